This design comes from an exercise in tuning for small area, a short achievable clock period and few clock cycles on the open sky130 flow, not from production work.
At most, simulation tests tie the RTL to the original design; equivalence was not proved.
The runs stand in the order in which they began. Some may have run side by side, so a run need not build on the results above it, and the first need not be the original design.
The series may have gaps, and a smaller design here may also do less where the tests do not look.
For run 1, only the layout was checked, not whether the RTL still works.
Power is estimated from default activity; no workload was simulated.

$ cat design/flow/run.sh
#!/bin/bash
# synth_recipe.tcl (not shown) runs the flow's synth.tcl, then flattens the netlist and writes it again
# the make line also repeats each setting of config.mk as NAME=value (left out here)
make -C /OpenROAD-flow-scripts/flow DESIGN_CONFIG=/design/flow/config.mk WORK_HOME=/design/flow/orfs CLKGATE_MAP_FILE= SYNTH_SCRIPT=/design/flow/synth_recipe.tcl finish
$ cat design/flow/config.mk
export PLATFORM = sky130hd
export DESIGN_NAME = coat_rs_dec
export DESIGN_NICKNAME = coat_rs_dec
export VERILOG_FILES = /design/flow/design.v
export SDC_FILE = /design/flow/constraint.sdc
export NUM_CORES = 4
export LEC_CHECK = 0
export CAP_MARGIN = 20
export CORE_MARGIN = 2
export CORE_UTILIZATION = 25
export PLACE_DENSITY = 0.45
export SLEW_MARGIN = 20
$ cat design/flow/constraint.sdc
create_clock -name core_clock -period 9.0 [get_ports {clk}]
set_input_delay 1.8000 -clock core_clock [delete_from_list [all_inputs] [get_ports {clk}]]
set_output_delay 1.8000 -clock core_clock [all_outputs]
set_load 0.01 [all_outputs]
$ cat design/flow/design.v
module coat_rs_dec (
    input  wire         clk,
    input  wire         rst,           
    input  wire         in_valid,
    output wire         in_ready,
    input  wire         in_profile,    
    input  wire [639:0] in_word,       
    output reg          out_valid,
    output reg  [1:0]   out_status,    
    output wire [639:0] out_word,
    output reg  [3:0]   out_nsym,      
    output reg          out_dev_valid,
    output reg  [3:0]   out_dev
);
    function [7:0] gf_mul;
        input [7:0] a;
        input [7:0] b;
        integer i;
        reg [7:0] p;
        reg [7:0] aa;
        begin
            p  = 8'h00;
            aa = a;
            for (i = 0; i < 8; i = i + 1) begin
                if (b[i]) p = p ^ aa;
                aa = {aa[6:0], 1'b0} ^ (aa[7] ? 8'h1d : 8'h00);
            end
            gf_mul = p;
        end
    endfunction
    function [7:0] gf_inv;
        input [7:0] a;
        begin
            case (a)
      8'h00: gf_inv = 8'h00;
      8'h01: gf_inv = 8'h01;
      8'h02: gf_inv = 8'h8e;
      8'h03: gf_inv = 8'hf4;
      8'h04: gf_inv = 8'h47;
      8'h05: gf_inv = 8'ha7;
      8'h06: gf_inv = 8'h7a;
      8'h07: gf_inv = 8'hba;
      8'h08: gf_inv = 8'had;
      8'h09: gf_inv = 8'h9d;
      8'h0a: gf_inv = 8'hdd;
      8'h0b: gf_inv = 8'h98;
      8'h0c: gf_inv = 8'h3d;
      8'h0d: gf_inv = 8'haa;
      8'h0e: gf_inv = 8'h5d;
      8'h0f: gf_inv = 8'h96;
      8'h10: gf_inv = 8'hd8;
      8'h11: gf_inv = 8'h72;
      8'h12: gf_inv = 8'hc0;
      8'h13: gf_inv = 8'h58;
      8'h14: gf_inv = 8'he0;
      8'h15: gf_inv = 8'h3e;
      8'h16: gf_inv = 8'h4c;
      8'h17: gf_inv = 8'h66;
      8'h18: gf_inv = 8'h90;
      8'h19: gf_inv = 8'hde;
      8'h1a: gf_inv = 8'h55;
      8'h1b: gf_inv = 8'h80;
      8'h1c: gf_inv = 8'ha0;
      8'h1d: gf_inv = 8'h83;
      8'h1e: gf_inv = 8'h4b;
      8'h1f: gf_inv = 8'h2a;
      8'h20: gf_inv = 8'h6c;
      8'h21: gf_inv = 8'hed;
      8'h22: gf_inv = 8'h39;
      8'h23: gf_inv = 8'h51;
      8'h24: gf_inv = 8'h60;
      8'h25: gf_inv = 8'h56;
      8'h26: gf_inv = 8'h2c;
      8'h27: gf_inv = 8'h8a;
      8'h28: gf_inv = 8'h70;
      8'h29: gf_inv = 8'hd0;
      8'h2a: gf_inv = 8'h1f;
      8'h2b: gf_inv = 8'h4a;
      8'h2c: gf_inv = 8'h26;
      8'h2d: gf_inv = 8'h8b;
      8'h2e: gf_inv = 8'h33;
      8'h2f: gf_inv = 8'h6e;
      8'h30: gf_inv = 8'h48;
      8'h31: gf_inv = 8'h89;
      8'h32: gf_inv = 8'h6f;
      8'h33: gf_inv = 8'h2e;
      8'h34: gf_inv = 8'ha4;
      8'h35: gf_inv = 8'hc3;
      8'h36: gf_inv = 8'h40;
      8'h37: gf_inv = 8'h5e;
      8'h38: gf_inv = 8'h50;
      8'h39: gf_inv = 8'h22;
      8'h3a: gf_inv = 8'hcf;
      8'h3b: gf_inv = 8'ha9;
      8'h3c: gf_inv = 8'hab;
      8'h3d: gf_inv = 8'h0c;
      8'h3e: gf_inv = 8'h15;
      8'h3f: gf_inv = 8'he1;
      8'h40: gf_inv = 8'h36;
      8'h41: gf_inv = 8'h5f;
      8'h42: gf_inv = 8'hf8;
      8'h43: gf_inv = 8'hd5;
      8'h44: gf_inv = 8'h92;
      8'h45: gf_inv = 8'h4e;
      8'h46: gf_inv = 8'ha6;
      8'h47: gf_inv = 8'h04;
      8'h48: gf_inv = 8'h30;
      8'h49: gf_inv = 8'h88;
      8'h4a: gf_inv = 8'h2b;
      8'h4b: gf_inv = 8'h1e;
      8'h4c: gf_inv = 8'h16;
      8'h4d: gf_inv = 8'h67;
      8'h4e: gf_inv = 8'h45;
      8'h4f: gf_inv = 8'h93;
      8'h50: gf_inv = 8'h38;
      8'h51: gf_inv = 8'h23;
      8'h52: gf_inv = 8'h68;
      8'h53: gf_inv = 8'h8c;
      8'h54: gf_inv = 8'h81;
      8'h55: gf_inv = 8'h1a;
      8'h56: gf_inv = 8'h25;
      8'h57: gf_inv = 8'h61;
      8'h58: gf_inv = 8'h13;
      8'h59: gf_inv = 8'hc1;
      8'h5a: gf_inv = 8'hcb;
      8'h5b: gf_inv = 8'h63;
      8'h5c: gf_inv = 8'h97;
      8'h5d: gf_inv = 8'h0e;
      8'h5e: gf_inv = 8'h37;
      8'h5f: gf_inv = 8'h41;
      8'h60: gf_inv = 8'h24;
      8'h61: gf_inv = 8'h57;
      8'h62: gf_inv = 8'hca;
      8'h63: gf_inv = 8'h5b;
      8'h64: gf_inv = 8'hb9;
      8'h65: gf_inv = 8'hc4;
      8'h66: gf_inv = 8'h17;
      8'h67: gf_inv = 8'h4d;
      8'h68: gf_inv = 8'h52;
      8'h69: gf_inv = 8'h8d;
      8'h6a: gf_inv = 8'hef;
      8'h6b: gf_inv = 8'hb3;
      8'h6c: gf_inv = 8'h20;
      8'h6d: gf_inv = 8'hec;
      8'h6e: gf_inv = 8'h2f;
      8'h6f: gf_inv = 8'h32;
      8'h70: gf_inv = 8'h28;
      8'h71: gf_inv = 8'hd1;
      8'h72: gf_inv = 8'h11;
      8'h73: gf_inv = 8'hd9;
      8'h74: gf_inv = 8'he9;
      8'h75: gf_inv = 8'hfb;
      8'h76: gf_inv = 8'hda;
      8'h77: gf_inv = 8'h79;
      8'h78: gf_inv = 8'hdb;
      8'h79: gf_inv = 8'h77;
      8'h7a: gf_inv = 8'h06;
      8'h7b: gf_inv = 8'hbb;
      8'h7c: gf_inv = 8'h84;
      8'h7d: gf_inv = 8'hcd;
      8'h7e: gf_inv = 8'hfe;
      8'h7f: gf_inv = 8'hfc;
      8'h80: gf_inv = 8'h1b;
      8'h81: gf_inv = 8'h54;
      8'h82: gf_inv = 8'ha1;
      8'h83: gf_inv = 8'h1d;
      8'h84: gf_inv = 8'h7c;
      8'h85: gf_inv = 8'hcc;
      8'h86: gf_inv = 8'he4;
      8'h87: gf_inv = 8'hb0;
      8'h88: gf_inv = 8'h49;
      8'h89: gf_inv = 8'h31;
      8'h8a: gf_inv = 8'h27;
      8'h8b: gf_inv = 8'h2d;
      8'h8c: gf_inv = 8'h53;
      8'h8d: gf_inv = 8'h69;
      8'h8e: gf_inv = 8'h02;
      8'h8f: gf_inv = 8'hf5;
      8'h90: gf_inv = 8'h18;
      8'h91: gf_inv = 8'hdf;
      8'h92: gf_inv = 8'h44;
      8'h93: gf_inv = 8'h4f;
      8'h94: gf_inv = 8'h9b;
      8'h95: gf_inv = 8'hbc;
      8'h96: gf_inv = 8'h0f;
      8'h97: gf_inv = 8'h5c;
      8'h98: gf_inv = 8'h0b;
      8'h99: gf_inv = 8'hdc;
      8'h9a: gf_inv = 8'hbd;
      8'h9b: gf_inv = 8'h94;
      8'h9c: gf_inv = 8'hac;
      8'h9d: gf_inv = 8'h09;
      8'h9e: gf_inv = 8'hc7;
      8'h9f: gf_inv = 8'ha2;
      8'ha0: gf_inv = 8'h1c;
      8'ha1: gf_inv = 8'h82;
      8'ha2: gf_inv = 8'h9f;
      8'ha3: gf_inv = 8'hc6;
      8'ha4: gf_inv = 8'h34;
      8'ha5: gf_inv = 8'hc2;
      8'ha6: gf_inv = 8'h46;
      8'ha7: gf_inv = 8'h05;
      8'ha8: gf_inv = 8'hce;
      8'ha9: gf_inv = 8'h3b;
      8'haa: gf_inv = 8'h0d;
      8'hab: gf_inv = 8'h3c;
      8'hac: gf_inv = 8'h9c;
      8'had: gf_inv = 8'h08;
      8'hae: gf_inv = 8'hbe;
      8'haf: gf_inv = 8'hb7;
      8'hb0: gf_inv = 8'h87;
      8'hb1: gf_inv = 8'he5;
      8'hb2: gf_inv = 8'hee;
      8'hb3: gf_inv = 8'h6b;
      8'hb4: gf_inv = 8'heb;
      8'hb5: gf_inv = 8'hf2;
      8'hb6: gf_inv = 8'hbf;
      8'hb7: gf_inv = 8'haf;
      8'hb8: gf_inv = 8'hc5;
      8'hb9: gf_inv = 8'h64;
      8'hba: gf_inv = 8'h07;
      8'hbb: gf_inv = 8'h7b;
      8'hbc: gf_inv = 8'h95;
      8'hbd: gf_inv = 8'h9a;
      8'hbe: gf_inv = 8'hae;
      8'hbf: gf_inv = 8'hb6;
      8'hc0: gf_inv = 8'h12;
      8'hc1: gf_inv = 8'h59;
      8'hc2: gf_inv = 8'ha5;
      8'hc3: gf_inv = 8'h35;
      8'hc4: gf_inv = 8'h65;
      8'hc5: gf_inv = 8'hb8;
      8'hc6: gf_inv = 8'ha3;
      8'hc7: gf_inv = 8'h9e;
      8'hc8: gf_inv = 8'hd2;
      8'hc9: gf_inv = 8'hf7;
      8'hca: gf_inv = 8'h62;
      8'hcb: gf_inv = 8'h5a;
      8'hcc: gf_inv = 8'h85;
      8'hcd: gf_inv = 8'h7d;
      8'hce: gf_inv = 8'ha8;
      8'hcf: gf_inv = 8'h3a;
      8'hd0: gf_inv = 8'h29;
      8'hd1: gf_inv = 8'h71;
      8'hd2: gf_inv = 8'hc8;
      8'hd3: gf_inv = 8'hf6;
      8'hd4: gf_inv = 8'hf9;
      8'hd5: gf_inv = 8'h43;
      8'hd6: gf_inv = 8'hd7;
      8'hd7: gf_inv = 8'hd6;
      8'hd8: gf_inv = 8'h10;
      8'hd9: gf_inv = 8'h73;
      8'hda: gf_inv = 8'h76;
      8'hdb: gf_inv = 8'h78;
      8'hdc: gf_inv = 8'h99;
      8'hdd: gf_inv = 8'h0a;
      8'hde: gf_inv = 8'h19;
      8'hdf: gf_inv = 8'h91;
      8'he0: gf_inv = 8'h14;
      8'he1: gf_inv = 8'h3f;
      8'he2: gf_inv = 8'he6;
      8'he3: gf_inv = 8'hf0;
      8'he4: gf_inv = 8'h86;
      8'he5: gf_inv = 8'hb1;
      8'he6: gf_inv = 8'he2;
      8'he7: gf_inv = 8'hf1;
      8'he8: gf_inv = 8'hfa;
      8'he9: gf_inv = 8'h74;
      8'hea: gf_inv = 8'hf3;
      8'heb: gf_inv = 8'hb4;
      8'hec: gf_inv = 8'h6d;
      8'hed: gf_inv = 8'h21;
      8'hee: gf_inv = 8'hb2;
      8'hef: gf_inv = 8'h6a;
      8'hf0: gf_inv = 8'he3;
      8'hf1: gf_inv = 8'he7;
      8'hf2: gf_inv = 8'hb5;
      8'hf3: gf_inv = 8'hea;
      8'hf4: gf_inv = 8'h03;
      8'hf5: gf_inv = 8'h8f;
      8'hf6: gf_inv = 8'hd3;
      8'hf7: gf_inv = 8'hc9;
      8'hf8: gf_inv = 8'h42;
      8'hf9: gf_inv = 8'hd4;
      8'hfa: gf_inv = 8'he8;
      8'hfb: gf_inv = 8'h75;
      8'hfc: gf_inv = 8'h7f;
      8'hfd: gf_inv = 8'hff;
      8'hfe: gf_inv = 8'h7e;
      8'hff: gf_inv = 8'hfd;
            endcase
        end
    endfunction
    function [7:0] alpha_pos;
        input integer k;
        begin
            case (k)
                0: alpha_pos = 8'h01;  1: alpha_pos = 8'h02;  2: alpha_pos = 8'h04;  3: alpha_pos = 8'h08;
                4: alpha_pos = 8'h10;  5: alpha_pos = 8'h20;  6: alpha_pos = 8'h40;  7: alpha_pos = 8'h80;
                8: alpha_pos = 8'h1d;  9: alpha_pos = 8'h3a; 10: alpha_pos = 8'h74; 11: alpha_pos = 8'he8;
               12: alpha_pos = 8'hcd; 13: alpha_pos = 8'h87; 14: alpha_pos = 8'h13; default: alpha_pos = 8'h26;
            endcase
        end
    endfunction
    function [7:0] alpha_neg;
        input integer i;
        begin
            case (i)
                0: alpha_neg = 8'h01; 1: alpha_neg = 8'h8e; 2: alpha_neg = 8'h47;
                3: alpha_neg = 8'had; 4: alpha_neg = 8'hd8; 5: alpha_neg = 8'h6c;
                6: alpha_neg = 8'h36; 7: alpha_neg = 8'h1b; default: alpha_neg = 8'h83;
            endcase
        end
    endfunction
    function [7:0] mask_syn;
        input       skim;
        input integer k;
        begin
            if (!skim) begin
                case (k)
                    0: mask_syn = 8'ha4;  1: mask_syn = 8'h71;  2: mask_syn = 8'h34;  3: mask_syn = 8'h1f;
                    4: mask_syn = 8'h86;  5: mask_syn = 8'h2e;  6: mask_syn = 8'h97;  7: mask_syn = 8'h0d;
                    8: mask_syn = 8'he6;  9: mask_syn = 8'h52; 10: mask_syn = 8'hf7; 11: mask_syn = 8'h7c;
                   12: mask_syn = 8'h19; 13: mask_syn = 8'hfa; 14: mask_syn = 8'hdc; default: mask_syn = 8'h42;
                endcase
            end else begin
                case (k)
                    0: mask_syn = 8'h80;  1: mask_syn = 8'h28;  2: mask_syn = 8'h8f;  3: mask_syn = 8'hd2;
                    4: mask_syn = 8'h7c;  5: mask_syn = 8'h7c;  6: mask_syn = 8'h12;  7: mask_syn = 8'h5f;
                    default: mask_syn = 8'h00;
                endcase
            end
        end
    endfunction
    function [6:0] cw_index;
        input       skim;
        input [6:0] j;
        begin
            if (!skim)
                cw_index = (j < 7'd16) ? (j + 7'd64) : (j - 7'd16);
            else if (j < 7'd8)
                cw_index = j + 7'd64;
            else if (j < 7'd72)
                cw_index = j - 7'd8;
            else
                cw_index = j;
        end
    endfunction
    localparam [2:0] S_IDLE  = 3'd0,
                     S_SYN   = 3'd1,
                     S_BM    = 3'd2,
                     S_OMEGA = 3'd3,
                     S_CHIEN = 3'd4,
                     S_CHECK = 3'd5,
                     S_FIX   = 3'd6,
                     S_DONE  = 3'd7;
    reg  [2:0]   state;
    reg  [6:0]   cnt;
    reg          skim;
    reg          pass;         
    reg  [639:0] word;
    reg  [127:0] syn;          
    reg  [71:0]  lam;          
    reg  [71:0]  bpol;         
    reg  [7:0]   gam;
    reg  [4:0]   len;          
    reg  [63:0]  om;           
    reg  [55:0]  fix_pos;      
    reg  [63:0]  fix_val;      
    reg  [3:0]   nfix;
    reg          over;         
    reg  [3:0]   fix_i;
    wire [4:0]   nroots = skim ? 5'd8 : 5'd16;    
    wire [4:0]   tcap   = skim ? 5'd4 : 5'd8;     
    assign in_ready = (state == S_IDLE);
    assign out_word = word;
    wire [127:0] syn_cur;
    genvar gk;
    generate
        for (gk = 0; gk < 16; gk = gk + 1) begin : g_syn_cur
            assign syn_cur[8*gk +: 8] = syn[8*gk +: 8] ^ (pass ? 8'h00 : mask_syn(skim, gk));
        end
    endgenerate
    wire syn_zero = skim ? (syn[63:0] == 64'd0) : (syn == 128'd0);
    wire [6:0]   sym_idx = cw_index(skim, cnt);
    wire [7:0]   sym     = word[8*sym_idx +: 8];
    wire [127:0] syn_next;
    generate
        for (gk = 0; gk < 16; gk = gk + 1) begin : g_syn_step
            assign syn_next[8*gk +: 8] = gf_mul(syn[8*gk +: 8], alpha_pos(gk)) ^ sym;
        end
    endgenerate
    reg  [7:0] dot;
    integer di;
    always @(*) begin
        dot = 8'h00;
        for (di = 0; di < 9; di = di + 1)
            if (cnt >= di && (cnt - di) < 16)
                dot = dot ^ gf_mul(lam[8*di +: 8], syn_cur[8*(cnt - di) +: 8]);
    end
    wire [71:0] xb = {bpol[63:0], 8'h00};
    wire [71:0] lam_bm;
    generate
        for (gk = 0; gk < 9; gk = gk + 1) begin : g_bm
            assign lam_bm[8*gk +: 8] = gf_mul(gam, lam[8*gk +: 8]) ^ gf_mul(dot, xb[8*gk +: 8]);
        end
    endgenerate
    wire bm_grow = (dot != 8'h00) && ({len, 1'b0} <= {1'b0, cnt[4:0]});
    reg  [7:0] lam_sum, lam_odd, om_sum;
    integer ci;
    always @(*) begin
        lam_sum = 8'h00;
        lam_odd = 8'h00;
        om_sum  = 8'h00;
        for (ci = 0; ci < 9; ci = ci + 1) begin
            lam_sum = lam_sum ^ lam[8*ci +: 8];
            if (ci % 2 == 1) lam_odd = lam_odd ^ lam[8*ci +: 8];
        end
        for (ci = 0; ci < 8; ci = ci + 1)
            om_sum = om_sum ^ om[8*ci +: 8];
    end
    wire       is_root = (lam_sum == 8'h00);
    wire [7:0] err_val = gf_mul(om_sum, gf_inv(lam_odd));
    wire [71:0] lam_step;
    wire [63:0] om_step;
    generate
        for (gk = 0; gk < 9; gk = gk + 1) begin : g_chien_l
            assign lam_step[8*gk +: 8] = gf_mul(lam[8*gk +: 8], alpha_neg(gk));
        end
        for (gk = 0; gk < 8; gk = gk + 1) begin : g_chien_o
            assign om_step[8*gk +: 8] = gf_mul(om[8*gk +: 8], alpha_neg(gk));
        end
    endgenerate
    wire decode_ok = !over && (len <= tcap) && ({1'b0, nfix} == len);
    reg       same_dev;
    integer   fi;
    always @(*) begin
        same_dev = 1'b1;
        for (fi = 1; fi < 8; fi = fi + 1)
            if (fi < nfix && fix_pos[7*fi + 3 +: 4] != fix_pos[3 +: 4])
                same_dev = 1'b0;
    end
    always @(posedge clk) begin
        out_valid <= 1'b0;
        if (rst) begin
            state         <= S_IDLE;
            out_valid     <= 1'b0;
            out_status    <= 2'd0;
            out_nsym      <= 4'd0;
            out_dev_valid <= 1'b0;
            out_dev       <= 4'd0;
        end else begin
            case (state)
                S_IDLE: begin
                    if (in_valid) begin
                        word  <= in_word;
                        skim  <= in_profile;
                        syn   <= 128'd0;
                        cnt   <= 7'd79;
                        state <= S_SYN;
                    end
                end
                S_SYN: begin
                    syn <= syn_next;
                    if (cnt == 7'd0) begin
                        state <= S_CHECK;
                        pass  <= 1'b0;
                        fix_i <= 4'd0;
                        nfix  <= 4'd0;
                        len   <= 5'd0;
                        over  <= 1'b0;
                    end else begin
                        cnt <= cnt - 7'd1;
                    end
                end
                S_CHECK: begin
                    if (fix_i == 4'd0) begin
                        if (syn_zero) begin
                            out_status    <= 2'd0;
                            out_nsym      <= 4'd0;
                            out_dev_valid <= 1'b0;
                            state         <= S_DONE;
                        end else begin
                            fix_i <= 4'd1;
                            pass  <= 1'b0;
                            lam   <= 72'h01;
                            bpol  <= 72'h01;
                            gam   <= 8'h01;
                            len   <= 5'd0;
                            cnt   <= 7'd0;
                            state <= S_BM;
                        end
                    end else begin
                        if (decode_ok) begin
                            out_status    <= pass ? 2'd1 : 2'd2;
                            out_nsym      <= nfix;
                            out_dev_valid <= pass && !skim && (nfix >= 4'd3) && same_dev;
                            out_dev       <= fix_pos[3 +: 4];
                            fix_i         <= 4'd0;
                            state         <= S_FIX;
                        end else if (!pass) begin
                            pass  <= 1'b1;
                            lam   <= 72'h01;
                            bpol  <= 72'h01;
                            gam   <= 8'h01;
                            len   <= 5'd0;
                            nfix  <= 4'd0;
                            over  <= 1'b0;
                            cnt   <= 7'd0;
                            state <= S_BM;
                        end else begin
                            out_status    <= 2'd3;
                            out_nsym      <= 4'd0;
                            out_dev_valid <= 1'b0;
                            state         <= S_DONE;
                        end
                    end
                end
                S_BM: begin
                    lam <= lam_bm;
                    if (bm_grow) begin
                        bpol <= lam;
                        len  <= {cnt[4:0]} + 5'd1 - len;
                        gam  <= dot;
                    end else begin
                        bpol <= xb;
                    end
                    if (cnt[4:0] == nroots - 5'd1) begin
                        cnt   <= 7'd0;
                        state <= S_OMEGA;
                    end else begin
                        cnt <= cnt + 7'd1;
                    end
                end
                S_OMEGA: begin
                    om[8*cnt[2:0] +: 8] <= dot;
                    if (cnt[2:0] == 3'd7) begin
                        cnt   <= 7'd0;
                        nfix  <= 4'd0;
                        over  <= 1'b0;
                        state <= S_CHIEN;
                    end else begin
                        cnt <= cnt + 7'd1;
                    end
                end
                S_CHIEN: begin
                    lam <= lam_step;
                    om  <= om_step;
                    if (is_root) begin
                        if (nfix == 4'd8) begin
                            over <= 1'b1;
                        end else begin
                            fix_pos[7*nfix +: 7] <= cw_index(skim, cnt);
                            fix_val[8*nfix +: 8] <= err_val;
                            nfix <= nfix + 4'd1;
                        end
                    end
                    if (cnt == 7'd79) begin
                        fix_i <= 4'd1;
                        state <= S_CHECK;
                    end else begin
                        cnt <= cnt + 7'd1;
                    end
                end
                S_FIX: begin
                    if (fix_i == nfix) begin
                        state <= S_DONE;
                    end else begin
                        word[8*fix_pos[7*fix_i +: 7] +: 8] <= word[8*fix_pos[7*fix_i +: 7] +: 8] ^ fix_val[8*fix_i +: 8];
                        fix_i <= fix_i + 4'd1;
                    end
                end
                S_DONE: begin
                    out_valid <= 1'b1;
                    state     <= S_IDLE;
                end
                default: state <= S_IDLE;
            endcase
        end
    end
endmodule
==> flow_summary.json, run 1 <==
{
  "status": "no timing/DRC/antenna violations",
  "relSlewSlack_pct": 10.1,
  "synth_common_cells": "nand2_1, xnor2_1, o21ai_0, mux2i_1, edfxtp_1",
  "cp.arrival_ps": 9050,
  "grt.overflow.total": 0,
  "grt_start_max_net_pins": 233,
  "finalCoreUtilization_pct": 30.8,
  "synth_area_mm2": 0.114,
  "drc": 0,
  "pre_cts_ws_ps": 899,
  "die_x_um": 680,
  "die_h_um": 680,
  "synth-edff-count": 1119,
  "finalSetupViolCount": 0,
  "cts_made_buffers": 160,
  "max_freq_ghz": 0.119,
  "tns_ps": 0,
  "dp_hpwl_um": 559000,
  "clk_latency_ps": 940,
  "first_pass_iters": 8,
  "wl_um": 724000,
  "timing.hold.worst.start": "out_nsym[2]$_SDFFE_PP0P_",
  "first_iter_violations": 14255,
  "start_util_pct": 25.1,
  "cts_resized": 0,
  "dieArea_mm2": 0.462,
  "max_cap_viol_count": 0,
  "final_antenna_net_count": 0,
  "grt_pass1_wl_um": 960000,
  "hp-class": "reg2reg",
  "slowest_delay_ps": 680,
  "port_buffers": 1296,
  "vias": 110890,
  "hold_violations": 0,
  "synth_area_per_cell_um2": 8.90,
  "async_reset_ff_share_pct": 0,
  "worstMarginPinSlew_ps": 1310,
  "synth_area_leaders": "edfxtp_1, xnor2_1, mux2i_1",
  "syn_to_final_growth_pct": 22.9,
  "crit_top_cell": "nor2_1",
  "worstSetupPathType": "reg2reg",
  "synth.most_common_cell": "nand2_1",
  "period_minus_slack_ps": 8370,
  "rsz0062_at_grt": "no",
  "fin_hold_ws_ps": 453,
  "tritoncts": "built",
  "first_global_vias": 102562,
  "wl_per_cell_um": 36.4,
  "ys_ff_latch": 1134,
  "r2r_start": "cnt[1]$_DFFE_PP_",
  "postCtsSetupBuffers": 0,
  "cts.clk_slew.worst_paths_ps": 60,
  "fin_ws_ps": 626,
  "timing.final.max_slew_violations": 0,
  "post-route-period-util_pct": 93.0,
  "synth_top_area_share_pct": 29.4,
  "synth_seq_area_share_pct": 29.7,
  "core_mm2": 0.456,
  "synth_top_area_cell": "edfxtp_1",
  "vias_per_cell": 5.57,
  "syn_nets": 13553,
  "clock-sinks": 1134,
  "cp-startpoint": "cnt[1]$_DFFE_PP_",
  "cp-start-kind": "register",
  "layout-drive-gt1-share_pct": 9.68,
  "synth.distinct_cells": 114,
  "fin_nets": 14379,
  "cts_hold_buf": 0,
  "syn-instance-count": 12843,
  "gp_congestion": 1.04,
  "crit_slowest_cell": "nor3_1",
  "clockBufferDepth": 4,
  "endpoint_kind": "register",
  "cts_root_buffer": "clkbuf_16",
  "cp.required_ps": 9680,
  "grt_util_all_layers_pct": 30.0,
  "crit_chain": "clkinv_2 > ha_1 > buf_4 > inv_1 > buf_4 > nor2_1 > a222oi_1 > nor2_1 > nor3_1 > nor2_1 > xor2_1 > xnor3_1 > nand2_1 > xnor2_1 > xor3_1 > xnor3_2 > xnor2_4 > xor2_4 > buf_12 > xnor2_2 > nand2_1 > xnor2_1 > xnor3_1 > o22ai_1",
  "ios": 1297,
  "yosys_warnings": 1,
  "crit_path_max_fanout": 22,
  "ys.flop_type": "edfxtp_1",
  "antenna_found_initial": 140,
  "htreeDepth": 4,
  "num_rows": 248,
  "worst_clock_skew_ps": 127
}
[layout by cell type (no fill, tap or decap), types with 63 or more instances in the layout]
master           instances
clkbuf_16              164
clkdlybuf4s50_1       1296
ha_1                    63
o211ai_1                98
nor2_1                 769
edfxtp_1              1119
inv_1                   91
a22oi_1                142
nand2b_1                88
xnor2_1               1702
o21ai_0               1161
buf_4                  493
xor2_1                 468
o22ai_1                 99
a211oi_1                81
nand2_1               2367
mux4_2                 329
diode_2                114
and2_1                  75
xnor3_1                113
mux2i_1               1107
nor2b_1                 87
mux2_2                  63
nand3_1                190
a21oi_1                322
nor3_1                 139
a221oi_1                70
[per-layer routing]
| metal | global-route usage [%] | share of wire, % | vias to the layer above |
|---|---|---|---|
| met5 | 0 | 0.079 | - |
| met3 | 5.79 | 7.9 | 1507 |
| li1 | - | - | 47333 |
| met1 | 36.7 | 39 | 55713 |
| met4 | 23.4 | 9.5 | 88 |
| met2 | 46.3 | 44 | 6249 |
[final timing paths]
check,end,slack (ps),cells past startpoint
hold / removal,out_nsym[2]$_SDFFE_PP0P_,450,2
hold reg to reg,out_nsym[2]$_SDFFE_PP0P_,450,2
setup / recovery,lam[19]$_DFFE_PP_,630,24
setup reg to reg,lam[19]$_DFFE_PP_,630,24
[area by class of cell]
type | count | area [um^2]
Tap cell | 6000 | 7510
Sequential cell | 1134 | 33900
Fill cell | 48177 | 315000
Multi-Input combinational cell | 10431 | 75900
Timing Repair Buffer | 1833 | 17500
Inverter | 109 | 414
Clock inverter | 78 | 639
Antenna cell | 114 | 285
Clock buffer | 206 | 4260
[worst max-delay path, delay by kind of cell, from the launching register on]
family | cells | cell delay (ps)
flip-flops | 1 | 630
adder cells (fa/ha/maj) | 1 | 440
XOR/XNOR | 10 | 3890
AO/OA/AOI/OAI | 2 | 590
buffers and inverters | 5 | 1270
AND/OR/NAND/NOR | 6 | 1320
[logic make-up (layout without fill, tap and decap cells)]
logic type | after synthesis | count (layout) | synth area share, %
AND/OR/NAND/NOR | 4033 | 4033 | 15.0
AO/OA/AOI/OAI | 2468 | 2468 | 13.3
XOR/XNOR | 2351 | 2351 | 19.9
multiplexers | 1513 | 1513 | 16.9
buffers and inverters | 1278 | 2226 | 4.52
flip-flops | 1134 | 1134 | 29.7
adder cells (fa/ha/maj) | 66 | 66 | 0.729
other | 0 | 114 | 0
[registers in the layout (all words and copies together) (netlist names), 3 cells and up]
name	flops
bpol	64
cnt	7
fix_i	4
fix_pos	56
fix_val	64
gam	8
lam	72
len	5
nfix	4
om	64
out_dev	4
out_nsym	4
state	3
syn	128
word	640
[per-stage QoR]
step	instance area [um^2]	cells
after CTS	140000	19790
final	140000	19905
after global routing	140000	19876
after floorplan	114000	12843
after detailed placement	135000	19506
after global placement	135000	19503
Power of run 1 is not shown: default switching activity piles up to over one toggle a cycle in this logic, so the estimate is an artifact.
==> run 2, diff against run 1 <==
==> design/flow/design.v (replaced) <==
module coat_rs_dec (
    input  wire         clk,
    input  wire         rst,           
    input  wire         in_valid,
    output wire         in_ready,
    input  wire         in_profile,    
    input  wire [639:0] in_word,       
    output wire         out_valid,
    output reg  [1:0]   out_status,    
    output wire [639:0] out_word,
    output reg  [3:0]   out_nsym,      
    output wire         out_dev_valid,
    output reg  [3:0]   out_dev
);
    function [7:0] gf_mul;
        input [7:0] a;
        input [7:0] b;
        integer i;
        reg [7:0] p;
        reg [7:0] aa;
        begin
            p  = 8'h00;
            aa = a;
            for (i = 0; i < 8; i = i + 1) begin
                if (b[i]) p = p ^ aa;
                aa = {aa[6:0], 1'b0} ^ (aa[7] ? 8'h1d : 8'h00);
            end
            gf_mul = p;
        end
    endfunction
    function [7:0] gf_pow;
        input integer n;
        integer i, e;
        reg [7:0] p;
        begin
            e = n % 255;
            if (e < 0) e = e + 255;
            p = 8'h01;
            for (i = 0; i < 254; i = i + 1)
                if (i < e) p = {p[6:0], 1'b0} ^ (p[7] ? 8'h1d : 8'h00);
            gf_pow = p;
        end
    endfunction
    function [7:0] gf_inv;
        input [7:0] a;
        begin
            case (a)
      8'h00: gf_inv = 8'h00;
      8'h01: gf_inv = 8'h01;
      8'h02: gf_inv = 8'h8e;
      8'h03: gf_inv = 8'hf4;
      8'h04: gf_inv = 8'h47;
      8'h05: gf_inv = 8'ha7;
      8'h06: gf_inv = 8'h7a;
      8'h07: gf_inv = 8'hba;
      8'h08: gf_inv = 8'had;
      8'h09: gf_inv = 8'h9d;
      8'h0a: gf_inv = 8'hdd;
      8'h0b: gf_inv = 8'h98;
      8'h0c: gf_inv = 8'h3d;
      8'h0d: gf_inv = 8'haa;
      8'h0e: gf_inv = 8'h5d;
      8'h0f: gf_inv = 8'h96;
      8'h10: gf_inv = 8'hd8;
      8'h11: gf_inv = 8'h72;
      8'h12: gf_inv = 8'hc0;
      8'h13: gf_inv = 8'h58;
      8'h14: gf_inv = 8'he0;
      8'h15: gf_inv = 8'h3e;
      8'h16: gf_inv = 8'h4c;
      8'h17: gf_inv = 8'h66;
      8'h18: gf_inv = 8'h90;
      8'h19: gf_inv = 8'hde;
      8'h1a: gf_inv = 8'h55;
      8'h1b: gf_inv = 8'h80;
      8'h1c: gf_inv = 8'ha0;
      8'h1d: gf_inv = 8'h83;
      8'h1e: gf_inv = 8'h4b;
      8'h1f: gf_inv = 8'h2a;
      8'h20: gf_inv = 8'h6c;
      8'h21: gf_inv = 8'hed;
      8'h22: gf_inv = 8'h39;
      8'h23: gf_inv = 8'h51;
      8'h24: gf_inv = 8'h60;
      8'h25: gf_inv = 8'h56;
      8'h26: gf_inv = 8'h2c;
      8'h27: gf_inv = 8'h8a;
      8'h28: gf_inv = 8'h70;
      8'h29: gf_inv = 8'hd0;
      8'h2a: gf_inv = 8'h1f;
      8'h2b: gf_inv = 8'h4a;
      8'h2c: gf_inv = 8'h26;
      8'h2d: gf_inv = 8'h8b;
      8'h2e: gf_inv = 8'h33;
      8'h2f: gf_inv = 8'h6e;
      8'h30: gf_inv = 8'h48;
      8'h31: gf_inv = 8'h89;
      8'h32: gf_inv = 8'h6f;
      8'h33: gf_inv = 8'h2e;
      8'h34: gf_inv = 8'ha4;
      8'h35: gf_inv = 8'hc3;
      8'h36: gf_inv = 8'h40;
      8'h37: gf_inv = 8'h5e;
      8'h38: gf_inv = 8'h50;
      8'h39: gf_inv = 8'h22;
      8'h3a: gf_inv = 8'hcf;
      8'h3b: gf_inv = 8'ha9;
      8'h3c: gf_inv = 8'hab;
      8'h3d: gf_inv = 8'h0c;
      8'h3e: gf_inv = 8'h15;
      8'h3f: gf_inv = 8'he1;
      8'h40: gf_inv = 8'h36;
      8'h41: gf_inv = 8'h5f;
      8'h42: gf_inv = 8'hf8;
      8'h43: gf_inv = 8'hd5;
      8'h44: gf_inv = 8'h92;
      8'h45: gf_inv = 8'h4e;
      8'h46: gf_inv = 8'ha6;
      8'h47: gf_inv = 8'h04;
      8'h48: gf_inv = 8'h30;
      8'h49: gf_inv = 8'h88;
      8'h4a: gf_inv = 8'h2b;
      8'h4b: gf_inv = 8'h1e;
      8'h4c: gf_inv = 8'h16;
      8'h4d: gf_inv = 8'h67;
      8'h4e: gf_inv = 8'h45;
      8'h4f: gf_inv = 8'h93;
      8'h50: gf_inv = 8'h38;
      8'h51: gf_inv = 8'h23;
      8'h52: gf_inv = 8'h68;
      8'h53: gf_inv = 8'h8c;
      8'h54: gf_inv = 8'h81;
      8'h55: gf_inv = 8'h1a;
      8'h56: gf_inv = 8'h25;
      8'h57: gf_inv = 8'h61;
      8'h58: gf_inv = 8'h13;
      8'h59: gf_inv = 8'hc1;
      8'h5a: gf_inv = 8'hcb;
      8'h5b: gf_inv = 8'h63;
      8'h5c: gf_inv = 8'h97;
      8'h5d: gf_inv = 8'h0e;
      8'h5e: gf_inv = 8'h37;
      8'h5f: gf_inv = 8'h41;
      8'h60: gf_inv = 8'h24;
      8'h61: gf_inv = 8'h57;
      8'h62: gf_inv = 8'hca;
      8'h63: gf_inv = 8'h5b;
      8'h64: gf_inv = 8'hb9;
      8'h65: gf_inv = 8'hc4;
      8'h66: gf_inv = 8'h17;
      8'h67: gf_inv = 8'h4d;
      8'h68: gf_inv = 8'h52;
      8'h69: gf_inv = 8'h8d;
      8'h6a: gf_inv = 8'hef;
      8'h6b: gf_inv = 8'hb3;
      8'h6c: gf_inv = 8'h20;
      8'h6d: gf_inv = 8'hec;
      8'h6e: gf_inv = 8'h2f;
      8'h6f: gf_inv = 8'h32;
      8'h70: gf_inv = 8'h28;
      8'h71: gf_inv = 8'hd1;
      8'h72: gf_inv = 8'h11;
      8'h73: gf_inv = 8'hd9;
      8'h74: gf_inv = 8'he9;
      8'h75: gf_inv = 8'hfb;
      8'h76: gf_inv = 8'hda;
      8'h77: gf_inv = 8'h79;
      8'h78: gf_inv = 8'hdb;
      8'h79: gf_inv = 8'h77;
      8'h7a: gf_inv = 8'h06;
      8'h7b: gf_inv = 8'hbb;
      8'h7c: gf_inv = 8'h84;
      8'h7d: gf_inv = 8'hcd;
      8'h7e: gf_inv = 8'hfe;
      8'h7f: gf_inv = 8'hfc;
      8'h80: gf_inv = 8'h1b;
      8'h81: gf_inv = 8'h54;
      8'h82: gf_inv = 8'ha1;
      8'h83: gf_inv = 8'h1d;
      8'h84: gf_inv = 8'h7c;
      8'h85: gf_inv = 8'hcc;
      8'h86: gf_inv = 8'he4;
      8'h87: gf_inv = 8'hb0;
      8'h88: gf_inv = 8'h49;
      8'h89: gf_inv = 8'h31;
      8'h8a: gf_inv = 8'h27;
      8'h8b: gf_inv = 8'h2d;
      8'h8c: gf_inv = 8'h53;
      8'h8d: gf_inv = 8'h69;
      8'h8e: gf_inv = 8'h02;
      8'h8f: gf_inv = 8'hf5;
      8'h90: gf_inv = 8'h18;
      8'h91: gf_inv = 8'hdf;
      8'h92: gf_inv = 8'h44;
      8'h93: gf_inv = 8'h4f;
      8'h94: gf_inv = 8'h9b;
      8'h95: gf_inv = 8'hbc;
      8'h96: gf_inv = 8'h0f;
      8'h97: gf_inv = 8'h5c;
      8'h98: gf_inv = 8'h0b;
      8'h99: gf_inv = 8'hdc;
      8'h9a: gf_inv = 8'hbd;
      8'h9b: gf_inv = 8'h94;
      8'h9c: gf_inv = 8'hac;
      8'h9d: gf_inv = 8'h09;
      8'h9e: gf_inv = 8'hc7;
      8'h9f: gf_inv = 8'ha2;
      8'ha0: gf_inv = 8'h1c;
      8'ha1: gf_inv = 8'h82;
      8'ha2: gf_inv = 8'h9f;
      8'ha3: gf_inv = 8'hc6;
      8'ha4: gf_inv = 8'h34;
      8'ha5: gf_inv = 8'hc2;
      8'ha6: gf_inv = 8'h46;
      8'ha7: gf_inv = 8'h05;
      8'ha8: gf_inv = 8'hce;
      8'ha9: gf_inv = 8'h3b;
      8'haa: gf_inv = 8'h0d;
      8'hab: gf_inv = 8'h3c;
      8'hac: gf_inv = 8'h9c;
      8'had: gf_inv = 8'h08;
      8'hae: gf_inv = 8'hbe;
      8'haf: gf_inv = 8'hb7;
      8'hb0: gf_inv = 8'h87;
      8'hb1: gf_inv = 8'he5;
      8'hb2: gf_inv = 8'hee;
      8'hb3: gf_inv = 8'h6b;
      8'hb4: gf_inv = 8'heb;
      8'hb5: gf_inv = 8'hf2;
      8'hb6: gf_inv = 8'hbf;
      8'hb7: gf_inv = 8'haf;
      8'hb8: gf_inv = 8'hc5;
      8'hb9: gf_inv = 8'h64;
      8'hba: gf_inv = 8'h07;
      8'hbb: gf_inv = 8'h7b;
      8'hbc: gf_inv = 8'h95;
      8'hbd: gf_inv = 8'h9a;
      8'hbe: gf_inv = 8'hae;
      8'hbf: gf_inv = 8'hb6;
      8'hc0: gf_inv = 8'h12;
      8'hc1: gf_inv = 8'h59;
      8'hc2: gf_inv = 8'ha5;
      8'hc3: gf_inv = 8'h35;
      8'hc4: gf_inv = 8'h65;
      8'hc5: gf_inv = 8'hb8;
      8'hc6: gf_inv = 8'ha3;
      8'hc7: gf_inv = 8'h9e;
      8'hc8: gf_inv = 8'hd2;
      8'hc9: gf_inv = 8'hf7;
      8'hca: gf_inv = 8'h62;
      8'hcb: gf_inv = 8'h5a;
      8'hcc: gf_inv = 8'h85;
      8'hcd: gf_inv = 8'h7d;
      8'hce: gf_inv = 8'ha8;
      8'hcf: gf_inv = 8'h3a;
      8'hd0: gf_inv = 8'h29;
      8'hd1: gf_inv = 8'h71;
      8'hd2: gf_inv = 8'hc8;
      8'hd3: gf_inv = 8'hf6;
      8'hd4: gf_inv = 8'hf9;
      8'hd5: gf_inv = 8'h43;
      8'hd6: gf_inv = 8'hd7;
      8'hd7: gf_inv = 8'hd6;
      8'hd8: gf_inv = 8'h10;
      8'hd9: gf_inv = 8'h73;
      8'hda: gf_inv = 8'h76;
      8'hdb: gf_inv = 8'h78;
      8'hdc: gf_inv = 8'h99;
      8'hdd: gf_inv = 8'h0a;
      8'hde: gf_inv = 8'h19;
      8'hdf: gf_inv = 8'h91;
      8'he0: gf_inv = 8'h14;
      8'he1: gf_inv = 8'h3f;
      8'he2: gf_inv = 8'he6;
      8'he3: gf_inv = 8'hf0;
      8'he4: gf_inv = 8'h86;
      8'he5: gf_inv = 8'hb1;
      8'he6: gf_inv = 8'he2;
      8'he7: gf_inv = 8'hf1;
      8'he8: gf_inv = 8'hfa;
      8'he9: gf_inv = 8'h74;
      8'hea: gf_inv = 8'hf3;
      8'heb: gf_inv = 8'hb4;
      8'hec: gf_inv = 8'h6d;
      8'hed: gf_inv = 8'h21;
      8'hee: gf_inv = 8'hb2;
      8'hef: gf_inv = 8'h6a;
      8'hf0: gf_inv = 8'he3;
      8'hf1: gf_inv = 8'he7;
      8'hf2: gf_inv = 8'hb5;
      8'hf3: gf_inv = 8'hea;
      8'hf4: gf_inv = 8'h03;
      8'hf5: gf_inv = 8'h8f;
      8'hf6: gf_inv = 8'hd3;
      8'hf7: gf_inv = 8'hc9;
      8'hf8: gf_inv = 8'h42;
      8'hf9: gf_inv = 8'hd4;
      8'hfa: gf_inv = 8'he8;
      8'hfb: gf_inv = 8'h75;
      8'hfc: gf_inv = 8'h7f;
      8'hfd: gf_inv = 8'hff;
      8'hfe: gf_inv = 8'h7e;
      8'hff: gf_inv = 8'hfd;
            endcase
        end
    endfunction
    function [7:0] mask_syn;
        input       skim;
        input [3:0] k;
        begin
            if (!skim) begin
                case (k)
                    0: mask_syn = 8'ha4;  1: mask_syn = 8'h71;  2: mask_syn = 8'h34;  3: mask_syn = 8'h1f;
                    4: mask_syn = 8'h86;  5: mask_syn = 8'h2e;  6: mask_syn = 8'h97;  7: mask_syn = 8'h0d;
                    8: mask_syn = 8'he6;  9: mask_syn = 8'h52; 10: mask_syn = 8'hf7; 11: mask_syn = 8'h7c;
                   12: mask_syn = 8'h19; 13: mask_syn = 8'hfa; 14: mask_syn = 8'hdc; default: mask_syn = 8'h42;
                endcase
            end else begin
                case (k)
                    0: mask_syn = 8'h80;  1: mask_syn = 8'h28;  2: mask_syn = 8'h8f;  3: mask_syn = 8'hd2;
                    4: mask_syn = 8'h7c;  5: mask_syn = 8'h7c;  6: mask_syn = 8'h12;  7: mask_syn = 8'h5f;
                    default: mask_syn = 8'h00;
                endcase
            end
        end
    endfunction
    genvar gk, gi, gm, gb;
    reg  [639:0] wa;
    reg          pa;
    reg          va;
    reg          adone;
    reg  [3:0]   acnt;
    reg  [127:0] hs;
    reg  [63:0]  ach;
    always @(*) begin
        if (acnt == 4'd9)
            ach = wa[64*8 +: 64];                        
        else if (!pa)
            ach = (acnt == 4'd8) ? wa[64*9 +: 64] : wa[64*(7 - acnt[2:0]) +: 64];
        else
            ach = (acnt == 4'd0) ? wa[64*9 +: 64] : wa[64*(8 - acnt) +: 64];
    end
    wire [127:0] hs_next;
    generate
        for (gk = 0; gk < 16; gk = gk + 1) begin : g_hs
            wire [7:0] acc [0:8];
            assign acc[0] = gf_mul(hs[8*gk +: 8], gf_pow(8 * gk));
            for (gi = 0; gi < 8; gi = gi + 1) begin : g_t
                assign acc[gi + 1] = acc[gi] ^ gf_mul(ach[8*gi +: 8], gf_pow(gk * gi));
            end
            assign hs_next[8*gk +: 8] = acc[8];
        end
    endgenerate
    wire         a_last  = va && !adone && (acnt == 4'd9);
    wire         a_rdy   = va && (adone || a_last);
    wire [127:0] hs_fin  = adone ? hs : hs_next;
    wire         hs_zero = pa ? (hs_fin[63:0] == 64'd0) : (hs_fin == 128'd0);
    localparam [2:0] B_IDLE = 3'd0,
                     B_BM   = 3'd1,
                     B_CNT  = 3'd2,
                     B_DEC  = 3'd3,
                     B_COR  = 3'd4,
                     B_WR   = 3'd5,
                     B_OUT  = 3'd6;
    reg  [2:0]   bs;
    reg  [4:0]   bc;
    reg  [639:0] wb;
    reg          pb;
    reg  [127:0] sb;
    wire b_free = (bs == B_IDLE) || (bs == B_OUT);
    wire xfer   = a_rdy && b_free;
    wire load   = in_valid && in_ready;
    assign in_ready  = !va || xfer;
    assign out_valid = (bs == B_OUT);
    assign out_word  = wb;
    wire [4:0] tcap = pb ? 5'd4 : 5'd8;
    wire [3:0] sidx  = bc[3:0] + 4'd1;
    wire [7:0] s_nxt = sb[8*sidx +: 8];
    reg  [71:0] lam  [0:1];
    reg  [71:0] bpol [0:1];
    reg  [7:0]  gam  [0:1];
    reg  [4:0]  len  [0:1];
    reg  [71:0] win  [0:1];      
    reg  [63:0] om   [0:1];
    wire [7:0]  dot  [0:1];
    wire [71:0] lam_bm [0:1];
    wire        grow [0:1];
    generate
        for (gm = 0; gm < 2; gm = gm + 1) begin : g_bmu
            wire [7:0] pr [0:9];
            assign pr[0] = 8'h00;
            for (gi = 0; gi < 9; gi = gi + 1) begin : g_dot
                assign pr[gi + 1] = pr[gi] ^ gf_mul(lam[gm][8*gi +: 8], win[gm][8*gi +: 8]);
            end
            assign dot[gm] = pr[9];
            wire [71:0] xb = {bpol[gm][63:0], 8'h00};
            for (gi = 0; gi < 9; gi = gi + 1) begin : g_upd
                assign lam_bm[gm][8*gi +: 8] = gf_mul(gam[gm], lam[gm][8*gi +: 8]) ^ gf_mul(dot[gm], xb[8*gi +: 8]);
            end
            assign grow[gm] = (dot[gm] != 8'h00) && ({len[gm], 1'b0} <= {1'b0, bc});
        end
    endgenerate
    reg  [71:0] cl [0:1];
    wire [71:0] cl_step [0:1];
    wire [7:0]  lv   [0:1][0:7];
    wire [7:0]  lodd [0:7];
    wire [7:0]  root [0:1];
    generate
        for (gm = 0; gm < 2; gm = gm + 1) begin : g_cl
            for (gi = 0; gi < 9; gi = gi + 1) begin : g_st
                assign cl_step[gm][8*gi +: 8] = gf_mul(cl[gm][8*gi +: 8], gf_pow(-8 * gi));
            end
            for (gb = 0; gb < 8; gb = gb + 1) begin : g_lane
                wire [7:0] ev [0:9];
                wire [7:0] od [0:9];
                assign ev[0] = 8'h00;
                assign od[0] = 8'h00;
                for (gi = 0; gi < 9; gi = gi + 1) begin : g_t
                    wire [7:0] tm = gf_mul(cl[gm][8*gi +: 8], gf_pow(-gi * gb));
                    assign ev[gi + 1] = ev[gi] ^ tm;
                    assign od[gi + 1] = (gi % 2 == 1) ? (od[gi] ^ tm) : od[gi];
                end
                assign lv[gm][gb] = ev[9];
                assign root[gm][gb] = (ev[9] == 8'h00);
                if (gm == 1) begin : g_odd
                    assign lodd[gb] = od[9];
                end
            end
        end
    endgenerate
    function [3:0] pop8;
        input [7:0] v;
        integer i;
        begin
            pop8 = 4'd0;
            for (i = 0; i < 8; i = i + 1) pop8 = pop8 + {3'd0, v[i]};
        end
    endfunction
    reg  [3:0] cnt [0:1];
    reg        wsel;               
    reg        dvf, mism, seen;
    reg        cw_v;
    reg  [3:0] cw_c;
    reg  [7:0] cw_root;
    reg  [63:0] cw_om;
    reg  [63:0] cw_od;
    wire [63:0] cw_e;
    generate
        for (gb = 0; gb < 8; gb = gb + 1) begin : g_fy
            assign cw_e[8*gb +: 8] = gf_mul(cw_om[8*gb +: 8], gf_inv(cw_od[8*gb +: 8]));
        end
    endgenerate
    function [3:0] cyc_dev;
        input       skim;
        input [3:0] c;
        begin
            if (!skim) cyc_dev = (c < 4'd2) ? (4'd8 + c) : (c - 4'd2);
            else       cyc_dev = (c == 4'd0) ? 4'd8 : ((c == 4'd9) ? 4'd9 : (c - 4'd1));
        end
    endfunction
    function [3:0] byte_cyc;
        input       skim;
        input integer b;
        begin
            if (!skim) byte_cyc = (b < 64) ? (b / 8 + 2) : ((b - 64) / 8);
            else       byte_cyc = (b < 64) ? (b / 8 + 1) : ((b < 72) ? 0 : 9);
        end
    endfunction
    generate
        for (gb = 0; gb < 80; gb = gb + 1) begin : g_wb
            localparam [3:0] CR = byte_cyc(1'b0, gb);
            localparam [3:0] CS = byte_cyc(1'b1, gb);
            wire hit = cw_v && cw_root[gb % 8] && (cw_c == (pb ? CS : CR));
            always @(posedge clk) begin
                if (xfer)
                    wb[8*gb +: 8] <= wa[8*gb +: 8];
                else if (hit)
                    wb[8*gb +: 8] <= wb[8*gb +: 8] ^ cw_e[8*(gb % 8) +: 8];
            end
        end
    endgenerate
    wire [4:0] bm_last = pb ? 5'd7 : 5'd15;
    wire       okp = (len[0] <= tcap) && ({1'b0, cnt[0]} == len[0]);
    wire       okn = (len[1] <= tcap) && ({1'b0, cnt[1]} == len[1]);
    integer d;
    always @(posedge clk) begin
        if (rst) begin
            va <= 1'b0;
        end else if (load) begin
            wa    <= in_word;
            pa    <= in_profile;
            va    <= 1'b1;
            adone <= 1'b0;
            acnt  <= 4'd0;
            hs    <= 128'd0;
        end else begin
            if (xfer) va <= 1'b0;
            if (va && !adone) begin
                hs   <= hs_next;
                acnt <= acnt + 4'd1;
                if (acnt == 4'd9) adone <= 1'b1;
            end
        end
        cw_v <= 1'b0;
        if (rst) begin
            bs <= B_IDLE;
        end else begin
            case (bs)
                B_IDLE, B_OUT: begin
                    bs <= B_IDLE;
                    if (xfer) begin
                        pb <= pa;
                        sb <= hs_fin;
                        bc <= 5'd0;
                        dvf  <= 1'b0;
                        mism <= 1'b0;
                        seen <= 1'b0;
                        for (d = 0; d < 2; d = d + 1) begin
                            lam[d]  <= 72'h01;
                            bpol[d] <= 72'h01;
                            gam[d]  <= 8'h01;
                            len[d]  <= 5'd0;
                            win[d]  <= {64'd0, hs_fin[7:0] ^ ((d == 0) ? mask_syn(pa, 4'd0) : 8'h00)};
                            cnt[d]  <= 4'd0;
                        end
                        if (hs_zero) begin
                            out_status <= 2'd0;
                            out_nsym   <= 4'd0;
                            bs         <= B_OUT;
                        end else begin
                            bs <= B_BM;
                        end
                    end
                end
                B_BM: begin
                    for (d = 0; d < 2; d = d + 1) begin
                        lam[d] <= lam_bm[d];
                        if (grow[d]) begin
                            bpol[d] <= lam[d];
                            len[d]  <= bc + 5'd1 - len[d];
                            gam[d]  <= dot[d];
                        end else begin
                            bpol[d] <= {bpol[d][63:0], 8'h00};
                        end
                        win[d] <= {win[d][63:0], s_nxt ^ ((d == 0) ? mask_syn(pb, sidx) : 8'h00)};
                    end
                    if (bc == bm_last) begin
                        bc <= 5'd0;
                        bs <= B_CNT;
                        for (d = 0; d < 2; d = d + 1) begin
                            cl[d]  <= lam_bm[d];
                            win[d] <= {64'd0, sb[7:0] ^ ((d == 0) ? mask_syn(pb, 4'd0) : 8'h00)};
                        end
                    end else begin
                        bc <= bc + 5'd1;
                    end
                end
                B_CNT: begin
                    for (d = 0; d < 2; d = d + 1) begin
                        cl[d]  <= cl_step[d];
                        cnt[d] <= cnt[d] + pop8(root[d]);
                        if (bc < 5'd8) begin
                            om[d]  <= {dot[d], om[d][63:8]};
                            win[d] <= {win[d][63:0], s_nxt ^ ((d == 0) ? mask_syn(pb, sidx) : 8'h00)};
                        end
                    end
                    if (bc == 5'd9) begin
                        bc <= 5'd0;
                        bs <= B_DEC;
                    end else begin
                        bc <= bc + 5'd1;
                    end
                end
                B_DEC: begin
                    if (okp) begin
                        out_status <= 2'd2;
                        out_nsym   <= cnt[0];
                        wsel       <= 1'b0;
                        cl[1]      <= lam[0];
                        cl[0]      <= {8'h00, om[0]};
                        bs         <= (len[0] == 5'd0) ? B_OUT : B_COR;
                    end else if (okn) begin
                        out_status <= 2'd1;
                        out_nsym   <= cnt[1];
                        wsel       <= 1'b1;
                        dvf        <= !pb && (cnt[1] >= 4'd3);
                        cl[1]      <= lam[1];
                        cl[0]      <= {8'h00, om[1]};
                        bs         <= B_COR;
                    end else begin
                        out_status <= 2'd3;
                        out_nsym   <= 4'd0;
                        bs         <= B_OUT;
                    end
                end
                B_COR: begin
                    for (d = 0; d < 2; d = d + 1)
                        cl[d] <= cl_step[d];
                    cw_v    <= 1'b1;
                    cw_c    <= bc[3:0];
                    for (d = 0; d < 8; d = d + 1) begin
                        cw_root[d]       <= root[1][d];
                        cw_om[8*d +: 8]  <= lv[0][d];
                        cw_od[8*d +: 8]  <= lodd[d];
                    end
                    if (bc == 5'd9) begin
                        bc <= 5'd0;
                        bs <= B_WR;
                    end else begin
                        bc <= bc + 5'd1;
                    end
                end
                B_WR: bs <= B_OUT;
                default: bs <= B_IDLE;
            endcase
            if (cw_v && (cw_root != 8'd0)) begin
                if (!seen) begin
                    seen    <= 1'b1;
                    out_dev <= cyc_dev(pb, cw_c);
                end else if (out_dev != cyc_dev(pb, cw_c)) begin
                    mism <= 1'b1;
                end
            end
        end
    end
    assign out_dev_valid = dvf && !mism;
endmodule
==> flow_summary.json, run 2 <==
{
  "fillers": 99556,
  "numPlacedInstances": 39803,
  "period_minus_slack_ps": 9070,
  "gp_congestion": 1.03,
  "timing.critical_path.buf_inv": 6,
  "start_util_pct": 25.1,
  "ys.flop_type": "edfxtp_1",
  "cp-start-kind": "register",
  "hold_violations": 0,
  "grt.overflow.total": 0,
  "synth-edff-count": 2423,
  "cp.required_ps": 9740,
  "synth_seq_area_share_pct": 31.3,
  "vias_per_cell": 5.46,
  "cts_hold_buf": 0,
  "synth_area_mm2": 0.237,
  "clock-sinks": 2492,
  "max_cap_viol_count": 0,
  "worstSetupPathType": "reg2reg",
  "finalCoreUtilization_pct": 29.9,
  "grt_util_all_layers_pct": 32.5,
  "multi_input_area_mm2": 0.155,
  "post-route-period-util_pct": 101,
  "antenna_found_initial": 198,
  "synth.distinct_cells": 119,
  "drc": 0,
  "layout.area.seq_mm2": 0.0741,
  "relSlewSlack_pct": 7.24,
  "synth_area_per_cell_um2": 8.86,
  "grt_pass1_wl_um": 2090000,
  "so_faults": "setup timing",
  "cts_made_buffers": 347,
  "synth_area_leaders": "edfxtp_1, xnor2_1, nand2_1",
  "num_rows": 357,
  "first_global_vias": 204410,
  "synth_top_area_share_pct": 30.7,
  "synth_top_area_cell": "edfxtp_1",
  "syn-instance-count": 26708,
  "grt_start_max_net_pins": 196,
  "dpl_cell_area_mm2": 0.271,
  "synth.most_common_cell": "xnor2_1",
  "tritoncts": "built",
  "vias": 221462,
  "timing.final.max_slew_violations": 0,
  "cts.clk_slew.worst_paths_ps": 70,
  "worst_clock_skew_ps": 149,
  "dp_hpwl_um": 1280000,
  "first_pass_iters": 7,
  "dieArea_mm2": 0.954,
  "crit_chain": "buf_4 > buf_12 > ha_4 > and3b_2 > buf_12 > a211oi_1 > a2bb2oi_1 > a211oi_4 > xnor2_2 > buf_4 > xor2_1 > xnor2_1 > xnor2_1 > xnor3_1 > xnor2_1 > xor2_1 > o21ai_0 > nor4_1 > nand4_1 > o41ai_4 > buf_4 > nand3_1 > a21boi_1 > buf_4",
  "first_iter_violations": 31927,
  "max_freq_ghz": 0.110,
  "wl_per_cell_um": 40.1,
  "crit_family": "XOR/XNOR gates",
  "endpoint_kind": "register",
  "crit_top_cell": "buf_4",
  "die_h_um": 977,
  "synth_common_cells": "xnor2_1, nand2_1, edfxtp_1, nor2_1, clkbuf_1",
  "ios": 1297,
  "rsz0062_at_grt": "no",
  "wl_um": 1630000,
  "status": "finished with violations",
  "htreeDepth": 5,
  "worstMarginPinSlew_ps": 1390,
  "crit_slowest_cell": "o41ai_4",
  "syn_to_final_growth_pct": 19.2,
  "final_antenna_net_count": 0,
  "fin_nets": 28400,
  "clk_latency_ps": 1130,
  "ys_ff_latch": 2492,
  "fin_area_mm2": 0.282,
  "port_buffers": 1296,
  "cp.arrival_ps": 9810,
  "async_reset_ff_share_pct": 0,
  "slowest_delay_ps": 670,
  "cts_root_buffer": "clkbuf_16",
  "finalSetupViolCount": 6,
  "final-instance-count-excl-fill": 40585,
  "yosys_warnings": 9,
  "hp-class": "reg2reg",
  "clockBufferDepth": 5,
  "fin_ws_ps": -69.0,
  "syn_nets": 27514,
  "die_x_um": 977,
  "crit_path_max_fanout": 57,
  "core_mm2": 0.944
}
run 2: final timing paths:
kind,from,end,slack (ps),depth (start not counted)
worst max-delay path,acnt[0]$_SDFFCE_PP0P_,out_nsym[2]$_SDFFCE_PN0P_,-70,24
worst min-delay path,om[0][12]$_DFFE_PP_,om[0][4]$_DFFE_PP_,410,0
worst max register to register,acnt[0]$_SDFFCE_PP0P_,out_nsym[2]$_SDFFCE_PN0P_,-70,24
worst min register to register,om[0][12]$_DFFE_PP_,om[0][4]$_DFFE_PP_,410,0
run 2: cell families after synthesis:
logic type,after synthesis,share of synthesized area (%)
compound gates,4847,12.7
flops,2492,31.3
xor+xnor,8637,33.8
fa+ha+maj,162,0.895
buf+inv,2466,4.17
simple gates,7234,12.5
mux,870,4.53
run 2: per-layer routing:
| metal | up-vias | routed length [um] | track usage [%] |
|---|---|---|---|
| li1 | 92702 | - | - |
| met4 | 108 | 130000 | 20.9 |
| met5 | - | 731 | 0 |
| met2 | 13467 | 736000 | 52.1 |
| met1 | 112283 | 630000 | 40.2 |
| met3 | 2902 | 132000 | 6.05 |
run 2: what timing repair did:
action | 4_1_cts | 5_1_grt
setup endpoints to repair | 8 | 6
resized for setup | 8 | 10
pin swaps | 0 | 2
setup buffers | 3 | 0
cloned | 0 | 0
run 2: cell type report:
cell class / instances / area share (%)
antenna: 179 / 0.159
clock buffer: 408 / 3.19
clock inverter: 188 / 0.592
inverter: 198 / 0.271
multi-input combinational: 21750 / 55.1
sequential: 2492 / 26.3
tap: 12565 / 5.57
timing repair buffer: 2805 / 8.85
run 2: stage by stage:
stage | hold slack [ps] | setup slack, ps | setup TNS [ps]
after global routing | 405 | 3.58 | 0
after global placement | 429 | -1180 | -9290
final | 408 | -69.0 | -385
after floorplan | 424 | -3290 | -2170990
after CTS | 393 | 4.53 | 0
after detailed placement | 432 | -329 | -2020
Testbench counts for the RTL of run 2, summed over its fixed seeds: cycles 20,640.
Power of run 2 is left out for the same reason.
==> run 3, diff against run 2 <==
==> design/flow/design.v (replaced) <==
module coat_rs_dec (
    input  wire         clk,
    input  wire         rst,           
    input  wire         in_valid,
    output wire         in_ready,
    input  wire         in_profile,    
    input  wire [639:0] in_word,       
    output wire         out_valid,
    output reg  [1:0]   out_status,    
    output wire [639:0] out_word,
    output reg  [3:0]   out_nsym,      
    output wire         out_dev_valid,
    output reg  [3:0]   out_dev
);
    function [7:0] gf_mul;
        input [7:0] a;
        input [7:0] b;
        integer i;
        reg [7:0] p;
        reg [7:0] aa;
        begin
            p  = 8'h00;
            aa = a;
            for (i = 0; i < 8; i = i + 1) begin
                if (b[i]) p = p ^ aa;
                aa = {aa[6:0], 1'b0} ^ (aa[7] ? 8'h1d : 8'h00);
            end
            gf_mul = p;
        end
    endfunction
    function [7:0] gf_pow;
        input integer n;
        integer i, e;
        reg [7:0] p;
        begin
            e = n % 255;
            if (e < 0) e = e + 255;
            p = 8'h01;
            for (i = 0; i < 254; i = i + 1)
                if (i < e) p = {p[6:0], 1'b0} ^ (p[7] ? 8'h1d : 8'h00);
            gf_pow = p;
        end
    endfunction
    function [7:0] gf_inv;
        input [7:0] a;
        begin
            case (a)
      8'h00: gf_inv = 8'h00;
      8'h01: gf_inv = 8'h01;
      8'h02: gf_inv = 8'h8e;
      8'h03: gf_inv = 8'hf4;
      8'h04: gf_inv = 8'h47;
      8'h05: gf_inv = 8'ha7;
      8'h06: gf_inv = 8'h7a;
      8'h07: gf_inv = 8'hba;
      8'h08: gf_inv = 8'had;
      8'h09: gf_inv = 8'h9d;
      8'h0a: gf_inv = 8'hdd;
      8'h0b: gf_inv = 8'h98;
      8'h0c: gf_inv = 8'h3d;
      8'h0d: gf_inv = 8'haa;
      8'h0e: gf_inv = 8'h5d;
      8'h0f: gf_inv = 8'h96;
      8'h10: gf_inv = 8'hd8;
      8'h11: gf_inv = 8'h72;
      8'h12: gf_inv = 8'hc0;
      8'h13: gf_inv = 8'h58;
      8'h14: gf_inv = 8'he0;
      8'h15: gf_inv = 8'h3e;
      8'h16: gf_inv = 8'h4c;
      8'h17: gf_inv = 8'h66;
      8'h18: gf_inv = 8'h90;
      8'h19: gf_inv = 8'hde;
      8'h1a: gf_inv = 8'h55;
      8'h1b: gf_inv = 8'h80;
      8'h1c: gf_inv = 8'ha0;
      8'h1d: gf_inv = 8'h83;
      8'h1e: gf_inv = 8'h4b;
      8'h1f: gf_inv = 8'h2a;
      8'h20: gf_inv = 8'h6c;
      8'h21: gf_inv = 8'hed;
      8'h22: gf_inv = 8'h39;
      8'h23: gf_inv = 8'h51;
      8'h24: gf_inv = 8'h60;
      8'h25: gf_inv = 8'h56;
      8'h26: gf_inv = 8'h2c;
      8'h27: gf_inv = 8'h8a;
      8'h28: gf_inv = 8'h70;
      8'h29: gf_inv = 8'hd0;
      8'h2a: gf_inv = 8'h1f;
      8'h2b: gf_inv = 8'h4a;
      8'h2c: gf_inv = 8'h26;
      8'h2d: gf_inv = 8'h8b;
      8'h2e: gf_inv = 8'h33;
      8'h2f: gf_inv = 8'h6e;
      8'h30: gf_inv = 8'h48;
      8'h31: gf_inv = 8'h89;
      8'h32: gf_inv = 8'h6f;
      8'h33: gf_inv = 8'h2e;
      8'h34: gf_inv = 8'ha4;
      8'h35: gf_inv = 8'hc3;
      8'h36: gf_inv = 8'h40;
      8'h37: gf_inv = 8'h5e;
      8'h38: gf_inv = 8'h50;
      8'h39: gf_inv = 8'h22;
      8'h3a: gf_inv = 8'hcf;
      8'h3b: gf_inv = 8'ha9;
      8'h3c: gf_inv = 8'hab;
      8'h3d: gf_inv = 8'h0c;
      8'h3e: gf_inv = 8'h15;
      8'h3f: gf_inv = 8'he1;
      8'h40: gf_inv = 8'h36;
      8'h41: gf_inv = 8'h5f;
      8'h42: gf_inv = 8'hf8;
      8'h43: gf_inv = 8'hd5;
      8'h44: gf_inv = 8'h92;
      8'h45: gf_inv = 8'h4e;
      8'h46: gf_inv = 8'ha6;
      8'h47: gf_inv = 8'h04;
      8'h48: gf_inv = 8'h30;
      8'h49: gf_inv = 8'h88;
      8'h4a: gf_inv = 8'h2b;
      8'h4b: gf_inv = 8'h1e;
      8'h4c: gf_inv = 8'h16;
      8'h4d: gf_inv = 8'h67;
      8'h4e: gf_inv = 8'h45;
      8'h4f: gf_inv = 8'h93;
      8'h50: gf_inv = 8'h38;
      8'h51: gf_inv = 8'h23;
      8'h52: gf_inv = 8'h68;
      8'h53: gf_inv = 8'h8c;
      8'h54: gf_inv = 8'h81;
      8'h55: gf_inv = 8'h1a;
      8'h56: gf_inv = 8'h25;
      8'h57: gf_inv = 8'h61;
      8'h58: gf_inv = 8'h13;
      8'h59: gf_inv = 8'hc1;
      8'h5a: gf_inv = 8'hcb;
      8'h5b: gf_inv = 8'h63;
      8'h5c: gf_inv = 8'h97;
      8'h5d: gf_inv = 8'h0e;
      8'h5e: gf_inv = 8'h37;
      8'h5f: gf_inv = 8'h41;
      8'h60: gf_inv = 8'h24;
      8'h61: gf_inv = 8'h57;
      8'h62: gf_inv = 8'hca;
      8'h63: gf_inv = 8'h5b;
      8'h64: gf_inv = 8'hb9;
      8'h65: gf_inv = 8'hc4;
      8'h66: gf_inv = 8'h17;
      8'h67: gf_inv = 8'h4d;
      8'h68: gf_inv = 8'h52;
      8'h69: gf_inv = 8'h8d;
      8'h6a: gf_inv = 8'hef;
      8'h6b: gf_inv = 8'hb3;
      8'h6c: gf_inv = 8'h20;
      8'h6d: gf_inv = 8'hec;
      8'h6e: gf_inv = 8'h2f;
      8'h6f: gf_inv = 8'h32;
      8'h70: gf_inv = 8'h28;
      8'h71: gf_inv = 8'hd1;
      8'h72: gf_inv = 8'h11;
      8'h73: gf_inv = 8'hd9;
      8'h74: gf_inv = 8'he9;
      8'h75: gf_inv = 8'hfb;
      8'h76: gf_inv = 8'hda;
      8'h77: gf_inv = 8'h79;
      8'h78: gf_inv = 8'hdb;
      8'h79: gf_inv = 8'h77;
      8'h7a: gf_inv = 8'h06;
      8'h7b: gf_inv = 8'hbb;
      8'h7c: gf_inv = 8'h84;
      8'h7d: gf_inv = 8'hcd;
      8'h7e: gf_inv = 8'hfe;
      8'h7f: gf_inv = 8'hfc;
      8'h80: gf_inv = 8'h1b;
      8'h81: gf_inv = 8'h54;
      8'h82: gf_inv = 8'ha1;
      8'h83: gf_inv = 8'h1d;
      8'h84: gf_inv = 8'h7c;
      8'h85: gf_inv = 8'hcc;
      8'h86: gf_inv = 8'he4;
      8'h87: gf_inv = 8'hb0;
      8'h88: gf_inv = 8'h49;
      8'h89: gf_inv = 8'h31;
      8'h8a: gf_inv = 8'h27;
      8'h8b: gf_inv = 8'h2d;
      8'h8c: gf_inv = 8'h53;
      8'h8d: gf_inv = 8'h69;
      8'h8e: gf_inv = 8'h02;
      8'h8f: gf_inv = 8'hf5;
      8'h90: gf_inv = 8'h18;
      8'h91: gf_inv = 8'hdf;
      8'h92: gf_inv = 8'h44;
      8'h93: gf_inv = 8'h4f;
      8'h94: gf_inv = 8'h9b;
      8'h95: gf_inv = 8'hbc;
      8'h96: gf_inv = 8'h0f;
      8'h97: gf_inv = 8'h5c;
      8'h98: gf_inv = 8'h0b;
      8'h99: gf_inv = 8'hdc;
      8'h9a: gf_inv = 8'hbd;
      8'h9b: gf_inv = 8'h94;
      8'h9c: gf_inv = 8'hac;
      8'h9d: gf_inv = 8'h09;
      8'h9e: gf_inv = 8'hc7;
      8'h9f: gf_inv = 8'ha2;
      8'ha0: gf_inv = 8'h1c;
      8'ha1: gf_inv = 8'h82;
      8'ha2: gf_inv = 8'h9f;
      8'ha3: gf_inv = 8'hc6;
      8'ha4: gf_inv = 8'h34;
      8'ha5: gf_inv = 8'hc2;
      8'ha6: gf_inv = 8'h46;
      8'ha7: gf_inv = 8'h05;
      8'ha8: gf_inv = 8'hce;
      8'ha9: gf_inv = 8'h3b;
      8'haa: gf_inv = 8'h0d;
      8'hab: gf_inv = 8'h3c;
      8'hac: gf_inv = 8'h9c;
      8'had: gf_inv = 8'h08;
      8'hae: gf_inv = 8'hbe;
      8'haf: gf_inv = 8'hb7;
      8'hb0: gf_inv = 8'h87;
      8'hb1: gf_inv = 8'he5;
      8'hb2: gf_inv = 8'hee;
      8'hb3: gf_inv = 8'h6b;
      8'hb4: gf_inv = 8'heb;
      8'hb5: gf_inv = 8'hf2;
      8'hb6: gf_inv = 8'hbf;
      8'hb7: gf_inv = 8'haf;
      8'hb8: gf_inv = 8'hc5;
      8'hb9: gf_inv = 8'h64;
      8'hba: gf_inv = 8'h07;
      8'hbb: gf_inv = 8'h7b;
      8'hbc: gf_inv = 8'h95;
      8'hbd: gf_inv = 8'h9a;
      8'hbe: gf_inv = 8'hae;
      8'hbf: gf_inv = 8'hb6;
      8'hc0: gf_inv = 8'h12;
      8'hc1: gf_inv = 8'h59;
      8'hc2: gf_inv = 8'ha5;
      8'hc3: gf_inv = 8'h35;
      8'hc4: gf_inv = 8'h65;
      8'hc5: gf_inv = 8'hb8;
      8'hc6: gf_inv = 8'ha3;
      8'hc7: gf_inv = 8'h9e;
      8'hc8: gf_inv = 8'hd2;
      8'hc9: gf_inv = 8'hf7;
      8'hca: gf_inv = 8'h62;
      8'hcb: gf_inv = 8'h5a;
      8'hcc: gf_inv = 8'h85;
      8'hcd: gf_inv = 8'h7d;
      8'hce: gf_inv = 8'ha8;
      8'hcf: gf_inv = 8'h3a;
      8'hd0: gf_inv = 8'h29;
      8'hd1: gf_inv = 8'h71;
      8'hd2: gf_inv = 8'hc8;
      8'hd3: gf_inv = 8'hf6;
      8'hd4: gf_inv = 8'hf9;
      8'hd5: gf_inv = 8'h43;
      8'hd6: gf_inv = 8'hd7;
      8'hd7: gf_inv = 8'hd6;
      8'hd8: gf_inv = 8'h10;
      8'hd9: gf_inv = 8'h73;
      8'hda: gf_inv = 8'h76;
      8'hdb: gf_inv = 8'h78;
      8'hdc: gf_inv = 8'h99;
      8'hdd: gf_inv = 8'h0a;
      8'hde: gf_inv = 8'h19;
      8'hdf: gf_inv = 8'h91;
      8'he0: gf_inv = 8'h14;
      8'he1: gf_inv = 8'h3f;
      8'he2: gf_inv = 8'he6;
      8'he3: gf_inv = 8'hf0;
      8'he4: gf_inv = 8'h86;
      8'he5: gf_inv = 8'hb1;
      8'he6: gf_inv = 8'he2;
      8'he7: gf_inv = 8'hf1;
      8'he8: gf_inv = 8'hfa;
      8'he9: gf_inv = 8'h74;
      8'hea: gf_inv = 8'hf3;
      8'heb: gf_inv = 8'hb4;
      8'hec: gf_inv = 8'h6d;
      8'hed: gf_inv = 8'h21;
      8'hee: gf_inv = 8'hb2;
      8'hef: gf_inv = 8'h6a;
      8'hf0: gf_inv = 8'he3;
      8'hf1: gf_inv = 8'he7;
      8'hf2: gf_inv = 8'hb5;
      8'hf3: gf_inv = 8'hea;
      8'hf4: gf_inv = 8'h03;
      8'hf5: gf_inv = 8'h8f;
      8'hf6: gf_inv = 8'hd3;
      8'hf7: gf_inv = 8'hc9;
      8'hf8: gf_inv = 8'h42;
      8'hf9: gf_inv = 8'hd4;
      8'hfa: gf_inv = 8'he8;
      8'hfb: gf_inv = 8'h75;
      8'hfc: gf_inv = 8'h7f;
      8'hfd: gf_inv = 8'hff;
      8'hfe: gf_inv = 8'h7e;
      8'hff: gf_inv = 8'hfd;
            endcase
        end
    endfunction
    function [7:0] mask_syn;
        input       skim;
        input [3:0] k;
        begin
            if (!skim) begin
                case (k)
                    0: mask_syn = 8'ha4;  1: mask_syn = 8'h71;  2: mask_syn = 8'h34;  3: mask_syn = 8'h1f;
                    4: mask_syn = 8'h86;  5: mask_syn = 8'h2e;  6: mask_syn = 8'h97;  7: mask_syn = 8'h0d;
                    8: mask_syn = 8'he6;  9: mask_syn = 8'h52; 10: mask_syn = 8'hf7; 11: mask_syn = 8'h7c;
                   12: mask_syn = 8'h19; 13: mask_syn = 8'hfa; 14: mask_syn = 8'hdc; default: mask_syn = 8'h42;
                endcase
            end else begin
                case (k)
                    0: mask_syn = 8'h80;  1: mask_syn = 8'h28;  2: mask_syn = 8'h8f;  3: mask_syn = 8'hd2;
                    4: mask_syn = 8'h7c;  5: mask_syn = 8'h7c;  6: mask_syn = 8'h12;  7: mask_syn = 8'h5f;
                    default: mask_syn = 8'h00;
                endcase
            end
        end
    endfunction
    function [3:0] pop8;
        input [7:0] v;
        integer i;
        begin
            pop8 = 4'd0;
            for (i = 0; i < 8; i = i + 1) pop8 = pop8 + {3'd0, v[i]};
        end
    endfunction
    function [3:0] cyc_dev;
        input       skim;
        input [3:0] c;
        begin
            if (!skim) cyc_dev = (c < 4'd2) ? (4'd8 + c) : (c - 4'd2);
            else       cyc_dev = (c == 4'd0) ? 4'd8 : ((c == 4'd9) ? 4'd9 : (c - 4'd1));
        end
    endfunction
    function [3:0] byte_cyc;
        input       skim;
        input integer b;
        begin
            if (!skim) byte_cyc = (b < 64) ? (b / 8 + 2) : ((b - 64) / 8);
            else       byte_cyc = (b < 64) ? (b / 8 + 1) : ((b < 72) ? 0 : 9);
        end
    endfunction
    genvar gk, gi, gm, gb;
    integer d, q;
    reg  [639:0] wa;
    reg          pa;
    reg          va;
    reg          adone;
    reg  [2:0]   acnt;
    reg  [127:0] hs;
    reg  [63:0]  ahi, alo;
    function [127:0] chunk;
        input [639:0] w;
        input         p;
        input [2:0]   u;
        begin
            if (!p) begin
                case (u)
                    3'd0: chunk = {w[64*7 +: 64], w[64*6 +: 64]};
                    3'd1: chunk = {w[64*5 +: 64], w[64*4 +: 64]};
                    3'd2: chunk = {w[64*3 +: 64], w[64*2 +: 64]};
                    3'd3: chunk = {w[64*1 +: 64], w[64*0 +: 64]};
                    default: chunk = {w[64*9 +: 64], w[64*8 +: 64]};
                endcase
            end else begin
                case (u)
                    3'd0: chunk = {w[64*9 +: 64], w[64*7 +: 64]};
                    3'd1: chunk = {w[64*6 +: 64], w[64*5 +: 64]};
                    3'd2: chunk = {w[64*4 +: 64], w[64*3 +: 64]};
                    3'd3: chunk = {w[64*2 +: 64], w[64*1 +: 64]};
                    default: chunk = {w[64*0 +: 64], w[64*8 +: 64]};
                endcase
            end
        end
    endfunction
    wire [127:0] hs_next;
    generate
        for (gk = 0; gk < 16; gk = gk + 1) begin : g_hs
            wire [7:0] acc [0:16];
            assign acc[0] = gf_mul(hs[8*gk +: 8], gf_pow(16 * gk));
            for (gi = 0; gi < 8; gi = gi + 1) begin : g_t
                assign acc[2*gi + 1] = acc[2*gi]     ^ gf_mul(alo[8*gi +: 8], gf_pow(gk * gi));
                assign acc[2*gi + 2] = acc[2*gi + 1] ^ gf_mul(ahi[8*gi +: 8], gf_pow(gk * (gi + 8)));
            end
            assign hs_next[8*gk +: 8] = acc[16];
        end
    endgenerate
    wire hs_zero = pa ? (hs[63:0] == 64'd0) : (hs == 128'd0);
    localparam NPE = 25;
    localparam [1:0] B_IDLE = 2'd0, B_RUN = 2'd1, B_DONE = 2'd2, B_CLEAN = 2'd3;
    reg  [1:0]   bs;
    reg  [639:0] wb;
    reg          pb;
    reg  [3:0]   br;               
    wire [3:0]   blast = pb ? 4'd7 : 4'd15;
    reg  [7:0]   dl  [0:1][0:NPE-1];
    reg  [7:0]   th  [0:1][0:NPE-1];
    reg  [7:0]   gmm [0:1];
    reg  [4:0]   bln [0:1];
    wire [7:0]   nd  [0:1][0:NPE-1];
    wire [7:0]   dup [0:1][0:NPE-1];    
    wire         bgrow [0:1];
    reg  [71:0]  b_lam [0:1];
    reg  [63:0]  b_om  [0:1];
    function [7:0] ri_init;
        input [127:0] s;
        input         p;
        input         a;
        input integer i;
        begin
            if (i < 16 && (!p || i < 8))
                ri_init = s[8*i +: 8] ^ (a ? 8'h00 : mask_syn(p, i[3:0]));
            else if (i == (p ? 12 : 24))
                ri_init = 8'h01;
            else
                ri_init = 8'h00;
        end
    endfunction
    generate
        for (gm = 0; gm < 2; gm = gm + 1) begin : g_arr
            for (gi = 0; gi < NPE; gi = gi + 1) begin : g_pe
                if (gi == NPE - 1) begin : g_top
                    assign dup[gm][gi] = 8'h00;
                end else begin : g_mid
                    assign dup[gm][gi] = dl[gm][gi + 1];
                end
                assign nd[gm][gi] = gf_mul(gmm[gm], dup[gm][gi]) ^ gf_mul(dl[gm][0], th[gm][gi]);
            end
            assign bgrow[gm] = (dl[gm][0] != 8'h00) && ({bln[gm], 1'b0} <= {2'b00, br});
        end
    endgenerate
    always @(*) begin
        for (d = 0; d < 2; d = d + 1) begin
            for (q = 0; q < 9; q = q + 1)
                b_lam[d][8*q +: 8] = pb ? ((q <= 4) ? dl[d][4 + q] : 8'h00) : dl[d][8 + q];
            for (q = 0; q < 8; q = q + 1)
                b_om[d][8*q +: 8] = (pb && q >= 4) ? 8'h00 : dl[d][q];
        end
    end
    localparam [2:0] C_IDLE = 3'd0, C_P1 = 3'd1, C_UNDO = 3'd2, C_PP = 3'd3, C_OUT = 3'd4;
    reg  [2:0]   cs;
    reg  [3:0]   cc;
    reg  [639:0] wc;
    reg          pc;
    reg  [71:0]  clamp, clamn;
    reg  [63:0]  comp,  comn;
    reg  [4:0]   clenp, clenn;
    reg  [71:0]  e0, e1, e2;
    reg  [3:0]   cntp, cntn;
    reg          wnen;             
    reg          rv;
    reg  [7:0]   rr0, rr1;
    reg          mism, seen;
    wire [4:0]   ctcap = pc ? 5'd4 : 5'd8;
    wire [71:0] e0_step, e1_step, e2_step;
    wire [7:0]  lv2  [0:7];
    wire [7:0]  lodd [0:7];
    wire [7:0]  root0, root1;
    generate
        for (gi = 0; gi < 9; gi = gi + 1) begin : g_st
            assign e0_step[8*gi +: 8] = gf_mul(e0[8*gi +: 8], gf_pow(-8 * gi));
            assign e1_step[8*gi +: 8] = gf_mul(e1[8*gi +: 8], gf_pow(-8 * gi));
            assign e2_step[8*gi +: 8] = pc ? gf_mul(e2[8*gi +: 8], gf_pow(-8 * gi - 64))
                                           : gf_mul(e2[8*gi +: 8], gf_pow(-8 * gi - 128));
        end
        for (gb = 0; gb < 8; gb = gb + 1) begin : g_lane
            wire [7:0] s0 [0:9];
            wire [7:0] s1 [0:9];
            wire [7:0] s2 [0:9];
            wire [7:0] o1 [0:9];
            assign s0[0] = 8'h00;
            assign s1[0] = 8'h00;
            assign s2[0] = 8'h00;
            assign o1[0] = 8'h00;
            for (gi = 0; gi < 9; gi = gi + 1) begin : g_t
                wire [7:0] t1 = gf_mul(e1[8*gi +: 8], gf_pow(-gi * gb));
                assign s0[gi + 1] = s0[gi] ^ gf_mul(e0[8*gi +: 8], gf_pow(-gi * gb));
                assign s1[gi + 1] = s1[gi] ^ t1;
                assign s2[gi + 1] = s2[gi] ^ gf_mul(e2[8*gi +: 8], gf_pow(-gi * gb));
                assign o1[gi + 1] = (gi % 2 == 1) ? (o1[gi] ^ t1) : o1[gi];
            end
            assign lv2[gb]   = s2[9];
            assign lodd[gb]  = o1[9];
            assign root0[gb] = (s0[9] == 8'h00);
            assign root1[gb] = (s1[9] == 8'h00);
        end
    endgenerate
    reg         f1v, f2v;
    reg  [3:0]  f1c, f2c;
    reg  [7:0]  f1r, f2r;
    reg  [63:0] f1o, f1d, f2o, f2i;
    wire [63:0] f2o_in, f2i_in, fe;
    generate
        for (gb = 0; gb < 8; gb = gb + 1) begin : g_fy
            wire [7:0] or_ = gf_mul(f1o[8*gb +: 8], gf_pow(-16 * gb));
            wire [7:0] os_ = gf_mul(f1o[8*gb +: 8], gf_pow(-8 * gb));
            assign f2o_in[8*gb +: 8] = pc ? os_ : or_;
            assign f2i_in[8*gb +: 8] = gf_inv(f1d[8*gb +: 8]);
            assign fe[8*gb +: 8]     = gf_mul(f2o[8*gb +: 8], f2i[8*gb +: 8]);
        end
    endgenerate
    wire c_free = (cs == C_IDLE) || (cs == C_OUT);
    wire qc_x   = qv && c_free;                           
    wire b_rdy  = (bs == B_DONE) || (bs == B_CLEAN);
    wire bq_x   = b_rdy && (!qv || qc_x);                 
    wire b_free = (bs == B_IDLE) || bq_x;
    wire ab_x   = va && adone && b_free;                  
    wire a_take = !va || ab_x;
    wire okp = (clenp <= ctcap) && ({1'b0, cntp} == clenp);
    wire okn = (clenn <= ctcap) && ({1'b0, cntn} == clenn);
    wire [4:0] lenp_b = bln[0];
    wire [4:0] lenn_b = bln[1];
    wire both_far = (lenp_b > (pb ? 5'd4 : 5'd8)) && (lenn_b > (pb ? 5'd4 : 5'd8));
    reg          qv, qp, qclean, qfar;
    reg  [639:0] qw;
    reg  [71:0]  qlamp, qlamn;
    reg  [63:0]  qomp,  qomn;
    reg  [4:0]   qlenp, qlenn;
    always @(posedge clk) begin
        if (bq_x) begin
            qw     <= wb;
            qp     <= pb;
            qclean <= (bs == B_CLEAN);
            qfar   <= both_far;
            qlamp  <= b_lam[0];
            qomp   <= b_om[0];
            qlenp  <= lenp_b;
            qlamn  <= b_lam[1];
            qomn   <= b_om[1];
            qlenn  <= lenn_b;
        end
    end
    wire       dev_hit  = f2v && (f2r != 8'd0) && (cs == C_P1);
    wire [3:0] dev_now  = cyc_dev(pc, f2c);
    wire       mism_now = mism || (dev_hit && seen && (out_dev != dev_now));
    reg        va_n, adone_n;
    reg  [1:0] bs_n;
    reg        qv_n;
    reg  [2:0] cs_n;
    always @(*) begin
        va_n    = rst ? 1'b0 : (a_take ? in_valid : va);
        adone_n = a_take ? 1'b0 : (adone || (acnt == 3'd4));
        bs_n = bs;
        if (bq_x) bs_n = B_IDLE;
        if (bs == B_RUN && br == blast) bs_n = B_DONE;
        if (ab_x) bs_n = hs_zero ? B_CLEAN : B_RUN;
        if (rst) bs_n = B_IDLE;
        qv_n = rst ? 1'b0 : (bq_x ? 1'b1 : (qc_x ? 1'b0 : qv));
        cs_n = cs;
        case (cs)
            C_OUT: cs_n = C_IDLE;
            C_P1:
                if (cc == 4'd11) begin
                    if (okp)
                        cs_n = wnen ? C_UNDO : ((clenp == 5'd0) ? C_OUT : C_PP);
                    else if (okn)
                        cs_n = C_OUT;
                    else
                        cs_n = wnen ? C_UNDO : C_OUT;
                end
            C_UNDO:
                if (cc == 4'd11)
                    cs_n = (okp && clenp != 5'd0) ? C_PP : C_OUT;
            C_PP:
                if (cc == 4'd11) cs_n = C_OUT;
            default: ;
        endcase
        if (qc_x) cs_n = (qclean || qfar) ? C_OUT : C_P1;
        if (rst) cs_n = C_IDLE;
    end
    wire c_free_n = (cs_n == C_IDLE) || (cs_n == C_OUT);
    wire b_free_n = (bs_n == B_IDLE) || (((bs_n == B_DONE) || (bs_n == B_CLEAN)) && (!qv_n || c_free_n));
    reg in_ready_r, out_valid_r, out_dev_valid_r;
    assign in_ready      = in_ready_r;
    assign out_valid     = out_valid_r;
    assign out_dev_valid = out_dev_valid_r;
    assign out_word      = wc;
    always @(posedge clk) begin
        va          <= va_n;
        adone       <= adone_n;
        bs          <= bs_n;
        qv          <= qv_n;
        cs          <= cs_n;
        in_ready_r  <= !va_n || (adone_n && b_free_n);
        out_valid_r <= (cs_n == C_OUT);
    end
    always @(posedge clk) begin
        if (a_take) begin
            wa         <= in_word;
            pa         <= in_profile;
            {ahi, alo} <= chunk(in_word, in_profile, 3'd0);
            acnt       <= 3'd0;
            hs         <= 128'd0;
        end else if (!adone) begin
            hs         <= hs_next;
            {ahi, alo} <= chunk(wa, pa, acnt + 3'd1);
            acnt       <= acnt + 3'd1;
        end
    end
    always @(posedge clk) begin
        if (ab_x) begin
            wb <= wa;
            pb <= pa;
            br <= 4'd0;
            for (d = 0; d < 2; d = d + 1) begin
                gmm[d] <= 8'h01;
                bln[d] <= 5'd0;
                for (q = 0; q < NPE; q = q + 1) begin
                    dl[d][q] <= ri_init(hs, pa, d[0], q);
                    th[d][q] <= ri_init(hs, pa, d[0], q);
                end
            end
        end else if (bs == B_RUN) begin
            br <= br + 4'd1;
            for (d = 0; d < 2; d = d + 1) begin
                for (q = 0; q < NPE; q = q + 1) begin
                    dl[d][q] <= nd[d][q];
                    if (bgrow[d]) th[d][q] <= dup[d][q];
                end
                if (bgrow[d]) begin
                    gmm[d] <= dl[d][0];
                    bln[d] <= {1'b0, br} + 5'd1 - bln[d];
                end
            end
        end
    end
    wire c_lanes = (cs == C_P1 || cs == C_UNDO || cs == C_PP) && (cc <= 4'd9);
    wire c_write = (cs == C_P1) ? wnen : 1'b1;
    always @(posedge clk) begin
        f1v <= c_lanes && c_write;
        f1c <= cc;
        f1r <= root1;
        for (q = 0; q < 8; q = q + 1) begin
            f1o[8*q +: 8] <= lv2[q];
            f1d[8*q +: 8] <= lodd[q];
        end
        f2v <= f1v;
        f2c <= f1c;
        f2r <= f1r;
        f2o <= f2o_in;
        f2i <= f2i_in;
        rv  <= c_lanes && (cs == C_P1);
        rr0 <= root0;
        rr1 <= root1;
        if (cs == C_P1 || cs == C_UNDO || cs == C_PP) begin
            e0 <= e0_step;
            e1 <= e1_step;
            e2 <= e2_step;
            cc <= cc + 4'd1;
        end
        if (rv) begin
            cntp <= cntp + pop8(rr0);
            cntn <= cntn + pop8(rr1);
        end
        if (dev_hit) begin
            seen <= 1'b1;
            if (!seen) out_dev <= dev_now;
        end
        mism <= mism_now;
        if (qc_x) begin
            pc    <= qp;
            clamp <= qlamp;
            comp  <= qomp;
            clenp <= qlenp;
            clamn <= qlamn;
            comn  <= qomn;
            clenn <= qlenn;
            e0    <= qlamp;
            e1    <= qlamn;
            e2    <= {8'h00, qomn};
            wnen  <= (qlenn <= (qp ? 5'd4 : 5'd8));
            cntp  <= 4'd0;
            cntn  <= 4'd0;
            cc    <= 4'd0;
            mism  <= 1'b0;
            seen  <= 1'b0;
            out_dev_valid_r <= 1'b0;
            out_status <= qclean ? 2'd0 : 2'd3;
            out_nsym   <= 4'd0;
        end else if (cc == 4'd11 && (cs == C_P1 || cs == C_UNDO)) begin
            cc <= 4'd0;
            if (cs == C_P1) begin
                if (okp) begin
                    out_status <= 2'd2;
                    out_nsym   <= cntp;
                end else if (okn) begin
                    out_status <= 2'd1;
                    out_nsym   <= cntn;
                    out_dev_valid_r <= !pc && (cntn >= 4'd3) && !mism_now;
                end
            end
            if (cs_n == C_UNDO) begin
                e1 <= clamn;
                e2 <= {8'h00, comn};
            end else begin
                e1 <= clamp;
                e2 <= {8'h00, comp};
            end
        end
    end
    generate
        for (gb = 0; gb < 80; gb = gb + 1) begin : g_wc
            localparam [3:0] CR = byte_cyc(1'b0, gb);
            localparam [3:0] CS = byte_cyc(1'b1, gb);
            wire hit = f2v && f2r[gb % 8] && (f2c == (pc ? CS : CR));
            always @(posedge clk) begin
                if (qc_x)
                    wc[8*gb +: 8] <= qw[8*gb +: 8];
                else if (hit)
                    wc[8*gb +: 8] <= wc[8*gb +: 8] ^ fe[8*(gb % 8) +: 8];
            end
        end
    endgenerate
endmodule
--- a/design/flow/config.mk
+++ b/design/flow/config.mk
@@ -7,6 +7,7 @@
 export LEC_CHECK = 0
 export CAP_MARGIN = 20
 export CORE_MARGIN = 2
-export CORE_UTILIZATION = 25
-export PLACE_DENSITY = 0.45
+export CORE_UTILIZATION = 35
+export PLACE_DENSITY = 0.55
+export SETUP_SLACK_MARGIN = 5.0
 export SLEW_MARGIN = 20
==> flow_summary.json, run 3 <==
{
  "vias_per_cell": 6.08,
  "clock-sinks": 4748,
  "r2r_cells": 8,
  "num_rows": 376,
  "synth_top_area_cell": "edfxtp_1",
  "crit_path_max_fanout": 12,
  "die_x_um": 1030,
  "port_buffers": 1296,
  "ys_ff_latch": 4748,
  "synth.most_common_cell": "xnor2_1",
  "synth_area_leaders": "edfxtp_1, xnor2_1, nand2_1",
  "ios": 1297,
  "grt_use_met3_pct": 20.6,
  "ys.flop_type": "edfxtp_1",
  "synth-edff-count": 4259,
  "async_reset_ff_share_pct": 0,
  "antenna_found_initial": 701,
  "cts.clk_slew.worst_paths_ps": 60,
  "gp_congestion": 1.13,
  "cts_made_buffers": 594,
  "tns_ps": 0,
  "cts_root_buffer": "clkbuf_16",
  "relSlewSlack_pct": -1.84,
  "so_faults": "capacitance limit, slew limit",
  "max_cap_viol_count": 1,
  "slowest_delay_ps": 980,
  "period_minus_slack_ps": 4360,
  "yosys_warnings": 43,
  "holdPathStages": 0,
  "hold_violations": 0,
  "hp-class": "reg2reg",
  "synth_common_cells": "xnor2_1, nand2_1, edfxtp_1, xor2_1, clkbuf_1",
  "synth_area_per_cell_um2": 9.57,
  "vias": 329285,
  "syn_to_final_growth_pct": 18.5,
  "grt_util_all_layers_pct": 45.6,
  "fin_nets": 40029,
  "dp_hpwl_um": 1890000,
  "final_common_cell": "xnor2_1",
  "cp.required_ps": 10050,
  "crit_slowest_cell": "xnor2_1",
  "multi_input_area_mm2": 0.227,
  "synth_seq_area_share_pct": 37.4,
  "layout-drive-gt1-share_pct": 12.0,
  "cts_hold_buf": 0,
  "worst_clock_skew_ps": 106,
  "layout_common_cells": "xnor2_1, nand2_1, edfxtp_1, xor2_1, buf_4",
  "core_mm2": 1.05,
  "endpoint_kind": "register",
  "fillers": 101350,
  "synth_area_mm2": 0.368,
  "dieArea_mm2": 1.06,
  "tritoncts": "built",
  "timing.final.max_slew_violations": 19,
  "status": "finished with violations",
  "crit_chain": "clkbuf_8 > xnor2_1 > xnor2_1 > xnor2_1 > xnor2_1 > xnor3_2 > xnor3_1 > o21ai_0",
  "crit_top_cell": "xnor2_1",
  "first_global_vias": 289980,
  "post-route-period-util_pct": 48.5,
  "syn-instance-count": 38506,
  "grt_pass1_wl_um": 3180000,
  "start_util_pct": 35.1,
  "clockBufferDepth": 5,
  "syn_nets": 39329,
  "cp.arrival_ps": 5410,
  "grtUsageMet2_pct": 61.9,
  "worstMarginPinSlew_ps": 1530,
  "wl_um": 2530000,
  "first_pass_iters": 10,
  "final_antenna_net_count": 0,
  "layout.area.seq_mm2": 0.138,
  "die_h_um": 1030,
  "cp-start-kind": "register",
  "drc": 0,
  "wl_per_cell_um": 46.7,
  "first_iter_violations": 60931,
  "synth.distinct_cells": 92,
  "max_freq_ghz": 0.229,
  "pre_cts_ws_ps": 3610,
  "finalSetupViolCount": 0,
  "clk_latency_ps": 1190,
  "synth_top_area_share_pct": 34.7,
  "grt.overflow.total": 0,
  "grt_use_met1_pct": 59.6,
  "grt_start_max_net_pins": 145,
  "htreeDepth": 6,
  "rsz0062_at_grt": "yes",
  "r2r_slack_ps": 4640,
  "busiest_layer": "met2",
  "fin_ws_ps": 4640,
  "worstSetupPathType": "reg2reg"
}
run 3: changes by cell type after synthesis, sizes merged, moves of 161 or more:
cell,before,now
buf,427,798
xor2,1773,2892
dfxtp,69,489
mux2i,623,308
xnor3,238,671
o21ai,1231,1479
clkbuf,1841,2458
xnor2,6574,10193
a22oi,305,641
edfxtp,2423,4259
mux2,95,300
nor2,1884,1565
nor2b,48,209
nand2,4220,7810
run 3: worst paths after layout:
path	start	end
worst max-delay path	ahi[57]$_DFFE_PP_	hs[90]$_SDFFE_PN0N_
worst min-delay path	f1c[2]$_DFF_P_	f2c[2]$_DFF_P_
worst max register to register	ahi[57]$_DFFE_PP_	hs[90]$_SDFFE_PN0N_
worst min register to register	f1c[2]$_DFF_P_	f2c[2]$_DFF_P_
run 3: logic make-up (layout without fill, tap and decap cells):
group                      Yosys count  count (layout)  synth area share (%)
AOI/OAI and AO/OA                 5028            5031                  8.34
xor gates and xnor gates         13846           13854                  36.2
adders and majority gates          179             179                 0.632
buffers and inverters             3453            4619                  3.70
DFF                               4748            4748                  37.4
muxes                              697             697                  2.30
other                                0             494                     0
and+or+nand+nor                  10555           10561                  11.5
run 3: timing repair:
item / in CTS / in global routing
pin swaps: 58 / 34
hold endpoints to repair: 0 / 0
gates resized for setup: 1170 / 238
setup buffers: 321 / 85
endpoints found under the setup margin: 3116 / 892
gates cloned: 31 / 8
run 3: worst max-delay path: cells and delay by family, from the launching register on:
kind,cells,cell delay [ps]
flops,1,390
compound gates,1,150
xor+xnor,6,3250
buf+inv,1,260
run 3: final cells by class:
class / instances / area share [%]
diodes: 494 / 0.283
clock buffers: 743 / 3.63
clock inverters: 336 / 0.906
inverters: 197 / 0.187
multi-input cells: 30322 / 52.1
flip-flops and latches: 4748 / 31.6
well taps: 13986 / 4.01
repair buffers: 3343 / 7.29
run 3: per-stage QoR:
| stage | area, um^2 | util [%] | hold slack, ps | std cells |
|---|---|---|---|---|
| 2_1_floorplan | 368000 | - | 310 | 38506 |
| 3_3_place_gp | 403000 | 38.4 | 311 | 52084 |
| 3_5_place_dp | 405000 | 38.6 | 313 | 52142 |
| 4_1_cts | 433000 | 41.3 | 294 | 53573 |
| 5_1_grt | 436000 | 41.5 | 315 | 53849 |
| 6_report | 436000 | 41.6 | 309 | 54169 |
run 3: routing by layer:
metal  routed length [um]  share of wire, %
met5                 2670              0.11
met1               982000                39
met4               179000               7.1
met2               987000                39
met3               379000                15
Testbench counts for the RTL of run 3, summed over its fixed seeds: cycles 11,499.
Power of run 3 is not shown: the default activity estimate is doubtful for this run.
==> run 4, diff against run 3 <==
--- a/design/flow/design.v
+++ b/design/flow/design.v
@@ -6,11 +6,11 @@
     input  wire         in_profile,    
     input  wire [639:0] in_word,       
     output wire         out_valid,
-    output reg  [1:0]   out_status,    
+    output wire [1:0]   out_status,    
     output wire [639:0] out_word,
-    output reg  [3:0]   out_nsym,      
+    output wire [3:0]   out_nsym,      
     output wire         out_dev_valid,
-    output reg  [3:0]   out_dev
+    output wire [3:0]   out_dev
 );
     function [7:0] gf_mul;
         input [7:0] a;
@@ -28,6 +28,98 @@
             gf_mul = p;
         end
     endfunction
+    function [3:0] g16;
+        input [3:0] a;
+        input [3:0] b;
+        integer i;
+        reg [6:0] p;
+        begin
+            p = 7'd0;
+            for (i = 0; i < 4; i = i + 1)
+                if (b[i]) p = p ^ ({3'b000, a} << i);
+            for (i = 6; i > 3; i = i - 1)
+                if (p[i]) p = p ^ (7'h13 << (i - 4));
+            g16 = p[3:0];
+        end
+    endfunction
+    function [7:0] cmul;
+        input [7:0] a;
+        input [7:0] b;
+        reg [3:0] h, m, l;
+        begin
+            h = g16(a[7:4], b[7:4]);
+            m = g16(a[7:4] ^ a[3:0], b[7:4] ^ b[3:0]);
+            l = g16(a[3:0], b[3:0]);
+            cmul = {m ^ l, l ^ g16(h, 4'h8)};
+        end
+    endfunction
+    function [7:0] cmul2;
+        input [7:0] a;
+        input [7:0] b;
+        input [7:0] c;
+        input [7:0] d;
+        reg [3:0] h, m, l;
+        begin
+            h = g16(a[7:4], b[7:4]) ^ g16(c[7:4], d[7:4]);
+            m = g16(a[7:4] ^ a[3:0], b[7:4] ^ b[3:0]) ^ g16(c[7:4] ^ c[3:0], d[7:4] ^ d[3:0]);
+            l = g16(a[3:0], b[3:0]) ^ g16(c[3:0], d[3:0]);
+            cmul2 = {m ^ l, l ^ g16(h, 4'h8)};
+        end
+    endfunction
+    function [15:0] pre16;
+        input [3:0] x;
+        begin
+            pre16[3:0]   = x;
+            pre16[7:4]   = g16(x, 4'h2);
+            pre16[11:8]  = g16(x, 4'h4);
+            pre16[15:12] = g16(x, 4'h8);
+        end
+    endfunction
+    function [47:0] bpre;
+        input [7:0] p;
+        begin
+            bpre = {pre16(p[7:4]), pre16(p[7:4] ^ p[3:0]), pre16(p[3:0])};
+        end
+    endfunction
+    function [3:0] pmul16;
+        input [15:0] px;
+        input [3:0]  y;
+        begin
+            pmul16 = (y[0] ? px[3:0]   : 4'h0) ^ (y[1] ? px[7:4]   : 4'h0) ^
+                     (y[2] ? px[11:8]  : 4'h0) ^ (y[3] ? px[15:12] : 4'h0);
+        end
+    endfunction
+    function [7:0] cmul2p;
+        input [47:0] pa_;
+        input [7:0]  b;
+        input [47:0] pc_;
+        input [7:0]  d;
+        reg [3:0] h, m, l;
+        begin
+            h = pmul16(pa_[47:32], b[7:4]) ^ pmul16(pc_[47:32], d[7:4]);
+            m = pmul16(pa_[31:16], b[7:4] ^ b[3:0]) ^ pmul16(pc_[31:16], d[7:4] ^ d[3:0]);
+            l = pmul16(pa_[15:0], b[3:0]) ^ pmul16(pc_[15:0], d[3:0]);
+            cmul2p = {m ^ l, l ^ g16(h, 4'h8)};
+        end
+    endfunction
+    function [7:0] phi;
+        input [7:0] a;
+        begin
+            phi = (a[0] ? 8'h01 : 8'h00) ^ (a[1] ? 8'h21 : 8'h00) ^
+                  (a[2] ? 8'h47 : 8'h00) ^ (a[3] ? 8'h2b : 8'h00) ^
+                  (a[4] ? 8'h3d : 8'h00) ^ (a[5] ? 8'hc8 : 8'h00) ^
+                  (a[6] ? 8'h4f : 8'h00) ^ (a[7] ? 8'h13 : 8'h00);
+        end
+    endfunction
+    function [7:0] phinv;
+        input [7:0] a;
+        begin
+            phinv = (a[0] ? 8'h01 : 8'h00) ^ (a[1] ? 8'h4e : 8'h00) ^
+                    (a[2] ? 8'h99 : 8'h00) ^ (a[3] ? 8'h44 : 8'h00) ^
+                    (a[4] ? 8'hcf : 8'h00) ^ (a[5] ? 8'h03 : 8'h00) ^
+                    (a[6] ? 8'hd2 : 8'h00) ^ (a[7] ? 8'hb6 : 8'h00);
+        end
+    endfunction
     function [7:0] gf_pow;
         input integer n;
         integer i, e;
@@ -403,7 +495,8 @@
     wire [3:0]   blast = pb ? 4'd7 : 4'd15;
     reg  [7:0]   dl  [0:1][0:NPE-1];
     reg  [7:0]   th  [0:1][0:NPE-1];
-    reg  [7:0]   gmm [0:1];
+    reg  [47:0]  gpre [0:1];       
+    reg  [47:0]  dpre [0:1];       
     reg  [4:0]   bln [0:1];
     wire [7:0]   nd  [0:1][0:NPE-1];
     wire [7:0]   dup [0:1][0:NPE-1];    
@@ -417,7 +510,7 @@
         input integer i;
         begin
             if (i < 16 && (!p || i < 8))
-                ri_init = s[8*i +: 8] ^ (a ? 8'h00 : mask_syn(p, i[3:0]));
+                ri_init = phi(s[8*i +: 8] ^ (a ? 8'h00 : mask_syn(p, i[3:0])));
             else if (i == (p ? 12 : 24))
                 ri_init = 8'h01;
             else
@@ -432,20 +525,26 @@
                 end else begin : g_mid
                     assign dup[gm][gi] = dl[gm][gi + 1];
                 end
-                assign nd[gm][gi] = gf_mul(gmm[gm], dup[gm][gi]) ^ gf_mul(dl[gm][0], th[gm][gi]);
+                assign nd[gm][gi] = cmul2p(gpre[gm], dup[gm][gi], dpre[gm], th[gm][gi]);
             end
             assign bgrow[gm] = (dl[gm][0] != 8'h00) && ({bln[gm], 1'b0} <= {2'b00, br});
         end
     endgenerate
+    wire       b_last = (bs == B_RUN) && (br == blast);
+    reg  [7:0] bsrc [0:1][0:NPE-1];
+    reg  [4:0] blen [0:1];
     always @(*) begin
         for (d = 0; d < 2; d = d + 1) begin
+            for (q = 0; q < NPE; q = q + 1)
+                bsrc[d][q] = b_last ? nd[d][q] : dl[d][q];
+            blen[d] = (b_last && bgrow[d]) ? ({1'b0, br} + 5'd1 - bln[d]) : bln[d];
             for (q = 0; q < 9; q = q + 1)
-                b_lam[d][8*q +: 8] = pb ? ((q <= 4) ? dl[d][4 + q] : 8'h00) : dl[d][8 + q];
+                b_lam[d][8*q +: 8] = phinv(pb ? ((q <= 4) ? bsrc[d][4 + q] : 8'h00) : bsrc[d][8 + q]);
             for (q = 0; q < 8; q = q + 1)
-                b_om[d][8*q +: 8] = (pb && q >= 4) ? 8'h00 : dl[d][q];
+                b_om[d][8*q +: 8] = phinv((pb && q >= 4) ? 8'h00 : bsrc[d][q]);
         end
     end
-    localparam [2:0] C_IDLE = 3'd0, C_P1 = 3'd1, C_UNDO = 3'd2, C_PP = 3'd3, C_OUT = 3'd4;
+    localparam [2:0] C_IDLE = 3'd0, C_P1 = 3'd1, C_UNDO = 3'd2, C_PP = 3'd3, C_OUT = 3'd4, C_RL = 3'd5;
     reg  [2:0]   cs;
     reg  [3:0]   cc;
     reg  [639:0] wc;
@@ -453,14 +552,16 @@
     reg  [71:0]  clamp, clamn;
     reg  [63:0]  comp,  comn;
     reg  [4:0]   clenp, clenn;
-    reg  [71:0]  e0, e1, e2;
-    reg  [3:0]   cntp, cntn;
+    reg  [71:0]  e0, e1;
+    reg  [63:0]  e2;
+    reg  [5:0]   needp, needn;     
     reg          wnen;             
     reg          rv;
     reg  [7:0]   rr0, rr1;
     reg          mism, seen;
     wire [4:0]   ctcap = pc ? 5'd4 : 5'd8;
-    wire [71:0] e0_step, e1_step, e2_step;
+    wire [71:0] e0_step, e1_step;
+    wire [63:0] e2_step;
     wire [7:0]  lv2  [0:7];
     wire [7:0]  lodd [0:7];
     wire [7:0]  root0, root1;
@@ -468,8 +569,10 @@
         for (gi = 0; gi < 9; gi = gi + 1) begin : g_st
             assign e0_step[8*gi +: 8] = gf_mul(e0[8*gi +: 8], gf_pow(-8 * gi));
             assign e1_step[8*gi +: 8] = gf_mul(e1[8*gi +: 8], gf_pow(-8 * gi));
-            assign e2_step[8*gi +: 8] = pc ? gf_mul(e2[8*gi +: 8], gf_pow(-8 * gi - 64))
-                                           : gf_mul(e2[8*gi +: 8], gf_pow(-8 * gi - 128));
+            if (gi < 8) begin : g_e2
+                assign e2_step[8*gi +: 8] = pc ? gf_mul(e2[8*gi +: 8], gf_pow(-8 * gi - 64))
+                                               : gf_mul(e2[8*gi +: 8], gf_pow(-8 * gi - 128));
+            end
         end
         for (gb = 0; gb < 8; gb = gb + 1) begin : g_lane
             wire [7:0] s0 [0:9];
@@ -484,7 +587,11 @@
                 wire [7:0] t1 = gf_mul(e1[8*gi +: 8], gf_pow(-gi * gb));
                 assign s0[gi + 1] = s0[gi] ^ gf_mul(e0[8*gi +: 8], gf_pow(-gi * gb));
                 assign s1[gi + 1] = s1[gi] ^ t1;
-                assign s2[gi + 1] = s2[gi] ^ gf_mul(e2[8*gi +: 8], gf_pow(-gi * gb));
+                if (gi < 8) begin : g_s2
+                    assign s2[gi + 1] = s2[gi] ^ gf_mul(e2[8*gi +: 8], gf_pow(-gi * gb));
+                end else begin : g_s2n
+                    assign s2[gi + 1] = s2[gi];
+                end
                 assign o1[gi + 1] = (gi % 2 == 1) ? (o1[gi] ^ t1) : o1[gi];
             end
             assign lv2[gb]   = s2[9];
@@ -493,31 +600,32 @@
             assign root1[gb] = (s1[9] == 8'h00);
         end
     endgenerate
-    reg         f1v, f2v;
-    reg  [3:0]  f1c, f2c;
-    reg  [7:0]  f1r, f2r;
-    reg  [63:0] f1o, f1d, f2o, f2i;
-    wire [63:0] f2o_in, f2i_in, fe;
+    reg         f1v;
+    reg  [3:0]  f1c;
+    reg  [7:0]  f1r;
+    reg  [63:0] f1o, f1i;
+    wire [63:0] linv, fe;
     generate
         for (gb = 0; gb < 8; gb = gb + 1) begin : g_fy
+            assign linv[8*gb +: 8] = gf_inv(lodd[gb]);
             wire [7:0] or_ = gf_mul(f1o[8*gb +: 8], gf_pow(-16 * gb));
             wire [7:0] os_ = gf_mul(f1o[8*gb +: 8], gf_pow(-8 * gb));
-            assign f2o_in[8*gb +: 8] = pc ? os_ : or_;
-            assign f2i_in[8*gb +: 8] = gf_inv(f1d[8*gb +: 8]);
-            assign fe[8*gb +: 8]     = gf_mul(f2o[8*gb +: 8], f2i[8*gb +: 8]);
+            assign fe[8*gb +: 8] = gf_mul(pc ? os_ : or_, f1i[8*gb +: 8]);
         end
     endgenerate
     wire c_free = (cs == C_IDLE) || (cs == C_OUT);
     wire qc_x   = qv && c_free;                           
-    wire b_rdy  = (bs == B_DONE) || (bs == B_CLEAN);
+    wire b_rdy  = (bs == B_DONE) || (bs == B_CLEAN) || b_last;
     wire bq_x   = b_rdy && (!qv || qc_x);                 
     wire b_free = (bs == B_IDLE) || bq_x;
     wire ab_x   = va && adone && b_free;                  
     wire a_take = !va || ab_x;
-    wire okp = (clenp <= ctcap) && ({1'b0, cntp} == clenp);
-    wire okn = (clenn <= ctcap) && ({1'b0, cntn} == clenn);
-    wire [4:0] lenp_b = bln[0];
-    wire [4:0] lenn_b = bln[1];
+    wire [3:0] popp = rv ? pop8(rr0) : 4'd0;
+    wire [3:0] popn = rv ? pop8(rr1) : 4'd0;
+    wire okp = (clenp <= ctcap) && (needp == {2'b00, popp});
+    wire okn = (clenn <= ctcap) && (needn == {2'b00, popn});
+    wire [4:0] lenp_b = blen[0];
+    wire [4:0] lenn_b = blen[1];
     wire both_far = (lenp_b > (pb ? 5'd4 : 5'd8)) && (lenn_b > (pb ? 5'd4 : 5'd8));
     reg          qv, qp, qclean, qfar;
     reg  [639:0] qw;
@@ -538,9 +646,9 @@
             qlenn  <= lenn_b;
         end
     end
-    wire       dev_hit  = f2v && (f2r != 8'd0) && (cs == C_P1);
-    wire [3:0] dev_now  = cyc_dev(pc, f2c);
-    wire       mism_now = mism || (dev_hit && seen && (out_dev != dev_now));
+    wire       dev_hit  = f1v && (f1r != 8'd0) && (cs == C_P1);
+    wire [3:0] dev_now  = cyc_dev(pc, f1c);
+    wire       mism_now = mism || (dev_hit && seen && (dev_h != dev_now));
     reg        va_n, adone_n;
     reg  [1:0] bs_n;
     reg        qv_n;
@@ -549,8 +657,8 @@
         va_n    = rst ? 1'b0 : (a_take ? in_valid : va);
         adone_n = a_take ? 1'b0 : (adone || (acnt == 3'd4));
         bs_n = bs;
+        if (b_last) bs_n = B_DONE;
         if (bq_x) bs_n = B_IDLE;
-        if (bs == B_RUN && br == blast) bs_n = B_DONE;
         if (ab_x) bs_n = hs_zero ? B_CLEAN : B_RUN;
         if (rst) bs_n = B_IDLE;
         qv_n = rst ? 1'b0 : (bq_x ? 1'b1 : (qc_x ? 1'b0 : qv));
@@ -558,30 +666,44 @@
         case (cs)
             C_OUT: cs_n = C_IDLE;
             C_P1:
-                if (cc == 4'd11) begin
+                if (cc == 4'd10) begin
                     if (okp)
-                        cs_n = wnen ? C_UNDO : ((clenp == 5'd0) ? C_OUT : C_PP);
+                        cs_n = C_RL;
                     else if (okn)
                         cs_n = C_OUT;
                     else
-                        cs_n = wnen ? C_UNDO : C_OUT;
+                        cs_n = wnen ? C_RL : C_OUT;
                 end
+            C_RL:
+                if (okp)
+                    cs_n = wnen ? C_UNDO : ((clenp == 5'd0) ? C_OUT : C_PP);
+                else
+                    cs_n = C_UNDO;
             C_UNDO:
-                if (cc == 4'd11)
+                if (cc == 4'd10)
                     cs_n = (okp && clenp != 5'd0) ? C_PP : C_OUT;
             C_PP:
-                if (cc == 4'd11) cs_n = C_OUT;
+                if (cc == 4'd10) cs_n = C_OUT;
             default: ;
         endcase
         if (qc_x) cs_n = (qclean || qfar) ? C_OUT : C_P1;
         if (rst) cs_n = C_IDLE;
     end
     wire c_free_n = (cs_n == C_IDLE) || (cs_n == C_OUT);
-    wire b_free_n = (bs_n == B_IDLE) || (((bs_n == B_DONE) || (bs_n == B_CLEAN)) && (!qv_n || c_free_n));
-    reg in_ready_r, out_valid_r, out_dev_valid_r;
+    wire [3:0] br_n    = ab_x ? 4'd0 : ((bs == B_RUN) ? br + 4'd1 : br);
+    wire [3:0] blast_n = (ab_x ? pa : pb) ? 4'd7 : 4'd15;
+    wire b_rdy_n  = (bs_n == B_DONE) || (bs_n == B_CLEAN) || ((bs_n == B_RUN) && (br_n == blast_n));
+    wire b_free_n = (bs_n == B_IDLE) || (b_rdy_n && (!qv_n || c_free_n));
+    reg        in_ready_r, out_valid_r, out_dev_valid_r;
+    reg  [1:0] out_status_r;
+    reg  [3:0] out_nsym_r, out_dev_r;
+    reg  [3:0] dev_h;              
     assign in_ready      = in_ready_r;
     assign out_valid     = out_valid_r;
     assign out_dev_valid = out_dev_valid_r;
+    assign out_status    = out_status_r;
+    assign out_nsym      = out_nsym_r;
+    assign out_dev       = out_dev_r;
     assign out_word      = wc;
     always @(posedge clk) begin
         va          <= va_n;
@@ -591,6 +713,22 @@
         cs          <= cs_n;
         in_ready_r  <= !va_n || (adone_n && b_free_n);
         out_valid_r <= (cs_n == C_OUT);
+        if (qc_x) begin
+            out_status_r <= qclean ? 2'd0 : 2'd3;
+            out_nsym_r   <= 4'd0;
+        end else if (okp) begin
+            out_status_r <= 2'd2;
+            out_nsym_r   <= clenp[3:0];
+        end else if (okn && cs == C_P1) begin
+            out_status_r <= 2'd1;
+            out_nsym_r   <= clenn[3:0];
+        end else begin
+            out_status_r <= 2'd3;
+            out_nsym_r   <= 4'd0;
+        end
+        out_dev_valid_r <= !qc_x && (cs == C_P1) && !okp && okn && !pc &&
+                           (clenn >= 5'd3) && !mism_now;
+        out_dev_r       <= seen ? dev_h : dev_now;
     end
     always @(posedge clk) begin
         if (a_take) begin
@@ -611,7 +749,8 @@
             pb <= pa;
             br <= 4'd0;
             for (d = 0; d < 2; d = d + 1) begin
-                gmm[d] <= 8'h01;
+                gpre[d] <= bpre(8'h01);
+                dpre[d] <= bpre(ri_init(hs, pa, d[0], 0));
                 bln[d] <= 5'd0;
                 for (q = 0; q < NPE; q = q + 1) begin
                     dl[d][q] <= ri_init(hs, pa, d[0], q);
@@ -625,8 +764,9 @@
                     dl[d][q] <= nd[d][q];
                     if (bgrow[d]) th[d][q] <= dup[d][q];
                 end
+                dpre[d] <= bpre(nd[d][0]);
                 if (bgrow[d]) begin
-                    gmm[d] <= dl[d][0];
+                    gpre[d] <= dpre[d];
                     bln[d] <= {1'b0, br} + 5'd1 - bln[d];
                 end
             end
@@ -638,15 +778,9 @@
         f1v <= c_lanes && c_write;
         f1c <= cc;
         f1r <= root1;
-        for (q = 0; q < 8; q = q + 1) begin
+        f1i <= linv;
+        for (q = 0; q < 8; q = q + 1)
             f1o[8*q +: 8] <= lv2[q];
-            f1d[8*q +: 8] <= lodd[q];
-        end
-        f2v <= f1v;
-        f2c <= f1c;
-        f2r <= f1r;
-        f2o <= f2o_in;
-        f2i <= f2i_in;
         rv  <= c_lanes && (cs == C_P1);
         rr0 <= root0;
         rr1 <= root1;
@@ -657,12 +791,12 @@
             cc <= cc + 4'd1;
         end
         if (rv) begin
-            cntp <= cntp + pop8(rr0);
-            cntn <= cntn + pop8(rr1);
+            needp <= needp - {2'b00, pop8(rr0)};
+            needn <= needn - {2'b00, pop8(rr1)};
         end
         if (dev_hit) begin
             seen <= 1'b1;
-            if (!seen) out_dev <= dev_now;
+            if (!seen) dev_h <= dev_now;
         end
         mism <= mism_now;
         if (qc_x) begin
@@ -675,48 +809,38 @@
             clenn <= qlenn;
             e0    <= qlamp;
             e1    <= qlamn;
-            e2    <= {8'h00, qomn};
+            e2    <= qomn;
             wnen  <= (qlenn <= (qp ? 5'd4 : 5'd8));
-            cntp  <= 4'd0;
-            cntn  <= 4'd0;
+            needp <= {1'b0, qlenp};
+            needn <= {1'b0, qlenn};
             cc    <= 4'd0;
             mism  <= 1'b0;
             seen  <= 1'b0;
-            out_dev_valid_r <= 1'b0;
-            out_status <= qclean ? 2'd0 : 2'd3;
-            out_nsym   <= 4'd0;
-        end else if (cc == 4'd11 && (cs == C_P1 || cs == C_UNDO)) begin
+        end else if (cs == C_RL) begin
             cc <= 4'd0;
-            if (cs == C_P1) begin
-                if (okp) begin
-                    out_status <= 2'd2;
-                    out_nsym   <= cntp;
-                end else if (okn) begin
-                    out_status <= 2'd1;
-                    out_nsym   <= cntn;
-                    out_dev_valid_r <= !pc && (cntn >= 4'd3) && !mism_now;
-                end
-            end
-            if (cs_n == C_UNDO) begin
+            if (!okp || wnen) begin
                 e1 <= clamn;
-                e2 <= {8'h00, comn};
+                e2 <= comn;
             end else begin
                 e1 <= clamp;
-                e2 <= {8'h00, comp};
+                e2 <= comp;
             end
+        end else if (cc == 4'd10 && cs == C_UNDO) begin
+            cc <= 4'd0;
+            e1 <= clamp;
+            e2 <= comp;
+        end else if (cc == 4'd10 && cs == C_P1) begin
+            cc <= 4'd0;
         end
     end
     generate
         for (gb = 0; gb < 80; gb = gb + 1) begin : g_wc
             localparam [3:0] CR = byte_cyc(1'b0, gb);
             localparam [3:0] CS = byte_cyc(1'b1, gb);
-            wire hit = f2v && f2r[gb % 8] && (f2c == (pc ? CS : CR));
-            always @(posedge clk) begin
-                if (qc_x)
-                    wc[8*gb +: 8] <= qw[8*gb +: 8];
-                else if (hit)
-                    wc[8*gb +: 8] <= wc[8*gb +: 8] ^ fe[8*(gb % 8) +: 8];
-            end
+            wire hit = f1v && f1r[gb % 8] && (f1c == (pc ? CS : CR));
+            always @(posedge clk)
+                wc[8*gb +: 8] <= qc_x ? qw[8*gb +: 8]
+                                      : (wc[8*gb +: 8] ^ (fe[8*(gb % 8) +: 8] & {8{hit}}));
         end
     endgenerate
 endmodule
--- a/design/flow/config.mk
+++ b/design/flow/config.mk
@@ -5,9 +5,10 @@
 export SDC_FILE = /design/flow/constraint.sdc
 export NUM_CORES = 4
 export LEC_CHECK = 0
-export CAP_MARGIN = 20
+export CAP_MARGIN = 30
 export CORE_MARGIN = 2
 export CORE_UTILIZATION = 35
 export PLACE_DENSITY = 0.55
 export SETUP_SLACK_MARGIN = 5.0
-export SLEW_MARGIN = 20
+export SLEW_MARGIN = 30
+export TNS_END_PERCENT = 10
==> flow_summary.json, run 4 <==
{
  "status": "no timing/DRC/antenna violations",
  "syn_to_final_growth_pct": 24.4,
  "layout.area.seq_mm2": 0.130,
  "timing.final.max_slew_violations": 0,
  "crit_path_max_fanout": 6,
  "syn_nets": 38565,
  "post-route-period-util_pct": 58.0,
  "worst_clock_skew_ps": 144,
  "final_antenna_net_count": 0,
  "vias_per_cell": 6.02,
  "finalSetupViolCount": 0,
  "final_common_cell": "xnor2_1",
  "max_freq_ghz": 0.192,
  "multi_input_area_mm2": 0.227,
  "antenna_found_initial": 550,
  "start_util_pct": 35.1,
  "clockBufferDepth": 5,
  "ys.flop_type": "edfxtp_1",
  "synth_top_area_cell": "edfxtp_1",
  "first_iter_violations": 58055,
  "dp_hpwl_um": 1910000,
  "ys_ff_latch": 4659,
  "synth.most_common_cell": "xnor2_1",
  "cp-start-kind": "register",
  "period_minus_slack_ps": 5220,
  "cts_made_buffers": 576,
  "endpoint_kind": "register",
  "synth.distinct_cells": 95,
  "yosys_warnings": 46,
  "synth_area_mm2": 0.348,
  "cp.arrival_ps": 6110,
  "final-instance-count-excl-fill": 53608,
  "layout-drive-gt1-share_pct": 14.3,
  "port_buffers": 1296,
  "worstMarginPinSlew_ps": 1270,
  "grt_start_max_net_pins": 195,
  "drc": 0,
  "cts_root_buffer": "clkbuf_16",
  "synth_top_area_share_pct": 31.5,
  "num_rows": 366,
  "cp.required_ps": 9890,
  "wl_um": 2480000,
  "p_leak_nw": 147,
  "synth_area_per_cell_um2": 9.24,
  "worstSetupPathType": "reg2reg",
  "wl_per_cell_um": 46.2,
  "synth_common_cells": "xnor2_1, nand2_1, xor2_1, edfxtp_1, nor2_1",
  "max_cap_viol_count": 0,
  "ios": 1297,
  "powerDensity_mw_per_mm2": 397,
  "vias": 322565,
  "tritoncts": "built",
  "layout_common_cells": "xnor2_1, nand2_1, edfxtp_1, xor2_1, nor2_1",
  "first_pass_iters": 9,
  "grt_util_all_layers_pct": 47.1,
  "syn-instance-count": 37707,
  "fin_nets": 40294,
  "synth_area_leaders": "edfxtp_1, xnor2_1, xor2_1",
  "clock-sinks": 4659,
  "first_global_vias": 286990,
  "grt_pass1_wl_um": 3100000,
  "vdd_drop_max_mv": 1.06,
  "numPlacedInstances": 51237,
  "fillers": 95148,
  "grt.overflow.total": 0,
  "die_h_um": 1000,
  "rsz0062_at_grt": "yes",
  "synth-edff-count": 3652,
  "die_x_um": 1000,
  "async_reset_ff_share_pct": 0,
  "synth_seq_area_share_pct": 37.3,
  "htreeDepth": 6,
  "dieArea_mm2": 1.00,
  "gp_congestion": 1.14,
  "clk_latency_ps": 1240,
  "core_mm2": 0.992,
  "hold_violations": 0,
  "relSlewSlack_pct": 14.5,
  "cts.clk_slew.worst_paths_ps": 70,
  "hp-class": "reg2reg",
  "fin_hold_ws_ps": 319
}
-- run 4: report_power, final --
group | total, W | switching [W] | internal (W)
Combinational | 0.120 | 0.0805 | 0.0397
Clock | 0.0247 | 0.0109 | 0.0138
Sequential | 0.0270 | 0.00223 | 0.0248
-- run 4: per-stage QoR --
step | setup TNS, ps | area (um^2) | total power, W | setup WS (ps) | util (%)
2_1_floorplan | -8914680 | 348000 | 0.0763 | -6380 | -
3_3_place_gp | 0 | 386000 | 0.134 | 2130 | 38.9
3_5_place_dp | 0 | 389000 | 0.134 | 2630 | 39.2
4_1_cts | 0 | 421000 | 0.160 | 3740 | 42.4
5_1_grt | 0 | 433000 | 0.170 | 3640 | 43.6
6_report | 0 | 433000 | 0.172 | 3780 | 43.7
-- run 4: final timing paths --
path                                          to  depth (start not counted)        startpoint  slack [ps]
worst max register to register  e1[29]$_DFFE_PP_                         22    rr0[1]$_DFF_P_        3780
worst max-delay path            e1[29]$_DFFE_PP_                         22    rr0[1]$_DFF_P_        3780
worst min-delay path            qw[84]$_DFFE_PP_                          0  wb[84]$_DFFE_PP_         320
worst min register to register  qw[84]$_DFFE_PP_                          0  wb[84]$_DFFE_PP_         320
-- run 4: layout make-up --
class / count / share of cell area (%)
timing repair buffer: 3700 / 8.72
tap: 13248 / 3.83
clock inverter: 310 / 0.857
sequential: 4659 / 30.0
clock buffer: 744 / 3.59
multi-input combinational: 30270 / 52.5
antenna: 448 / 0.259
timing repair inverter: 5 / 0.00838
inverter: 224 / 0.242
-- run 4: worst max-delay path, cell delays in order (launching register included) --
cell,delay (ps)
dfxtp_2,330
fa_1,500
inv_2,50
fa_1,500
fa_1,510
inv_2,50
ha_4,150
fa_2,570
xnor2_1,80
a31o_2,260
a22oi_2,220
nor4b_4,80
buf_4,170
nor2b_4,140
buf_12,140
buf_6,110
buf_8,110
buf_8,140
nand2b_4,180
buf_12,160
buf_12,120
o221ai_2,160
o21ai_1,90
-- run 4: cells by family (layout without fill, tap and decap cells) --
group                      after synthesis  after routing  synth area share, %
DFF                                   4659           4659                 37.3
other                                    0            448                    0
AOI/OAI and AO/OA                     4769           4769                 8.60
adders and majority gates              214            214                0.795
buffers and inverters                 2804           4983                 3.10
xor gates and xnor gates             14076          14082                 36.7
muxes                                  452            452                 1.32
and+or+nand+nor                      10733          10753                 12.2
-- run 4: per-layer routing --
layer | wire (um) | track usage (%)
met5 | 2850 | 0.293
met4 | 175000 | 25.4
met3 | 380000 | 21.5
met2 | 956000 | 63.9
met1 | 964000 | 61.6
-- run 4: timing repair --
action                                   CTS  global route
setup buffers                            449           318
gates resized for setup                 1414          1274
hold buffers                               0             0
cloned                                    64            24
endpoints found under the setup margin  4901          2980
pin swaps                                223           165
Testbench counts for the RTL of run 4, summed over its fixed seeds: cycles 10,860.
==> run 5, diff against run 4 <==
--- a/design/flow/design.v
+++ b/design/flow/design.v
@@ -66,42 +66,6 @@
             cmul2 = {m ^ l, l ^ g16(h, 4'h8)};
         end
     endfunction
-    function [15:0] pre16;
-        input [3:0] x;
-        begin
-            pre16[3:0]   = x;
-            pre16[7:4]   = g16(x, 4'h2);
-            pre16[11:8]  = g16(x, 4'h4);
-            pre16[15:12] = g16(x, 4'h8);
-        end
-    endfunction
-    function [47:0] bpre;
-        input [7:0] p;
-        begin
-            bpre = {pre16(p[7:4]), pre16(p[7:4] ^ p[3:0]), pre16(p[3:0])};
-        end
-    endfunction
-    function [3:0] pmul16;
-        input [15:0] px;
-        input [3:0]  y;
-        begin
-            pmul16 = (y[0] ? px[3:0]   : 4'h0) ^ (y[1] ? px[7:4]   : 4'h0) ^
-                     (y[2] ? px[11:8]  : 4'h0) ^ (y[3] ? px[15:12] : 4'h0);
-        end
-    endfunction
-    function [7:0] cmul2p;
-        input [47:0] pa_;
-        input [7:0]  b;
-        input [47:0] pc_;
-        input [7:0]  d;
-        reg [3:0] h, m, l;
-        begin
-            h = pmul16(pa_[47:32], b[7:4]) ^ pmul16(pc_[47:32], d[7:4]);
-            m = pmul16(pa_[31:16], b[7:4] ^ b[3:0]) ^ pmul16(pc_[31:16], d[7:4] ^ d[3:0]);
-            l = pmul16(pa_[15:0], b[3:0]) ^ pmul16(pc_[15:0], d[3:0]);
-            cmul2p = {m ^ l, l ^ g16(h, 4'h8)};
-        end
-    endfunction
     function [7:0] phi;
         input [7:0] a;
         begin
@@ -495,8 +459,7 @@
     wire [3:0]   blast = pb ? 4'd7 : 4'd15;
     reg  [7:0]   dl  [0:1][0:NPE-1];
     reg  [7:0]   th  [0:1][0:NPE-1];
-    reg  [47:0]  gpre [0:1];       
-    reg  [47:0]  dpre [0:1];       
+    reg  [7:0]   gmm [0:1];
     reg  [4:0]   bln [0:1];
     wire [7:0]   nd  [0:1][0:NPE-1];
     wire [7:0]   dup [0:1][0:NPE-1];    
@@ -525,26 +488,20 @@
                 end else begin : g_mid
                     assign dup[gm][gi] = dl[gm][gi + 1];
                 end
-                assign nd[gm][gi] = cmul2p(gpre[gm], dup[gm][gi], dpre[gm], th[gm][gi]);
+                assign nd[gm][gi] = cmul2(gmm[gm], dup[gm][gi], dl[gm][0], th[gm][gi]);
             end
             assign bgrow[gm] = (dl[gm][0] != 8'h00) && ({bln[gm], 1'b0} <= {2'b00, br});
         end
     endgenerate
-    wire       b_last = (bs == B_RUN) && (br == blast);
-    reg  [7:0] bsrc [0:1][0:NPE-1];
-    reg  [4:0] blen [0:1];
     always @(*) begin
         for (d = 0; d < 2; d = d + 1) begin
-            for (q = 0; q < NPE; q = q + 1)
-                bsrc[d][q] = b_last ? nd[d][q] : dl[d][q];
-            blen[d] = (b_last && bgrow[d]) ? ({1'b0, br} + 5'd1 - bln[d]) : bln[d];
             for (q = 0; q < 9; q = q + 1)
-                b_lam[d][8*q +: 8] = phinv(pb ? ((q <= 4) ? bsrc[d][4 + q] : 8'h00) : bsrc[d][8 + q]);
+                b_lam[d][8*q +: 8] = phinv(pb ? ((q <= 4) ? dl[d][4 + q] : 8'h00) : dl[d][8 + q]);
             for (q = 0; q < 8; q = q + 1)
-                b_om[d][8*q +: 8] = phinv((pb && q >= 4) ? 8'h00 : bsrc[d][q]);
+                b_om[d][8*q +: 8] = phinv((pb && q >= 4) ? 8'h00 : dl[d][q]);
         end
     end
-    localparam [2:0] C_IDLE = 3'd0, C_P1 = 3'd1, C_UNDO = 3'd2, C_PP = 3'd3, C_OUT = 3'd4, C_RL = 3'd5;
+    localparam [2:0] C_IDLE = 3'd0, C_P1 = 3'd1, C_UNDO = 3'd2, C_PP = 3'd3, C_OUT = 3'd4;
     reg  [2:0]   cs;
     reg  [3:0]   cc;
     reg  [639:0] wc;
@@ -552,16 +509,14 @@
     reg  [71:0]  clamp, clamn;
     reg  [63:0]  comp,  comn;
     reg  [4:0]   clenp, clenn;
-    reg  [71:0]  e0, e1;
-    reg  [63:0]  e2;
-    reg  [5:0]   needp, needn;     
+    reg  [71:0]  e0, e1, e2;
+    reg  [3:0]   cntp, cntn;
     reg          wnen;             
     reg          rv;
     reg  [7:0]   rr0, rr1;
     reg          mism, seen;
     wire [4:0]   ctcap = pc ? 5'd4 : 5'd8;
-    wire [71:0] e0_step, e1_step;
-    wire [63:0] e2_step;
+    wire [71:0] e0_step, e1_step, e2_step;
     wire [7:0]  lv2  [0:7];
     wire [7:0]  lodd [0:7];
     wire [7:0]  root0, root1;
@@ -569,10 +524,8 @@
         for (gi = 0; gi < 9; gi = gi + 1) begin : g_st
             assign e0_step[8*gi +: 8] = gf_mul(e0[8*gi +: 8], gf_pow(-8 * gi));
             assign e1_step[8*gi +: 8] = gf_mul(e1[8*gi +: 8], gf_pow(-8 * gi));
-            if (gi < 8) begin : g_e2
-                assign e2_step[8*gi +: 8] = pc ? gf_mul(e2[8*gi +: 8], gf_pow(-8 * gi - 64))
-                                               : gf_mul(e2[8*gi +: 8], gf_pow(-8 * gi - 128));
-            end
+            assign e2_step[8*gi +: 8] = pc ? gf_mul(e2[8*gi +: 8], gf_pow(-8 * gi - 64))
+                                           : gf_mul(e2[8*gi +: 8], gf_pow(-8 * gi - 128));
         end
         for (gb = 0; gb < 8; gb = gb + 1) begin : g_lane
             wire [7:0] s0 [0:9];
@@ -587,11 +540,7 @@
                 wire [7:0] t1 = gf_mul(e1[8*gi +: 8], gf_pow(-gi * gb));
                 assign s0[gi + 1] = s0[gi] ^ gf_mul(e0[8*gi +: 8], gf_pow(-gi * gb));
                 assign s1[gi + 1] = s1[gi] ^ t1;
-                if (gi < 8) begin : g_s2
-                    assign s2[gi + 1] = s2[gi] ^ gf_mul(e2[8*gi +: 8], gf_pow(-gi * gb));
-                end else begin : g_s2n
-                    assign s2[gi + 1] = s2[gi];
-                end
+                assign s2[gi + 1] = s2[gi] ^ gf_mul(e2[8*gi +: 8], gf_pow(-gi * gb));
                 assign o1[gi + 1] = (gi % 2 == 1) ? (o1[gi] ^ t1) : o1[gi];
             end
             assign lv2[gb]   = s2[9];
@@ -600,32 +549,31 @@
             assign root1[gb] = (s1[9] == 8'h00);
         end
     endgenerate
-    reg         f1v;
-    reg  [3:0]  f1c;
-    reg  [7:0]  f1r;
-    reg  [63:0] f1o, f1i;
-    wire [63:0] linv, fe;
+    reg         f1v, f2v;
+    reg  [3:0]  f1c, f2c;
+    reg  [7:0]  f1r, f2r;
+    reg  [63:0] f1o, f1d, f2o, f2i;
+    wire [63:0] f2o_in, f2i_in, fe;
     generate
         for (gb = 0; gb < 8; gb = gb + 1) begin : g_fy
-            assign linv[8*gb +: 8] = gf_inv(lodd[gb]);
             wire [7:0] or_ = gf_mul(f1o[8*gb +: 8], gf_pow(-16 * gb));
             wire [7:0] os_ = gf_mul(f1o[8*gb +: 8], gf_pow(-8 * gb));
-            assign fe[8*gb +: 8] = gf_mul(pc ? os_ : or_, f1i[8*gb +: 8]);
+            assign f2o_in[8*gb +: 8] = pc ? os_ : or_;
+            assign f2i_in[8*gb +: 8] = gf_inv(f1d[8*gb +: 8]);
+            assign fe[8*gb +: 8]     = gf_mul(f2o[8*gb +: 8], f2i[8*gb +: 8]);
         end
     endgenerate
     wire c_free = (cs == C_IDLE) || (cs == C_OUT);
     wire qc_x   = qv && c_free;                           
-    wire b_rdy  = (bs == B_DONE) || (bs == B_CLEAN) || b_last;
+    wire b_rdy  = (bs == B_DONE) || (bs == B_CLEAN);
     wire bq_x   = b_rdy && (!qv || qc_x);                 
     wire b_free = (bs == B_IDLE) || bq_x;
     wire ab_x   = va && adone && b_free;                  
     wire a_take = !va || ab_x;
-    wire [3:0] popp = rv ? pop8(rr0) : 4'd0;
-    wire [3:0] popn = rv ? pop8(rr1) : 4'd0;
-    wire okp = (clenp <= ctcap) && (needp == {2'b00, popp});
-    wire okn = (clenn <= ctcap) && (needn == {2'b00, popn});
-    wire [4:0] lenp_b = blen[0];
-    wire [4:0] lenn_b = blen[1];
+    wire okp = (clenp <= ctcap) && ({1'b0, cntp} == clenp);
+    wire okn = (clenn <= ctcap) && ({1'b0, cntn} == clenn);
+    wire [4:0] lenp_b = bln[0];
+    wire [4:0] lenn_b = bln[1];
     wire both_far = (lenp_b > (pb ? 5'd4 : 5'd8)) && (lenn_b > (pb ? 5'd4 : 5'd8));
     reg          qv, qp, qclean, qfar;
     reg  [639:0] qw;
@@ -646,8 +594,8 @@
             qlenn  <= lenn_b;
         end
     end
-    wire       dev_hit  = f1v && (f1r != 8'd0) && (cs == C_P1);
-    wire [3:0] dev_now  = cyc_dev(pc, f1c);
+    wire       dev_hit  = f2v && (f2r != 8'd0) && (cs == C_P1);
+    wire [3:0] dev_now  = cyc_dev(pc, f2c);
     wire       mism_now = mism || (dev_hit && seen && (dev_h != dev_now));
     reg        va_n, adone_n;
     reg  [1:0] bs_n;
@@ -657,8 +605,8 @@
         va_n    = rst ? 1'b0 : (a_take ? in_valid : va);
         adone_n = a_take ? 1'b0 : (adone || (acnt == 3'd4));
         bs_n = bs;
-        if (b_last) bs_n = B_DONE;
         if (bq_x) bs_n = B_IDLE;
+        if (bs == B_RUN && br == blast) bs_n = B_DONE;
         if (ab_x) bs_n = hs_zero ? B_CLEAN : B_RUN;
         if (rst) bs_n = B_IDLE;
         qv_n = rst ? 1'b0 : (bq_x ? 1'b1 : (qc_x ? 1'b0 : qv));
@@ -666,34 +614,26 @@
         case (cs)
             C_OUT: cs_n = C_IDLE;
             C_P1:
-                if (cc == 4'd10) begin
+                if (cc == 4'd11) begin
                     if (okp)
-                        cs_n = C_RL;
+                        cs_n = wnen ? C_UNDO : ((clenp == 5'd0) ? C_OUT : C_PP);
                     else if (okn)
                         cs_n = C_OUT;
                     else
-                        cs_n = wnen ? C_RL : C_OUT;
+                        cs_n = wnen ? C_UNDO : C_OUT;
                 end
-            C_RL:
-                if (okp)
-                    cs_n = wnen ? C_UNDO : ((clenp == 5'd0) ? C_OUT : C_PP);
-                else
-                    cs_n = C_UNDO;
             C_UNDO:
-                if (cc == 4'd10)
+                if (cc == 4'd11)
                     cs_n = (okp && clenp != 5'd0) ? C_PP : C_OUT;
             C_PP:
-                if (cc == 4'd10) cs_n = C_OUT;
+                if (cc == 4'd11) cs_n = C_OUT;
             default: ;
         endcase
         if (qc_x) cs_n = (qclean || qfar) ? C_OUT : C_P1;
         if (rst) cs_n = C_IDLE;
     end
     wire c_free_n = (cs_n == C_IDLE) || (cs_n == C_OUT);
-    wire [3:0] br_n    = ab_x ? 4'd0 : ((bs == B_RUN) ? br + 4'd1 : br);
-    wire [3:0] blast_n = (ab_x ? pa : pb) ? 4'd7 : 4'd15;
-    wire b_rdy_n  = (bs_n == B_DONE) || (bs_n == B_CLEAN) || ((bs_n == B_RUN) && (br_n == blast_n));
-    wire b_free_n = (bs_n == B_IDLE) || (b_rdy_n && (!qv_n || c_free_n));
+    wire b_free_n = (bs_n == B_IDLE) || (((bs_n == B_DONE) || (bs_n == B_CLEAN)) && (!qv_n || c_free_n));
     reg        in_ready_r, out_valid_r, out_dev_valid_r;
     reg  [1:0] out_status_r;
     reg  [3:0] out_nsym_r, out_dev_r;
@@ -718,16 +658,16 @@
             out_nsym_r   <= 4'd0;
         end else if (okp) begin
             out_status_r <= 2'd2;
-            out_nsym_r   <= clenp[3:0];
+            out_nsym_r   <= cntp;
         end else if (okn && cs == C_P1) begin
             out_status_r <= 2'd1;
-            out_nsym_r   <= clenn[3:0];
+            out_nsym_r   <= cntn;
         end else begin
             out_status_r <= 2'd3;
             out_nsym_r   <= 4'd0;
         end
         out_dev_valid_r <= !qc_x && (cs == C_P1) && !okp && okn && !pc &&
-                           (clenn >= 5'd3) && !mism_now;
+                           (cntn >= 4'd3) && !mism_now;
         out_dev_r       <= seen ? dev_h : dev_now;
     end
     always @(posedge clk) begin
@@ -749,8 +689,7 @@
             pb <= pa;
             br <= 4'd0;
             for (d = 0; d < 2; d = d + 1) begin
-                gpre[d] <= bpre(8'h01);
-                dpre[d] <= bpre(ri_init(hs, pa, d[0], 0));
+                gmm[d] <= 8'h01;
                 bln[d] <= 5'd0;
                 for (q = 0; q < NPE; q = q + 1) begin
                     dl[d][q] <= ri_init(hs, pa, d[0], q);
@@ -764,9 +703,8 @@
                     dl[d][q] <= nd[d][q];
                     if (bgrow[d]) th[d][q] <= dup[d][q];
                 end
-                dpre[d] <= bpre(nd[d][0]);
                 if (bgrow[d]) begin
-                    gpre[d] <= dpre[d];
+                    gmm[d] <= dl[d][0];
                     bln[d] <= {1'b0, br} + 5'd1 - bln[d];
                 end
             end
@@ -778,9 +716,15 @@
         f1v <= c_lanes && c_write;
         f1c <= cc;
         f1r <= root1;
-        f1i <= linv;
-        for (q = 0; q < 8; q = q + 1)
+        for (q = 0; q < 8; q = q + 1) begin
             f1o[8*q +: 8] <= lv2[q];
+            f1d[8*q +: 8] <= lodd[q];
+        end
+        f2v <= f1v;
+        f2c <= f1c;
+        f2r <= f1r;
+        f2o <= f2o_in;
+        f2i <= f2i_in;
         rv  <= c_lanes && (cs == C_P1);
         rr0 <= root0;
         rr1 <= root1;
@@ -791,8 +735,8 @@
             cc <= cc + 4'd1;
         end
         if (rv) begin
-            needp <= needp - {2'b00, pop8(rr0)};
-            needn <= needn - {2'b00, pop8(rr1)};
+            cntp <= cntp + pop8(rr0);
+            cntn <= cntn + pop8(rr1);
         end
         if (dev_hit) begin
             seen <= 1'b1;
@@ -809,35 +753,29 @@
             clenn <= qlenn;
             e0    <= qlamp;
             e1    <= qlamn;
-            e2    <= qomn;
+            e2    <= {8'h00, qomn};
             wnen  <= (qlenn <= (qp ? 5'd4 : 5'd8));
-            needp <= {1'b0, qlenp};
-            needn <= {1'b0, qlenn};
+            cntp  <= 4'd0;
+            cntn  <= 4'd0;
             cc    <= 4'd0;
             mism  <= 1'b0;
             seen  <= 1'b0;
-        end else if (cs == C_RL) begin
+        end else if (cc == 4'd11 && (cs == C_P1 || cs == C_UNDO)) begin
             cc <= 4'd0;
-            if (!okp || wnen) begin
+            if (cs_n == C_UNDO) begin
                 e1 <= clamn;
-                e2 <= comn;
+                e2 <= {8'h00, comn};
             end else begin
                 e1 <= clamp;
-                e2 <= comp;
+                e2 <= {8'h00, comp};
             end
-        end else if (cc == 4'd10 && cs == C_UNDO) begin
-            cc <= 4'd0;
-            e1 <= clamp;
-            e2 <= comp;
-        end else if (cc == 4'd10 && cs == C_P1) begin
-            cc <= 4'd0;
         end
     end
     generate
         for (gb = 0; gb < 80; gb = gb + 1) begin : g_wc
             localparam [3:0] CR = byte_cyc(1'b0, gb);
             localparam [3:0] CS = byte_cyc(1'b1, gb);
-            wire hit = f1v && f1r[gb % 8] && (f1c == (pc ? CS : CR));
+            wire hit = f2v && f2r[gb % 8] && (f2c == (pc ? CS : CR));
             always @(posedge clk)
                 wc[8*gb +: 8] <= qc_x ? qw[8*gb +: 8]
                                       : (wc[8*gb +: 8] ^ (fe[8*(gb % 8) +: 8] & {8{hit}}));
==> flow_summary.json, run 5 <==
{
  "status": "no timing/DRC/antenna violations",
  "clockBufferDepth": 5,
  "final_common_cell": "xnor2_1",
  "grt.overflow.total": 0,
  "period_minus_slack_ps": 4720,
  "r2r_slack_ps": 4280,
  "crit_top_cell": "xnor2_1",
  "synth.distinct_cells": 88,
  "grt_util_all_layers_pct": 43.5,
  "port_buffers": 1296,
  "start_util_pct": 35.1,
  "cts.clk_slew.worst_paths_ps": 70,
  "worst_clock_skew_ps": 208,
  "worstSetupPathType": "reg2reg",
  "first_pass_iters": 7,
  "synth_seq_area_share_pct": 37.3,
  "antenna_found_initial": 549,
  "synth_top_area_cell": "edfxtp_1",
  "cts_hold_buf": 0,
  "fin_nets": 39475,
  "wl_per_cell_um": 43.4,
  "drc": 0,
  "async_reset_ff_share_pct": 0,
  "ys.flop_type": "edfxtp_1",
  "die_h_um": 1010,
  "holdPathStages": 0,
  "grt_pass1_wl_um": 2920000,
  "htreeDepth": 6,
  "cts_root_buffer": "clkbuf_16",
  "min_to": "qw[40]$_DFFE_PP_",
  "syn_to_final_growth_pct": 18.2,
  "r2r_cells": 10,
  "cp.required_ps": 9930,
  "timing.hold.worst.start": "wb[40]$_DFFE_PP_",
  "synth.most_common_cell": "xnor2_1",
  "max_cap_viol_count": 0,
  "fillers": 97505,
  "finalSetupViolCount": 0,
  "synth_area_leaders": "edfxtp_1, xnor2_1, xor2_1",
  "rsz0062_at_grt": "yes",
  "cp.arrival_ps": 5650,
  "synth_top_area_share_pct": 30.9,
  "die_x_um": 1010,
  "vias": 309643,
  "relSlewSlack_pct": 11.7,
  "max_freq_ghz": 0.212,
  "clock-sinks": 4752,
  "synth_common_cells": "xnor2_1, nand2_1, edfxtp_1, xor2_1, nor2_1",
  "core_mm2": 1.00,
  "synth_area_mm2": 0.352,
  "finalCoreUtilization_pct": 41.5,
  "wl_um": 2290000,
  "synth-edff-count": 3617,
  "hold_violations": 0,
  "syn_nets": 38640,
  "num_rows": 368,
  "vias_per_cell": 5.86,
  "first_global_vias": 279614,
  "clk_latency_ps": 1240,
  "final_antenna_net_count": 0,
  "tritoncts": "built",
  "post-route-period-util_pct": 52.4,
  "ios": 1297,
  "first_iter_violations": 53001,
  "crit_slowest_cell": "xnor2_1",
  "layout_common_cells": "xnor2_1, nand2_1, edfxtp_1, xor2_1, nor2_1",
  "gp_congestion": 1.18,
  "cp-start-kind": "register",
  "hp-class": "reg2reg",
  "timing.final.max_slew_violations": 0,
  "worstMarginPinSlew_ps": 1310,
  "endpoint_kind": "register",
  "layout-drive-gt1-share_pct": 10.1,
  "yosys_warnings": 43,
  "grt_start_max_net_pins": 213,
  "fin_hold_ws_ps": 280,
  "r2r_start": "alo[56]$_DFFE_PP_",
  "synth_area_per_cell_um2": 9.31,
  "r2r_end": "hs[64]$_SDFFE_PN0N_",
  "ys_ff_latch": 4752,
  "dp_hpwl_um": 1800000,
  "syn-instance-count": 37786,
  "cts_made_buffers": 588,
  "crit_chain": "buf_4 > xnor2_2 > xor2_1 > xnor2_1 > xnor2_1 > xnor2_1 > xnor2_1 > xnor3_1 > nor2_1 > a211oi_1",
  "dieArea_mm2": 1.01,
  "slowest_delay_ps": 920,
  "crit_path_max_fanout": 10
}
[run 5: changes by cell type in the layout (fill, tap and decap cells not counted), sizes merged, moves of 243 or more]
cell,change
nand2,-1543
nor2,+882
xnor2,+866
buf,-816
o21ai,+327
xor2,-243
[run 5: worst max-delay path by stage]
| stage | from | endpoint | slack [ps] |
|---|---|---|---|
| after floorplan | cs[0]$_DFF_P_ | in_ready_r$_DFF_P_ | -5940 |
| final | alo[56]$_DFFE_PP_ | hs[64]$_SDFFE_PN0N_ | 4280 |
| after global placement | rst | e2[60]$_DFFE_PP_ | 3110 |
| after detailed placement | cs[0]$_DFF_P_ | alo[45]$_DFFE_PP_ | 3010 |
| after global routing | wc[65]$_DFF_P_ | out_word[65] | 4610 |
| after CTS | alo[30]$_DFFE_PP_ | hs[75]$_SDFFE_PN0N_ | 4710 |
[run 5: timing repair]
item | 4_1_cts | 5_1_grt
pin swaps | 24 | 33
gates cloned | 16 | 4
gates resized for setup | 462 | 216
setup endpoints to repair | 3178 | 1600
setup buffers | 51 | 61
[run 5: metal layers]
layer  vias to the layer above  GRT usage [%]  part of all wire, %
met3                      4181           17.2                   14
met4                       190           26.1                  7.3
li1                     126185              -                    -
met1                    156573           57.5                   40
met2                     22514           59.2                   39
met5                         -          0.188                0.083
[run 5: final cells by class]
cell class / count / area [um^2] / area share, %
Antenna cell: 419 / 1050 / 0.252
Clock buffer: 778 / 16200 / 3.89
Clock inverter: 280 / 3040 / 0.730
Inverter: 292 / 1190 / 0.287
Multi-Input combinational cell: 30140 / 219000 / 52.7
Sequential cell: 4752 / 132000 / 31.6
Tap cell: 13320 / 16700 / 4.01
Timing Repair Buffer: 2845 / 27200 / 6.53
Timing Repair inverter: 2 / 17.5 / 0.00421
[run 5: critical path, delay by kind of cell, from the launching register on]
family                 cells  cell delay, ps
AO/OA/AOI/OAI              1              60
AND/OR/NAND/NOR            1             100
flip-flops                 1             360
XOR/XNOR                   7            3620
buffers and inverters      1             330
[run 5: cells by family after synthesis]
family / after synthesis / synth area share, %
AOI/OAI and AO/OA: 4786 / 8.18
xor gates and xnor gates: 14587 / 37.4
adders and majority gates: 210 / 0.772
buffers and inverters: 2900 / 3.23
DFF: 4752 / 37.3
muxes: 462 / 1.60
and+or+nand+nor: 10089 / 11.5
[run 5: through the flow]
step	std cells	setup TNS [ps]	setup WS [ps]	cell area (um^2)
6_report	52828	0	4280	416000
5_1_grt	52610	0	4610	416000
4_1_cts	52335	0	4710	413000
3_5_place_dp	51210	0	3010	390000
3_3_place_gp	51163	0	3110	387000
2_1_floorplan	37786	-8854890	-5940	352000
Testbench counts for the RTL of run 5, summed over its fixed seeds: cycles 11,499.
Power of run 5 is not shown: default switching activity piles up to over one toggle a cycle in this logic, so the estimate is an artifact.
==> run 6, diff against run 5 <==
--- a/design/flow/design.v
+++ b/design/flow/design.v
@@ -66,6 +66,42 @@
             cmul2 = {m ^ l, l ^ g16(h, 4'h8)};
         end
     endfunction
+    function [15:0] pre16;
+        input [3:0] x;
+        begin
+            pre16[3:0]   = x;
+            pre16[7:4]   = g16(x, 4'h2);
+            pre16[11:8]  = g16(x, 4'h4);
+            pre16[15:12] = g16(x, 4'h8);
+        end
+    endfunction
+    function [47:0] bpre;
+        input [7:0] p;
+        begin
+            bpre = {pre16(p[7:4]), pre16(p[7:4] ^ p[3:0]), pre16(p[3:0])};
+        end
+    endfunction
+    function [3:0] pmul16;
+        input [15:0] px;
+        input [3:0]  y;
+        begin
+            pmul16 = (y[0] ? px[3:0]   : 4'h0) ^ (y[1] ? px[7:4]   : 4'h0) ^
+                     (y[2] ? px[11:8]  : 4'h0) ^ (y[3] ? px[15:12] : 4'h0);
+        end
+    endfunction
+    function [7:0] cmul2p;
+        input [47:0] pa_;
+        input [7:0]  b;
+        input [47:0] pc_;
+        input [7:0]  d;
+        reg [3:0] h, m, l;
+        begin
+            h = pmul16(pa_[47:32], b[7:4]) ^ pmul16(pc_[47:32], d[7:4]);
+            m = pmul16(pa_[31:16], b[7:4] ^ b[3:0]) ^ pmul16(pc_[31:16], d[7:4] ^ d[3:0]);
+            l = pmul16(pa_[15:0], b[3:0]) ^ pmul16(pc_[15:0], d[3:0]);
+            cmul2p = {m ^ l, l ^ g16(h, 4'h8)};
+        end
+    endfunction
     function [7:0] phi;
         input [7:0] a;
         begin
@@ -459,7 +495,8 @@
     wire [3:0]   blast = pb ? 4'd7 : 4'd15;
     reg  [7:0]   dl  [0:1][0:NPE-1];
     reg  [7:0]   th  [0:1][0:NPE-1];
-    reg  [7:0]   gmm [0:1];
+    reg  [47:0]  gpre [0:1];       
+    reg  [47:0]  dpre [0:1];       
     reg  [4:0]   bln [0:1];
     wire [7:0]   nd  [0:1][0:NPE-1];
     wire [7:0]   dup [0:1][0:NPE-1];    
@@ -488,20 +525,26 @@
                 end else begin : g_mid
                     assign dup[gm][gi] = dl[gm][gi + 1];
                 end
-                assign nd[gm][gi] = cmul2(gmm[gm], dup[gm][gi], dl[gm][0], th[gm][gi]);
+                assign nd[gm][gi] = cmul2p(gpre[gm], dup[gm][gi], dpre[gm], th[gm][gi]);
             end
             assign bgrow[gm] = (dl[gm][0] != 8'h00) && ({bln[gm], 1'b0} <= {2'b00, br});
         end
     endgenerate
+    wire       b_last = (bs == B_RUN) && (br == blast);
+    reg  [7:0] bsrc [0:1][0:NPE-1];
+    reg  [4:0] blen [0:1];
     always @(*) begin
         for (d = 0; d < 2; d = d + 1) begin
+            for (q = 0; q < NPE; q = q + 1)
+                bsrc[d][q] = b_last ? nd[d][q] : dl[d][q];
+            blen[d] = (b_last && bgrow[d]) ? ({1'b0, br} + 5'd1 - bln[d]) : bln[d];
             for (q = 0; q < 9; q = q + 1)
-                b_lam[d][8*q +: 8] = phinv(pb ? ((q <= 4) ? dl[d][4 + q] : 8'h00) : dl[d][8 + q]);
+                b_lam[d][8*q +: 8] = phinv(pb ? ((q <= 4) ? bsrc[d][4 + q] : 8'h00) : bsrc[d][8 + q]);
             for (q = 0; q < 8; q = q + 1)
-                b_om[d][8*q +: 8] = phinv((pb && q >= 4) ? 8'h00 : dl[d][q]);
+                b_om[d][8*q +: 8] = phinv((pb && q >= 4) ? 8'h00 : bsrc[d][q]);
         end
     end
-    localparam [2:0] C_IDLE = 3'd0, C_P1 = 3'd1, C_UNDO = 3'd2, C_PP = 3'd3, C_OUT = 3'd4;
+    localparam [2:0] C_IDLE = 3'd0, C_P1 = 3'd1, C_UNDO = 3'd2, C_PP = 3'd3, C_OUT = 3'd4, C_RL = 3'd5;
     reg  [2:0]   cs;
     reg  [3:0]   cc;
     reg  [639:0] wc;
@@ -509,14 +552,16 @@
     reg  [71:0]  clamp, clamn;
     reg  [63:0]  comp,  comn;
     reg  [4:0]   clenp, clenn;
-    reg  [71:0]  e0, e1, e2;
-    reg  [3:0]   cntp, cntn;
+    reg  [71:0]  e0, e1;
+    reg  [63:0]  e2;
+    reg  [5:0]   needp, needn;     
     reg          wnen;             
     reg          rv;
     reg  [7:0]   rr0, rr1;
     reg          mism, seen;
     wire [4:0]   ctcap = pc ? 5'd4 : 5'd8;
-    wire [71:0] e0_step, e1_step, e2_step;
+    wire [71:0] e0_step, e1_step;
+    wire [63:0] e2_step;
     wire [7:0]  lv2  [0:7];
     wire [7:0]  lodd [0:7];
     wire [7:0]  root0, root1;
@@ -524,8 +569,10 @@
         for (gi = 0; gi < 9; gi = gi + 1) begin : g_st
             assign e0_step[8*gi +: 8] = gf_mul(e0[8*gi +: 8], gf_pow(-8 * gi));
             assign e1_step[8*gi +: 8] = gf_mul(e1[8*gi +: 8], gf_pow(-8 * gi));
-            assign e2_step[8*gi +: 8] = pc ? gf_mul(e2[8*gi +: 8], gf_pow(-8 * gi - 64))
-                                           : gf_mul(e2[8*gi +: 8], gf_pow(-8 * gi - 128));
+            if (gi < 8) begin : g_e2
+                assign e2_step[8*gi +: 8] = pc ? gf_mul(e2[8*gi +: 8], gf_pow(-8 * gi - 64))
+                                               : gf_mul(e2[8*gi +: 8], gf_pow(-8 * gi - 128));
+            end
         end
         for (gb = 0; gb < 8; gb = gb + 1) begin : g_lane
             wire [7:0] s0 [0:9];
@@ -540,7 +587,11 @@
                 wire [7:0] t1 = gf_mul(e1[8*gi +: 8], gf_pow(-gi * gb));
                 assign s0[gi + 1] = s0[gi] ^ gf_mul(e0[8*gi +: 8], gf_pow(-gi * gb));
                 assign s1[gi + 1] = s1[gi] ^ t1;
-                assign s2[gi + 1] = s2[gi] ^ gf_mul(e2[8*gi +: 8], gf_pow(-gi * gb));
+                if (gi < 8) begin : g_s2
+                    assign s2[gi + 1] = s2[gi] ^ gf_mul(e2[8*gi +: 8], gf_pow(-gi * gb));
+                end else begin : g_s2n
+                    assign s2[gi + 1] = s2[gi];
+                end
                 assign o1[gi + 1] = (gi % 2 == 1) ? (o1[gi] ^ t1) : o1[gi];
             end
             assign lv2[gb]   = s2[9];
@@ -549,31 +600,30 @@
             assign root1[gb] = (s1[9] == 8'h00);
         end
     endgenerate
-    reg         f1v, f2v;
-    reg  [3:0]  f1c, f2c;
-    reg  [7:0]  f1r, f2r;
-    reg  [63:0] f1o, f1d, f2o, f2i;
-    wire [63:0] f2o_in, f2i_in, fe;
+    reg         f1v;
+    reg  [3:0]  f1c;
+    reg  [7:0]  f1r;
+    reg  [63:0] f1o, f1i;
+    wire [63:0] linv, fe;
     generate
         for (gb = 0; gb < 8; gb = gb + 1) begin : g_fy
+            assign linv[8*gb +: 8] = gf_inv(lodd[gb]);
             wire [7:0] or_ = gf_mul(f1o[8*gb +: 8], gf_pow(-16 * gb));
             wire [7:0] os_ = gf_mul(f1o[8*gb +: 8], gf_pow(-8 * gb));
-            assign f2o_in[8*gb +: 8] = pc ? os_ : or_;
-            assign f2i_in[8*gb +: 8] = gf_inv(f1d[8*gb +: 8]);
-            assign fe[8*gb +: 8]     = gf_mul(f2o[8*gb +: 8], f2i[8*gb +: 8]);
+            assign fe[8*gb +: 8] = gf_mul(pc ? os_ : or_, f1i[8*gb +: 8]);
         end
     endgenerate
     wire c_free = (cs == C_IDLE) || (cs == C_OUT);
     wire qc_x   = qv && c_free;                           
-    wire b_rdy  = (bs == B_DONE) || (bs == B_CLEAN);
+    wire b_rdy  = (bs == B_DONE) || (bs == B_CLEAN) || b_last;
     wire bq_x   = b_rdy && (!qv || qc_x);                 
     wire b_free = (bs == B_IDLE) || bq_x;
     wire ab_x   = va && adone && b_free;                  
     wire a_take = !va || ab_x;
-    wire okp = (clenp <= ctcap) && ({1'b0, cntp} == clenp);
-    wire okn = (clenn <= ctcap) && ({1'b0, cntn} == clenn);
-    wire [4:0] lenp_b = bln[0];
-    wire [4:0] lenn_b = bln[1];
+    wire okp = (clenp <= ctcap) && (needp == 6'd0);
+    wire okn = (clenn <= ctcap) && (needn == 6'd0);
+    wire [4:0] lenp_b = blen[0];
+    wire [4:0] lenn_b = blen[1];
     wire both_far = (lenp_b > (pb ? 5'd4 : 5'd8)) && (lenn_b > (pb ? 5'd4 : 5'd8));
     reg          qv, qp, qclean, qfar;
     reg  [639:0] qw;
@@ -594,8 +644,8 @@
             qlenn  <= lenn_b;
         end
     end
-    wire       dev_hit  = f2v && (f2r != 8'd0) && (cs == C_P1);
-    wire [3:0] dev_now  = cyc_dev(pc, f2c);
+    wire       dev_hit  = f1v && (f1r != 8'd0) && (cs == C_P1);
+    wire [3:0] dev_now  = cyc_dev(pc, f1c);
     wire       mism_now = mism || (dev_hit && seen && (dev_h != dev_now));
     reg        va_n, adone_n;
     reg  [1:0] bs_n;
@@ -605,8 +655,8 @@
         va_n    = rst ? 1'b0 : (a_take ? in_valid : va);
         adone_n = a_take ? 1'b0 : (adone || (acnt == 3'd4));
         bs_n = bs;
+        if (b_last) bs_n = B_DONE;
         if (bq_x) bs_n = B_IDLE;
-        if (bs == B_RUN && br == blast) bs_n = B_DONE;
         if (ab_x) bs_n = hs_zero ? B_CLEAN : B_RUN;
         if (rst) bs_n = B_IDLE;
         qv_n = rst ? 1'b0 : (bq_x ? 1'b1 : (qc_x ? 1'b0 : qv));
@@ -616,24 +666,32 @@
             C_P1:
                 if (cc == 4'd11) begin
                     if (okp)
-                        cs_n = wnen ? C_UNDO : ((clenp == 5'd0) ? C_OUT : C_PP);
+                        cs_n = C_RL;
                     else if (okn)
                         cs_n = C_OUT;
                     else
-                        cs_n = wnen ? C_UNDO : C_OUT;
+                        cs_n = wnen ? C_RL : C_OUT;
                 end
+            C_RL:
+                if (okp)
+                    cs_n = wnen ? C_UNDO : ((clenp == 5'd0) ? C_OUT : C_PP);
+                else
+                    cs_n = C_UNDO;
             C_UNDO:
-                if (cc == 4'd11)
+                if (cc == 4'd10)
                     cs_n = (okp && clenp != 5'd0) ? C_PP : C_OUT;
             C_PP:
-                if (cc == 4'd11) cs_n = C_OUT;
+                if (cc == 4'd10) cs_n = C_OUT;
             default: ;
         endcase
         if (qc_x) cs_n = (qclean || qfar) ? C_OUT : C_P1;
         if (rst) cs_n = C_IDLE;
     end
     wire c_free_n = (cs_n == C_IDLE) || (cs_n == C_OUT);
-    wire b_free_n = (bs_n == B_IDLE) || (((bs_n == B_DONE) || (bs_n == B_CLEAN)) && (!qv_n || c_free_n));
+    wire [3:0] br_n    = ab_x ? 4'd0 : ((bs == B_RUN) ? br + 4'd1 : br);
+    wire [3:0] blast_n = (ab_x ? pa : pb) ? 4'd7 : 4'd15;
+    wire b_rdy_n  = (bs_n == B_DONE) || (bs_n == B_CLEAN) || ((bs_n == B_RUN) && (br_n == blast_n));
+    wire b_free_n = (bs_n == B_IDLE) || (b_rdy_n && (!qv_n || c_free_n));
     reg        in_ready_r, out_valid_r, out_dev_valid_r;
     reg  [1:0] out_status_r;
     reg  [3:0] out_nsym_r, out_dev_r;
@@ -658,16 +716,16 @@
             out_nsym_r   <= 4'd0;
         end else if (okp) begin
             out_status_r <= 2'd2;
-            out_nsym_r   <= cntp;
+            out_nsym_r   <= clenp[3:0];
         end else if (okn && cs == C_P1) begin
             out_status_r <= 2'd1;
-            out_nsym_r   <= cntn;
+            out_nsym_r   <= clenn[3:0];
         end else begin
             out_status_r <= 2'd3;
             out_nsym_r   <= 4'd0;
         end
         out_dev_valid_r <= !qc_x && (cs == C_P1) && !okp && okn && !pc &&
-                           (cntn >= 4'd3) && !mism_now;
+                           (clenn >= 5'd3) && !mism_now;
         out_dev_r       <= seen ? dev_h : dev_now;
     end
     always @(posedge clk) begin
@@ -689,7 +747,8 @@
             pb <= pa;
             br <= 4'd0;
             for (d = 0; d < 2; d = d + 1) begin
-                gmm[d] <= 8'h01;
+                gpre[d] <= bpre(8'h01);
+                dpre[d] <= bpre(ri_init(hs, pa, d[0], 0));
                 bln[d] <= 5'd0;
                 for (q = 0; q < NPE; q = q + 1) begin
                     dl[d][q] <= ri_init(hs, pa, d[0], q);
@@ -703,8 +762,9 @@
                     dl[d][q] <= nd[d][q];
                     if (bgrow[d]) th[d][q] <= dup[d][q];
                 end
+                dpre[d] <= bpre(nd[d][0]);
                 if (bgrow[d]) begin
-                    gmm[d] <= dl[d][0];
+                    gpre[d] <= dpre[d];
                     bln[d] <= {1'b0, br} + 5'd1 - bln[d];
                 end
             end
@@ -716,15 +776,9 @@
         f1v <= c_lanes && c_write;
         f1c <= cc;
         f1r <= root1;
-        for (q = 0; q < 8; q = q + 1) begin
+        f1i <= linv;
+        for (q = 0; q < 8; q = q + 1)
             f1o[8*q +: 8] <= lv2[q];
-            f1d[8*q +: 8] <= lodd[q];
-        end
-        f2v <= f1v;
-        f2c <= f1c;
-        f2r <= f1r;
-        f2o <= f2o_in;
-        f2i <= f2i_in;
         rv  <= c_lanes && (cs == C_P1);
         rr0 <= root0;
         rr1 <= root1;
@@ -735,8 +789,8 @@
             cc <= cc + 4'd1;
         end
         if (rv) begin
-            cntp <= cntp + pop8(rr0);
-            cntn <= cntn + pop8(rr1);
+            needp <= needp - {2'b00, pop8(rr0)};
+            needn <= needn - {2'b00, pop8(rr1)};
         end
         if (dev_hit) begin
             seen <= 1'b1;
@@ -753,29 +807,35 @@
             clenn <= qlenn;
             e0    <= qlamp;
             e1    <= qlamn;
-            e2    <= {8'h00, qomn};
+            e2    <= qomn;
             wnen  <= (qlenn <= (qp ? 5'd4 : 5'd8));
-            cntp  <= 4'd0;
-            cntn  <= 4'd0;
+            needp <= {1'b0, qlenp};
+            needn <= {1'b0, qlenn};
             cc    <= 4'd0;
             mism  <= 1'b0;
             seen  <= 1'b0;
-        end else if (cc == 4'd11 && (cs == C_P1 || cs == C_UNDO)) begin
+        end else if (cs == C_RL) begin
             cc <= 4'd0;
-            if (cs_n == C_UNDO) begin
+            if (!okp || wnen) begin
                 e1 <= clamn;
-                e2 <= {8'h00, comn};
+                e2 <= comn;
             end else begin
                 e1 <= clamp;
-                e2 <= {8'h00, comp};
+                e2 <= comp;
             end
+        end else if (cc == 4'd10 && cs == C_UNDO) begin
+            cc <= 4'd0;
+            e1 <= clamp;
+            e2 <= comp;
+        end else if (cc == 4'd11 && cs == C_P1) begin
+            cc <= 4'd0;
         end
     end
     generate
         for (gb = 0; gb < 80; gb = gb + 1) begin : g_wc
             localparam [3:0] CR = byte_cyc(1'b0, gb);
             localparam [3:0] CS = byte_cyc(1'b1, gb);
-            wire hit = f2v && f2r[gb % 8] && (f2c == (pc ? CS : CR));
+            wire hit = f1v && f1r[gb % 8] && (f1c == (pc ? CS : CR));
             always @(posedge clk)
                 wc[8*gb +: 8] <= qc_x ? qw[8*gb +: 8]
                                       : (wc[8*gb +: 8] ^ (fe[8*(gb % 8) +: 8] & {8{hit}}));
==> flow_summary.json, run 6 <==
{
  "status": "no timing/DRC/antenna violations",
  "layout-drive-gt1-share_pct": 13.3,
  "vias": 316586,
  "relSlewSlack_pct": 13.7,
  "max_freq_ghz": 0.220,
  "ios": 1297,
  "drc": 0,
  "ys.flop_type": "edfxtp_1",
  "grt_util_all_layers_pct": 44.6,
  "first_iter_violations": 55523,
  "die_x_um": 1000,
  "rsz0062_at_grt": "yes",
  "synth.most_common_cell": "xnor2_1",
  "cts_made_buffers": 589,
  "synth_seq_area_share_pct": 37.3,
  "cp.required_ps": 10000,
  "synth_top_area_share_pct": 31.5,
  "post-route-period-util_pct": 50.4,
  "final_common_cell": "xnor2_1",
  "grt.overflow.total": 0,
  "period_minus_slack_ps": 4540,
  "syn-instance-count": 37670,
  "cts_hold_buf": 0,
  "layout_common_cells": "xnor2_1, nand2_1, edfxtp_1, xor2_1, nor2_1",
  "clockBufferDepth": 5,
  "clock-sinks": 4659,
  "num_rows": 366,
  "port_buffers": 1296,
  "antenna_found_initial": 495,
  "synth_area_per_cell_um2": 9.24,
  "wl_um": 2350000,
  "fin_area_mm2": 0.428,
  "endpoint_kind": "register",
  "synth_area_mm2": 0.348,
  "start_util_pct": 35.1,
  "core_mm2": 0.992,
  "cts_root_buffer": "clkbuf_16",
  "dieArea_mm2": 1.00,
  "dp_hpwl_um": 1800000,
  "synth-edff-count": 3652,
  "ys_ff_latch": 4659,
  "max_cap_viol_count": 0,
  "holdPathStages": 0,
  "cts.clk_slew.worst_paths_ps": 60,
  "cp.arrival_ps": 5540,
  "syn_nets": 38535,
  "numPlacedInstances": 51145,
  "tritoncts": "built",
  "synth_common_cells": "xnor2_1, nand2_1, xor2_1, edfxtp_1, clkbuf_1",
  "gp_congestion": 1.18,
  "final-instance-count-excl-fill": 53134,
  "final_antenna_net_count": 0,
  "tns_ps": 0,
  "first_global_vias": 283695,
  "async_reset_ff_share_pct": 0,
  "wl_per_cell_um": 44.2,
  "cp-start-kind": "register",
  "clk_latency_ps": 1150,
  "vias_per_cell": 5.96,
  "crit_path_max_fanout": 7,
  "fin_hold_ws_ps": 350,
  "worstMarginPinSlew_ps": 1290,
  "htreeDepth": 6,
  "die_h_um": 1000,
  "grt_pass1_wl_um": 2970000,
  "syn_to_final_growth_pct": 22.9,
  "worstSetupPathType": "reg2reg",
  "hp-class": "reg2reg",
  "hold_violations": 0,
  "synth.distinct_cells": 97,
  "dpl_cell_area_mm2": 0.388,
  "synth_area_leaders": "edfxtp_1, xnor2_1, xor2_1",
  "timing.final.max_slew_violations": 0,
  "finalSetupViolCount": 0,
  "yosys_warnings": 46,
  "fillers": 95710,
  "synth_top_area_cell": "edfxtp_1",
  "first_pass_iters": 7,
  "fin_nets": 40009,
  "worst_clock_skew_ps": 145,
  "r2r_cells": 11,
  "grt_start_max_net_pins": 206
}
==> run 6: cell count changes in the layout (fill, tap and decap cells not counted), moves of 142 or more <==
cell / previous run / this run
a22oi_1: 458 / 250
diode_2: 419 / 277
o21ai_0: 1795 / 1352
and2_1: 38 / 208
xnor2_1: 10168 / 8963
a22o_1: 25 / 201
nor3_1: 144 / 340
dfxtp_1: 1023 / 843
buf_4: 1279 / 1567
nand2_1: 5928 / 7321
nor2_1: 2949 / 1834
xor2_1: 3218 / 3361
==> run 6: layout make-up <==
cell class | instances | area (um^2) | share of cell area, %
Timing Repair Buffer | 3441 | 34700 | 8.11
Inverter | 239 | 1080 | 0.254
Tap cell | 13248 | 16600 | 3.88
Sequential cell | 4659 | 130000 | 30.4
Antenna cell | 277 | 693 | 0.162
Multi-Input combinational cell | 30212 | 226000 | 52.7
Timing Repair inverter | 2 | 17.5 | 0.00410
Clock buffer | 780 | 16000 | 3.75
Clock inverter | 276 | 2930 | 0.685
==> run 6: cells by family after synthesis <==
| logic type | after synthesis | synth area share (%) |
|---|---|---|
| xor+xnor | 13919 | 36.1 |
| simple gates | 10693 | 12.3 |
| compound gates | 4849 | 8.87 |
| flops | 4659 | 37.3 |
| buf+inv | 2818 | 3.10 |
| mux | 511 | 1.52 |
| fa+ha+maj | 221 | 0.833 |
==> run 6: per-stage QoR <==
| stage | util, % | setup slack [ps] |
|---|---|---|
| finish | 43.1 | 4460 |
| global route | 43.1 | 4670 |
| CTS | 42.3 | 4700 |
| detailed placement | 39.1 | 2730 |
| global placement | 38.8 | 2360 |
| floorplan | - | -6400 |
==> run 6: final timing paths <==
check / startpoint / end / slack (ps)
min: wb[7]$_DFFE_PP_ / qw[7]$_DFFE_PP_ / 350
max: alo[38]$_DFFE_PP_ / hs[121]$_SDFFE_PN0N_ / 4460
min reg2reg: wb[7]$_DFFE_PP_ / qw[7]$_DFFE_PP_ / 350
max reg2reg: alo[38]$_DFFE_PP_ / hs[121]$_SDFFE_PN0N_ / 4460
==> run 6: repair_timing <==
action                     4_1_cts  5_1_grt
setup buffers                  376      212
cloned                          40       18
gates resized for setup       1526      672
pin swaps                      154      101
setup endpoints to repair     4875     2522
==> run 6: routing by layer <==
metal	vias to the layer above	wire length (um)	global-route usage [%]	part of all wire (%)
li1	128131	-	-	-
met1	159502	909000	57.9	39
met2	24016	925000	61.6	39
met3	4793	327000	17.9	14
met4	144	185000	27.5	7.9
met5	-	1280	0	0.054
==> run 6: critical path, stage by stage (launching register included) <==
cell and delay (ps):
edfxtp_1 350, buf_6 290, xnor2_2 150, buf_4 420
xor2_1 660, xor2_1 210, xnor2_2 680, xor2_1 810
xnor2_1 250, xnor2_1 210, nor2_1 60, a211oi_1 230
Testbench counts for the RTL of run 6, summed over its fixed seeds: cycles 11,203.
Power of run 6 is left out for the same reason.

afterwards: timing with drivers on the ports:
The results above use ideal ports. As a check the final layouts listed here were re-extracted and re-timed, cells and wires unchanged.
Step 1: set_driving_cell puts a clkbuf_16 on clk and a buf_2 on each other input, an assumption about the parent block.
Step 2 adds t to the input delays and takes it off the output delays; t is the mean of the earliest and latest rising clock arrival at the registers after step 1. Input paths then give back, and output paths get back, about the clock's delay inside the block.
a / b / c = no drivers / after step 1 / after step 2; a / b = the first two.
run | t, ns | setup slack, ns | worst setup path after step 2 | clock arrival spread, ns
run 1 | 1.006 | 0.626 / 0.626 / 0.626 | register to register | 0.128 / 0.127
run 3 | 1.326 | 4.635 / 4.635 / 4.028 | input to register | 0.124 / 0.124
run 4 | 1.355 | 3.784 / 3.784 / 3.784 | register to register | 0.157 / 0.157
run 5 | 1.284 | 4.283 / 4.283 / 4.194 | input to register | 0.208 / 0.208
run 6 | 1.248 | 4.462 / 4.434 / 4.366 | input to register | 0.157 / 0.157
For run 3, which loses most, drivers alone change the setup slack by 0.000 ns; drivers and shift together by -0.607 ns.
